Background: an optimization exercise with open tools, aiming at small area, a short achievable clock period and few clock cycles. Do not read the settings as production practice. Where RTL was checked, it was by simulation tests only, not by an equivalence proof against the original. The runs stand in the order in which they began. Some may have run side by side, so a run need not build on the results above it, and the first need not be the original design. Not every run is shown, and edits may drop behaviour that the tests do not exercise. No functional check of the RTL was part of runs 1 to 8, 11, 12, 16, 17 and 20 to 24. No activity file was given, so power comes from the tool's default toggle rates.

--- flow/run.sh ---
#!/bin/bash
# synth_recipe.tcl (not shown) runs the flow's synth.tcl, then flattens the netlist and writes it again
# the make line also repeats each setting of config.mk as NAME=value (left out here)
make -C /OpenROAD-flow-scripts/flow DESIGN_CONFIG=/design/flow/config.mk WORK_HOME=/design/flow/orfs CLKGATE_MAP_FILE= SYNTH_SCRIPT=/design/flow/synth_recipe.tcl finish
--- flow/config.mk ---
export PLATFORM = sky130hd
export DESIGN_NAME = cle_xu
export DESIGN_NICKNAME = cle_xu
export VERILOG_FILES = /design/flow/design.v
export SDC_FILE = /design/flow/constraint.sdc
export NUM_CORES = 4
export LEC_CHECK = 0
export CAP_MARGIN = 30
export CORE_MARGIN = 2
export CORE_UTILIZATION = 30
export SLEW_MARGIN = 30
--- flow/constraint.sdc ---
create_clock -name core_clock -period 32.0 [get_ports {clk}]
set_input_delay 6.4000 -clock core_clock [delete_from_list [all_inputs] [get_ports {clk}]]
set_output_delay 6.4000 -clock core_clock [all_outputs]
set_load 0.01 [all_outputs]
--- flow/design.v ---
module cle_xu (
    input  wire        clk,
    input  wire        rst,           
    input  wire        in_valid,
    output wire        in_ready,
    input  wire [5:0]  in_op,
    input  wire [2:0]  in_sub,
    input  wire [4:0]  in_qs,         
    input  wire [31:0] in_a,
    input  wire [31:0] in_b,
    input  wire [31:0] in_c,
    output reg         out_valid,
    output reg  [31:0] out_result,
    output reg  [3:0]  out_flags,     
    output reg         out_pred
);
    localparam OP_ADD   = 6'h01, OP_SUB  = 6'h02, OP_MUL   = 6'h03, OP_MAC  = 6'h04,
               OP_MSU   = 6'h05, OP_ACCR = 6'h06, OP_ACCW  = 6'h07, OP_MIN  = 6'h08,
               OP_MAX   = 6'h09, OP_ABS  = 6'h0A, OP_NEG   = 6'h0B, OP_SHV  = 6'h0C,
               OP_AND   = 6'h0D, OP_OR   = 6'h0E, OP_XOR   = 6'h0F, OP_CMP  = 6'h10,
               OP_CLAMP = 6'h12, OP_RATE = 6'h13, OP_DIV   = 6'h14, OP_MOV  = 6'h17;
    localparam signed [127:0] MAX32 = 128'sh7FFFFFFF;
    localparam signed [127:0] MIN32 = -128'sh80000000;
    localparam signed [127:0] MAX72 = (128'sd1 <<< 71) - 128'sd1;
    localparam signed [127:0] MIN72 = -(128'sd1 <<< 71);
    reg signed [71:0] acc [0:3];
    reg               busy;           
    reg        [6:0]  div_cnt;
    reg        [79:0] div_quo;        
    reg        [33:0] div_rem;
    reg        [32:0] div_den;        
    reg               div_neg;        
    assign in_ready = !busy;
    wire accept = in_valid && in_ready;
    wire signed [31:0]  a  = in_a;
    wire signed [31:0]  b  = in_b;
    wire signed [31:0]  c  = in_c;
    wire signed [6:0]   qs = {{2{in_qs[4]}}, in_qs};
    wire        [1:0]   k  = in_sub[1:0];
    wire signed [71:0]  acc_k = acc[k];
    wire signed [63:0]  prod = a * b;
    wire signed [6:0]   shv_s = (b > 32'sd31) ? 7'sd31 : (b < -32'sd31) ? -7'sd31 : b[6:0];
    reg signed [127:0] sc_x;
    reg signed [6:0]   sc_sh;
    always @(*) begin
        sc_x  = 128'sd0;
        sc_sh = qs;
        case (in_op)
            OP_ADD:  sc_x = a + b;
            OP_SUB:  sc_x = a - b;
            OP_MUL:  begin sc_x = prod; sc_sh = qs - 7'sd31; end
            OP_MAC,
            OP_MSU:  sc_x = prod;
            OP_ACCR: begin sc_x = acc_k; sc_sh = qs - 7'sd31; end
            OP_ACCW: begin sc_x = a; sc_sh = qs + 7'sd31; end
            OP_ABS:  sc_x = (a < 0) ? -$signed({a[31], a}) : a;
            OP_NEG:  sc_x = -$signed({a[31], a});
            OP_SHV:  begin sc_x = a; sc_sh = shv_s; end
            OP_MOV:  sc_x = a;
            default: ;
        endcase
    end
    wire        [6:0]   sc_k    = -sc_sh;
    wire signed [127:0] sc_half = (128'sd1 <<< sc_k) >>> 1;
    wire signed [127:0] sc_v    = (sc_sh >= 0) ? (sc_x <<< sc_sh)
                                               : ((sc_x + sc_half) >>> sc_k);
    wire signed [127:0] sc_sat32 = (sc_v > MAX32) ? MAX32 : (sc_v < MIN32) ? MIN32 : sc_v;
    wire                sc_clip32 = (sc_sat32 != sc_v);
    wire signed [127:0] acc_sum  = (in_op == OP_MAC) ? acc_k + sc_v :
                                   (in_op == OP_MSU) ? acc_k - sc_v : sc_v;
    wire signed [127:0] acc_sat  = (acc_sum > MAX72) ? MAX72 : (acc_sum < MIN72) ? MIN72 : acc_sum;
    wire                acc_clip = (acc_sat != acc_sum);
    reg cmp_res;
    always @(*) begin
        case (in_sub)
            3'd0: cmp_res = (a == b);
            3'd1: cmp_res = (a != b);
            3'd2: cmp_res = (a <  b);
            3'd3: cmp_res = (a <= b);
            3'd4: cmp_res = (a >  b);
            3'd5: cmp_res = (a >= b);
            3'd6: cmp_res = (in_a <  in_b);
            default: cmp_res = (in_a >= in_b);
        endcase
    end
    wire signed [31:0] clamp_v = (a > c) ? c : (a < b) ? b : a;
    wire signed [32:0] rate_lim = (b < 0) ? 33'sd0 : {b[31], b};
    wire signed [32:0] rate_d   = {a[31], a} - {c[31], c};
    wire signed [32:0] rate_cd  = (rate_d > rate_lim) ? rate_lim :
                                  (rate_d < -rate_lim) ? -rate_lim : rate_d;
    wire signed [33:0] rate_sum = {{2{c[31]}}, c} + {rate_cd[32], rate_cd};
    wire signed [31:0] rate_v   = (rate_sum > 34'sh7FFFFFFF) ? 32'sh7FFFFFFF :
                                  (rate_sum < -34'sh80000000) ? 32'sh80000000 : rate_sum[31:0];
    wire        [6:0]   div_sh   = qs + 7'sd31;
    wire signed [127:0] div_num  = $signed(a) <<< div_sh;
    wire signed [127:0] div_n0   = (b < 0) ? -div_num : div_num;
    wire signed [127:0] div_d0   = (b < 0) ? -$signed({{96{b[31]}}, b}) : b;
    wire signed [127:0] div_n    = 2 * div_n0 + div_d0;
    wire        [127:0] div_mag  = (div_n < 0) ? -div_n : div_n;
    wire [33:0] div_trial = {div_rem[32:0], div_quo[79]};
    wire        div_ge    = (div_trial >= {1'b0, div_den});
    wire [33:0] div_rnext = div_ge ? div_trial - {1'b0, div_den} : div_trial;
    wire [80:0]  q_mag   = {1'b0, div_quo[78:0], div_ge} + {80'd0, div_neg & (div_rnext != 34'd0)};
    wire         q_big   = div_neg ? (q_mag > 81'h80000000) : (q_mag > 81'h7FFFFFFF);
    wire [31:0]  q_val   = q_big ? (div_neg ? 32'h80000000 : 32'h7FFFFFFF)
                                 : (div_neg ? -q_mag[31:0] : q_mag[31:0]);
    integer i;
    always @(posedge clk) begin
        if (rst) begin
            busy       <= 1'b0;
            out_valid  <= 1'b0;
            out_result <= 32'd0;
            out_flags  <= 4'd0;
            out_pred   <= 1'b0;
            div_cnt    <= 7'd0;
            div_quo    <= 80'd0;
            div_rem    <= 34'd0;
            div_den    <= 33'd0;
            div_neg    <= 1'b0;
            for (i = 0; i < 4; i = i + 1)
                acc[i] <= 72'sd0;
        end else if (busy) begin
            div_rem <= div_rnext;
            div_quo <= {div_quo[78:0], div_ge};
            div_cnt <= div_cnt - 7'd1;
            if (div_cnt == 7'd1) begin
                busy       <= 1'b0;
                out_valid  <= 1'b1;
                out_result <= q_val;
                out_flags  <= {3'b000, q_big};
                out_pred   <= 1'b0;
            end
        end else begin
            out_valid <= accept;
            if (accept) begin
                out_result <= 32'd0;
                out_flags  <= 4'd0;
                out_pred   <= 1'b0;
                case (in_op)
                    OP_ADD, OP_SUB, OP_MUL, OP_ABS, OP_NEG, OP_SHV, OP_MOV: begin
                        out_result <= sc_sat32[31:0];
                        out_flags  <= {3'b000, sc_clip32};
                    end
                    OP_MAC, OP_MSU, OP_ACCW: begin
                        acc[k]    <= acc_sat[71:0];
                        out_flags <= {acc_clip, 1'b0, acc_clip, 1'b0};
                    end
                    OP_ACCR: begin
                        out_result <= sc_sat32[31:0];
                        out_flags  <= {sc_clip32, 2'b00, sc_clip32};
                        if (in_sub[2])
                            acc[k] <= 72'sd0;
                    end
                    OP_MIN: out_result <= (a < b) ? a : b;
                    OP_MAX: out_result <= (a > b) ? a : b;
                    OP_AND: out_result <= in_a & in_b;
                    OP_OR:  out_result <= in_a | in_b;
                    OP_XOR: out_result <= in_a ^ in_b;
                    OP_CMP: out_pred   <= cmp_res;
                    OP_CLAMP: begin
                        out_result <= clamp_v;
                        out_flags  <= {3'b000, in_sub[0] && (clamp_v != a)};
                    end
                    OP_RATE: begin
                        out_result <= rate_v;
                        out_flags  <= {3'b000, in_sub[0] && (rate_cd != rate_d)};
                    end
                    OP_DIV: begin
                        if (b == 0) begin
                            out_result <= (a > 0) ? 32'h7FFFFFFF : (a < 0) ? 32'h80000000 : 32'h0;
                            out_flags  <= 4'b0100;
                        end else begin
                            out_valid <= 1'b0;
                            busy      <= 1'b1;
                            div_cnt   <= 7'd80;
                            div_quo   <= div_mag[79:0];
                            div_rem   <= 34'd0;
                            div_den   <= {div_d0[31:0], 1'b0};
                            div_neg   <= div_n < 0;
                        end
                    end
                    default: ;
                endcase
            end
        end
    end
endmodule
==> results.cfg, run 1 <==
[outcome]
status = complete, no violations

[synth]
synth-seq-cells = 480
synth.distinct_cells = 130
ys.flop_type = edfxtp_1
ys_warn_count = 1
synth_area_um2 = 152000
synth_edf_count = 288
avgSynthCellArea_um2 = 7.15
ys_seq_area_share_pct = 8.20
netlist_instances = 21300
synthArstFlopShare_pct = 0

[placement]
dp_cells = 28900
portBuffers = 151
place.gp.congestion = 1.12
place_area_um2 = 174000
dp_hpwl_um = 910000

[floorplan]
ios = 152
die_w_um = 717
rows = 261
core_um2 = 506000
initial_core_util_pct = 30.1
die_y_um = 717
dieArea_um2 = 514000

[min_path]
whs_endpoint = div_den[32]
min-delay-start = div_den[32]
worstHoldPathCells = 2
hold_class = reg -> reg

[clock_tree]
numCtsBuffers = 54
cts_resized = 0
clock_tree.root_cell = clkbuf_16
clk_latency_ps = 760
hold_buffers = 0
cts.sinks = 480
cts_tree = done
path_clk_slew_ps = 50
cts_setup_buffers = 0
htree_levels = 2
cts_max_path_buffers = 3

[final_layout]
fin_area_um2 = 177000
final_layout_size_suffix_gt1_share_pct = 13.4
multi_input_area_um2 = 129000
final_cell_mix = 2,589 x nor2_1, 2,192 x nand2_1, 2,074 x buf_4
fill_cells = 54700
instances_no_fill = 29100
area_delta_synth_final_pct = 15.9
nets = 24500
layout_commonest_cell = nor2_1
regArea_um2 = 12500

[sta]
rsz0062_at_grt = false
fin_skew_ps = 72.5
period_minus_slack_ps = 31610
tightestPinTransition_ps = 1350
timing.fmax_ghz = 0.0316
final_hold_viol_count = 0
drv_slew = 0
setup_violations = 0
fin_tns_setup_ps = 0
timing.slew.headroom_pct = 8.87
finalCritPeriodShare_pct = 98.8

[global_route]
grt_pass1_vias = 176000
antenna_found_initial = 177
grt_max_degree = 154
grt_overflow = 0
grt_pass1_wl_um = 1500000
grt_use_total_pct = 41.5

[critical_path]
worst_path_max_delay_cell = nor3_1
start_kind = input port
worst_setup_path_end_kind = register
critical_path_arrival_ps = 32250
reg2regPathDepth = 49
critical_path_required_ps = 32630
r2r_slack_ps = 14000
critPathMaxFanout = 15
r2r_start = acc[3][41]
critPathMaxStageDelay_ps = 950
critPathKind = in -> reg
r2r_end = out_flags[3]

[route]
drt-total-wl_um = 1110000
drc_errors = 0
vias_per_cell = 6.55
drt_iter0_markers = 29100
wl_per_cell_um = 38.2
final_antenna_net_count = 0
vias = 191000
dr.pass1.iters = 9

[run]
maxCapViolations = 0
synth_stat cells, types with 153 or more instances:
master    instances  area share (%)
nand4_1         374             1.5
a211oi_1        331             1.6
buf_1           226            0.56
o21a_1          166            0.82
clkbuf_1       1033             2.5
mux2i_1         388             2.5
xnor2_1         512             2.9
o21bai_1        166            0.82
o211ai_1        255             1.3
xor2_1          193             1.1
a21o_1          341             1.7
o21ai_0        1147             3.8
buf_2           191            0.63
o22ai_1         262             1.1
nand3_1         560             1.8
nor4_1          247             1.0
dfxtp_1         192             2.5
and3_1          189            0.78
a31oi_1         285             1.2
or3_1           162            0.67
nand2_1        2204             5.4
nand2b_1        161            0.66
nor3_1          543             1.8
o221ai_1        153            0.88
ha_1           1045             8.6
nor2_1         2623             6.5
fa_1           1091              14
o31ai_1         154            0.76
edfxtp_1        288             5.7
a22oi_1         208             1.0
inv_1          1698             4.2
a21oi_1        1555             5.1
cell type report:
class	count	share of cell area (%)
inverter	1731	3.69
clock buffer	69	0.831
sequential	480	7.08
multi-input combinational	17700	73.0
timing repair buffer	2296	10.3
clock inverter	33	0.198
antenna	116	0.164
tap	6706	4.75
flip-flops by register name (all words and copies together), names as in the netlist:
name and flops:
out_flags 4, div_den 32, out_result 32, busy 1
div_rem 33, div_neg 1, out_valid 1, acc 288
out_pred 1, div_quo 80, div_cnt 7
cell families after synthesis:
logic type,synth area share (%)
AO/OA/AOI/OAI,27.7
XOR/XNOR,4.15
adder cells (fa/ha/maj),22.9
buffers and inverters,8.24
flip-flops,8.20
multiplexers,4.94
other,0.00493
AND/OR/NAND/NOR,23.9
critical path, delay by kind of cell:
family / cells / cell delay [ps]
xor gates and xnor gates: 1 / 160
adders and majority gates: 11 / 5870
buffers and inverters: 16 / 3870
AOI/OAI and AO/OA: 23 / 7930
and+or+nand+nor: 16 / 7880
per-stage QoR:
step	setup slack (ps)	hold slack (ps)	util [%]
5_1_grt	241	487	34.9
3_5_place_dp	1060	454	34.5
2_1_floorplan	5400	436	-
4_1_cts	1700	462	34.8
3_3_place_gp	324	445	34.4
6_report	386	459	34.9
how the worst max path moves through the flow:
stage | startpoint | to | slack (ps)
finish | in_b[12] | out_flags[3] | 390
global route | in_b[12] | out_flags[3] | 240
CTS | in_b[12] | out_flags[3] | 1700
detailed placement | in_b[12] | out_flags[3] | 1060
global placement | in_b[14] | out_flags[3] | 320
floorplan | in_b[31] | acc[0][27] | 5400
routing by layer:
metal | GRT usage [%] | wire length [µm] | up-vias
met5 | 0.719 | 1520 | -
met4 | 22.9 | 75300 | 152
met3 | 15.9 | 151000 | 3005
met2 | 57.6 | 435000 | 13900
met1 | 54.8 | 449000 | 95100
li1 | - | - | 78700
Power of run 1 is left out: the tool's default activity adds up to more than one toggle a clock period on the data nets, which glitch-free logic cannot reach.
==> run 2, diff against run 1 <==
==> flow/design.v (replaced) <==
module cle_xu (
    input  wire        clk,
    input  wire        rst,           
    input  wire        in_valid,
    output reg         in_ready,
    input  wire [5:0]  in_op,
    input  wire [2:0]  in_sub,
    input  wire [4:0]  in_qs,         
    input  wire [31:0] in_a,
    input  wire [31:0] in_b,
    input  wire [31:0] in_c,
    output reg         out_valid,
    output reg  [31:0] out_result,
    output reg  [3:0]  out_flags,     
    output reg         out_pred
);
    localparam OP_ADD   = 6'h01, OP_SUB  = 6'h02, OP_MUL   = 6'h03, OP_MAC  = 6'h04,
               OP_MSU   = 6'h05, OP_ACCR = 6'h06, OP_ACCW  = 6'h07, OP_MIN  = 6'h08,
               OP_MAX   = 6'h09, OP_ABS  = 6'h0A, OP_NEG   = 6'h0B, OP_SHV  = 6'h0C,
               OP_AND   = 6'h0D, OP_OR   = 6'h0E, OP_XOR   = 6'h0F, OP_CMP  = 6'h10,
               OP_CLAMP = 6'h12, OP_RATE = 6'h13, OP_DIV   = 6'h14, OP_MOV  = 6'h17;
    localparam DIV_ITERS = 4'd8;      
    reg        v0;
    reg [5:0]  op0;
    reg [2:0]  sub0;
    reg [4:0]  qs0;
    reg [31:0] a0, b0, c0;
    wire accept = in_valid & in_ready;
    always @(posedge clk) begin
        op0  <= in_op;
        sub0 <= in_sub;
        qs0  <= in_qs;
        a0   <= in_a;
        b0   <= in_b;
        c0   <= in_c;
        v0   <= accept & ~rst;
    end
    wire o_add  = op0 == OP_ADD,  o_sub  = op0 == OP_SUB,  o_mul  = op0 == OP_MUL;
    wire o_mac  = op0 == OP_MAC,  o_msu  = op0 == OP_MSU,  o_accr = op0 == OP_ACCR;
    wire o_accw = op0 == OP_ACCW, o_min  = op0 == OP_MIN,  o_max  = op0 == OP_MAX;
    wire o_abs  = op0 == OP_ABS,  o_neg  = op0 == OP_NEG,  o_shv  = op0 == OP_SHV;
    wire o_and  = op0 == OP_AND,  o_or   = op0 == OP_OR,   o_xor  = op0 == OP_XOR;
    wire o_cmp  = op0 == OP_CMP,  o_clmp = op0 == OP_CLAMP, o_rate = op0 == OP_RATE;
    wire o_div  = op0 == OP_DIV,  o_mov  = op0 == OP_MOV;
    wire mulop = o_mul | o_mac | o_msu | o_accw;
    wire [31:0]        mb   = o_accw ? 32'h80000000 : b0;
    wire signed [63:0] prod = $signed(a0) * $signed(mb);
    wire a_neg = a0[31];
    wire negA  = o_neg | ((o_abs | o_div) & a_neg);
    wire [32:0] ax   = {a0[31], a0};
    wire [32:0] bx   = {b0[31], b0};
    wire [32:0] add_x = negA ? 33'd0 : ax;
    wire [32:0] add_y = o_add ? bx : o_sub ? ~bx : negA ? ~ax : 33'd0;
    wire [32:0] add_s = add_x + add_y + {32'd0, o_sub | negA};
    wire [33:0] cx   = {{2{c0[31]}}, c0};
    wire [33:0] rl   = b0[31] ? 34'd0 : {2'b00, b0};
    wire [33:0] hi   = o_rate ? cx + rl : cx;
    wire [33:0] lo   = o_rate ? cx - rl : {{2{b0[31]}}, b0};
    wire [33:0] a34  = {{2{a0[31]}}, a0};
    wire        gt_hi = $signed(a34) > $signed(hi);
    wire        lt_lo = $signed(a34) < $signed(lo);
    wire        eq_ab = a0 == b0;
    wire        ult   = lt_lo ^ (a0[31] ^ b0[31]);
    wire [31:0] clamp_v = gt_hi ? hi[31:0] : lt_lo ? lo[31:0] : a0;
    reg cmp_res;
    always @(*) begin
        case (sub0)
            3'd0: cmp_res = eq_ab;
            3'd1: cmp_res = ~eq_ab;
            3'd2: cmp_res = lt_lo;
            3'd3: cmp_res = lt_lo | eq_ab;
            3'd4: cmp_res = ~(lt_lo | eq_ab);
            3'd5: cmp_res = ~lt_lo;
            3'd6: cmp_res = ult;
            default: cmp_res = ~ult;
        endcase
    end
    reg [32:0] x_small;
    always @(*) begin
        case (op0)
            OP_ADD, OP_SUB, OP_ABS, OP_NEG, OP_SHV, OP_MOV, OP_DIV: x_small = add_s;
            OP_MIN:   x_small = lt_lo ? ax : bx;
            OP_MAX:   x_small = lt_lo ? bx : ax;
            OP_AND:   x_small = ax & bx;
            OP_OR:    x_small = ax | bx;
            OP_XOR:   x_small = ax ^ bx;
            OP_CLAMP, OP_RATE: x_small = {clamp_v[31], clamp_v};
            default:  x_small = 33'd0;
        endcase
    end
    wire [5:0] shv_k = (~b0[31] & (|b0[30:5])) ? 6'd0 :               
                       ( b0[31] & ~(&b0[30:5])) ? 6'd62 :             
                       (b0[31] & (b0[4:0] == 5'd0)) ? 6'd62 :         
                       6'd31 - {b0[5], b0[4:0]};
    wire       qs_op = o_add | o_sub | o_mul | o_accr | o_abs | o_neg | o_mov;
    wire [5:0] k_a   = o_shv ? shv_k : qs_op ? 6'd31 - {qs0[4], qs0} : 6'd31;
    wire [31:0] b_mag = b0[31] ? -b0 : b0;
    reg        v1;
    reg [63:0] p1;
    reg [4:0]  qs1;
    reg [5:0]  k1;
    reg        shen1, issub1, useacc1, wracc1, clr1, accr1, div1, sat_en1;
    reg [1:0]  idx1;
    reg        satf1, pred1, div0f1, dneg1, azero1, aneg1;
    reg [31:0] dv_d;          
    reg [30:0] dv_r;          
    reg [31:0] dv_q;          
    reg        dv_neg, dv_top, dv_busy;
    reg [3:0]  dv_cnt;
    wire dv_done = dv_busy & (dv_cnt == 4'd0);
    always @(posedge clk) begin
        v1      <= v0 & ~rst;
        p1      <= mulop ? prod : {x_small, 31'd0};
        qs1     <= qs0;
        k1      <= k_a;
        shen1   <= o_mac | o_msu | o_accw | o_div;
        issub1  <= o_msu | o_accw;
        useacc1 <= o_mac | o_msu | o_accr;
        wracc1  <= o_mac | o_msu | o_accw;
        clr1    <= o_accr & sub0[2];
        accr1   <= o_accr;
        div1    <= o_div;
        sat_en1 <= ~(o_mac | o_msu | o_accw);
        idx1    <= sub0[1:0];
        satf1   <= (o_clmp | o_rate) & sub0[0] & (gt_hi | lt_lo);
        pred1   <= o_cmp & cmp_res;
        div0f1  <= o_div & (b0 == 32'd0);
        dneg1   <= a0[31] ^ b0[31];
        azero1  <= a0 == 32'd0;
        aneg1   <= a0[31];
        if (v0 & o_div)
            dv_d <= b_mag;
    end
    reg signed [71:0] acc [0:3];
    wire [4:0]  sh5  = shen1 ? {~qs1[4], qs1[3:0]} : 5'd16;
    wire [94:0] w    = {{31{p1[63]}}, p1} << sh5;
    wire        ok74 = (w[94:89] == {6{w[88]}});
    wire [73:0] addend = ok74 ? w[89:16] : (w[94] ? {1'b1, 73'd0} : {1'b0, {73{1'b1}}});
    wire        rc     = ok74 & w[15];
    wire [74:0] acc_in = useacc1 ? {{3{acc[idx1][71]}}, acc[idx1]} : 75'd0;
    wire [74:0] opnd   = issub1 ? ~{addend[73], addend} : {addend[73], addend};
    wire [74:0] sum    = acc_in + opnd + {74'd0, issub1 ^ rc};
    wire        clip72 = ~(sum[74:71] == 4'b0000 || sum[74:71] == 4'b1111);
    wire [71:0] sat72  = clip72 ? (sum[74] ? {1'b1, 71'd0} : {1'b0, {71{1'b1}}}) : sum[71:0];
    wire [42:0] dv_r0  = addend[73:31];
    wire        dv_ge  = dv_r0 >= {11'd0, dv_d};
    wire        dv_eq  = dv_r0 == {11'd0, dv_d};
    wire        dz     = dv_d == 32'd0;
    wire        dv_quick = dz | (dv_ge & ~(dneg1 & dv_eq));
    wire        dv_load  = v1 & div1 & ~dv_quick;
    wire [32:0] qk_y = dz ? (azero1 ? 33'd0 : aneg1 ? {1'b1, 32'h80000000} : {1'b0, 32'h7FFFFFFF})
                          : (dneg1 ? {1'b1, 32'h7FFFFFFF} : {1'b0, 32'h80000000});
    function [31:0] dstep;    
        input [30:0] r;
        input        bin;
        input [31:0] d;
        reg   [31:0] t;
        reg          ge;
        begin
            t  = {r, bin};
            ge = t >= d;
            dstep = {ge ? t[30:0] - d[30:0] : t[30:0], ge};
        end
    endfunction
    wire [31:0] st1 = dstep(dv_r,       dv_q[31], dv_d);
    wire [31:0] st2 = dstep(st1[31:1],  dv_q[30], dv_d);
    wire [31:0] st3 = dstep(st2[31:1],  dv_q[29], dv_d);
    wire [31:0] st4 = dstep(st3[31:1],  dv_q[28], dv_d);
    wire        dv_inc = dv_q[0] & ~(dv_neg & (dv_r == 31'd0));
    wire [32:0] dv_y   = dv_neg ? ~{1'b0, dv_top, dv_q[31:1]} : {1'b0, dv_top, dv_q[31:1]};
    wire        dv_c   = dv_neg ^ dv_inc;
    wire [32:0] fy = dv_done ? dv_y : qk_y;
    wire        fc = dv_done & dv_c;
    reg        v3;
    reg [71:0] x3;
    reg [5:0]  k3;
    reg        sat_en3, accr3, satf3, pred3, div0f3, accclip3;
    integer i;
    always @(posedge clk) begin
        if (rst) begin
            for (i = 0; i < 4; i = i + 1)
                acc[i] <= 72'd0;
        end else if (v1 & (wracc1 | clr1)) begin
            acc[idx1] <= clr1 ? 72'd0 : sat72;
        end
        if (rst) begin
            dv_busy <= 1'b0;
        end else if (dv_load) begin
            dv_busy <= 1'b1;
        end else if (dv_done) begin
            dv_busy <= 1'b0;
        end
        if (dv_load) begin
            dv_cnt <= DIV_ITERS;
            dv_r   <= dv_eq ? 31'd0 : dv_r0[30:0];
            dv_q   <= {addend[30:0], 1'b0};
            dv_neg <= dneg1;
            dv_top <= dv_eq;
        end else if (dv_busy & (dv_cnt != 4'd0)) begin
            dv_cnt <= dv_cnt - 4'd1;
            dv_r   <= st4[31:1];
            dv_q   <= {dv_q[27:0], st1[0], st2[0], st3[0], st4[0]};
        end
        v3       <= ((v1 & ~dv_load) | dv_done) & ~rst;
        x3       <= (dv_done | (v1 & div1)) ? {{8{fy[32]}}, fy, fc, 30'd0} : sat72;
        k3       <= dv_done ? 6'd31 : k1;
        sat_en3  <= dv_done | sat_en1;
        accr3    <= ~dv_done & accr1;
        satf3    <= ~dv_done & satf1;
        pred3    <= ~dv_done & pred1;
        div0f3   <= ~dv_done & div1 & dz;
        accclip3 <= ~dv_done & wracc1 & clip72;
    end
    wire [72:0] z  = {x3, 1'b0};
    wire        sg = x3[71];
    wire [63:0] l5;
    wire [47:0] l4;
    wire [39:0] l3;
    wire [35:0] l2;
    wire [33:0] l1;
    wire [32:0] l0;
    genvar g;
    generate
        for (g = 0; g < 64; g = g + 1) begin : g5
            assign l5[g] = k3[5] ? ((g + 32 <= 72) ? z[(g + 32 <= 72) ? g + 32 : 0] : sg) : z[g];
        end
        for (g = 0; g < 48; g = g + 1) begin : g4
            assign l4[g] = k3[4] ? l5[g + 16] : l5[g];
        end
        for (g = 0; g < 40; g = g + 1) begin : g3
            assign l3[g] = k3[3] ? l4[g + 8] : l4[g];
        end
        for (g = 0; g < 36; g = g + 1) begin : g2
            assign l2[g] = k3[2] ? l3[g + 4] : l3[g];
        end
        for (g = 0; g < 34; g = g + 1) begin : g1
            assign l1[g] = k3[1] ? l2[g + 2] : l2[g];
        end
        for (g = 0; g < 33; g = g + 1) begin : g0
            assign l0[g] = k3[0] ? l1[g + 1] : l1[g];
        end
    endgenerate
    wire [39:0] dif = x3[70:31] ^ {40{sg}};
    wire [39:0] sfx;
    generate
        for (g = 0; g < 40; g = g + 1) begin : gs
            if (g == 39) assign sfx[g] = dif[g];
            else         assign sfx[g] = dif[g] | sfx[g + 1];
        end
    endgenerate
    wire        ovf   = (k3 <= 6'd39) ? sfx[k3] : 1'b0;
    wire [31:0] yv    = l0[32:1];
    wire        rbit  = l0[0];
    wire        clip  = ovf | (rbit & (yv == 32'h7FFFFFFF));
    wire [31:0] res   = clip ? (sg ? 32'h80000000 : 32'h7FFFFFFF) : yv + {31'd0, rbit};
    always @(posedge clk) begin
        out_valid  <= v3 & ~rst;
        out_result <= res;
        out_flags  <= {accclip3 | (accr3 & clip), div0f3, accclip3, satf3 | (sat_en3 & clip)};
        out_pred   <= pred3;
    end
    always @(posedge clk) begin
        if (rst)
            in_ready <= 1'b1;
        else
            in_ready <= ~((accept & (in_op == OP_DIV)) | (v0 & o_div) | dv_load |
                          (dv_busy & (dv_cnt >= 4'd3)));
    end
endmodule
==> results.cfg, run 2 <==
[synth]
synth_edf_count = 384
avgSynthCellArea_um2 = 8.86
synth_top_area_cell = fa_1
synth_common_cells = 1,429 x inv_1, 1,284 x nand2_1, 1,093 x fa_1
netlist_instances = 11000
ys_seq_area_share_pct = 18.7
synth_area_um2 = 97400
ys.flop_type = edfxtp_1
yosysMostFrequentCell = inv_1
ys_warn_count = 1
synthArstFlopShare_pct = 0
yosys-top-cells-area = fa_1 22%, edfxtp_1 12%, ha_1 8.3%
synth_top_area_share_pct = 22.5
synth-seq-cells = 716
synth.distinct_cells = 111

[route]
vias_per_cell = 5.41
final_antenna_net_count = 0
dr.pass1.iters = 8
wl_per_cell_um = 22.7
drc_errors = 0
vias = 81700
drt-total-wl_um = 344000
drt_iter0_markers = 8456

[placement]
place.gp.congestion = 0.986
dp_hpwl_um = 263000
dp_cells = 14900
portBuffers = 151

[global_route]
gr-max-usage-layer = met2
grt_util_met1_pct = 26.7
grt_pass1_vias = 81300
grt_pass1_wl_um = 517000
antenna_found_initial = 16
grt_use_met2_pct = 32.9
grt_use_total_pct = 20.4
grt_overflow = 0
grt_use_met3_pct = 3.41
grt_max_degree = 104

[clock_tree]
hold_buffers = 0
clk_latency_ps = 740
cts_resized = 0
htree_levels = 3
cts.sinks = 716
numCtsBuffers = 86
path_clk_slew_ps = 60
cts_max_path_buffers = 3
cts_setup_buffers = 0
cts_tree = done
clock_tree.root_cell = clkbuf_16

[floorplan]
core_um2 = 324000
die_w_um = 574
ios = 152
die_y_um = 574
dieArea_um2 = 329000
initial_core_util_pct = 30.1
rows = 209

[final_layout]
reg.largest.list = acc x288, x3 x72, p1 x64
top_register = acc
final_layout_size_suffix_gt1_share_pct = 7.30
layout_commonest_cell = inv_1
fill_cells = 33700
final_cell_mix = 1,428 x inv_1, 1,280 x nand2_1, 1,092 x fa_1
area_delta_synth_final_pct = 9.34
multi_input_area_um2 = 71600
instances_no_fill = 15100
largest_reg_flops = 288
final_util_pct = 32.9
nets = 12500
regArea_um2 = 18300

[critical_path]
path_delay_family = compound AO/OA/AOI/OAI gates
critical_path_required_ps = 32400
start_kind = register
critical_path_arrival_ps = 14550
worst-path-buf-inv = 6
critPathKind = reg -> reg
worst_path_max_delay_cell = a2bb2oi_1
cpMostUsedCell = a21oi_1
worst_setup_path_end_kind = register
critPathMaxFanout = 45
critPathMaxStageDelay_ps = 690

[min_path]
hold_class = reg -> reg

[sta]
timing.fmax_ghz = 0.0707
fin_tns_setup_ps = 0
tightestPinTransition_ps = 1080
rsz0062_at_grt = false
timing.slew.headroom_pct = 27.2
setup_violations = 0
holdWs_ps = 328
final_hold_viol_count = 0
period_minus_slack_ps = 14150
drv_slew = 0
fin_skew_ps = 93.1
finalCritPeriodShare_pct = 44.2

[run]
maxCapViolations = 0

[outcome]
status = complete, no violations
[run 2: changes by cell type after synthesis, sizes merged, moves of 221 or more]
cell / change
nor2: -2149
nand2: -915
a21oi: -850
o21ai: -541
clkbuf: -460
nor3: -432
nand3: -408
ha: -401
buf: -314
a211oi: -283
inv: -275
nand4: -270
o22ai: -231
xnor2: -221
[run 2: logic make-up after synthesis]
family                     Yosys count  share of synthesized area (%)
and+or+nand+nor                   2958                           14.3
AOI/OAI and AO/OA                 2332                           14.9
buffers and inverters             2158                           8.57
adders and majority gates         1737                           30.7
DFF                                716                           18.7
muxes                              620                           8.54
xor gates and xnor gates           475                           4.27
[run 2: area by class of cell]
cell class                 instances  area share [%]
antenna                           10          0.0235
clock buffer                     124            2.37
clock inverter                    38           0.426
inverter                        1434            5.05
multi-input combinational       8122            67.2
sequential                       716            17.1
tap                             4325            5.08
timing repair buffer             339            2.76
[run 2: worst reg2reg max path: cells and delay by family, from the launching register on]
| kind | cells | cell delay [ps] |
|---|---|---|
| AO/OA/AOI/OAI | 30 | 9050 |
| adder cells (fa/ha/maj) | 4 | 1470 |
| buffers and inverters | 6 | 1820 |
| flip-flops | 1 | 380 |
| multiplexers | 2 | 340 |
| AND/OR/NAND/NOR | 5 | 820 |
[run 2: per-stage QoR]
stage	setup WS [ps]	instance area [µm²]
after CTS	18070	106000
after detailed placement	18110	103000
after global placement	18100	103000
after floorplan	20830	97400
after global routing	16900	107000
final	17850	107000
[run 2: path summary, 6_finish.rpt]
kind / from / end / slack, ps / cells past startpoint
setup / recovery: dv_d[23] / dv_r[10] / 17850 / 47
hold / removal: pred3 / out_pred / 330 / 0
setup reg to reg: dv_d[23] / dv_r[10] / 17850 / 47
hold reg to reg: pred3 / out_pred / 330 / 0
[run 2: metal layers]
layer / vias to the layer above / part of all wire [%]
met1: 40700 / 40
met4: 12 / 5.5
met2: 3688 / 45
met5: - / 0.020
li1: 36700 / -
met3: 709 / 8.6
Power of run 2 is left out for the same reason.
--- run 3: outline of the changes from run 2 ---
flow/design.v: 269 -> 2026 lines; modules unchanged: 0
  cle_xu: edited, 269 -> 318 lines
  cle_xu_add: new, 42 lines
  cle_xu_booth: new, 1666 lines, shown in part
==> module cle_xu as of run 3 <==
module cle_xu (
    input  wire        clk,
    input  wire        rst,           
    input  wire        in_valid,
    output reg         in_ready,
    input  wire [5:0]  in_op,
    input  wire [2:0]  in_sub,
    input  wire [4:0]  in_qs,         
    input  wire [31:0] in_a,
    input  wire [31:0] in_b,
    input  wire [31:0] in_c,
    output reg         out_valid,
    output reg  [31:0] out_result,
    output reg  [3:0]  out_flags,     
    output reg         out_pred
);
    localparam OP_ADD   = 6'h01, OP_SUB  = 6'h02, OP_MUL   = 6'h03, OP_MAC  = 6'h04,
               OP_MSU   = 6'h05, OP_ACCR = 6'h06, OP_ACCW  = 6'h07, OP_MIN  = 6'h08,
               OP_MAX   = 6'h09, OP_ABS  = 6'h0A, OP_NEG   = 6'h0B, OP_SHV  = 6'h0C,
               OP_AND   = 6'h0D, OP_OR   = 6'h0E, OP_XOR   = 6'h0F, OP_CMP  = 6'h10,
               OP_CLAMP = 6'h12, OP_RATE = 6'h13, OP_DIV   = 6'h14, OP_MOV  = 6'h17;
    localparam [3:0] DIV_ITERS = 4'd8;    
    reg        v0;
    reg [5:0]  op0;
    reg [2:0]  sub0;
    reg [4:0]  qs0;
    reg [31:0] a0, b0, c0;
    wire accept = in_valid & in_ready;
    reg  rst_q;               
    always @(posedge clk) begin
        rst_q <= rst;
        op0  <= in_op;
        sub0 <= in_sub;
        qs0  <= in_qs;
        a0   <= in_a;
        b0   <= in_b;
        c0   <= in_c;
        v0   <= accept & ~rst;
    end
    wire o_add  = op0 == OP_ADD,  o_sub  = op0 == OP_SUB,  o_mul  = op0 == OP_MUL;
    wire o_mac  = op0 == OP_MAC,  o_msu  = op0 == OP_MSU,  o_accr = op0 == OP_ACCR;
    wire o_accw = op0 == OP_ACCW, o_abs  = op0 == OP_ABS,  o_neg  = op0 == OP_NEG;
    wire o_shv  = op0 == OP_SHV,  o_cmp  = op0 == OP_CMP,  o_clmp = op0 == OP_CLAMP;
    wire o_rate = op0 == OP_RATE, o_div  = op0 == OP_DIV,  o_mov  = op0 == OP_MOV;
    wire mulop = o_mul | o_mac | o_msu;
    wire [63:0] pp_s, pp_c;
    cle_xu_booth u_mul (.a(a0), .b(b0), .s(pp_s), .c(pp_c));
    wire        negA  = o_neg | ((o_abs | o_div) & a0[31]);
    wire [32:0] ax    = {a0[31], a0};
    wire [32:0] bx    = {b0[31], b0};
    wire [32:0] add_x = negA ? 33'd0 : ax;
    wire [32:0] add_y = o_add ? bx : o_sub ? ~bx : negA ? ~ax : 33'd0;
    wire [32:0] add_s;
    cle_xu_add #(33) u_adds (.a(add_x), .b(add_y), .cin(o_sub | negA), .s(add_s), .cout());
    wire [33:0] cx    = {{2{c0[31]}}, c0};
    wire [33:0] rl    = b0[31] ? 34'd0 : {2'b00, b0};
    wire [33:0] c_pl, c_mi;
    cle_xu_add #(34) u_cpl (.a(cx), .b(rl),  .cin(1'b0), .s(c_pl), .cout());
    cle_xu_add #(34) u_cmi (.a(cx), .b(~rl), .cin(1'b1), .s(c_mi), .cout());
    wire [33:0] hi    = o_rate ? c_pl : cx;
    wire [33:0] lo    = o_rate ? c_mi : {{2{b0[31]}}, b0};
    wire [34:0] a35   = {{3{a0[31]}}, a0};
    wire [34:0] d_hi, d_lo;     
    cle_xu_add #(35) u_dhi (.a({hi[33], hi}), .b(~a35), .cin(1'b1), .s(d_hi), .cout());
    cle_xu_add #(35) u_dlo (.a(a35), .b(~{lo[33], lo}), .cin(1'b1), .s(d_lo), .cout());
    wire        gt_hi = d_hi[34];
    wire        lt_lo = d_lo[34];
    wire        eq_ab = a0 == b0;
    wire        ult   = lt_lo ^ (a0[31] ^ b0[31]);
    wire [31:0] clamp_v = gt_hi ? hi[31:0] : lt_lo ? lo[31:0] : a0;
    reg cmp_res;
    always @(*) begin
        case (sub0)
            3'd0: cmp_res = eq_ab;
            3'd1: cmp_res = ~eq_ab;
            3'd2: cmp_res = lt_lo;
            3'd3: cmp_res = lt_lo | eq_ab;
            3'd4: cmp_res = ~(lt_lo | eq_ab);
            3'd5: cmp_res = ~lt_lo;
            3'd6: cmp_res = ult;
            default: cmp_res = ~ult;
        endcase
    end
    wire [31:0] b_mag;
    wire [33:0] b_mag3;
    cle_xu_add #(32) u_bmag (.a(b0 ^ {32{b0[31]}}), .b(32'd0), .cin(b0[31]), .s(b_mag), .cout());
    cle_xu_add #(34) u_bm3 (.a({2'b00, b_mag}), .b({1'b0, b_mag, 1'b0}), .cin(1'b0), .s(b_mag3), .cout());
    wire        dz     = b0 == 32'd0;
    wire        dneg   = a0[31] ^ b0[31];
    wire [62:0] dw     = {31'd0, add_s[31:0]} << {~qs0[4], qs0[3:0]};    
    wire [46:0] dv_r0  = dw[62:16];
    wire        dv_gel;
    cle_xu_add #(32) u_dge (.a(dv_r0[31:0]), .b(~b_mag), .cin(1'b1), .s(), .cout(dv_gel));
    wire        dv_ge  = (|dv_r0[46:32]) | dv_gel;
    wire        dv_eq  = dv_r0 == {15'd0, b_mag};
    wire        dv_quick = dz | (dv_ge & ~(dneg & dv_eq));
    wire [32:0] dv_qy  = dz ? ((a0 == 32'd0) ? 33'd0 : a0[31] ? {1'b1, 32'h80000000} : {1'b0, 32'h7FFFFFFF})
                            : (dneg ? {1'b1, 32'h7FFFFFFF} : {1'b0, 32'h80000000});
    reg [32:0] x_small;
    always @(*) begin
        case (op0)
            OP_ADD, OP_SUB, OP_ABS, OP_NEG, OP_SHV, OP_MOV, OP_ACCW: x_small = add_s;
            OP_MIN:   x_small = lt_lo ? ax : bx;
            OP_MAX:   x_small = lt_lo ? bx : ax;
            OP_AND:   x_small = ax & bx;
            OP_OR:    x_small = ax | bx;
            OP_XOR:   x_small = ax ^ bx;
            OP_CLAMP, OP_RATE: x_small = {clamp_v[31], clamp_v};
            OP_DIV:   x_small = dv_qy;
            default:  x_small = 33'd0;
        endcase
    end
    wire [5:0] shv_k = (~b0[31] & (|b0[30:5])) ? 6'd0 :               
                       ( b0[31] & ~(&b0[30:5])) ? 6'd62 :             
                       (b0[31] & (b0[4:0] == 5'd0)) ? 6'd62 :         
                       6'd31 - {b0[5], b0[4:0]};
    wire       qs_op = o_add | o_sub | o_mul | o_accr | o_abs | o_neg | o_mov;
    wire [5:0] k_a   = o_shv ? shv_k : qs_op ? 6'd31 - {qs0[4], qs0} : 6'd31;
    reg [31:0] dv_d;          
    reg [33:0] dv_d3;         
    reg [30:0] dv_r;          
    reg [31:0] dv_q;          
    reg        dv_neg, dv_top, dv_busy;
    reg [3:0]  dv_cnt;
    wire dv_load = v0 & o_div & ~dv_quick;
    wire dv_done = dv_busy & (dv_cnt == 4'd0);
    function [32:0] dstep;    
        input [30:0] r;
        input [1:0]  bin;
        input [33:0] t1, t2, t3;
        input        g1, g2, g3;
        begin
            if (g3)      dstep = {t3[30:0], 2'd3};
            else if (g2) dstep = {t2[30:0], 2'd2};
            else if (g1) dstep = {t1[30:0], 2'd1};
            else         dstep = {r[28:0], bin, 2'd0};
        end
    endfunction
    wire [33:0] ta = {1'b0, dv_r, dv_q[31:30]};
    wire [33:0] ta1, ta2, ta3, tb1, tb2, tb3;
    wire        ga1, ga2, ga3, gb1, gb2, gb3;
    cle_xu_add #(34) u_da1 (.a(ta), .b(~{2'b00, dv_d}),       .cin(1'b1), .s(ta1), .cout(ga1));
    cle_xu_add #(34) u_da2 (.a(ta), .b(~{1'b0, dv_d, 1'b0}),  .cin(1'b1), .s(ta2), .cout(ga2));
    cle_xu_add #(34) u_da3 (.a(ta), .b(~dv_d3),               .cin(1'b1), .s(ta3), .cout(ga3));
    wire [32:0] st1 = dstep(dv_r, dv_q[31:30], ta1, ta2, ta3, ga1, ga2, ga3);
    wire [33:0] tb = {1'b0, st1[32:2], dv_q[29:28]};
    cle_xu_add #(34) u_db1 (.a(tb), .b(~{2'b00, dv_d}),       .cin(1'b1), .s(tb1), .cout(gb1));
    cle_xu_add #(34) u_db2 (.a(tb), .b(~{1'b0, dv_d, 1'b0}),  .cin(1'b1), .s(tb2), .cout(gb2));
    cle_xu_add #(34) u_db3 (.a(tb), .b(~dv_d3),               .cin(1'b1), .s(tb3), .cout(gb3));
    wire [32:0] st2 = dstep(st1[32:2], dv_q[29:28], tb1, tb2, tb3, gb1, gb2, gb3);
    wire        dv_inc = dv_q[0] & ~(dv_neg & (dv_r == 31'd0));
    wire [32:0] dv_y   = dv_neg ? ~{1'b0, dv_top, dv_q[31:1]} : {1'b0, dv_top, dv_q[31:1]};
    wire        dv_c   = dv_neg ^ dv_inc;
    always @(posedge clk) begin
        if (rst)
            dv_busy <= 1'b0;
        else if (dv_load)
            dv_busy <= 1'b1;
        else if (dv_done)
            dv_busy <= 1'b0;
        if (v0 & o_div) begin
            dv_d   <= b_mag;
            dv_d3  <= b_mag3;
            dv_cnt <= DIV_ITERS;
            dv_r   <= dv_eq ? 31'd0 : dv_r0[30:0];
            dv_q   <= {dw[15:0], 16'd0};
            dv_neg <= dneg;
            dv_top <= dv_eq;
        end else if (dv_busy & (dv_cnt != 4'd0)) begin
            dv_cnt <= dv_cnt - 4'd1;
            dv_r   <= st2[32:2];
            dv_q   <= {dv_q[27:0], st1[1:0], st2[1:0]};
        end
    end
    reg        v1;
    reg [63:0] s1, c1;
    reg [4:0]  qs1;
    reg [5:0]  k1;
    reg        shen1, issub1, useacc1, wracc1, clr1, accr1, sat_en1;
    reg [1:0]  idx1;
    reg        satf1, pred1, div0f1;
    always @(posedge clk) begin
        v1      <= ((v0 & ~dv_load) | dv_done) & ~rst;
        s1      <= dv_done ? {dv_y, dv_c, 30'd0} :
                   mulop   ? pp_s : {x_small, 31'd0};
        c1      <= (mulop & ~dv_done) ? pp_c : 64'd0;
        qs1     <= qs0;
        k1      <= dv_done ? 6'd31 : k_a;
        shen1   <= ~dv_done & (o_mac | o_msu | o_accw);
        issub1  <= ~dv_done & o_msu;
        useacc1 <= ~dv_done & (o_mac | o_msu | o_accr);
        wracc1  <= ~dv_done & (o_mac | o_msu | o_accw);
        clr1    <= ~dv_done & o_accr & sub0[2];
        accr1   <= ~dv_done & o_accr;
        sat_en1 <= dv_done | ~(o_mac | o_msu | o_accw);
        idx1    <= sub0[1:0];
        satf1   <= ~dv_done & (o_clmp | o_rate) & sub0[0] & (gt_hi | lt_lo);
        pred1   <= ~dv_done & o_cmp & cmp_res;
        div0f1  <= ~dv_done & o_div & dz;
    end
    wire [63:0] p1;
    cle_xu_add #(64) u_cpa (.a(s1), .b(c1), .cin(1'b0), .s(p1), .cout());
    wire [4:0]  sh5    = shen1 ? {~qs1[4], qs1[3:0]} : 5'd16;
    wire [94:0] w      = {{31{p1[63]}}, p1} << sh5;
    wire        ok74   = (w[94:89] == {6{w[88]}});
    wire [73:0] addend = ok74 ? w[89:16] : (w[94] ? {1'b1, 73'd0} : {1'b0, {73{1'b1}}});
    wire        rc     = ok74 & w[15];
    reg        v2;
    reg [73:0] opnd2;
    reg        cin2;
    reg [5:0]  k2;
    reg        useacc2, wracc2, clr2, accr2, sat_en2;
    reg [1:0]  idx2;
    reg        satf2, pred2, div0f2;
    always @(posedge clk) begin
        v2      <= v1 & ~rst;
        opnd2   <= issub1 ? ~addend : addend;
        cin2    <= issub1 ^ rc;
        k2      <= k1;
        useacc2 <= useacc1;
        wracc2  <= wracc1;
        clr2    <= clr1;
        accr2   <= accr1;
        sat_en2 <= sat_en1;
        idx2    <= idx1;
        satf2   <= satf1;
        pred2   <= pred1;
        div0f2  <= div0f1;
    end
    reg [71:0] acc [0:3];
    wire [74:0] acc_in = useacc2 ? {{3{acc[idx2][71]}}, acc[idx2]} : 75'd0;
    wire [74:0] sum;
    cle_xu_add #(75) u_acc (.a(acc_in), .b({opnd2[73], opnd2}), .cin(cin2), .s(sum), .cout());
    wire        clip72 = ~(sum[74:71] == 4'b0000 || sum[74:71] == 4'b1111);
    wire [71:0] sat72  = clip72 ? (sum[74] ? {1'b1, 71'd0} : {1'b0, {71{1'b1}}}) : sum[71:0];
    reg        v3;
    reg [71:0] x3;
    reg [5:0]  k3;
    reg        sat_en3, accr3, satf3, pred3, div0f3, accclip3;
    integer i;
    always @(posedge clk) begin
        if (rst_q) begin
            for (i = 0; i < 4; i = i + 1)
                acc[i] <= 72'd0;
        end else if (v2 & (wracc2 | clr2)) begin
            acc[idx2] <= clr2 ? 72'd0 : sat72;
        end
        v3       <= v2 & ~rst;
        x3       <= sat72;
        k3       <= k2;
        sat_en3  <= sat_en2;
        accr3    <= accr2;
        satf3    <= satf2;
        pred3    <= pred2;
        div0f3   <= div0f2;
        accclip3 <= wracc2 & clip72;
    end
    wire [72:0] z  = {x3, 1'b0};
    wire        sg = x3[71];
    wire [63:0] l5;
    wire [47:0] l4;
    wire [39:0] l3;
    wire [35:0] l2;
    wire [33:0] l1;
    wire [32:0] l0;
    genvar g;
    generate
        for (g = 0; g < 64; g = g + 1) begin : g5
            if (g + 32 <= 72) assign l5[g] = k3[5] ? z[g + 32] : z[g];
            else              assign l5[g] = k3[5] ? sg : z[g];
        end
        for (g = 0; g < 48; g = g + 1) begin : g4
            assign l4[g] = k3[4] ? l5[g + 16] : l5[g];
        end
        for (g = 0; g < 40; g = g + 1) begin : g3
            assign l3[g] = k3[3] ? l4[g + 8] : l4[g];
        end
        for (g = 0; g < 36; g = g + 1) begin : g2
            assign l2[g] = k3[2] ? l3[g + 4] : l3[g];
        end
        for (g = 0; g < 34; g = g + 1) begin : g1
            assign l1[g] = k3[1] ? l2[g + 2] : l2[g];
        end
        for (g = 0; g < 33; g = g + 1) begin : g0
            assign l0[g] = k3[0] ? l1[g + 1] : l1[g];
        end
    endgenerate
    wire [39:0] dif = x3[70:31] ^ {40{sg}};
    wire [39:0] sfx;
    generate
        for (g = 0; g < 40; g = g + 1) begin : gs
            if (g == 39) assign sfx[g] = dif[g];
            else         assign sfx[g] = dif[g] | sfx[g + 1];
        end
    endgenerate
    wire        ovf  = (k3 <= 6'd39) ? sfx[k3] : 1'b0;
    wire        ovf1 = (k3 <= 6'd38) ? sfx[k3 + 6'd1] : 1'b0;
    wire [31:0] yv   = l0[32:1];
    wire        rbit = l0[0];
    wire        rmax = rbit & (yv == 32'h7FFFFFFF);
    wire        clip = sg ? (ovf & ~(rmax & ~ovf1)) : (ovf | rmax);
    wire [31:0] yr;
    cle_xu_add #(32) u_rnd (.a(yv), .b(32'd0), .cin(rbit), .s(yr), .cout());
    wire [31:0] res  = clip ? (sg ? 32'h80000000 : 32'h7FFFFFFF) : yr;
    always @(posedge clk) begin
        out_valid  <= v3 & ~rst;
        out_result <= res;
        out_flags  <= {accclip3 | (accr3 & clip), div0f3, accclip3, satf3 | (sat_en3 & clip)};
        out_pred   <= pred3;
    end
    always @(posedge clk) begin
        if (rst)
            in_ready <= 1'b1;
        else
            in_ready <= ~((accept & (in_op == OP_DIV)) | dv_load |
                          (dv_busy & (dv_cnt >= 4'd2)));
    end
endmodule
==> module cle_xu_add as of run 3 <==
module cle_xu_add #(parameter W = 64) (
    input  wire [W-1:0] a, b,
    input  wire         cin,
    output wire [W-1:0] s,
    output wire         cout
);
    localparam L = $clog2(W + 1);
    wire [W:0] g0 = {a & b, cin};
    wire [W:0] p0 = {a ^ b, 1'b0};
    wire [W:0] g [0:2*L];
    wire [W:0] p [0:2*L];
    assign g[0] = g0;
    assign p[0] = p0;
    genvar i, l;
    generate
        for (l = 0; l < L; l = l + 1) begin : up
            for (i = 0; i <= W; i = i + 1) begin : b
                if (((i + 1) % (2 << l)) == 0) begin : n
                    assign g[l+1][i] = g[l][i] | (p[l][i] & g[l][i - (1 << l)]);
                    assign p[l+1][i] = p[l][i] & p[l][i - (1 << l)];
                end else begin : t
                    assign g[l+1][i] = g[l][i];
                    assign p[l+1][i] = p[l][i];
                end
            end
        end
        for (l = L - 1; l > 0; l = l - 1) begin : dn
            for (i = 0; i <= W; i = i + 1) begin : b
                if (((i + 1) % (1 << l)) == (1 << (l - 1)) && i >= (1 << l)) begin : n
                    assign g[2*L-l][i] = g[2*L-l-1][i] | (p[2*L-l-1][i] & g[2*L-l-1][i - (1 << (l - 1))]);
                    assign p[2*L-l][i] = p[2*L-l-1][i] & p[2*L-l-1][i - (1 << (l - 1))];
                end else begin : t
                    assign g[2*L-l][i] = g[2*L-l-1][i];
                    assign p[2*L-l][i] = p[2*L-l-1][i];
                end
            end
        end
    endgenerate
    wire [W:0] c = g[2*L-1];
    assign s    = p0[W:1] ^ c[W-1:0];
    assign cout = c[W];
endmodule
==> module cle_xu_booth as of run 3, first 30 of 1666 lines <==
module cle_xu_booth (input wire [31:0] a, input wire [31:0] b, output wire [63:0] s, output wire [63:0] c);
    wire neg0 = b[1];
    wire one0 = b[0] ^ 1'b0;
    wire two0 = (b[1] & ~b[0] & ~1'b0) | (~b[1] & b[0] & 1'b0);
    wire pp0_0 = ((one0 & a[0]) | (two0 & 1'b0)) ^ neg0;
    wire pp0_1 = ((one0 & a[1]) | (two0 & a[0])) ^ neg0;
    wire pp0_2 = ((one0 & a[2]) | (two0 & a[1])) ^ neg0;
    wire pp0_3 = ((one0 & a[3]) | (two0 & a[2])) ^ neg0;
    wire pp0_4 = ((one0 & a[4]) | (two0 & a[3])) ^ neg0;
    wire pp0_5 = ((one0 & a[5]) | (two0 & a[4])) ^ neg0;
    wire pp0_6 = ((one0 & a[6]) | (two0 & a[5])) ^ neg0;
    wire pp0_7 = ((one0 & a[7]) | (two0 & a[6])) ^ neg0;
    wire pp0_8 = ((one0 & a[8]) | (two0 & a[7])) ^ neg0;
    wire pp0_9 = ((one0 & a[9]) | (two0 & a[8])) ^ neg0;
    wire pp0_10 = ((one0 & a[10]) | (two0 & a[9])) ^ neg0;
    wire pp0_11 = ((one0 & a[11]) | (two0 & a[10])) ^ neg0;
    wire pp0_12 = ((one0 & a[12]) | (two0 & a[11])) ^ neg0;
    wire pp0_13 = ((one0 & a[13]) | (two0 & a[12])) ^ neg0;
    wire pp0_14 = ((one0 & a[14]) | (two0 & a[13])) ^ neg0;
    wire pp0_15 = ((one0 & a[15]) | (two0 & a[14])) ^ neg0;
    wire pp0_16 = ((one0 & a[16]) | (two0 & a[15])) ^ neg0;
    wire pp0_17 = ((one0 & a[17]) | (two0 & a[16])) ^ neg0;
    wire pp0_18 = ((one0 & a[18]) | (two0 & a[17])) ^ neg0;
    wire pp0_19 = ((one0 & a[19]) | (two0 & a[18])) ^ neg0;
    wire pp0_20 = ((one0 & a[20]) | (two0 & a[19])) ^ neg0;
    wire pp0_21 = ((one0 & a[21]) | (two0 & a[20])) ^ neg0;
    wire pp0_22 = ((one0 & a[22]) | (two0 & a[21])) ^ neg0;
    wire pp0_23 = ((one0 & a[23]) | (two0 & a[22])) ^ neg0;
    wire pp0_24 = ((one0 & a[24]) | (two0 & a[23])) ^ neg0;
    wire pp0_25 = ((one0 & a[25]) | (two0 & a[24])) ^ neg0;
--- a/flow/config.mk
+++ b/flow/config.mk
@@ -5,6 +5,7 @@
 export SDC_FILE = /design/flow/constraint.sdc
 export NUM_CORES = 4
 export LEC_CHECK = 0
+export ABC_AREA = 1
 export CAP_MARGIN = 30
 export CORE_MARGIN = 2
 export CORE_UTILIZATION = 30
==> results.cfg, run 3 <==
[outcome]
status = complete, no violations

[synth]
ys_seq_area_share_pct = 24.1
synth-seq-cells = 900
synth_common_cells = 2,459 x nand2_1, 1,349 x inv_1, 783 x nor2_1
synth.distinct_cells = 82
ys_warn_count = 7
synth_top_area_share_pct = 13.8
synth_edf_count = 402
synth_top_area_cell = fa_1
avgSynthCellArea_um2 = 7.78
yosys-top-cells-area = fa_1 14%, edfxtp_1 13%, dfxtp_1 11%
synth_area_um2 = 91400
yosysMostFrequentCell = nand2_1
synthArstFlopShare_pct = 0
ys.flop_type = dfxtp_1
netlist_instances = 11700

[final_layout]
reg.largest.list = acc x288, opnd2 x74, x3 x72
largest_reg_flops = 288
layout_commonest_cell = nand2_1
fill_cells = 32000
nets = 13000
area_delta_synth_final_pct = 9.56
top_register = acc
final_layout_size_suffix_gt1_share_pct = 5.60
final_cell_mix = 2,436 x nand2_1, 1,331 x inv_1, 779 x nor2_1
fin_area_um2 = 100000

[sta]
timing.slew.headroom_pct = 25.5
finalCritPeriodShare_pct = 29.1
tightestPinTransition_ps = 1120
period_minus_slack_ps = 9300
fin_skew_ps = 58.3
setup_violations = 0
drv_slew = 0
fin_tns_setup_ps = 0
final_hold_viol_count = 0
setup_ws_ps = 22700
timing.fmax_ghz = 0.107
rsz0062_at_grt = false

[route]
vias = 82900
dr.pass1.iters = 7
final_antenna_net_count = 0
drc_errors = 0
vias_per_cell = 5.33
drt_iter0_markers = 9877
drt-total-wl_um = 358000
wl_per_cell_um = 23.0

[pwr]
power_leakage_uw = 0.0465
power_density_nw_per_um2 = 72.0
ir_drop_mv = 0.147

[floorplan]
die_y_um = 556
ios = 152
die_w_um = 556
dieArea_um2 = 309000
core_um2 = 303000
rows = 202
initial_core_util_pct = 30.2

[critical_path]
critical_path_arrival_ps = 9960
critPathMaxStageDelay_ps = 810
path_delay_family = compound AO/OA/AOI/OAI gates
worst_path_max_delay_cell = clkinv_1
worst-path-buf-inv = 2
worst_setup_path_end_kind = register
critPathMaxFanout = 30
critical_path_required_ps = 32660
cpMostUsedCell = o21ai_0
start_kind = register
critPathKind = reg -> reg

[global_route]
grt_use_total_pct = 22.6
antenna_found_initial = 12
grt_max_degree = 115
grt_pass1_wl_um = 527000
grt_overflow = 0
grt_pass1_vias = 78800

[clock_tree]
hold_buffers = 0
clk_latency_ps = 760
numCtsBuffers = 100
cts_tree = done
cts_setup_buffers = 0
clock_tree.root_cell = clkbuf_16
path_clk_slew_ps = 70
cts.sinks = 900
htree_levels = 3
cts_max_path_buffers = 3
cts_resized = 0

[placement]
place.gp.congestion = 1.05
pre_cts_slack_ps = 23220
portBuffers = 151
dp_hpwl_um = 259000
place_area_um2 = 96600

[run]
maxCapViolations = 0

[min_path]
hold_class = reg -> reg
## run 3: cell types whose count changed after synthesis, moves of 337 or more
cell     delta
a21oi_1   -337
nand2_1  +1175
nand3_1   +439
o22ai_1   +483
xor2_1    +481
fa_1      -462
## run 3: final cells by class
cell class | count | area [µm²] | area share, %
repair buffers | 358 | 3100 | 3.09
inverters | 1424 | 5360 | 5.35
clock buffers | 140 | 2890 | 2.88
multi-input cells | 8697 | 61100 | 61.0
diodes | 6 | 15.0 | 0.0150
flip-flops and latches | 900 | 22100 | 22.0
well taps | 3978 | 4980 | 4.97
clock inverters | 48 | 638 | 0.637
## run 3: kinds of logic (layout without fill, tap and decap cells)
kind of cell	count (synthesis)	count (layout)	share of synthesized area [%]
simple gates	4144	4144	18.8
compound gates	2212	2212	14.2
buf+inv	2147	1970	9.22
fa+ha+maj	1395	1395	24.3
flops	900	900	24.1
xor+xnor	805	805	7.71
mux	141	141	1.58
other cells	0	6	0
## run 3: layer usage
layer | GRT usage [%] | share of wire, %
met1 | 30.3 | 41
met2 | 32.4 | 40
met3 | 6.98 | 12
met4 | 11.6 | 6.1
met5 | 0 | 0.022
## run 3: per-stage QoR
step | total power [µW] | util (%) | instances | hold WS (ps)
2_1_floorplan | 4040 | - | 11700 | 310
3_3_place_gp | 5720 | 31.9 | 15400 | 311
3_5_place_dp | 5750 | 31.9 | 15400 | 312
4_1_cts | 7010 | 33.0 | 15500 | 324
5_1_grt | 7680 | 33.0 | 15500 | 328
6_report | 7210 | 33.0 | 15600 | 323
## run 3: power by group
| group | switching, µW | internal, µW |
|---|---|---|
| clock | 533 | 718 |
| combinational | 2880 | 1550 |
| sequential | 176 | 1360 |
## run 3: worst reg2reg max path: cells and delay by family, from the launching register on
| kind | cells | cell delay, ps |
|---|---|---|
| buffers and inverters | 2 | 920 |
| AOI/OAI and AO/OA | 16 | 3700 |
| DFF | 1 | 340 |
| adders and majority gates | 3 | 1140 |
| and+or+nand+nor | 15 | 2600 |
| xor gates and xnor gates | 1 | 500 |
## run 3: final timing paths
kind | slack (ps) | endpoint | startpoint | cells past startpoint
min reg2reg | 320 | k2[3] | k1[3] | 0
max | 22700 | v1 | op0[5] | 37
min | 320 | k2[3] | k1[3] | 0
max reg2reg | 22700 | v1 | op0[5] | 37
==> run 4, diff against run 3 <==
--- a/flow/config.mk
+++ b/flow/config.mk
@@ -8,5 +8,5 @@
 export ABC_AREA = 1
 export CAP_MARGIN = 30
 export CORE_MARGIN = 2
-export CORE_UTILIZATION = 30
+export CORE_UTILIZATION = 50
 export SLEW_MARGIN = 30
==> results.cfg, run 4 <==
[critical_path]
critical_path_arrival_ps = 9770
critPathKind = reg -> reg
cpMostUsedCell = nand2_1
critPathLaunch = a0[31]
critPathMaxFanout = 34
critical_path_required_ps = 32620
worst_path_max_delay_cell = dfxtp_1
start_kind = register
r2r_start = a0[31]
worst_setup_path_end_kind = register
critPathMaxStageDelay_ps = 680

[global_route]
grt_max_degree = 97
grt_pass1_vias = 81600
grt_use_total_pct = 38.3
grt_pass1_wl_um = 534000
grt_overflow = 0
antenna_found_initial = 10

[route]
wl_per_cell_um = 26.0
final_antenna_net_count = 0
vias_per_cell = 6.04
vias = 84200
drc_errors = 0
drt_iter0_markers = 8862
dr.pass1.iters = 7
drt-total-wl_um = 362000

[final_layout]
fill_cells = 17400
layout_commonest_cell = nand2_1
fin_area_um2 = 98300
final_cell_mix = 2,432 x nand2_1, 1,334 x inv_1, 779 x nor2_1
reg.largest.list = acc x288, opnd2 x74, x3 x72
final_util_pct = 54.3
largest_reg_flops = 288
final_layout_size_suffix_gt1_share_pct = 5.54
top_register = acc
area_delta_synth_final_pct = 7.57
nets = 13000

[synth]
netlist_instances = 11700
synth-seq-cells = 900
ys_seq_area_share_pct = 24.1
ys.flop_type = dfxtp_1
yosys-top-cells-area = fa_1 14%, edfxtp_1 13%, dfxtp_1 11%
synth_top_area_cell = fa_1
synth_area_um2 = 91400
synth.distinct_cells = 82
synth_top_area_share_pct = 13.8
avgSynthCellArea_um2 = 7.78
synth_common_cells = 2,459 x nand2_1, 1,349 x inv_1, 783 x nor2_1
synthArstFlopShare_pct = 0
synth_edf_count = 402
ys_warn_count = 7
yosysMostFrequentCell = nand2_1

[placement]
place.gp.congestion = 1.01
portBuffers = 151
place_area_um2 = 94500
dp_hpwl_um = 262000

[sta]
timing.fmax_ghz = 0.109
setup_violations = 0
finalCritPeriodShare_pct = 28.6
tightestPinTransition_ps = 1120
holdWs_ps = 314
period_minus_slack_ps = 9150
drv_slew = 0
rsz0062_at_grt = false
final_hold_viol_count = 0
fin_tns_setup_ps = 0
fin_skew_ps = 74.3
timing.slew.headroom_pct = 25.0

[clock_tree]
path_clk_slew_ps = 70
cts.sinks = 900
hold_buffers = 0
numCtsBuffers = 103
cts_setup_buffers = 0
cts_tree = done
cts_max_path_buffers = 3
clk_latency_ps = 800
clock_tree.root_cell = clkbuf_16
cts_resized = 0
htree_levels = 3

[floorplan]
die_y_um = 432
ios = 152
dieArea_um2 = 186000
initial_core_util_pct = 50.5
rows = 156
core_um2 = 181000
die_w_um = 432

[pwr]
power_leakage_uw = 0.0465
power_density_nw_per_um2 = 67.4
power_uw = 6630
ir_drop_mv = 0.120

[run]
maxCapViolations = 0

[min_path]
min-delay-start = satf1
hold_class = reg -> reg

[outcome]
status = complete, no violations
## run 4: cell counts after synthesis
Identical to the previous run, type by type.
## run 4: final timing paths
check	depth (start not counted)	end	slack [ps]
max	43	v1	22850
min	0	satf2	310
max reg2reg	43	v1	22850
min reg2reg	0	satf2	310
## run 4: final cells by class
| class | instances | area (µm²) | area share, % |
|---|---|---|---|
| Inverter | 1424 | 5350 | 5.45 |
| Sequential cell | 900 | 22100 | 22.4 |
| Clock buffer | 142 | 2940 | 2.99 |
| Timing Repair Buffer | 351 | 3070 | 3.12 |
| Multi-Input combinational cell | 8697 | 61100 | 62.2 |
| Clock inverter | 54 | 810 | 0.823 |
| Tap cell | 2370 | 2970 | 3.02 |
| Antenna cell | 3 | 7.51 | 0.00764 |
## run 4: kinds of logic (layout without fill, tap and decap cells)
group                    Yosys count  after routing  share of synthesized area (%)
AO/OA/AOI/OAI                   2212           2212                           14.2
XOR/XNOR                         805            805                           7.71
adder cells (fa/ha/maj)         1395           1395                           24.3
buffers and inverters           2147           1971                           9.22
flip-flops                       900            900                           24.1
multiplexers                     141            141                           1.58
other                              0              3                              0
AND/OR/NAND/NOR                 4144           4144                           18.8
## run 4: through the flow
stage	std cells	setup slack (ps)
after floorplan	11700	24890
after global placement	13700	22850
after detailed placement	13700	22840
after CTS	13900	22860
after global routing	13900	22100
final	13900	22850
## run 4: critical path, delay by kind of cell, from the launching register on
family / cells / cell delay [ps]
DFF: 1 / 680
and+or+nand+nor: 17 / 1720
AOI/OAI and AO/OA: 17 / 3570
buffers and inverters: 6 / 1770
adders and majority gates: 3 / 1220
## run 4: where the power goes
group | internal (µW) | switching (µW)
Sequential | 1360 | 163
Clock | 753 | 551
Combinational | 1430 | 2380
## run 4: layer usage
metal | GRT usage, % | part of all wire (%) | vias up
met1 | 50.7 | 41 | 40400
met5 | 0.0260 | 0.019 | -
li1 | - | - | 38200
met2 | 58.3 | 43 | 4481
met4 | 21.8 | 6.8 | 10
met3 | 7.50 | 9.6 | 1135
==> run 5, diff against run 4 <==
==> flow/flow/run.sh (new file) <==
#!/bin/bash
set -uo pipefail
export SETUP_SLACK_MARGIN=24
bash standard.sh > standard_flow.log 2>&1
==> flow/standard.sh (new file) <==
#!/bin/bash
# synth_recipe.tcl (not shown) runs the flow's synth.tcl, then flattens the netlist and writes it again
# the make line also repeats each setting of config.mk as NAME=value (left out here)
make -C /OpenROAD-flow-scripts/flow DESIGN_CONFIG=/design/flow/config.mk WORK_HOME=/design/flow/orfs CLKGATE_MAP_FILE= SYNTH_SCRIPT=/design/flow/synth_recipe.tcl "${@:-finish}"
removed: flow/run.sh
==> results.cfg, run 5 <==
[global_route]
grt_pass1_vias = 81700
grt_pass1_wl_um = 534000
antenna_found_initial = 10
grt_use_total_pct = 38.3
grt_max_degree = 97
grt_overflow = 0

[sta]
tightestPinTransition_ps = 1120
rsz0062_at_grt = false
drv_slew = 0
timing.slew.headroom_pct = 24.5
period_minus_slack_ps = 7870
fin_skew_ps = 72.1
finalCritPeriodShare_pct = 24.6
holdWs_ps = 318
timing.fmax_ghz = 0.127
fin_tns_setup_ps = 0
final_hold_viol_count = 0
setup_violations = 0

[pwr]
ir_drop_mv = 0.120
power_leakage_uw = 0.0466
power_density_nw_per_um2 = 67.1

[final_layout]
top_register = acc
area_delta_synth_final_pct = 8.13
final_layout_size_suffix_gt1_share_pct = 6.28
largest_reg_flops = 288
final_cell_mix = 2,429 x nand2_1, 1,327 x inv_1, 773 x nor2_1
nets = 13000
layout_commonest_cell = nand2_1
reg.largest.list = acc x288, opnd2 x74, x3 x72

[route]
dr.pass1.iters = 8
drt_iter0_markers = 8845
drt-total-wl_um = 363000
vias_per_cell = 6.04
wl_per_cell_um = 26.0
drc_errors = 0
final_antenna_net_count = 0
vias = 84300

[clock_tree]
numCtsBuffers = 103
cts.sinks = 900
htree_levels = 3
clk_latency_ps = 800
clock_tree.root_cell = clkbuf_16
path_clk_slew_ps = 60
cts_tree = done
cts_max_path_buffers = 3
hold_buffers = 0

[synth]
ys.flop_type = dfxtp_1
synth_top_area_share_pct = 13.8
synth_edf_count = 402
avgSynthCellArea_um2 = 7.78
yosysMostFrequentCell = nand2_1
synth_area_um2 = 91400
synth.distinct_cells = 82
synth_top_area_cell = fa_1
yosys-top-cells-area = fa_1 14%, edfxtp_1 13%, dfxtp_1 11%
synth_common_cells = 2,459 x nand2_1, 1,349 x inv_1, 783 x nor2_1
netlist_instances = 11700
ys_warn_count = 7
ys_seq_area_share_pct = 24.1
synth-seq-cells = 900
synthArstFlopShare_pct = 0

[critical_path]
critPathMaxFanout = 1
worst-path-buf-inv = 1
cp_cell_sequence = dlygate4sd2_1
path_delay_family = flip-flops
critPathMaxStageDelay_ps = 410
worst_setup_path_end_kind = primary output
critPathKind = reg -> out
critical_path_arrival_ps = 1470
critical_path_required_ps = 25600
start_kind = register
worst_path_max_delay_cell = dfxtp_2

[run]
maxCapViolations = 0

[placement]
place.gp.congestion = 1.01
dp_hpwl_um = 262000
portBuffers = 151

[min_path]
hold_class = reg -> reg

[floorplan]
core_um2 = 181000
die_y_um = 432
dieArea_um2 = 186000
initial_core_util_pct = 50.5
ios = 152
die_w_um = 432
rows = 156

[outcome]
status = complete, no violations
## run 5: cell families (layout without fill, tap and decap cells)
logic type | count (synthesis) | after routing | share of synthesized area (%)
xor gates and xnor gates | 805 | 805 | 7.71
and+or+nand+nor | 4144 | 4144 | 18.8
other | 0 | 3 | 0
muxes | 141 | 141 | 1.58
DFF | 900 | 900 | 24.1
buffers and inverters | 2147 | 1991 | 9.22
AOI/OAI and AO/OA | 2212 | 2212 | 14.2
adders and majority gates | 1395 | 1395 | 24.3
## run 5: stage by stage
stage	setup WS, ps	total power [µW]	cells	utilization, %	cell area, µm²
after CTS	24000	6580	13900	54.3	98400
final	24130	6630	14000	54.6	98800
after detailed placement	22840	5260	13700	52.2	94500
after global placement	22850	5210	13700	52.1	94500
after floorplan	24890	4040	11700	-	91400
after global routing	23990	7180	14000	54.6	98800
## run 5: final cells by class
type	count	area, µm²
flip-flops and latches	900	22100
clock inverters	54	810
repair inverters	2	15.0
multi-input cells	8697	61400
diodes	3	7.51
well taps	2370	2970
inverters	1424	5400
clock buffers	142	2940
repair buffers	369	3240
fillers	17400	82300
## run 5: worst paths after layout
kind	to	slack, ps	startpoint	cells past startpoint
worst max-delay path	out_valid	24130	out_valid	1
worst min-delay path	satf2	320	satf1	0
worst max register to register	dv_r[14]	24470	op0[2]	44
worst min register to register	satf2	320	satf1	0
## run 5: routing by layer
metal | routed length [µm] | share of wire (%) | vias up | GRT usage [%]
met5 | 56 | 0.015 | - | 0.0260
met2 | 156000 | 43 | 4507 | 58.3
met4 | 24900 | 6.9 | 8 | 22.0
met1 | 147000 | 40 | 40400 | 50.8
li1 | - | - | 38200 | -
met3 | 35000 | 9.6 | 1151 | 7.48
## run 5: what timing repair did
action                                  4_1_cts  5_1_grt
gates cloned                                  2        1
setup buffers                                 8       10
gates resized for setup                      76      133
endpoints found under the setup margin      377      355
pin swaps                                     2       15
## run 5: power breakdown
group / switching (µW) / internal, µW / leakage (µW)
Sequential: 162 / 1360 / 0.00814
Combinational: 2380 / 1430 / 0.0367
Clock: 551 / 753 / 0.00181
==> run 6, diff against run 5 <==
==> flow/flow/run.sh (replaced) <==
#!/bin/bash
set -uo pipefail
export SETUP_SLACK_MARGIN=25
bash standard.sh > standard_flow.log 2>&1
==> results.cfg, run 6 <==
[route]
vias_per_cell = 6.09
vias = 85500
wl_per_cell_um = 26.5
drc_errors = 0
dr.pass1.iters = 8
drt_iter0_markers = 9203
final_antenna_net_count = 0
drt-total-wl_um = 372000

[critical_path]
r2r_end = dv_r[15]
path_delay_family = flip-flops
cp_cell_sequence = buf_6
critPathMaxFanout = 2
worst_path_max_delay_cell = dfxtp_4
worst_setup_path_end_kind = primary output
r2r_start = op0[1]
reg2regPathDepth = 40
critical_path_required_ps = 25600
critical_path_arrival_ps = 1270
critPathMaxStageDelay_ps = 400
r2r_slack_ps = 25000
start_kind = register
critPathKind = reg -> out
worst-path-buf-inv = 1

[clock_tree]
cts_tree = done
cts.sinks = 900
htree_levels = 3
path_clk_slew_ps = 60
hold_buffers = 0
clock_tree.root_cell = clkbuf_16
numCtsBuffers = 103
cts_max_path_buffers = 3
clk_latency_ps = 810

[final_layout]
final_cell_mix = 2,361 x nand2_1, 1,315 x inv_1, 766 x nor2_1
nets = 13100
fill_cells = 17200
area_delta_synth_final_pct = 10.4
final_layout_size_suffix_gt1_share_pct = 9.32
reg.largest.list = acc x288, opnd2 x74, x3 x72
top_register = acc
largest_reg_flops = 288
fin_area_um2 = 101000
layout_commonest_cell = nand2_1

[synth]
ys_warn_count = 7
synth_top_area_cell = fa_1
synth_area_um2 = 91400
synth_edf_count = 402
netlist_instances = 11700
synth_common_cells = 2,459 x nand2_1, 1,349 x inv_1, 783 x nor2_1
yosys-top-cells-area = fa_1 14%, edfxtp_1 13%, dfxtp_1 11%
avgSynthCellArea_um2 = 7.78
synth_top_area_share_pct = 13.8
ys_seq_area_share_pct = 24.1
ys.flop_type = dfxtp_1
yosysMostFrequentCell = nand2_1
synth.distinct_cells = 82
synthArstFlopShare_pct = 0
synth-seq-cells = 900

[min_path]
hold_class = reg -> reg
min-delay-start = k2[0]
whs_endpoint = k3[0]
worstHoldPathCells = 0

[sta]
timing.fmax_ghz = 0.130
timing.slew.headroom_pct = 29.6
fin_skew_ps = 79.1
finalCritPeriodShare_pct = 24.0
fin_tns_setup_ps = 0
drv_slew = 0
rsz0062_at_grt = true
period_minus_slack_ps = 7670
tightestPinTransition_ps = 1050
setup_violations = 0
final_hold_viol_count = 0
setup_ws_ps = 24330

[floorplan]
dieArea_um2 = 186000
initial_core_util_pct = 50.5
ios = 152
core_um2 = 181000
die_y_um = 432
rows = 156
die_w_um = 432

[placement]
portBuffers = 151
place_area_um2 = 94500
dp_hpwl_um = 263000
place.gp.congestion = 1.02
pre_cts_slack_ps = 23170

[global_route]
grt_overflow = 0
antenna_found_initial = 8
grt_use_total_pct = 39.0
grt_max_degree = 105
grt_pass1_wl_um = 544000
grt_pass1_vias = 82900

[outcome]
status = complete, no violations

[pwr]
ir_drop_mv = 0.140
power_uw = 6690
power_leakage_uw = 0.0477
power_density_nw_per_um2 = 66.3

[run]
maxCapViolations = 0
-- run 6: area by class of cell --
class / count / area [µm²] / area share [%]
multi-input cells: 8698 / 62500 / 62.0
flip-flops and latches: 900 / 22100 / 21.9
inverters: 1424 / 5400 / 5.35
repair buffers: 455 / 4270 / 4.23
well taps: 2370 / 2970 / 2.94
clock buffers: 128 / 2840 / 2.81
clock inverters: 68 / 787 / 0.780
repair inverters: 2 / 15.0 / 0.0149
diodes: 3 / 7.51 / 0.00744
-- run 6: stage by stage --
step / std cells / hold WS [ps] / utilization (%)
detailed placement: 13700 / 312 / 52.2
CTS: 14000 / 291 / 54.7
floorplan: 11700 / 310 / -
global placement: 13700 / 311 / 52.2
global route: 14000 / 313 / 55.7
finish: 14000 / 292 / 55.7
-- run 6: cell families after synthesis --
| logic type | count (synthesis) | share of synthesized area, % |
|---|---|---|
| and+or+nand+nor | 4144 | 18.8 |
| AOI/OAI and AO/OA | 2212 | 14.2 |
| buffers and inverters | 2147 | 9.22 |
| adders and majority gates | 1395 | 24.3 |
| DFF | 900 | 24.1 |
| xor gates and xnor gates | 805 | 7.71 |
| muxes | 141 | 1.58 |
-- run 6: how the worst max path moves through the flow --
stage               startpoint        to  slack, ps  cells past startpoint
finish                in_ready  in_ready      24330                      1
global route          in_ready  in_ready      24300                      1
CTS                   in_ready  in_ready      24280                      1
detailed placement      op0[2]  dv_r[19]      23170                     39
global placement        op0[2]  dv_r[24]      23380                     39
floorplan             in_valid  in_ready      25040                      4
-- run 6: metal layers --
metal | vias to the layer above | track usage, % | wire length (µm)
li1 | 38400 | - | -
met2 | 4815 | 59.5 | 160000
met5 | - | 0 | 36
met4 | 6 | 22.4 | 25500
met1 | 40900 | 50.9 | 147000
met3 | 1369 | 8.76 | 39100
-- run 6: what timing repair did --
| item | CTS | global route |
|---|---|---|
| gates resized for setup | 444 | 315 |
| pin swaps | 44 | 90 |
| setup buffers | 42 | 48 |
| setup endpoints to repair | 470 | 510 |
| endpoints found under the hold margin | 0 | 0 |
| cloned | 4 | 10 |
-- run 6: where the power goes --
part           switching, µW  internal [µW]
clock network            554            706
logic                   2430           1460
registers                176           1360
==> run 7, diff against run 6 <==
--- a/flow/design.v
+++ b/flow/design.v
@@ -20,6 +20,7 @@
                OP_AND   = 6'h0D, OP_OR   = 6'h0E, OP_XOR   = 6'h0F, OP_CMP  = 6'h10,
                OP_CLAMP = 6'h12, OP_RATE = 6'h13, OP_DIV   = 6'h14, OP_MOV  = 6'h17;
     localparam [3:0] DIV_ITERS = 4'd8;    
+    genvar g;
     reg        v0;
     reg [5:0]  op0;
     reg [2:0]  sub0;
@@ -48,14 +49,16 @@
     wire        negA  = o_neg | ((o_abs | o_div) & a0[31]);
     wire [32:0] ax    = {a0[31], a0};
     wire [32:0] bx    = {b0[31], b0};
-    wire [32:0] add_x = negA ? 33'd0 : ax;
-    wire [32:0] add_y = o_add ? bx : o_sub ? ~bx : negA ? ~ax : 33'd0;
+    wire [32:0] cx33  = {c0[31], c0};
+    wire [32:0] rl33  = b0[31] ? 33'd0 : {1'b0, b0};           
+    wire [32:0] add_x = negA ? 33'd0 : o_rate ? cx33 : ax;
+    wire [32:0] add_y = o_add ? bx : o_sub ? ~bx : negA ? ~ax : o_rate ? rl33 : 33'd0;
     wire [32:0] add_s;
     cle_xu_add #(33) u_adds (.a(add_x), .b(add_y), .cin(o_sub | negA), .s(add_s), .cout());
     wire [33:0] cx    = {{2{c0[31]}}, c0};
     wire [33:0] rl    = b0[31] ? 34'd0 : {2'b00, b0};
-    wire [33:0] c_pl, c_mi;
-    cle_xu_add #(34) u_cpl (.a(cx), .b(rl),  .cin(1'b0), .s(c_pl), .cout());
+    wire [33:0] c_pl = {add_s[32], add_s};                   
+    wire [33:0] c_mi;
     cle_xu_add #(34) u_cmi (.a(cx), .b(~rl), .cin(1'b1), .s(c_mi), .cout());
     wire [33:0] hi    = o_rate ? c_pl : cx;
     wire [33:0] lo    = o_rate ? c_mi : {{2{b0[31]}}, b0};
@@ -201,9 +204,44 @@
     wire [63:0] p1;
     cle_xu_add #(64) u_cpa (.a(s1), .b(c1), .cin(1'b0), .s(p1), .cout());
     wire [4:0]  sh5    = shen1 ? {~qs1[4], qs1[3:0]} : 5'd16;
-    wire [94:0] w      = {{31{p1[63]}}, p1} << sh5;
-    wire        ok74   = (w[94:89] == {6{w[88]}});
-    wire [73:0] addend = ok74 ? w[89:16] : (w[94] ? {1'b1, 73'd0} : {1'b0, {73{1'b1}}});
+    wire        psg    = p1[63];
+    wire [64:0] ws0;
+    wire [66:0] ws1;
+    wire [70:0] ws2;
+    wire [78:0] ws3;
+    wire [89:15] w;
+    generate
+        for (g = 0; g <= 64; g = g + 1) begin : gw0
+            if (g == 0)       assign ws0[g] = ~sh5[0] & p1[0];
+            else if (g == 64) assign ws0[g] = psg;
+            else              assign ws0[g] = sh5[0] ? p1[g - 1] : p1[g];
+        end
+        for (g = 0; g <= 66; g = g + 1) begin : gw1
+            if (g < 2)        assign ws1[g] = ~sh5[1] & ws0[g];
+            else if (g > 64)  assign ws1[g] = sh5[1] ? ws0[g - 2] : psg;
+            else              assign ws1[g] = sh5[1] ? ws0[g - 2] : ws0[g];
+        end
+        for (g = 0; g <= 70; g = g + 1) begin : gw2
+            if (g < 4)        assign ws2[g] = ~sh5[2] & ws1[g];
+            else if (g > 66)  assign ws2[g] = sh5[2] ? ws1[g - 4] : psg;
+            else              assign ws2[g] = sh5[2] ? ws1[g - 4] : ws1[g];
+        end
+        for (g = 0; g <= 78; g = g + 1) begin : gw3
+            if (g < 8)        assign ws3[g] = ~sh5[3] & ws2[g];
+            else if (g > 70)  assign ws3[g] = sh5[3] ? ws2[g - 8] : psg;
+            else              assign ws3[g] = sh5[3] ? ws2[g - 8] : ws2[g];
+        end
+        for (g = 15; g <= 89; g = g + 1) begin : gw4
+            if (g < 16)       assign w[g] = ~sh5[4] & ws3[g];
+            else if (g > 78)  assign w[g] = sh5[4] ? ws3[g - 16] : psg;
+            else              assign w[g] = sh5[4] ? ws3[g - 16] : ws3[g];
+        end
+    endgenerate
+    wire [4:0]  ptop   = p1[62:58] ^ {5{psg}};
+    wire        ok74   = ~((sh5 >= 5'd27 & ptop[4]) | (sh5 >= 5'd28 & ptop[3]) |
+                           (sh5 >= 5'd29 & ptop[2]) | (sh5 >= 5'd30 & ptop[1]) |
+                           (sh5 == 5'd31 & ptop[0]));
+    wire [73:0] addend = ok74 ? w[89:16] : (psg ? {1'b1, 73'd0} : {1'b0, {73{1'b1}}});
     wire        rc     = ok74 & w[15];
     reg        v2;
     reg [73:0] opnd2;
@@ -246,7 +284,7 @@
             acc[idx2] <= clr2 ? 72'd0 : sat72;
         end
         v3       <= v2 & ~rst;
-        x3       <= sat72;
+        x3       <= sum[71:0];    
         k3       <= k2;
         sat_en3  <= sat_en2;
         accr3    <= accr2;
@@ -263,7 +301,6 @@
     wire [35:0] l2;
     wire [33:0] l1;
     wire [32:0] l0;
-    genvar g;
     generate
         for (g = 0; g < 64; g = g + 1) begin : g5
             if (g + 32 <= 72) assign l5[g] = k3[5] ? z[g + 32] : z[g];
==> flow/flow/run.sh (replaced) <==
#!/bin/bash
set -uo pipefail
export SETUP_SLACK_MARGIN=25.5
bash standard.sh > standard_flow.log 2>&1
--- a/flow/config.mk
+++ b/flow/config.mk
@@ -9,4 +9,6 @@
 export CAP_MARGIN = 30
 export CORE_MARGIN = 2
 export CORE_UTILIZATION = 50
+export CTS_CLUSTER_DIAMETER = 60
+export CTS_CLUSTER_SIZE = 30
 export SLEW_MARGIN = 30
==> results.cfg, run 7 <==
[outcome]
status = complete, no violations

[clock_tree]
cts_tree = done
path_clk_slew_ps = 70
clock_tree.root_cell = clkbuf_16
htree_levels = 3
hold_buffers = 0
numCtsBuffers = 95
cts.sinks = 900
cts_max_path_buffers = 3
clk_latency_ps = 830

[critical_path]
critical_path_arrival_ps = 1370
critical_path_required_ps = 25600
critPathMaxFanout = 2
worst_setup_path_end_kind = primary output
start_kind = register
worst_path_max_delay_cell = dfxtp_4
path_delay_family = flip-flops
critPathKind = reg -> out
critPathMaxStageDelay_ps = 450
cp_cell_sequence = buf_6
worst-path-buf-inv = 1

[synth]
synth_edf_count = 402
synth_area_um2 = 89300
synthArstFlopShare_pct = 0
avgSynthCellArea_um2 = 7.76
synth.distinct_cells = 74
ys.flop_type = dfxtp_1
ys_warn_count = 7
synth_top_area_share_pct = 13.8
netlist_instances = 11500
ys_seq_area_share_pct = 24.7
synth-seq-cells = 900
synth_top_area_cell = fa_1
yosys-top-cells-area = fa_1 14%, edfxtp_1 14%, dfxtp_1 11%
synth_common_cells = 2,000 x nand2_1, 1,438 x inv_1, 1,062 x o21ai_0
yosysMostFrequentCell = nand2_1

[global_route]
grt_use_total_pct = 42.8
antenna_found_initial = 28
grt_pass1_wl_um = 571000
grt_overflow = 0
grt_max_degree = 80
grt_pass1_vias = 83900

[route]
drt-total-wl_um = 398000
drc_errors = 0
drt_iter0_markers = 10900
vias_per_cell = 6.23
final_antenna_net_count = 0
vias = 86800
wl_per_cell_um = 28.6
dr.pass1.iters = 9

[run]
maxCapViolations = 0

[sta]
fin_skew_ps = 86.3
timing.fmax_ghz = 0.129
drv_slew = 0
final_hold_viol_count = 0
fin_tns_setup_ps = 0
finalCritPeriodShare_pct = 24.3
setup_violations = 0
tightestPinTransition_ps = 1180
period_minus_slack_ps = 7770
rsz0062_at_grt = true
timing.slew.headroom_pct = 19.4

[final_layout]
top_register = acc
layout_commonest_cell = nand2_1
area_delta_synth_final_pct = 13.6
reg.largest.list = acc x288, opnd2 x74, x3 x72
multi_input_area_um2 = 61200
fill_cells = 16600
regArea_um2 = 22100
largest_reg_flops = 288
final_layout_size_suffix_gt1_share_pct = 10.7
nets = 12900
final_cell_mix = 1,901 x nand2_1, 1,396 x inv_1, 967 x nor2_1

[min_path]
hold_class = reg -> reg

[pwr]
power_density_nw_per_um2 = 68.5
swShare_pct = 49.5
power_leakage_uw = 0.0461
combPwrFrac_pct = 60.7
p_int_uw = 3510
p_clk_share_pct = 18.2
power_uw = 6940
p_switching_uw = 3440
ir_drop_mv = 0.149
seqPwrFrac_pct = 21.1

[floorplan]
die_y_um = 427
die_w_um = 427
core_um2 = 178000
initial_core_util_pct = 50.2
dieArea_um2 = 182000
ios = 152
rows = 155

[placement]
place.gp.congestion = 1.07
dp_hpwl_um = 280000
portBuffers = 151
## run 7: cell count changes after synthesis, moves of 35 or more
cell / change
a21oi_1: +91
a22oi_1: -81
inv_1: +89
mux2i_1: -59
nand2_1: -459
nand2_2: -39
nand3_1: -249
nor2_1: +213
o21ai_0: +304
o21ai_1: -35
## run 7: worst paths after layout
kind             from  endpoint  cells past startpoint  slack (ps)
max reg2reg    op0[1]  dv_r[26]                     31       24770
min             k2[0]     k3[0]                      0         330
max          in_ready  in_ready                      1       24230
min reg2reg     k2[0]     k3[0]                      0         330
## run 7: per-layer routing
layer,track usage [%],vias to the layer above,wire (µm)
met5,0,-,259
met4,29.4,38,33400
met3,12.6,1488,46500
met2,64.0,5422,169000
met1,53.2,41900,149000
li1,-,38000,-
## run 7: cell families after synthesis
kind of cell / count (synthesis) / synth area share (%)
multiplexers: 76 / 0.856
AO/OA/AOI/OAI: 2543 / 16.3
buffers and inverters: 2191 / 9.37
adder cells (fa/ha/maj): 1348 / 24.1
flip-flops: 900 / 24.7
XOR/XNOR: 843 / 8.27
AND/OR/NAND/NOR: 3613 / 16.4
## run 7: repair_timing
action | CTS | global route
endpoints found under the setup margin | 438 | 450
gates resized for setup | 676 | 309
cloned | 23 | 6
setup buffers | 110 | 61
hold endpoints to repair | 0 | 0
pin swaps | 110 | 109
## run 7: through the flow
| step | util [%] | area, µm² | setup slack [ps] | instances | hold slack (ps) |
|---|---|---|---|---|---|
| 3_5_place_dp | 52.2 | 93000 | 22700 | 13500 | 312 |
| 6_report | 57.0 | 101000 | 24230 | 13900 | 325 |
| 5_1_grt | 57.0 | 101000 | 24230 | 13900 | 333 |
| 2_1_floorplan | - | 89400 | 25060 | 11500 | 310 |
| 4_1_cts | 55.9 | 99600 | 24200 | 13800 | 326 |
| 3_3_place_gp | 52.2 | 92900 | 22630 | 13500 | 310 |
## run 7: worst register-to-register path: cells and delay by family (launching register included)
kind	cells	cell delay, ps
buffers and inverters	9	1130
muxes	2	410
and+or+nand+nor	12	1800
AOI/OAI and AO/OA	5	1790
DFF	1	350
adders and majority gates	3	1510
## run 7: power groups by stage
stage	Combinational, µW	Clock [µW]	Sequential [µW]
floorplan	2390	0	1410
global placement	3840	0	1480
CTS	3970	1280	1460
global route	4610	1320	1470
detailed placement	3860	0	1480
finish	4210	1270	1460
## run 7: final cells by class
type | instances | area share, %
antenna | 10 | 0.0247
clock buffer | 107 | 2.50
clock inverter | 72 | 1.06
inverter | 1498 | 5.67
multi-input combinational | 8428 | 60.3
sequential | 900 | 21.8
tap | 2355 | 2.90
timing repair buffer | 557 | 5.66
timing repair inverter | 3 | 0.0358
==> run 8, diff against run 7 <==
--- a/flow/design.v
+++ b/flow/design.v
@@ -126,7 +126,7 @@
     reg        dv_neg, dv_top, dv_busy;
     reg [3:0]  dv_cnt;
     wire dv_load = v0 & o_div & ~dv_quick;
-    wire dv_done = dv_busy & (dv_cnt == 4'd0);
+    wire dv_done = dv_busy & (dv_cnt == 4'd1);    
     function [32:0] dstep;    
         input [30:0] r;
         input [1:0]  bin;
@@ -151,9 +151,9 @@
     cle_xu_add #(34) u_db2 (.a(tb), .b(~{1'b0, dv_d, 1'b0}),  .cin(1'b1), .s(tb2), .cout(gb2));
     cle_xu_add #(34) u_db3 (.a(tb), .b(~dv_d3),               .cin(1'b1), .s(tb3), .cout(gb3));
     wire [32:0] st2 = dstep(st1[32:2], dv_q[29:28], tb1, tb2, tb3, gb1, gb2, gb3);
-    wire        dv_inc = dv_q[0] & ~(dv_neg & (dv_r == 31'd0));
-    wire [32:0] dv_y   = dv_neg ? ~{1'b0, dv_top, dv_q[31:1]} : {1'b0, dv_top, dv_q[31:1]};
-    wire        dv_c   = dv_neg ^ dv_inc;
+    wire [30:0] dv_ql  = {dv_q[27:0], st1[1:0], st2[1]};
+    wire [32:0] dv_y   = dv_neg ? ~{1'b0, dv_top, dv_ql} : {1'b0, dv_top, dv_ql};
+    wire        dv_c   = dv_neg ^ (dv_q[0] & ~(dv_neg & (dv_r == 31'd0)));
     always @(posedge clk) begin
         if (rst)
             dv_busy <= 1'b0;
@@ -169,7 +169,7 @@
             dv_q   <= {dw[15:0], 16'd0};
             dv_neg <= dneg;
             dv_top <= dv_eq;
-        end else if (dv_busy & (dv_cnt != 4'd0)) begin
+        end else if (dv_busy) begin
             dv_cnt <= dv_cnt - 4'd1;
             dv_r   <= st2[32:2];
             dv_q   <= {dv_q[27:0], st1[1:0], st2[1:0]};
@@ -182,9 +182,11 @@
     reg        shen1, issub1, useacc1, wracc1, clr1, accr1, sat_en1;
     reg [1:0]  idx1;
     reg        satf1, pred1, div0f1;
+    reg        dvc1;          
     always @(posedge clk) begin
         v1      <= ((v0 & ~dv_load) | dv_done) & ~rst;
-        s1      <= dv_done ? {dv_y, dv_c, 30'd0} :
+        dvc1    <= dv_done;
+        s1      <= dv_done ? {dv_y, 31'd0} :
                    mulop   ? pp_s : {x_small, 31'd0};
         c1      <= (mulop & ~dv_done) ? pp_c : 64'd0;
         qs1     <= qs0;
@@ -202,7 +204,8 @@
         div0f1  <= ~dv_done & o_div & dz;
     end
     wire [63:0] p1;
-    cle_xu_add #(64) u_cpa (.a(s1), .b(c1), .cin(1'b0), .s(p1), .cout());
+    cle_xu_add #(64) u_cpa (.a(s1), .b({c1[63:31], c1[30] | (dvc1 & dv_c), c1[29:0]}),
+                            .cin(1'b0), .s(p1), .cout());
     wire [4:0]  sh5    = shen1 ? {~qs1[4], qs1[3:0]} : 5'd16;
     wire        psg    = p1[63];
     wire [64:0] ws0;
@@ -350,7 +353,7 @@
             in_ready <= 1'b1;
         else
             in_ready <= ~((accept & (in_op == OP_DIV)) | dv_load |
-                          (dv_busy & (dv_cnt >= 4'd2)));
+                          (dv_busy & (dv_cnt >= 4'd3)));
     end
 endmodule
 module cle_xu_add #(parameter W = 64) (
==> flow/flow/run.sh (replaced) <==
#!/bin/bash
set -uo pipefail
export SETUP_SLACK_MARGIN=25
bash standard.sh > standard_flow.log 2>&1
--- a/flow/config.mk
+++ b/flow/config.mk
@@ -9,6 +9,4 @@
 export CAP_MARGIN = 30
 export CORE_MARGIN = 2
 export CORE_UTILIZATION = 50
-export CTS_CLUSTER_DIAMETER = 60
-export CTS_CLUSTER_SIZE = 30
 export SLEW_MARGIN = 30
==> results.cfg, run 8 <==
[sta]
timing.slew.headroom_pct = 25.6
finalCritPeriodShare_pct = 24.1
final_hold_viol_count = 0
setup_ws_ps = 24280
period_minus_slack_ps = 7720
setup_violations = 0
timing.fmax_ghz = 0.130
fin_tns_setup_ps = 0
tightestPinTransition_ps = 1110
drv_slew = 0
rsz0062_at_grt = true
fin_skew_ps = 96.1

[placement]
place.gp.congestion = 1.05
place_area_um2 = 92400
portBuffers = 151
pre_cts_slack_ps = 22460
dp_hpwl_um = 263000

[min_path]
hold_class = reg -> reg
worstHoldPathCells = 0

[critical_path]
worst_setup_path_end_kind = primary output
path_delay_family = flip-flops
critical_path_arrival_ps = 1320
critical_path_required_ps = 25600
worst-path-buf-inv = 1
critPathMaxStageDelay_ps = 390
cp.depth = 1
start_kind = register
critPathMaxFanout = 1
critPathKind = reg -> out
worst_path_max_delay_cell = dfxtp_4
cp_cell_sequence = buf_6
reg2regPathDepth = 16

[floorplan]
initial_core_util_pct = 50.4
die_w_um = 426
core_um2 = 177000
ios = 152
rows = 154
dieArea_um2 = 182000
die_y_um = 426

[synth]
synth_top_area_share_pct = 13.8
synthArstFlopShare_pct = 0
yosys-top-cells-area = fa_1 14%, edfxtp_1 14%, dfxtp_1 11%
avgSynthCellArea_um2 = 7.78
ys.flop_type = dfxtp_1
synth_edf_count = 402
ys_seq_area_share_pct = 24.8
synth_area_um2 = 89100
synth-seq-cells = 901
netlist_instances = 11500
synth_top_area_cell = fa_1
ys_warn_count = 7
synth_common_cells = 2,236 x nand2_1, 1,412 x inv_1, 912 x o21ai_0
yosysMostFrequentCell = nand2_1
synth.distinct_cells = 76

[clock_tree]
hold_buffers = 0
clock_tree.root_cell = clkbuf_16
path_clk_slew_ps = 70
cts.sinks = 901
cts_max_path_buffers = 3
clk_latency_ps = 820
numCtsBuffers = 102
htree_levels = 3
cts_tree = done

[global_route]
grt_pass1_wl_um = 541000
grt_max_degree = 86
grt_use_total_pct = 40.3
grt_pass1_vias = 80900
grt_overflow = 0
antenna_found_initial = 19

[final_layout]
final_cell_mix = 2,131 x nand2_1, 1,371 x inv_1, 817 x o21ai_0
largest_reg_flops = 288
reg.largest.list = acc x288, opnd2 x74, x3 x72
area_delta_synth_final_pct = 11.8
fin_area_um2 = 99600
top_register = acc
nets = 12800
layout_commonest_cell = nand2_1
fill_cells = 16600
final_util_pct = 56.4
final_layout_size_suffix_gt1_share_pct = 9.43

[outcome]
status = complete, no violations

[route]
vias_per_cell = 6.14
vias = 84900
wl_met3_um = 44500
dr.pass1.iters = 9
drt-total-wl_um = 376000
wl_met2_um = 159000
top_layer_used = met5
wl_per_cell_um = 27.2
drt_iter0_markers = 9814
final_antenna_net_count = 0
route.layer.met1.wl_um = 146000
drc_errors = 0

[pwr]
power_density_nw_per_um2 = 68.1
ir_drop_mv = 0.188
power_leakage_uw = 0.0460

[run]
maxCapViolations = 0
==> run 8: cell types whose count changed after synthesis, sizes merged, moves of 34 or more <==
cell / delta
a22oi: +71
nand2: +240
nor2: -191
o21ai: -115
a21oi: -34
xnor2: -38
==> run 8: final timing paths <==
check                    start           end  slack (ps)
hold reg to reg          k1[0]         k2[0]         280
setup reg to reg        b0[14]        s1[33]       25030
setup / recovery  out_flags[0]  out_flags[0]       24280
hold / removal           k1[0]         k2[0]         280
==> run 8: cell families after synthesis <==
logic type,share of synthesized area [%]
buffers and inverters,9.33
xor gates and xnor gates,7.96
adders and majority gates,24.1
DFF,24.8
muxes,0.783
and+or+nand+nor,16.9
AOI/OAI and AO/OA,16.2
==> run 8: through the flow <==
| step | total power [µW] | cells | hold WS (ps) |
|---|---|---|---|
| finish | 6790 | 13800 | 282 |
| global route | 7270 | 13800 | 289 |
| CTS | 6570 | 13700 | 276 |
| detailed placement | 5270 | 13400 | 312 |
| global placement | 5210 | 13400 | 311 |
| floorplan | 3860 | 11500 | 310 |
==> run 8: repair_timing <==
action                     in CTS  in global routing
gates resized for setup       429                347
setup buffers                  62                 86
gates cloned                    6                 11
pin swaps                      37                111
setup endpoints to repair     469                336
==> run 8: area by class of cell <==
| class | instances | area [µm²] | share of cell area, % |
|---|---|---|---|
| Antenna cell | 9 | 22.5 | 0.0226 |
| Clock buffer | 142 | 3070 | 3.08 |
| Clock inverter | 52 | 646 | 0.648 |
| Inverter | 1479 | 5710 | 5.73 |
| Multi-Input combinational cell | 8394 | 60500 | 60.7 |
| Sequential cell | 901 | 22100 | 22.2 |
| Tap cell | 2340 | 2930 | 2.94 |
| Timing Repair Buffer | 497 | 4630 | 4.64 |
| Timing Repair inverter | 3 | 26.3 | 0.0264 |
==> run 8: power by group <==
group          total (µW)  internal (µW)  switching, µW
clock network        1270            729            545
registers            1450           1330            113
logic                4070           1470           2590
total                6790           3540           3250
==> run 8: metal layers <==
| metal | track usage [%] | vias up |
|---|---|---|
| met3 | 11.2 | 1413 |
| met4 | 22.6 | 14 |
| met1 | 52.4 | 40600 |
| li1 | - | 37700 |
| met2 | 60.2 | 5147 |
| met5 | 0 | - |
--- run 9: outline of the changes from run 8 ---
flow/design.v: 2066 -> 2075 lines; modules unchanged: 1
  cle_xu_add: edited, 42 -> 51 lines
  cle_xu_booth: edited, 1666 -> 1666 lines, shown in part
==> module cle_xu_add, changes in run 9 <==
@@ -4,7 +4,16 @@
     output wire [W-1:0] s,
     output wire         cout
 );
-    localparam L = $clog2(W + 1);
+    function integer lg2;      
+        input integer n;
+        integer k;
+        begin
+            lg2 = 0;
+            for (k = 1; k < n; k = k * 2)
+                lg2 = lg2 + 1;
+        end
+    endfunction
+    localparam L = lg2(W + 1);
     wire [W:0] g0 = {a & b, cin};
     wire [W:0] p0 = {a ^ b, 1'b0};
     wire [W:0] g [0:2*L];
==> module cle_xu_booth, changes in run 9, first 38 of 1831 lines <==
@@ -579,960 +579,960 @@
     wire hc1 = pp0_24 & pp1_22;
     wire hs2 = pp0_25 ^ pp1_23;
     wire hc2 = pp0_25 & pp1_23;
-    wire fs3 = pp0_26 ^ pp1_24 ^ pp2_22;
-    wire fc3 = (pp0_26 & pp1_24) | (pp0_26 & pp2_22) | (pp1_24 & pp2_22);
+    wire fs3, fc3;
+    assign {fc3, fs3} = {1'b0, pp0_26} + {1'b0, pp1_24} + {1'b0, pp2_22};
     wire hs4 = pp3_20 ^ pp4_18;
     wire hc4 = pp3_20 & pp4_18;
-    wire fs5 = pp0_27 ^ pp1_25 ^ pp2_23;
-    wire fc5 = (pp0_27 & pp1_25) | (pp0_27 & pp2_23) | (pp1_25 & pp2_23);
+    wire fs5, fc5;
+    assign {fc5, fs5} = {1'b0, pp0_27} + {1'b0, pp1_25} + {1'b0, pp2_23};
     wire hs6 = pp3_21 ^ pp4_19;
     wire hc6 = pp3_21 & pp4_19;
-    wire fs7 = pp0_28 ^ pp1_26 ^ pp2_24;
-    wire fc7 = (pp0_28 & pp1_26) | (pp0_28 & pp2_24) | (pp1_26 & pp2_24);
-    wire fs8 = pp3_22 ^ pp4_20 ^ pp5_18;
-    wire fc8 = (pp3_22 & pp4_20) | (pp3_22 & pp5_18) | (pp4_20 & pp5_18);
+    wire fs7, fc7;
+    assign {fc7, fs7} = {1'b0, pp0_28} + {1'b0, pp1_26} + {1'b0, pp2_24};
+    wire fs8, fc8;
+    assign {fc8, fs8} = {1'b0, pp3_22} + {1'b0, pp4_20} + {1'b0, pp5_18};
     wire hs9 = pp6_16 ^ pp7_14;
     wire hc9 = pp6_16 & pp7_14;
-    wire fs10 = pp0_29 ^ pp1_27 ^ pp2_25;
-    wire fc10 = (pp0_29 & pp1_27) | (pp0_29 & pp2_25) | (pp1_27 & pp2_25);
-    wire fs11 = pp3_23 ^ pp4_21 ^ pp5_19;
-    wire fc11 = (pp3_23 & pp4_21) | (pp3_23 & pp5_19) | (pp4_21 & pp5_19);
+    wire fs10, fc10;
+    assign {fc10, fs10} = {1'b0, pp0_29} + {1'b0, pp1_27} + {1'b0, pp2_25};
+    wire fs11, fc11;
+    assign {fc11, fs11} = {1'b0, pp3_23} + {1'b0, pp4_21} + {1'b0, pp5_19};
     wire hs12 = pp6_17 ^ pp7_15;
     wire hc12 = pp6_17 & pp7_15;
-    wire fs13 = pp0_30 ^ pp1_28 ^ pp2_26;
-    wire fc13 = (pp0_30 & pp1_28) | (pp0_30 & pp2_26) | (pp1_28 & pp2_26);
==> results.cfg, run 9 <==
[clock_tree]
clock_tree.root_cell = clkbuf_16
clk_latency_ps = 810
path_clk_slew_ps = 60
cts.sinks = 901
htree_levels = 3
numCtsBuffers = 99
cts_max_path_buffers = 3
hold_buffers = 0
cts_tree = done

[floorplan]
die_w_um = 427
initial_core_util_pct = 50.2
die_y_um = 427
core_um2 = 178000
dieArea_um2 = 182000
ios = 152
rows = 155

[sta]
fin_skew_ps = 84.2
rsz0062_at_grt = true
timing.slew.headroom_pct = 26.5
tightestPinTransition_ps = 1090
setup_violations = 0
drv_slew = 0
period_minus_slack_ps = 7700
finalCritPeriodShare_pct = 24.1
fin_tns_setup_ps = 0
final_hold_viol_count = 0
timing.fmax_ghz = 0.130

[route]
final_antenna_net_count = 0
vias_per_cell = 6.11
route.layer.met1.wl_um = 145000
wl_per_cell_um = 26.9
dr.pass1.iters = 9
drt-total-wl_um = 376000
wl_met3_um = 42100
drt_iter0_markers = 9821
drc_errors = 0
wl_met2_um = 160000
top_layer_used = met5
vias = 85400

[critical_path]
critical_path_required_ps = 25600
critPathMaxStageDelay_ps = 400
critPathMaxFanout = 1
cp_cell_sequence = buf_6
path_delay_family = flip-flops
start_kind = register
worst_setup_path_end_kind = primary output
critPathKind = reg -> out
critical_path_arrival_ps = 1300
worst-path-buf-inv = 1
worst_path_max_delay_cell = dfxtp_4

[final_layout]
reg.largest.list = acc x288, opnd2 x74, x3 x72
top_register = acc
multi_input_area_um2 = 61000
layout_commonest_cell = nand2_1
final_cell_mix = 2,098 x nand2_1, 1,348 x inv_1, 871 x nor2_1
nets = 13000
final_layout_size_suffix_gt1_share_pct = 10.2
instances_no_fill = 14000
largest_reg_flops = 288
fill_cells = 16700
area_delta_synth_final_pct = 12.6
regArea_um2 = 22100

[outcome]
status = complete, no violations

[synth]
synth_edf_count = 402
synth_comb_area_leader = adder cells
synth-seq-cells = 901
synth_area_um2 = 89500
ys.flop_type = dfxtp_1
ys_warn_count = 7
yosysMostFrequentCell = nand2_1
netlist_instances = 11600
synth.distinct_cells = 79
synthXorXnorAreaFrac_pct = 7.69
avgSynthCellArea_um2 = 7.74
yosys-top-cells-area = fa_1 14%, edfxtp_1 13%, dfxtp_1 11%
synth_common_cells = 2,217 x nand2_1, 1,395 x inv_1, 907 x o21ai_0
synth.area.mux_share_pct = 0.655
ys_seq_area_share_pct = 24.7
synthArstFlopShare_pct = 0
synthSimpleGateAreaFrac_pct = 17.5
synth_top_area_cell = fa_1
synth_top_area_share_pct = 13.8
synthAdderAreaFrac_pct = 24.0
synth-compound-area-share_pct = 16.1

[global_route]
grt_use_total_pct = 40.2
grt_pass1_vias = 82800
grt_max_degree = 91
grt_pass1_wl_um = 543000
grt_overflow = 0
antenna_found_initial = 10

[placement]
portBuffers = 151
dp_hpwl_um = 261000
place.gp.congestion = 1.02
dp_cells = 13600

[run]
maxCapViolations = 0

[pwr]
power_density_nw_per_um2 = 67.1
ir_drop_mv = 0.188
power_leakage_uw = 0.0467

[min_path]
hold_class = reg -> reg
==> run 9: cell families (layout without fill, tap and decap cells) <==
logic type                 Yosys count  in the layout
and+or+nand+nor                   3832           3837
AOI/OAI and AO/OA                 2478           2478
buffers and inverters             2157           2199
adders and majority gates         1350           1350
DFF                                901            901
xor gates and xnor gates           785            785
muxes                               58             58
other                                0              7
==> run 9: per-layer routing <==
metal / up-vias / GRT usage (%)
li1: 38200 / -
met1: 40800 / 51.0
met2: 4979 / 60.5
met3: 1398 / 11.0
met4: 12 / 24.9
met5: - / 0
==> run 9: path summary, 6_finish.rpt <==
path	slack, ps	end	from	cells after the start
worst max-delay path	24300	out_valid	out_valid	1
worst min-delay path	310	k2[0]	k1[0]	0
worst max register to register	24940	dv_r[24]	b0[1]	37
worst min register to register	310	k2[0]	k1[0]	0
==> run 9: timing repair <==
| item | in CTS | in global routing |
|---|---|---|
| endpoints found under the setup margin | 419 | 439 |
| gates resized for setup | 613 | 286 |
| cloned | 19 | 15 |
| setup buffers | 82 | 87 |
| hold endpoints to repair | 0 | 0 |
| pin swaps | 87 | 108 |
==> run 9: per-stage QoR <==
step | total power (µW) | area, µm² | utilization [%] | hold slack (ps) | worst slack [ps]
2_1_floorplan | 3820 | 89500 | - | 310 | 24860
5_1_grt | 7210 | 101000 | 56.6 | 337 | 24270
3_5_place_dp | 5270 | 92900 | 52.2 | 312 | 22390
4_1_cts | 6550 | 98600 | 55.4 | 325 | 24260
6_report | 6760 | 101000 | 56.6 | 312 | 24300
3_3_place_gp | 5230 | 92800 | 52.1 | 312 | 22420
==> run 9: final cells by class <==
| class | instances | area share (%) |
|---|---|---|
| inverter | 1463 | 5.58 |
| clock inverter | 53 | 0.666 |
| sequential | 901 | 22.0 |
| antenna | 7 | 0.0174 |
| timing repair buffer | 549 | 5.43 |
| multi-input combinational | 8508 | 60.6 |
| clock buffer | 133 | 2.82 |
| tap | 2355 | 2.92 |
| timing repair inverter | 1 | 0.00497 |
==> run 9: report_power, final <==
part / internal [µW] / leakage, µW / switching (µW) / total (µW)
registers: 1340 / 0.00812 / 121 / 1460
logic: 1500 / 0.0368 / 2570 / 4070
clock network: 692 / 0.00171 / 535 / 1230
Testbench counts for the RTL of run 9, summed over its fixed seeds: cycles 90,420.
==> run 10, diff against run 9 <==
==> flow/flow/run.sh (replaced) <==
#!/bin/bash
set -uo pipefail
export SETUP_SLACK_MARGIN=25
export BUFFER_PORTS_ARGS="-buffer_cell sky130_fd_sc_hd__buf_2"
bash standard.sh > standard_flow.log 2>&1
==> results.cfg, run 10 <==
[sta]
fin_skew_ps = 85.0
drv_slew = 0
timing.slew.headroom_pct = 25.8
setup_violations = 0
tightestPinTransition_ps = 1110
fin_tns_setup_ps = 0
finalCritPeriodShare_pct = 24.0
period_minus_slack_ps = 7670
timing.fmax_ghz = 0.130
rsz0062_at_grt = true
final_hold_viol_count = 0

[final_layout]
area_delta_synth_final_pct = 11.3
final_cell_mix = 2,119 x nand2_1, 1,339 x inv_1, 871 x nor2_1
instances_no_fill = 13900
largest_reg_flops = 288
nets = 12900
reg.largest.list = acc x288, opnd2 x74, x3 x72
final_layout_size_suffix_gt1_share_pct = 10.9
top_register = acc
layout_commonest_cell = nand2_1

[global_route]
grt_pass1_wl_um = 543000
grt_pass1_vias = 83000
grt_use_total_pct = 40.1
grt_max_degree = 99
grt_overflow = 0
antenna_found_initial = 14

[critical_path]
cp_cell_sequence = buf_6
critPathMaxStageDelay_ps = 400
path_delay_family = flip-flops
worst_path_max_delay_cell = dfxtp_4
critPathMaxFanout = 1
worst_setup_path_end_kind = primary output
critical_path_arrival_ps = 1270
critPathKind = reg -> out
start_kind = register
worst-path-buf-inv = 1
critical_path_required_ps = 25600

[synth]
yosys-top-cells-area = fa_1 14%, edfxtp_1 13%, dfxtp_1 11%
synth_top_area_cell = fa_1
synth-seq-cells = 901
ys_warn_count = 7
netlist_instances = 11600
avgSynthCellArea_um2 = 7.74
synthArstFlopShare_pct = 0
synth_area_um2 = 89500
ys_seq_area_share_pct = 24.7
synth_edf_count = 402
synth_top_area_share_pct = 13.8
yosysMostFrequentCell = nand2_1
synth.distinct_cells = 79
ys.flop_type = dfxtp_1
synth_common_cells = 2,217 x nand2_1, 1,395 x inv_1, 907 x o21ai_0

[floorplan]
dieArea_um2 = 182000
die_w_um = 427
initial_core_util_pct = 50.2
core_um2 = 178000
rows = 155
ios = 152
die_y_um = 427

[route]
drc_errors = 0
final_antenna_net_count = 0
vias = 85600
dr.pass1.iters = 7
drt_iter0_markers = 9336
wl_per_cell_um = 27.0
vias_per_cell = 6.15
drt-total-wl_um = 375000

[outcome]
status = complete, no violations

[placement]
dp_cells = 13600
portBuffers = 151
place.gp.congestion = 1.04
dp_hpwl_um = 262000

[pwr]
ir_drop_mv = 0.178
power_uw = 6780
power_leakage_uw = 0.0461
power_density_nw_per_um2 = 68.1

[min_path]
hold_class = reg -> reg

[clock_tree]
numCtsBuffers = 99
cts_max_path_buffers = 3
path_clk_slew_ps = 60
hold_buffers = 0
htree_levels = 3
cts_tree = done
clock_tree.root_cell = clkbuf_16
cts.sinks = 901
clk_latency_ps = 810

[run]
maxCapViolations = 0
-- run 10: power by group --
group,internal [µW],switching [µW]
clock network,691,522
logic,1490,2610
registers,1340,122
-- run 10: routing by layer --
| layer | track usage, % | share of wire, % | up-vias |
|---|---|---|---|
| met1 | 50.4 | 38 | 40800 |
| li1 | - | - | 38200 |
| met5 | 0.291 | 0.054 | - |
| met4 | 24.2 | 7.3 | 18 |
| met3 | 10.5 | 11 | 1506 |
| met2 | 61.6 | 43 | 5072 |
-- run 10: path summary, 6_finish.rpt --
check                                from         to  slack (ps)  cells after the start
worst max-delay path            out_valid  out_valid       24330                      1
worst min-delay path                k2[5]      k3[5]         320                      0
worst max register to register      b0[7]     s1[31]       25050                     19
worst min register to register      k2[5]      k3[5]         320                      0
-- run 10: cell type report --
cell class | count | area (µm²)
well taps | 2355 | 2950
diodes | 9 | 22.5
multi-input cells | 8508 | 61100
fillers | 16900 | 78500
flip-flops and latches | 901 | 22100
repair buffers | 497 | 4250
inverters | 1463 | 5600
repair inverters | 2 | 13.8
clock buffers | 136 | 2780
clock inverters | 48 | 684
-- run 10: stage by stage --
step	util, %	worst slack (ps)	area (µm²)	hold slack, ps
CTS	54.7	24300	97300	319
floorplan	-	24860	89500	310
global route	55.9	24310	99500	326
global placement	51.7	22640	92000	312
detailed placement	51.7	22960	92000	314
finish	55.9	24330	99500	322
-- run 10: logic make-up after synthesis --
kind of cell               Yosys count  share of synthesized area (%)
adders and majority gates         1350                           24.0
DFF                                901                           24.7
and+or+nand+nor                   3832                           17.5
muxes                               58                          0.655
xor gates and xnor gates           785                           7.69
AOI/OAI and AO/OA                 2478                           16.1
buffers and inverters             2157                           9.30
-- run 10: worst reg2reg max path: cells and delay by family, from the launching register on --
kind | cells | cell delay [ps]
buffers and inverters | 6 | 1870
adder cells (fa/ha/maj) | 7 | 3980
AO/OA/AOI/OAI | 1 | 250
flip-flops | 1 | 300
AND/OR/NAND/NOR | 4 | 330
XOR/XNOR | 1 | 210
-- run 10: timing repair --
item,CTS,global route
cloned,12,13
endpoints found under the setup margin,464,443
pin swaps,69,114
setup buffers,57,76
gates resized for setup,386,348
==> run 11, diff against run 10 <==
--- a/flow/design.v
+++ b/flow/design.v
@@ -44,8 +44,9 @@
     wire o_shv  = op0 == OP_SHV,  o_cmp  = op0 == OP_CMP,  o_clmp = op0 == OP_CLAMP;
     wire o_rate = op0 == OP_RATE, o_div  = op0 == OP_DIV,  o_mov  = op0 == OP_MOV;
     wire mulop = o_mul | o_mac | o_msu;
-    wire [63:0] pp_s, pp_c;
+    wire [63:0] pp_s, pp_c, prod;
     cle_xu_booth u_mul (.a(a0), .b(b0), .s(pp_s), .c(pp_c));
+    cle_xu_add #(64) u_cpa (.a(pp_s), .b(pp_c), .cin(1'b0), .s(prod), .cout());
     wire        negA  = o_neg | ((o_abs | o_div) & a0[31]);
     wire [32:0] ax    = {a0[31], a0};
     wire [32:0] bx    = {b0[31], b0};
@@ -176,7 +177,7 @@
         end
     end
     reg        v1;
-    reg [63:0] s1, c1;
+    reg [63:0] s1;
     reg [4:0]  qs1;
     reg [5:0]  k1;
     reg        shen1, issub1, useacc1, wracc1, clr1, accr1, sat_en1;
@@ -187,8 +188,7 @@
         v1      <= ((v0 & ~dv_load) | dv_done) & ~rst;
         dvc1    <= dv_done;
         s1      <= dv_done ? {dv_y, 31'd0} :
-                   mulop   ? pp_s : {x_small, 31'd0};
-        c1      <= (mulop & ~dv_done) ? pp_c : 64'd0;
+                   mulop   ? prod : {x_small, 31'd0};
         qs1     <= qs0;
         k1      <= dv_done ? 6'd31 : k_a;
         shen1   <= ~dv_done & (o_mac | o_msu | o_accw);
@@ -203,9 +203,7 @@
         pred1   <= ~dv_done & o_cmp & cmp_res;
         div0f1  <= ~dv_done & o_div & dz;
     end
-    wire [63:0] p1;
-    cle_xu_add #(64) u_cpa (.a(s1), .b({c1[63:31], c1[30] | (dvc1 & dv_c), c1[29:0]}),
-                            .cin(1'b0), .s(p1), .cout());
+    wire [63:0] p1 = {s1[63:31], s1[30] | (dvc1 & dv_c), s1[29:0]};
     wire [4:0]  sh5    = shen1 ? {~qs1[4], qs1[3:0]} : 5'd16;
     wire        psg    = p1[63];
     wire [64:0] ws0;
==> results.cfg, run 11 <==
[synth]
synth_edf_count = 402
yosys-top-cells-area = fa_1 14%, edfxtp_1 14%, ha_1 11%
ys_seq_area_share_pct = 24.1
yosysMostFrequentCell = nand2_1
synth.distinct_cells = 73
synth.area.mux_share_pct = 0.377
synth_top_area_share_pct = 14.2
ys.flop_type = dfxtp_1
synthSimpleGateAreaFrac_pct = 17.0
synth_top_area_cell = fa_1
synth_comb_area_leader = adder cells
synth_area_um2 = 86500
avgSynthCellArea_um2 = 7.85
synth_common_cells = 2,048 x nand2_1, 1,245 x inv_1, 840 x o21ai_0
synthAdderAreaFrac_pct = 24.9
ys_warn_count = 7
synth-seq-cells = 839
synth-compound-area-share_pct = 16.5
synthXorXnorAreaFrac_pct = 8.35
netlist_instances = 11000
synthArstFlopShare_pct = 0

[sta]
timing.slew.headroom_pct = 26.1
holdWs_ps = 302
drv_slew = 0
rsz0062_at_grt = true
final_hold_viol_count = 0
fin_skew_ps = 68.1
setup_violations = 0
period_minus_slack_ps = 7690
fin_tns_setup_ps = 0
timing.fmax_ghz = 0.130
finalCritPeriodShare_pct = 24.0
tightestPinTransition_ps = 1100

[final_layout]
reg.largest.list = acc x288, opnd2 x74, x3 x72
area_delta_synth_final_pct = 15.9
largest_reg_flops = 288
top_register = acc
nets = 12600
layout_commonest_cell = nand2_1
final_layout_size_suffix_gt1_share_pct = 13.9
final_cell_mix = 1,941 x nand2_1, 1,172 x inv_1, 708 x ha_1
fin_area_um2 = 100000

[route]
drt-total-wl_um = 379000
drc_errors = 0
drt_iter0_markers = 9926
final_antenna_net_count = 0
vias = 84400
wl_per_cell_um = 28.1
dr.pass1.iters = 9
vias_per_cell = 6.25

[outcome]
status = complete, no violations

[clock_tree]
cts_max_path_buffers = 3
clock_tree.root_cell = clkbuf_16
path_clk_slew_ps = 80
htree_levels = 3
clk_latency_ps = 800
numCtsBuffers = 96
cts_tree = done
cts.sinks = 839

[critical_path]
r2r_end = s1[46]
r2r_slack_ps = 24470
critPathMaxStageDelay_ps = 390
critical_path_arrival_ps = 1290
cp_cell_sequence = buf_6
start_kind = register
cp.depth = 1
critPathMaxFanout = 2
worst-path-buf-inv = 1
worst_path_max_delay_cell = dfxtp_4
path_delay_family = flip-flops
worst_setup_path_end_kind = primary output
r2r_start = op0[5]
critical_path_required_ps = 25600
critPathKind = reg -> out
reg2regPathDepth = 38

[min_path]
worstHoldPathCells = 0
hold_class = reg -> reg
whs_endpoint = sat_en2
min-delay-start = sat_en1

[global_route]
grt_pass1_vias = 81700
grt_util_met1_pct = 52.2
grt_use_met2_pct = 63.0
grt_overflow = 0
grt_use_total_pct = 42.0
gr-max-usage-layer = met2
antenna_found_initial = 18
grt_max_degree = 103
grt_pass1_wl_um = 545000
grt_use_met3_pct = 11.3

[placement]
place.gp.congestion = 1.02
portBuffers = 151
dp_hpwl_um = 256000
place_area_um2 = 89300

[run]
maxCapViolations = 0

[floorplan]
rows = 152
core_um2 = 172000
initial_core_util_pct = 50.4
die_w_um = 420
ios = 152
dieArea_um2 = 176000
die_y_um = 420
[run 11: metrics by stage]
step / instances / utilization, % / setup WS (ps)
after global placement: 13000 / 52.0 / 22760
after CTS: 13400 / 57.1 / 24260
after detailed placement: 13000 / 52.0 / 22640
final: 13500 / 58.4 / 24310
after global routing: 13500 / 58.4 / 24280
after floorplan: 11000 / - / 24860
[run 11: what timing repair did]
action,in CTS,in global routing
gates cloned,45,10
endpoints found under the setup margin,407,395
hold endpoints to repair,0,0
pin swaps,176,155
hold buffers,0,0
gates resized for setup,760,374
setup buffers,188,74
[run 11: layout make-up]
cell class / count / area, µm²
clock buffers: 129 / 2760
repair inverters: 7 / 78.8
diodes: 6 / 15.0
clock inverters: 53 / 533
multi-input cells: 8199 / 60900
repair buffers: 647 / 6800
well taps: 2310 / 2890
inverters: 1318 / 5370
fillers: 15900 / 71400
flip-flops and latches: 839 / 21000
[run 11: how the worst max path moves through the flow]
stage                  start       end  slack, ps
floorplan              b0[3]    s1[54]      24860
global placement      op0[5]    s1[46]      22760
detailed placement    op0[5]    s1[46]      22640
CTS                 in_ready  in_ready      24260
global route        in_ready  in_ready      24280
finish              in_ready  in_ready      24310
[run 11: kinds of logic after synthesis]
kind of cell    after synthesis
compound gates             2426
flops                       839
xor+xnor                    825
simple gates               3560
fa+ha+maj                  1350
buf+inv                    1998
mux                          32
[run 11: per-layer routing]
layer  vias up  share of wire, %  routed length, µm
met1     40300                38             143000
met2      5257                42             161000
li1      37100                 -                  -
met4         8               8.9              33900
met5         -             0.015                 58
met3      1659                11              42000
Power of run 11 is not shown: the default activity estimate is doubtful for this run.
==> run 12, diff against run 11 <==
==> flow/flow/run.sh (replaced) <==
#!/bin/bash
set -uo pipefail
export SETUP_SLACK_MARGIN=24.4
export BUFFER_PORTS_ARGS="-buffer_cell sky130_fd_sc_hd__buf_2"
bash standard.sh > standard_flow.log 2>&1
==> results.cfg, run 12 <==
[synth]
synthArstFlopShare_pct = 0
yosys-top-cells-area = fa_1 14%, edfxtp_1 14%, ha_1 11%
synth.distinct_cells = 73
ys.flop_type = dfxtp_1
synth_area_um2 = 86500
netlist_instances = 11000
avgSynthCellArea_um2 = 7.85
synth_edf_count = 402
synth_top_area_share_pct = 14.2
synth_top_area_cell = fa_1
synth-seq-cells = 839
ys_warn_count = 7
yosysMostFrequentCell = nand2_1
synth_common_cells = 2,048 x nand2_1, 1,245 x inv_1, 840 x o21ai_0
ys_seq_area_share_pct = 24.1

[floorplan]
die_w_um = 420
ios = 152
initial_core_util_pct = 50.4
rows = 152
core_um2 = 172000
die_y_um = 420
dieArea_um2 = 176000

[route]
drt-total-wl_um = 378000
final_antenna_net_count = 0
vias_per_cell = 6.23
drt_iter0_markers = 10300
dr.pass1.iters = 9
wl_per_cell_um = 28.1
vias = 83900
drc_errors = 0

[global_route]
grt_pass1_vias = 80400
antenna_found_initial = 16
grt_overflow = 0
grt_pass1_wl_um = 540000
grt_use_total_pct = 41.7
grt_max_degree = 109

[clock_tree]
cts.sinks = 839
clock_tree.root_cell = clkbuf_16
numCtsBuffers = 99
clk_latency_ps = 840
cts_tree = done
path_clk_slew_ps = 70
htree_levels = 3
cts_max_path_buffers = 3

[sta]
rsz0062_at_grt = true
drv_slew = 0
setup_violations = 0
final_hold_viol_count = 0
timing.fmax_ghz = 0.127
period_minus_slack_ps = 7850
setup_ws_ps = 24150
finalCritPeriodShare_pct = 24.5
tightestPinTransition_ps = 1020
fin_skew_ps = 114
timing.slew.headroom_pct = 32.3
fin_tns_setup_ps = 0

[critical_path]
critPathKind = reg -> reg
path_delay_family = adder cells
start_kind = register
worst_setup_path_end_kind = register
r2r_start = b0[12]
critPathCapture = s1[54]
critPathMaxStageDelay_ps = 580
critical_path_arrival_ps = 8530
critical_path_required_ps = 32680
worst_path_max_delay_cell = fa_2
reg2regPathDepth = 34
cpMostUsedCell = fa_2
r2r_slack_ps = 24150
worst-path-buf-inv = 9
critPathLaunch = b0[12]
r2r_end = s1[54]
cp.depth = 34
critPathMaxFanout = 5

[placement]
pre_cts_slack_ps = 22580
place.gp.congestion = 1.01
dp_hpwl_um = 260000
portBuffers = 151

[final_layout]
reg.largest.list = acc x288, opnd2 x74, x3 x72
top_register = acc
area_delta_synth_final_pct = 13.7
final_layout_size_suffix_gt1_share_pct = 11.6
nets = 12500
largest_reg_flops = 288
layout_commonest_cell = nand2_1
final_cell_mix = 1,999 x nand2_1, 1,193 x inv_1, 774 x o21ai_0

[outcome]
status = complete, no violations

[min_path]
hold_class = reg -> reg

[run]
maxCapViolations = 0
==> run 12: layout make-up <==
cell class | count | area (µm²)
fillers | 16000 | 73400
multi-input cells | 8196 | 59800
flip-flops and latches | 839 | 20900
repair buffers | 600 | 6160
inverters | 1318 | 5180
well taps | 2310 | 2890
clock buffers | 129 | 2760
clock inverters | 57 | 616
diodes | 5 | 12.5
==> run 12: metrics by stage <==
stage                     area [µm²]  util [%]  hold slack [ps]  instances
final                          98400      57.3              317      13500
after detailed placement       89300      52.0              312      13000
after global placement         89200      51.9              311      13000
after floorplan                86600         -              310      11000
after CTS                      96400      56.1              319      13400
after global routing           98300      57.3              330      13500
==> run 12: cell families after synthesis <==
kind of cell | share of synthesized area (%)
compound gates | 16.5
flops | 24.1
xor+xnor | 8.35
buf+inv | 8.86
simple gates | 17.0
fa+ha+maj | 24.9
mux | 0.377
==> run 12: worst min-delay path by stage <==
stage / start / end / slack [ps] / cells past startpoint
after floorplan: accr1 / accr2 / 310 / 0
after global placement: satf2 / satf3 / 310 / 0
after detailed placement: k2[1] / k3[1] / 310 / 0
after CTS: pred2 / pred3 / 320 / 0
after global routing: k2[3] / k3[3] / 330 / 0
final: pred2 / pred3 / 320 / 0
==> run 12: what timing repair did <==
item	4_1_cts	5_1_grt
setup endpoints to repair	384	348
pin swaps	72	140
setup buffers	136	63
cloned	34	8
resized for setup	452	313
hold buffers	0	0
==> run 12: layer usage <==
metal | vias up | wire [µm] | track usage [%]
li1 | 37000 | - | -
met1 | 40000 | 142000 | 51.7
met2 | 5287 | 162000 | 63.7
met3 | 1623 | 40900 | 10.3
met4 | 6 | 33300 | 29.1
met5 | - | 39 | 0
Power of run 12 is not shown: the default activity estimate is doubtful for this run.
==> run 13, diff against run 12 <==
--- a/flow/design.v
+++ b/flow/design.v
@@ -44,9 +44,8 @@
     wire o_shv  = op0 == OP_SHV,  o_cmp  = op0 == OP_CMP,  o_clmp = op0 == OP_CLAMP;
     wire o_rate = op0 == OP_RATE, o_div  = op0 == OP_DIV,  o_mov  = op0 == OP_MOV;
     wire mulop = o_mul | o_mac | o_msu;
-    wire [63:0] pp_s, pp_c, prod;
+    wire [63:0] pp_s, pp_c;
     cle_xu_booth u_mul (.a(a0), .b(b0), .s(pp_s), .c(pp_c));
-    cle_xu_add #(64) u_cpa (.a(pp_s), .b(pp_c), .cin(1'b0), .s(prod), .cout());
     wire        negA  = o_neg | ((o_abs | o_div) & a0[31]);
     wire [32:0] ax    = {a0[31], a0};
     wire [32:0] bx    = {b0[31], b0};
@@ -177,7 +176,7 @@
         end
     end
     reg        v1;
-    reg [63:0] s1;
+    reg [63:0] s1, c1;
     reg [4:0]  qs1;
     reg [5:0]  k1;
     reg        shen1, issub1, useacc1, wracc1, clr1, accr1, sat_en1;
@@ -188,7 +187,8 @@
         v1      <= ((v0 & ~dv_load) | dv_done) & ~rst;
         dvc1    <= dv_done;
         s1      <= dv_done ? {dv_y, 31'd0} :
-                   mulop   ? prod : {x_small, 31'd0};
+                   mulop   ? pp_s : {x_small, 31'd0};
+        c1      <= (mulop & ~dv_done) ? pp_c : 64'd0;
         qs1     <= qs0;
         k1      <= dv_done ? 6'd31 : k_a;
         shen1   <= ~dv_done & (o_mac | o_msu | o_accw);
@@ -203,7 +203,9 @@
         pred1   <= ~dv_done & o_cmp & cmp_res;
         div0f1  <= ~dv_done & o_div & dz;
     end
-    wire [63:0] p1 = {s1[63:31], s1[30] | (dvc1 & dv_c), s1[29:0]};
+    wire [63:0] p1;
+    cle_xu_add #(64) u_cpa (.a(s1), .b({c1[63:31], c1[30] | (dvc1 & dv_c), c1[29:0]}),
+                            .cin(1'b0), .s(p1), .cout());
     wire [4:0]  sh5    = shen1 ? {~qs1[4], qs1[3:0]} : 5'd16;
     wire        psg    = p1[63];
     wire [64:0] ws0;
==> results.cfg, run 13 <==
[outcome]
status = complete, no violations

[synth]
yosysMostFrequentCell = nand2_1
ys_warn_count = 7
synth_top_area_share_pct = 13.8
ys.flop_type = dfxtp_1
ys_seq_area_share_pct = 24.7
synth_edf_count = 402
synth_area_um2 = 89500
avgSynthCellArea_um2 = 7.74
netlist_instances = 11600
yosys-top-cells-area = fa_1 14%, edfxtp_1 13%, dfxtp_1 11%
synth-seq-cells = 901
synth_top_area_cell = fa_1
synthArstFlopShare_pct = 0
synth_common_cells = 2,217 x nand2_1, 1,395 x inv_1, 907 x o21ai_0
synth.distinct_cells = 79

[sta]
tightestPinTransition_ps = 1150
setup_violations = 0
drv_slew = 0
finalCritPeriodShare_pct = 23.8
rsz0062_at_grt = true
fin_skew_ps = 57.7
holdWs_ps = 313
timing.fmax_ghz = 0.131
setup_ws_ps = 24390
timing.slew.headroom_pct = 22.5
fin_tns_setup_ps = 0
final_hold_viol_count = 0
period_minus_slack_ps = 7610

[placement]
place_area_um2 = 92100
portBuffers = 151
dp_cells = 13600
place.gp.congestion = 1.03
dp_hpwl_um = 263000
pre_cts_slack_ps = 22690

[final_layout]
reg.largest.list = acc x288, opnd2 x74, x3 x72
top_register = acc
instances_no_fill = 13800
largest_reg_flops = 288
layout_commonest_cell = nand2_1
final_cell_mix = 2,181 x nand2_1, 1,374 x inv_1, 883 x nor2_1
area_delta_synth_final_pct = 8.63
nets = 12800
final_layout_size_suffix_gt1_share_pct = 7.88
fin_area_um2 = 97200

[critical_path]
critPathMaxStageDelay_ps = 320
critical_path_arrival_ps = 1210
critPathKind = reg -> out
critPathLaunch = out_valid
start_kind = register
r2r_start = op0[2]
worst_setup_path_end_kind = primary output
worst_path_max_delay_cell = dfxtp_2
critical_path_required_ps = 25600
worst-path-buf-inv = 1
critPathMaxFanout = 1
path_delay_family = flip-flops
cp_cell_sequence = buf_6

[global_route]
grt_pass1_vias = 81800
grt_pass1_wl_um = 535000
grt_max_degree = 103
grt_overflow = 0
grt_use_total_pct = 39.5
grt_use_met2_pct = 61.2
antenna_found_initial = 12
gr-max-usage-layer = met2
grt_util_met1_pct = 50.3
grt_use_met3_pct = 8.82

[route]
dr.pass1.iters = 6
wl_per_cell_um = 26.7
vias = 84400
vias_per_cell = 6.11
final_antenna_net_count = 0
drc_errors = 0
drt_iter0_markers = 9223
drt-total-wl_um = 369000

[floorplan]
rows = 155
dieArea_um2 = 182000
ios = 152
die_w_um = 427
die_y_um = 427
initial_core_util_pct = 50.2
core_um2 = 178000

[pwr]
ir_drop_mv = 0.216
power_density_nw_per_um2 = 69.2
power_leakage_uw = 0.0453

[clock_tree]
cts.sinks = 901
clk_latency_ps = 800
cts_max_path_buffers = 3
numCtsBuffers = 101
cts_tree = done
path_clk_slew_ps = 70
htree_levels = 3
clock_tree.root_cell = clkbuf_16

[min_path]
min-delay-start = pred1
hold_class = reg -> reg

[run]
maxCapViolations = 0
run 13: cell types whose count changed after synthesis, moves of 51 or more:
cell      previous run  this run
nand2_1           2048      2217
nand3_1            523       431
inv_1             1245      1395
nor2_1             717       902
xor2_1             712       661
clkbuf_1           477       536
buf_1              141        86
o21ai_0            840       907
dfxtp_1            437       499
run 13: report_power, final:
part	total [µW]	switching, µW	internal [µW]
clock	1260	537	721
sequential	1460	121	1340
combinational	4010	2540	1460
run 13: cells by family (layout without fill, tap and decap cells):
kind of cell             after synthesis  count (layout)  synth area share, %
AND/OR/NAND/NOR                     3832            3837                 17.5
buffers and inverters               2157            2048                 9.30
other                                  0               1                    0
XOR/XNOR                             785             785                 7.69
AO/OA/AOI/OAI                       2478            2478                 16.1
adder cells (fa/ha/maj)             1350            1350                 24.0
flip-flops                           901             901                 24.7
multiplexers                          58              58                0.655
run 13: final timing paths:
| kind | end | slack [ps] | depth (start not counted) |
|---|---|---|---|
| setup reg to reg | dv_r[20] | 24690 | 41 |
| hold reg to reg | pred2 | 310 | 0 |
| setup / recovery | out_valid | 24390 | 1 |
| hold / removal | pred2 | 310 | 0 |
run 13: routing by layer:
metal / up-vias / part of all wire (%)
li1: 37900 / -
met1: 40300 / 39
met2: 4739 / 44
met3: 1443 / 9.7
met4: 8 / 7.4
met5: - / 0.014
run 13: final cells by class:
class,count,area [µm²]
Timing Repair inverter,1,8.76
Timing Repair Buffer,393,3170
Multi-Input combinational cell,8508,59700
Inverter,1463,5540
Tap cell,2355,2950
Antenna cell,1,2.50
Clock buffer,149,3130
Clock inverter,42,528
Fill cell,17000,80900
Sequential cell,901,22100
run 13: worst register-to-register path, delay by kind of cell, from the launching register on:
family,cells,cell delay (ps)
compound gates,9,1590
fa+ha+maj,3,1130
buf+inv,11,1390
flops,1,400
simple gates,18,2560
run 13: metrics by stage:
stage	util [%]	power, µW
5_1_grt	54.6	7160
2_1_floorplan	-	3820
3_5_place_dp	51.7	5210
6_report	54.6	6720
3_3_place_gp	51.7	5170
4_1_cts	54.1	6500
run 13: repair_timing:
item | CTS | global route
hold buffers | 0 | 0
gates cloned | 3 | 9
resized for setup | 111 | 194
setup buffers | 11 | 21
pin swaps | 8 | 24
setup endpoints to repair | 395 | 412
hold endpoints to repair | 0 | 0
Testbench counts for the RTL of run 13, summed over its fixed seeds: cycles 90,420.
==> run 14, diff against run 13 <==
--- a/flow/config.mk
+++ b/flow/config.mk
@@ -8,5 +8,6 @@
 export ABC_AREA = 1
 export CAP_MARGIN = 30
 export CORE_MARGIN = 2
-export CORE_UTILIZATION = 50
+export CORE_UTILIZATION = 55
+export PLACE_DENSITY = 0.65
 export SLEW_MARGIN = 30
==> results.cfg, run 14 <==
[outcome]
status = complete, no violations

[sta]
final_hold_viol_count = 0
period_minus_slack_ps = 7670
tightestPinTransition_ps = 1200
timing.fmax_ghz = 0.130
finalCritPeriodShare_pct = 24.0
setup_violations = 0
drv_slew = 0
fin_tns_setup_ps = 0
timing.slew.headroom_pct = 19.3
fin_skew_ps = 90.7
rsz0062_at_grt = true

[pwr]
p_int_uw = 3490
p_clk_share_pct = 18.2
power_leakage_uw = 0.0451
combPwrFrac_pct = 60.1
p_switching_uw = 3230
power_density_nw_per_um2 = 69.5
swShare_pct = 48.1
seqPwrFrac_pct = 21.7
ir_drop_mv = 0.278

[floorplan]
initial_core_util_pct = 55.1
ios = 152
die_y_um = 407
dieArea_um2 = 166000
die_w_um = 407
rows = 148
core_um2 = 162000

[critical_path]
critPathMaxStageDelay_ps = 370
start_kind = register
critical_path_required_ps = 25600
critPathMaxFanout = 2
cp_cell_sequence = buf_6
critPathKind = reg -> out
path_delay_family = flip-flops
critical_path_arrival_ps = 1270
worst-path-buf-inv = 1
worst_setup_path_end_kind = primary output
worst_path_max_delay_cell = dfxtp_4

[final_layout]
nets = 12800
fill_cells = 14900
fin_area_um2 = 96800
area_delta_synth_final_pct = 8.17
regArea_um2 = 22100
top_register = acc
layout_commonest_cell = nand2_1
final_util_pct = 59.7
final_cell_mix = 2,177 x nand2_1, 1,374 x inv_1, 881 x nor2_1
reg.largest.list = acc x288, opnd2 x74, x3 x72
instances_no_fill = 13600
largest_reg_flops = 288
multi_input_area_um2 = 59800
final_layout_size_suffix_gt1_share_pct = 7.83

[clock_tree]
htree_levels = 3
clock_tree.root_cell = clkbuf_16
numCtsBuffers = 99
path_clk_slew_ps = 70
cts_max_path_buffers = 3
cts.sinks = 901
clk_latency_ps = 810
hold_buffers = 0
cts_tree = done

[synth]
synth_top_area_cell = fa_1
synth_common_cells = 2,217 x nand2_1, 1,395 x inv_1, 907 x o21ai_0
synth_area_um2 = 89500
synth_edf_count = 402
avgSynthCellArea_um2 = 7.74
yosysMostFrequentCell = nand2_1
synth_top_area_share_pct = 13.8
synth.distinct_cells = 79
ys_warn_count = 7
ys.flop_type = dfxtp_1
netlist_instances = 11600
yosys-top-cells-area = fa_1 14%, edfxtp_1 13%, dfxtp_1 11%
synth-seq-cells = 901
synthArstFlopShare_pct = 0
ys_seq_area_share_pct = 24.7

[placement]
place.gp.congestion = 1.05
dp_cells = 13400
place_area_um2 = 91700
dp_hpwl_um = 252000
portBuffers = 151

[min_path]
hold_class = reg -> reg

[route]
final_antenna_net_count = 0
vias = 85200
vias_per_cell = 6.25
wl_per_cell_um = 26.0
drc_errors = 0
drt_iter0_markers = 10600
dr.pass1.iters = 10
drt-total-wl_um = 354000

[global_route]
grt_pass1_vias = 82300
grt_max_degree = 100
grt_overflow = 0
grt_use_total_pct = 41.4
antenna_found_initial = 14
grt_pass1_wl_um = 521000

[run]
maxCapViolations = 0
run 14: cell counts after synthesis:
No cell type changed its count.
run 14: metal layers:
| metal | routed length [µm] | vias to the layer above | global-route usage [%] |
|---|---|---|---|
| met4 | 26400 | 10 | 25.9 |
| li1 | - | 37900 | - |
| met5 | 85 | - | 0.144 |
| met2 | 151000 | 5492 | 62.5 |
| met3 | 42600 | 1531 | 11.2 |
| met1 | 134000 | 40200 | 52.7 |
run 14: area by class of cell:
cell class                 instances  share of cell area, %
timing repair inverter             2                 0.0103
antenna                           11                 0.0284
sequential                       901                   22.8
tap                             2175                   2.81
timing repair buffer             379                   3.09
clock inverter                    56                  0.775
multi-input combinational       8505                   61.8
clock buffer                     132                   2.87
inverter                        1463                   5.74
run 14: what timing repair did:
action,4_1_cts,5_1_grt
gates resized for setup,133,200
setup buffers,10,23
pin swaps,8,28
cloned,2,9
endpoints found under the setup margin,396,391
run 14: per-stage QoR:
step                      power, µW  worst slack [ps]  hold WS, ps
final                          6730             24330          319
after global routing           7140             24310          319
after CTS                      6470             24280          322
after detailed placement       5210             22570          314
after global placement         5170             22760          311
after floorplan                3820             24730          310
run 14: logic make-up (layout without fill, tap and decap cells):
| family | Yosys count | after routing | synth area share (%) |
|---|---|---|---|
| AND/OR/NAND/NOR | 3832 | 3834 | 17.5 |
| other | 0 | 11 | 0 |
| XOR/XNOR | 785 | 785 | 7.69 |
| AO/OA/AOI/OAI | 2478 | 2478 | 16.1 |
| flip-flops | 901 | 901 | 24.7 |
| adder cells (fa/ha/maj) | 1350 | 1350 | 24.0 |
| multiplexers | 58 | 58 | 0.655 |
| buffers and inverters | 2157 | 2032 | 9.30 |
run 14: power groups by stage:
stage	Combinational [µW]	Sequential [µW]	Clock [µW]
after floorplan	2400	1420	0
after global placement	3700	1470	0
after detailed placement	3740	1470	0
after CTS	3780	1450	1240
after global routing	4390	1460	1280
final	4040	1460	1230
run 14: worst paths after layout:
| check | start | slack, ps | cells past startpoint | to |
|---|---|---|---|---|
| hold / removal | k2[5] | 320 | 0 | k3[5] |
| setup / recovery | in_ready | 24330 | 1 | in_ready |
| hold reg to reg | k2[5] | 320 | 0 | k3[5] |
| setup reg to reg | op0[4] | 24750 | 43 | dv_r[7] |
==> run 15, diff against run 14 <==
==> flow/config.mk (replaced) <==
export PLATFORM = sky130hd
export DESIGN_NAME = cle_xu
export DESIGN_NICKNAME = cle_xu
export VERILOG_FILES = /design/flow/design.v
export SDC_FILE = /design/flow/constraint.sdc
export NUM_CORES = 4
export LEC_CHECK = 0
export CAP_MARGIN = 30
export CORE_MARGIN = 2
export CORE_UTILIZATION = 50
export SLEW_MARGIN = 30
==> results.cfg, run 15 <==
[clock_tree]
hold_buffers = 0
htree_levels = 3
cts_tree = done
cts.sinks = 901
numCtsBuffers = 104
path_clk_slew_ps = 60
clock_tree.root_cell = clkbuf_16
cts_max_path_buffers = 3
clk_latency_ps = 780

[synth]
avgSynthCellArea_um2 = 9.16
synth_top_area_cell = fa_1
synth-seq-cells = 901
synth.distinct_cells = 95
synth_area_um2 = 90400
synthArstFlopShare_pct = 0
synth_edf_count = 402
synth_common_cells = 827 x inv_1, 783 x nor2_1, 735 x ha_1
yosys-top-cells-area = fa_1 14%, edfxtp_1 13%, dfxtp_1 11%
ys_seq_area_share_pct = 24.4
ys_warn_count = 7
yosysMostFrequentCell = inv_1
ys.flop_type = dfxtp_1
netlist_instances = 9863
synth_top_area_share_pct = 13.6

[route]
vias = 81000
vias_per_cell = 6.61
dr.pass1.iters = 10
drc_errors = 0
drt-total-wl_um = 400000
drt_iter0_markers = 10300
wl_per_cell_um = 32.7
final_antenna_net_count = 0

[critical_path]
critPathKind = reg -> reg
critPathMaxStageDelay_ps = 810
critical_path_required_ps = 32540
worst-path-buf-inv = 3
r2r_slack_ps = 24200
reg2regPathDepth = 33
r2r_end = dv_r[3]
worst_setup_path_end_kind = register
r2r_start = op0[5]
critPathMaxFanout = 9
path_delay_family = simple AND/OR/NAND/NOR gates
worst_path_max_delay_cell = xnor2_1
critical_path_arrival_ps = 8340
start_kind = register
cpMostUsedCell = o21ai_0

[final_layout]
reg.largest.list = acc x288, opnd2 x74, x3 x72
final_layout_size_suffix_gt1_share_pct = 13.4
final_cell_mix = 811 x inv_1, 763 x nor2_1, 716 x ha_1
final_util_pct = 55.9
top_register = acc
area_delta_synth_final_pct = 11.4
nets = 11300
instances_no_fill = 12300
largest_reg_flops = 288
layout_commonest_cell = inv_1

[min_path]
min-delay-start = k1[1]
hold_class = reg -> reg
whs_endpoint = k2[1]
worstHoldPathCells = 0

[floorplan]
dieArea_um2 = 184000
die_y_um = 429
ios = 152
die_w_um = 429
core_um2 = 180000
initial_core_util_pct = 50.2
rows = 156

[global_route]
grt_use_total_pct = 42.2
antenna_found_initial = 32
grt_pass1_vias = 78700
grt_max_degree = 78
grt_pass1_wl_um = 567000
grt_overflow = 0

[sta]
fin_tns_setup_ps = 0
period_minus_slack_ps = 7800
final_hold_viol_count = 0
rsz0062_at_grt = true
fin_skew_ps = 59.9
setup_violations = 0
tightestPinTransition_ps = 1120
finalCritPeriodShare_pct = 24.4
timing.fmax_ghz = 0.128
drv_slew = 0
timing.slew.headroom_pct = 24.6

[placement]
dp_hpwl_um = 285000
place.gp.congestion = 1.02
portBuffers = 151
dp_cells = 11900

[pwr]
swShare_pct = 50.4
combPwrFrac_pct = 62.8
seqPwrFrac_pct = 19.9
p_switching_uw = 3650
power_density_nw_per_um2 = 72.1
p_clk_share_pct = 17.2
power_leakage_uw = 0.0437
p_int_uw = 3600
ir_drop_mv = 0.260

[run]
maxCapViolations = 0

[outcome]
status = complete, no violations
-- run 15: cell count changes in the layout (fill, tap and decap cells not counted), sizes merged, moves of 108 or more --
cell,previous run,this run
mux4,0,108
buf,371,550
a21o,51,241
inv,1430,842
nor2,916,785
o22ai,551,73
nand2,2231,551
xor2,661,181
xnor2,124,621
a22oi,81,499
mux2i,54,386
and2,7,152
o21ai,1013,622
nand3,434,137
-- run 15: power groups by stage --
stage                     logic, µW  clock network [µW]  registers (µW)
after global placement         4140                   0            1460
after detailed placement       4190                   0            1460
after CTS                      4230                1260            1440
after floorplan                2100                   0            1400
final                          4560                1250            1450
after global routing           4730                1310            1450
-- run 15: how the worst max path moves through the flow --
stage / from / to / cells after the start
finish: op0[5] / dv_r[3] / 33
global route: op0[5] / dv_r[8] / 34
CTS: op0[5] / dv_r[28] / 32
detailed placement: op0[1] / dv_r[16] / 34
global placement: op0[1] / dv_r[16] / 35
floorplan: op0[2] / dv_r[24] / 37
-- run 15: final cells by class --
cell class                      count  area (µm²)
Inverter                          840        3180
Sequential cell                   901       22200
Multi-Input combinational cell   7376       64000
Antenna cell                       11        27.5
Clock inverter                     53         529
Clock buffer                      143        3020
Timing Repair Buffer              564        4690
Tap cell                         2370        2970
Fill cell                       16300       79500
-- run 15: per-stage QoR --
stage | cell area (µm²) | setup slack [ps] | hold WS [ps] | total power, µW
after floorplan | 90400 | 24420 | 310 | 3500
after global placement | 93300 | 22040 | 311 | 5600
after detailed placement | 93300 | 21970 | 312 | 5650
after CTS | 99000 | 24250 | 310 | 6930
after global routing | 101000 | 24060 | 328 | 7490
final | 101000 | 24200 | 317 | 7260
-- run 15: per-layer routing --
layer / GRT usage [%] / routed length [µm] / vias up
met5: 0 / 179 / -
met3: 11.9 / 46600 / 1298
met2: 61.9 / 168000 / 5287
met4: 27.4 / 31900 / 26
li1: - / - / 34700
met1: 54.4 / 154000 / 39600
-- run 15: kinds of logic after synthesis --
family	Yosys count	share of synthesized area, %
flops	901	24.4
mux	578	8.06
simple gates	2064	10.4
compound gates	2574	18.7
fa+ha+maj	1350	23.8
buf+inv	1594	6.78
xor+xnor	802	7.78
-- run 15: worst register-to-register path: cells and delay by family, from the launching register on --
kind	cells	cell delay [ps]
and+or+nand+nor	11	2160
AOI/OAI and AO/OA	13	2100
DFF	1	360
adders and majority gates	3	1070
buffers and inverters	3	490
muxes	2	570
xor gates and xnor gates	1	810
-- run 15: timing repair --
item | 4_1_cts | 5_1_grt
gates resized for setup | 254 | 223
endpoints found under the setup margin | 472 | 448
setup buffers | 85 | 75
cloned | 16 | 3
pin swaps | 55 | 76
==> run 16, diff against run 15 <==
--- a/flow/design.v
+++ b/flow/design.v
@@ -177,9 +177,9 @@
     end
     reg        v1;
     reg [63:0] s1, c1;
-    reg [4:0]  qs1;
+    reg [4:0]  sh1;           
     reg [5:0]  k1;
-    reg        shen1, issub1, useacc1, wracc1, clr1, accr1, sat_en1;
+    reg        issub1, useacc1, wracc1, clr1, accr1, sat_en1;
     reg [1:0]  idx1;
     reg        satf1, pred1, div0f1;
     reg        dvc1;          
@@ -189,9 +189,8 @@
         s1      <= dv_done ? {dv_y, 31'd0} :
                    mulop   ? pp_s : {x_small, 31'd0};
         c1      <= (mulop & ~dv_done) ? pp_c : 64'd0;
-        qs1     <= qs0;
+        sh1     <= (~dv_done & (o_mac | o_msu | o_accw)) ? {~qs0[4], qs0[3:0]} : 5'd16;
         k1      <= dv_done ? 6'd31 : k_a;
-        shen1   <= ~dv_done & (o_mac | o_msu | o_accw);
         issub1  <= ~dv_done & o_msu;
         useacc1 <= ~dv_done & (o_mac | o_msu | o_accr);
         wracc1  <= ~dv_done & (o_mac | o_msu | o_accw);
@@ -206,7 +205,7 @@
     wire [63:0] p1;
     cle_xu_add #(64) u_cpa (.a(s1), .b({c1[63:31], c1[30] | (dvc1 & dv_c), c1[29:0]}),
                             .cin(1'b0), .s(p1), .cout());
-    wire [4:0]  sh5    = shen1 ? {~qs1[4], qs1[3:0]} : 5'd16;
+    wire [4:0]  sh5    = sh1;
     wire        psg    = p1[63];
     wire [64:0] ws0;
     wire [66:0] ws1;
--- a/flow/config.mk
+++ b/flow/config.mk
@@ -5,6 +5,7 @@
 export SDC_FILE = /design/flow/constraint.sdc
 export NUM_CORES = 4
 export LEC_CHECK = 0
+export ABC_AREA = 1
 export CAP_MARGIN = 30
 export CORE_MARGIN = 2
 export CORE_UTILIZATION = 50
==> results.cfg, run 16 <==
[synth]
synth_top_area_cell = fa_1
ys.flop_type = dfxtp_1
ys_seq_area_share_pct = 24.9
synth_top_area_share_pct = 13.9
yosysMostFrequentCell = nand2_1
synthArstFlopShare_pct = 0
synth-seq-cells = 901
yosys-top-cells-area = fa_1 14%, edfxtp_1 14%, dfxtp_1 11%
avgSynthCellArea_um2 = 7.85
synth_edf_count = 402
synth_area_um2 = 88800
synth_common_cells = 2,107 x nand2_1, 1,290 x inv_1, 885 x nor2_1
synth.distinct_cells = 81
netlist_instances = 11300
ys_warn_count = 7

[min_path]
min-delay-start = accr1
worstHoldPathCells = 0
whs_endpoint = accr2
hold_class = reg -> reg

[floorplan]
dieArea_um2 = 181000
die_y_um = 425
ios = 152
initial_core_util_pct = 50.3
core_um2 = 176000
die_w_um = 425
rows = 154

[pwr]
power_leakage_uw = 0.0445
ir_drop_mv = 0.262
power_density_nw_per_um2 = 70.5

[global_route]
antenna_found_initial = 16
grt_pass1_vias = 81600
grt_use_total_pct = 40.3
grt_pass1_wl_um = 541000
grt_max_degree = 78
grt_overflow = 0

[final_layout]
final_cell_mix = 2,076 x nand2_1, 1,262 x inv_1, 869 x nor2_1
area_delta_synth_final_pct = 8.74
top_register = acc
layout_commonest_cell = nand2_1
fill_cells = 16800
nets = 12600
reg.largest.list = acc x288, opnd2 x74, x3 x72
final_layout_size_suffix_gt1_share_pct = 8.35
largest_reg_flops = 288
final_util_pct = 54.7

[critical_path]
worst-path-buf-inv = 1
start_kind = register
worst_path_max_delay_cell = dfxtp_2
worst_setup_path_end_kind = primary output
r2r_start = b0[21]
reg2regPathDepth = 18
r2r_end = s1[32]
critPathKind = reg -> out
path_delay_family = flip-flops
critPathMaxFanout = 1
critical_path_required_ps = 25600
r2r_slack_ps = 24340
critPathMaxStageDelay_ps = 350
cp_cell_sequence = buf_6
critical_path_arrival_ps = 1280

[route]
wl_per_cell_um = 27.3
drt_iter0_markers = 9710
wl_met2_um = 159000
drc_errors = 0
final_antenna_net_count = 0
vias = 84100
vias_per_cell = 6.19
drt-total-wl_um = 372000
route.layer.met1.wl_um = 143000
dr.pass1.iters = 9
top_layer_used = met5
wl_met3_um = 40500

[sta]
fin_tns_setup_ps = 0
finalCritPeriodShare_pct = 24.0
timing.slew.headroom_pct = 28.2
timing.fmax_ghz = 0.130
fin_skew_ps = 81.3
setup_violations = 0
period_minus_slack_ps = 7680
final_hold_viol_count = 0
tightestPinTransition_ps = 1070
drv_slew = 0
rsz0062_at_grt = true

[clock_tree]
path_clk_slew_ps = 60
clock_tree.root_cell = clkbuf_16
cts_tree = done
clk_latency_ps = 810
numCtsBuffers = 101
cts.sinks = 901
htree_levels = 3
cts_max_path_buffers = 3
hold_buffers = 0

[placement]
dp_hpwl_um = 265000
portBuffers = 151
place.gp.congestion = 1.07

[run]
maxCapViolations = 0

[outcome]
status = complete, no violations
==> run 16: cell count changes in the layout (fill, tap and decap cells not counted), moves of 190 or more <==
cell | previous run | this run
a22oi_1 | 498 | 77
inv_1 | 811 | 1262
a21o_1 | 239 | 49
mux2i_1 | 371 | 41
nand3_1 | 133 | 477
nand2_1 | 538 | 2076
xor2_1 | 177 | 696
o22ai_1 | 62 | 537
xnor2_1 | 606 | 112
==> run 16: cells by family (layout without fill, tap and decap cells) <==
family                   after synthesis  count (layout)  synth area share [%]
AO/OA/AOI/OAI                       2386            2386                  15.9
XOR/XNOR                             812             812                  8.01
adder cells (fa/ha/maj)             1350            1350                  24.2
buffers and inverters               2054            1983                  8.98
flip-flops                           901             901                  24.9
multiplexers                          48              48                 0.551
other                                  0              16                     0
AND/OR/NAND/NOR                     3757            3760                  17.5
==> run 16: worst max path at each step <==
stage / slack (ps) / start / end / cells after the start
3_5_place_dp: 22730 / op0[2] / dv_r[23] / 42
6_report: 24320 / out_flags[0] / out_flags[0] / 1
5_1_grt: 24290 / out_flags[0] / out_flags[0] / 1
4_1_cts: 24260 / out_flags[0] / out_flags[0] / 1
2_1_floorplan: 24720 / b0[31] / v1 / 41
3_3_place_gp: 22900 / op0[2] / dv_r[25] / 42
==> run 16: through the flow <==
step                      cell area, µm²  std cells  setup WS, ps  hold WS, ps  total power (µW)
after detailed placement           91400      13300         22730          313              5240
after CTS                          95500      13500         24260          303              6550
after global placement             91300      13300         22900          310              5180
final                              96500      13600         24320          303              6800
after global routing               96500      13600         24290          317              7200
after floorplan                    88800      11300         24720          310              3820
==> run 16: area by class of cell <==
cell class	instances	area (µm²)	share of cell area, %
antenna	16	40.0	0.0415
clock buffer	127	2820	2.92
clock inverter	63	861	0.892
inverter	1375	5270	5.46
multi-input combinational	8356	59300	61.5
sequential	901	22100	22.9
tap	2340	2930	3.03
timing repair buffer	416	3170	3.29
timing repair inverter	2	16.3	0.0169
==> run 16: routing by layer <==
| layer | global-route usage [%] | vias up |
|---|---|---|
| met3 | 10.8 | 1584 |
| met5 | 0.0794 | - |
| met1 | 50.9 | 40200 |
| li1 | - | 37300 |
| met2 | 60.9 | 5078 |
| met4 | 25.7 | 10 |
==> run 16: report_power, final <==
part           switching [µW]  internal (µW)  total (µW)
logic                    2580           1470        4040
registers                 144           1340        1490
clock network             537            738        1280
==> run 16: timing repair <==
action | 4_1_cts | 5_1_grt
gates resized for setup | 118 | 156
endpoints found under the setup margin | 396 | 431
pin swaps | 11 | 25
setup buffers | 8 | 50
cloned | 4 | 4
==> run 17, diff against run 16 <==
==> flow/flow/run.sh (replaced) <==
#!/bin/bash
set -uo pipefail
export SETUP_SLACK_MARGIN=24.55
export BUFFER_PORTS_ARGS="-buffer_cell sky130_fd_sc_hd__buf_2"
bash standard.sh > standard_flow.log 2>&1
==> results.cfg, run 17 <==
[sta]
setup_ws_ps = 24320
holdWs_ps = 306
drv_slew = 0
timing.slew.headroom_pct = 26.7
period_minus_slack_ps = 7680
finalCritPeriodShare_pct = 24.0
rsz0062_at_grt = true
setup_violations = 0
fin_tns_setup_ps = 0
fin_skew_ps = 81.9
timing.fmax_ghz = 0.130
tightestPinTransition_ps = 1100
final_hold_viol_count = 0

[final_layout]
final_util_pct = 55.0
top_register = acc
largest_reg_flops = 288
fill_cells = 16800
regArea_um2 = 22100
layout_commonest_cell = nand2_1
final_layout_size_suffix_gt1_share_pct = 8.92
multi_input_area_um2 = 59500
nets = 12600
final_cell_mix = 2,065 x nand2_1, 1,255 x inv_1, 866 x nor2_1
area_delta_synth_final_pct = 9.22
reg.largest.list = acc x288, opnd2 x74, x3 x72

[clock_tree]
clock_tree.root_cell = clkbuf_16
htree_levels = 3
numCtsBuffers = 101
cts_tree = done
clk_latency_ps = 820
hold_buffers = 0
cts_max_path_buffers = 3
cts.sinks = 901
path_clk_slew_ps = 60

[critical_path]
path_delay_family = flip-flops
critical_path_required_ps = 25600
worst-path-buf-inv = 1
worst_setup_path_end_kind = primary output
worst_path_max_delay_cell = dfxtp_2
critPathMaxFanout = 1
start_kind = register
critPathKind = reg -> out
critical_path_arrival_ps = 1280
critPathMaxStageDelay_ps = 350
cp_cell_sequence = buf_6

[placement]
portBuffers = 151
dp_hpwl_um = 265000
pre_cts_slack_ps = 22730
place.gp.congestion = 1.07

[outcome]
status = complete, no violations

[pwr]
ir_drop_mv = 0.219
power_leakage_uw = 0.0446
power_density_nw_per_um2 = 69.7

[floorplan]
dieArea_um2 = 181000
ios = 152
rows = 154
core_um2 = 176000
die_y_um = 425
initial_core_util_pct = 50.3
die_w_um = 425

[global_route]
grt_use_total_pct = 40.3
grt_overflow = 0
antenna_found_initial = 16
grt_max_degree = 78
grt_pass1_vias = 81700
grt_pass1_wl_um = 541000

[synth]
synth_edf_count = 402
synthArstFlopShare_pct = 0
synth.distinct_cells = 81
ys_warn_count = 7
ys.flop_type = dfxtp_1
yosys-top-cells-area = fa_1 14%, edfxtp_1 14%, dfxtp_1 11%
synth_top_area_cell = fa_1
synth_common_cells = 2,107 x nand2_1, 1,290 x inv_1, 885 x nor2_1
synth_area_um2 = 88800
ys_seq_area_share_pct = 24.9
synth-seq-cells = 901
netlist_instances = 11300
synth_top_area_share_pct = 13.9
yosysMostFrequentCell = nand2_1
avgSynthCellArea_um2 = 7.85

[route]
wl_per_cell_um = 27.4
vias = 84300
vias_per_cell = 6.19
drt-total-wl_um = 373000
final_antenna_net_count = 0
drc_errors = 0
drt_iter0_markers = 9842
dr.pass1.iters = 8

[run]
maxCapViolations = 0

[min_path]
hold_class = reg -> reg
run 17: area by class of cell:
class	count	share of cell area [%]
Clock buffer	127	2.91
Timing Repair Buffer	436	3.53
Clock inverter	63	0.888
Tap cell	2340	3.02
Timing Repair inverter	2	0.0168
Multi-Input combinational cell	8356	61.4
Inverter	1375	5.45
Antenna cell	17	0.0439
Sequential cell	901	22.8
run 17: final timing paths:
| kind | startpoint | to | slack [ps] | depth (start not counted) |
|---|---|---|---|---|
| setup / recovery | out_flags[0] | out_flags[0] | 24320 | 1 |
| hold / removal | accr1 | accr2 | 310 | 0 |
| setup reg to reg | op0[2] | s1[36] | 24730 | 35 |
| hold reg to reg | accr1 | accr2 | 310 | 0 |
run 17: what timing repair did:
item	in CTS	in global routing
setup endpoints to repair	396	457
pin swaps	16	33
setup buffers	13	62
gates resized for setup	147	200
gates cloned	5	7
run 17: kinds of logic after synthesis:
| family | Yosys count | synth area share (%) |
|---|---|---|
| AO/OA/AOI/OAI | 2386 | 15.9 |
| XOR/XNOR | 812 | 8.01 |
| adder cells (fa/ha/maj) | 1350 | 24.2 |
| buffers and inverters | 2054 | 8.98 |
| flip-flops | 901 | 24.9 |
| multiplexers | 48 | 0.551 |
| AND/OR/NAND/NOR | 3757 | 17.5 |
run 17: stage by stage:
step,total power (µW),instance area (µm²),instances
floorplan,3820,88800,11300
global placement,5180,91300,13300
detailed placement,5240,91400,13300
CTS,6550,95700,13500
global route,7210,96900,13600
finish,6750,97000,13600
run 17: report_power, final:
| part | total, µW | internal (µW) | switching (µW) | leakage [µW] |
|---|---|---|---|---|
| clock | 1280 | 738 | 537 | 0.00178 |
| combinational | 3990 | 1460 | 2530 | 0.0347 |
| sequential | 1480 | 1340 | 143 | 0.00812 |
run 17: layer usage:
layer  wire, µm  up-vias  GRT usage [%]  part of all wire (%)
met1     144000    40200           50.9                    39
li1           -    37400              -                     -
met3      40500     1558           10.7                    11
met4      29000       10           25.9                   7.8
met2     159000     5222           60.8                    43
met5         59        -              0                 0.016
==> run 18, diff against run 17 <==
--- a/flow/design.v
+++ b/flow/design.v
@@ -177,9 +177,9 @@
     end
     reg        v1;
     reg [63:0] s1, c1;
-    reg [4:0]  sh1;           
+    reg [4:0]  qs1;
     reg [5:0]  k1;
-    reg        issub1, useacc1, wracc1, clr1, accr1, sat_en1;
+    reg        shen1, issub1, useacc1, wracc1, clr1, accr1, sat_en1;
     reg [1:0]  idx1;
     reg        satf1, pred1, div0f1;
     reg        dvc1;          
@@ -189,8 +189,9 @@
         s1      <= dv_done ? {dv_y, 31'd0} :
                    mulop   ? pp_s : {x_small, 31'd0};
         c1      <= (mulop & ~dv_done) ? pp_c : 64'd0;
-        sh1     <= (~dv_done & (o_mac | o_msu | o_accw)) ? {~qs0[4], qs0[3:0]} : 5'd16;
+        qs1     <= qs0;
         k1      <= dv_done ? 6'd31 : k_a;
+        shen1   <= ~dv_done & (o_mac | o_msu | o_accw);
         issub1  <= ~dv_done & o_msu;
         useacc1 <= ~dv_done & (o_mac | o_msu | o_accr);
         wracc1  <= ~dv_done & (o_mac | o_msu | o_accw);
@@ -205,7 +206,7 @@
     wire [63:0] p1;
     cle_xu_add #(64) u_cpa (.a(s1), .b({c1[63:31], c1[30] | (dvc1 & dv_c), c1[29:0]}),
                             .cin(1'b0), .s(p1), .cout());
-    wire [4:0]  sh5    = sh1;
+    wire [4:0]  sh5    = shen1 ? {~qs1[4], qs1[3:0]} : 5'd16;
     wire        psg    = p1[63];
     wire [64:0] ws0;
     wire [66:0] ws1;
==> results.cfg, run 18 <==
[final_layout]
nets = 12900
reg.largest.list = acc x288, opnd2 x74, x3 x72
final_layout_size_suffix_gt1_share_pct = 8.63
fin_area_um2 = 97800
multi_input_area_um2 = 59900
area_delta_synth_final_pct = 9.34
top_register = acc
layout_commonest_cell = nand2_1
fill_cells = 17000
largest_reg_flops = 288
regArea_um2 = 22100
final_cell_mix = 2,173 x nand2_1, 1,370 x inv_1, 879 x nor2_1

[critical_path]
path_delay_family = flip-flops
critical_path_arrival_ps = 1200
critPathMaxFanout = 1
worst-path-buf-inv = 1
worst_setup_path_end_kind = primary output
r2r_slack_ps = 24720
worst_path_max_delay_cell = dfxtp_2
critical_path_required_ps = 25600
start_kind = register
critPathKind = reg -> out
critPathMaxStageDelay_ps = 320
cp_cell_sequence = buf_6

[synth]
yosysMostFrequentCell = nand2_1
synth-seq-cells = 901
synth_area_um2 = 89500
synthAdderAreaFrac_pct = 24.0
synth-compound-area-share_pct = 16.1
avgSynthCellArea_um2 = 7.74
ys.flop_type = dfxtp_1
synth_edf_count = 402
netlist_instances = 11600
synthArstFlopShare_pct = 0
synthSimpleGateAreaFrac_pct = 17.5
synth_top_area_share_pct = 13.8
synth.area.mux_share_pct = 0.655
synth_common_cells = 2,217 x nand2_1, 1,395 x inv_1, 907 x o21ai_0
synthXorXnorAreaFrac_pct = 7.69
ys_seq_area_share_pct = 24.7
synth_top_area_cell = fa_1
yosys-top-cells-area = fa_1 14%, edfxtp_1 13%, dfxtp_1 11%
synth_comb_area_leader = adder cells
ys_warn_count = 7
synth.distinct_cells = 79

[route]
drt_iter0_markers = 9072
wl_per_cell_um = 26.8
dr.pass1.iters = 9
vias_per_cell = 6.11
vias = 84600
drc_errors = 0
final_antenna_net_count = 0
drt-total-wl_um = 371000

[global_route]
grt_overflow = 0
grt_use_total_pct = 39.6
antenna_found_initial = 12
grt_max_degree = 103
grt_pass1_vias = 81800
grt_pass1_wl_um = 536000

[floorplan]
dieArea_um2 = 182000
die_y_um = 427
initial_core_util_pct = 50.2
core_um2 = 178000
die_w_um = 427
ios = 152
rows = 155

[pwr]
power_leakage_uw = 0.0456
power_density_nw_per_um2 = 68.7
ir_drop_mv = 0.196

[clock_tree]
cts.sinks = 901
cts_max_path_buffers = 3
cts_tree = done
clock_tree.root_cell = clkbuf_16
htree_levels = 3
clk_latency_ps = 800
path_clk_slew_ps = 70
numCtsBuffers = 101

[sta]
fin_tns_setup_ps = 0
finalCritPeriodShare_pct = 23.8
fin_skew_ps = 54.8
final_hold_viol_count = 0
period_minus_slack_ps = 7600
timing.slew.headroom_pct = 22.8
rsz0062_at_grt = true
setup_violations = 0
setup_ws_ps = 24400
timing.fmax_ghz = 0.132
drv_slew = 0
holdWs_ps = 311
tightestPinTransition_ps = 1150

[placement]
dp_hpwl_um = 263000
place_area_um2 = 92100
pre_cts_slack_ps = 22690
portBuffers = 151
place.gp.congestion = 1.03

[min_path]
hold_class = reg -> reg

[run]
maxCapViolations = 0

[outcome]
status = complete, no violations
-- run 18: cell count changes in the layout (fill, tap and decap cells not counted), sizes merged, moves of 20 or more --
cell / previous run / this run
clkbuf: 135 / 158
clkinv: 95 / 73
inv: 1317 / 1422
nand2: 2133 / 2232
nand3: 483 / 434
nor2: 899 / 919
o211ai: 109 / 58
o21ai: 902 / 1013
xor2: 698 / 661
-- run 18: metal layers --
layer	track usage (%)	up-vias	share of wire, %
met3	8.88	1475	10
met2	61.2	4812	43
li1	-	38000	-
met5	0.212	-	0.019
met4	23.9	9	7.6
met1	50.5	40300	39
-- run 18: cells by family after synthesis --
kind of cell               Yosys count
DFF                                901
AOI/OAI and AO/OA                 2478
muxes                               58
and+or+nand+nor                   3832
buffers and inverters             2157
adders and majority gates         1350
xor gates and xnor gates           785
-- run 18: layout make-up --
| class | instances | share of cell area, % |
|---|---|---|
| Sequential cell | 901 | 22.6 |
| Clock buffer | 149 | 3.20 |
| Multi-Input combinational cell | 8509 | 61.3 |
| Tap cell | 2355 | 3.01 |
| Timing Repair Buffer | 430 | 3.65 |
| Inverter | 1463 | 5.69 |
| Clock inverter | 42 | 0.540 |
| Timing Repair inverter | 1 | 0.00895 |
| Antenna cell | 7 | 0.0179 |
-- run 18: stage by stage --
step / instances / power, µW / util, %
finish: 13900 / 6720 / 54.9
global route: 13900 / 7160 / 54.9
CTS: 13800 / 6500 / 54.2
detailed placement: 13600 / 5210 / 51.7
global placement: 13600 / 5170 / 51.7
floorplan: 11600 / 3820 / -
-- run 18: worst paths after layout --
kind,cells past startpoint,to,from
worst max-delay path,1,out_valid,out_valid
worst min-delay path,0,pred2,pred1
worst max register to register,32,s1[47],b0[1]
worst min register to register,0,pred2,pred1
-- run 18: power breakdown --
part           leakage (µW)  total [µW]  switching (µW)  internal, µW
combinational        0.0356        4000            2530          1470
clock               0.00180        1260             536           721
sequential          0.00811        1460             121          1340
-- run 18: timing repair --
| action | in CTS | in global routing |
|---|---|---|
| pin swaps | 11 | 45 |
| endpoints found under the hold margin | 0 | 0 |
| hold buffers | 0 | 0 |
| setup endpoints to repair | 395 | 446 |
| setup buffers | 15 | 50 |
| cloned | 6 | 11 |
| gates resized for setup | 143 | 259 |
Testbench counts for the RTL of run 18, summed over its fixed seeds: cycles 90,420.
==> run 19, diff against run 18 <==
==> flow/flow/run.sh (replaced) <==
#!/bin/bash
set -uo pipefail
export SETUP_SLACK_MARGIN=24.4
export BUFFER_PORTS_ARGS="-buffer_cell sky130_fd_sc_hd__buf_2"
bash standard.sh > standard_flow.log 2>&1
--- a/flow/config.mk
+++ b/flow/config.mk
@@ -9,4 +9,5 @@
 export CAP_MARGIN = 30
 export CORE_MARGIN = 2
 export CORE_UTILIZATION = 50
+export CTS_BUF_LIST = sky130_fd_sc_hd__clkbuf_16 sky130_fd_sc_hd__clkbuf_8 sky130_fd_sc_hd__clkbuf_4
 export SLEW_MARGIN = 30
==> results.cfg, run 19 <==
[outcome]
status = complete, no violations

[min_path]
worstHoldPathCells = 0
whs_endpoint = pred2
hold_class = reg -> reg
min-delay-start = pred1

[clock_tree]
numCtsBuffers = 101
cts.sinks = 901
path_clk_slew_ps = 70
clock_tree.root_cell = clkbuf_16
cts_tree = done
htree_levels = 3
cts_max_path_buffers = 3
clk_latency_ps = 800

[global_route]
grt_use_total_pct = 39.5
antenna_found_initial = 12
grt_pass1_wl_um = 535000
grt_max_degree = 103
grt_overflow = 0
grt_pass1_vias = 81800

[final_layout]
top_register = acc
layout_commonest_cell = nand2_1
final_cell_mix = 2,181 x nand2_1, 1,374 x inv_1, 883 x nor2_1
largest_reg_flops = 288
final_layout_size_suffix_gt1_share_pct = 8.00
nets = 12800
reg.largest.list = acc x288, opnd2 x74, x3 x72
area_delta_synth_final_pct = 8.70

[sta]
tightestPinTransition_ps = 1160
holdWs_ps = 314
setup_violations = 0
fin_tns_setup_ps = 0
fin_skew_ps = 53.3
period_minus_slack_ps = 7610
timing.fmax_ghz = 0.131
drv_slew = 0
rsz0062_at_grt = true
finalCritPeriodShare_pct = 23.8
setup_ws_ps = 24390
timing.slew.headroom_pct = 21.5
final_hold_viol_count = 0

[pwr]
ir_drop_mv = 0.214
power_density_nw_per_um2 = 69.2
power_leakage_uw = 0.0453
power_uw = 6730

[critical_path]
r2r_slack_ps = 24670
critPathKind = reg -> out
critPathMaxStageDelay_ps = 320
path_delay_family = flip-flops
critical_path_arrival_ps = 1210
cp_cell_sequence = buf_6
worst_setup_path_end_kind = primary output
critical_path_required_ps = 25600
critPathMaxFanout = 1
worst-path-buf-inv = 1
r2r_start = op0[3]
reg2regPathDepth = 41
worst_path_max_delay_cell = dfxtp_2
r2r_end = dv_r[20]
start_kind = register

[synth]
synth.distinct_cells = 79
avgSynthCellArea_um2 = 7.74
synthAdderAreaFrac_pct = 24.0
synth_edf_count = 402
synth_top_area_cell = fa_1
synth_comb_area_leader = adder cells
ys.flop_type = dfxtp_1
synthArstFlopShare_pct = 0
synth.area.mux_share_pct = 0.655
yosys-top-cells-area = fa_1 14%, edfxtp_1 13%, dfxtp_1 11%
synth-seq-cells = 901
netlist_instances = 11600
synthSimpleGateAreaFrac_pct = 17.5
ys_seq_area_share_pct = 24.7
synth_top_area_share_pct = 13.8
synth_area_um2 = 89500
synth-compound-area-share_pct = 16.1
synthXorXnorAreaFrac_pct = 7.69
synth_common_cells = 2,217 x nand2_1, 1,395 x inv_1, 907 x o21ai_0
yosysMostFrequentCell = nand2_1
ys_warn_count = 7

[floorplan]
die_y_um = 427
core_um2 = 178000
dieArea_um2 = 182000
die_w_um = 427
ios = 152
initial_core_util_pct = 50.2
rows = 155

[route]
drt-total-wl_um = 369000
drc_errors = 0
vias = 84200
vias_per_cell = 6.10
drt_iter0_markers = 9177
final_antenna_net_count = 0
wl_per_cell_um = 26.7
dr.pass1.iters = 7

[placement]
place.gp.congestion = 1.03
portBuffers = 151
dp_hpwl_um = 263000
pre_cts_slack_ps = 22690

[run]
maxCapViolations = 0
[run 19: logic make-up (layout without fill, tap and decap cells)]
logic type               after synthesis  count (layout)
AO/OA/AOI/OAI                       2478            2478
XOR/XNOR                             785             785
adder cells (fa/ha/maj)             1350            1350
buffers and inverters               2157            2048
flip-flops                           901             901
multiplexers                          58              58
other                                  0               3
AND/OR/NAND/NOR                     3832            3837
[run 19: layer usage]
layer / share of wire [%] / up-vias / global-route usage [%] / routed length, µm
li1: - / 37900 / - / -
met1: 39 / 40100 / 50.3 / 144000
met2: 43 / 4769 / 61.2 / 160000
met3: 10 / 1416 / 8.85 / 36900
met4: 7.5 / 11 / 23.8 / 27500
met5: 0.023 / - / 0.212 / 84
[run 19: final cells by class]
type	count	area [µm²]
antenna	3	7.51
clock buffer	149	3190
clock inverter	42	528
fill	17000	80800
inverter	1463	5540
multi-input combinational	8508	59700
sequential	901	22100
tap	2355	2950
timing repair buffer	393	3170
timing repair inverter	1	8.76
[run 19: report_power, final]
group	total (µW)	switching, µW	internal (µW)
combinational	4000	2540	1460
clock	1270	538	734
sequential	1460	120	1340
[run 19: metrics by stage]
| step | instances | area [µm²] | utilization (%) |
|---|---|---|---|
| 2_1_floorplan | 11600 | 89500 | - |
| 3_3_place_gp | 13600 | 92000 | 51.7 |
| 3_5_place_dp | 13600 | 92100 | 51.7 |
| 4_1_cts | 13800 | 96300 | 54.1 |
| 5_1_grt | 13800 | 97200 | 54.6 |
| 6_report | 13800 | 97200 | 54.6 |
[run 19: worst max-delay path by stage]
stage                              start             end  slack [ps]  cells after the start
after floorplan                   op0[1]         dv_r[2]       24730                     48
after global placement            op0[2]         dv_r[0]       22650                     42
after detailed placement          op0[2]              v1       22690                     41
after CTS                      out_valid       out_valid       24330                      1
after global routing      out_result[12]  out_result[12]       24340                      1
final                          out_valid       out_valid       24390                      1
[run 19: repair_timing]
| item | CTS | global route |
|---|---|---|
| hold buffers | 0 | 0 |
| setup buffers | 11 | 21 |
| endpoints found under the setup margin | 395 | 412 |
| cloned | 3 | 9 |
| resized for setup | 111 | 194 |
| pin swaps | 8 | 24 |
==> run 20, diff against run 19 <==
--- a/flow/design.v
+++ b/flow/design.v
@@ -177,9 +177,9 @@
     end
     reg        v1;
     reg [63:0] s1, c1;
-    reg [4:0]  qs1;
+    reg [4:0]  sh1;           
     reg [5:0]  k1;
-    reg        shen1, issub1, useacc1, wracc1, clr1, accr1, sat_en1;
+    reg        issub1, useacc1, wracc1, clr1, accr1, sat_en1;
     reg [1:0]  idx1;
     reg        satf1, pred1, div0f1;
     reg        dvc1;          
@@ -189,9 +189,8 @@
         s1      <= dv_done ? {dv_y, 31'd0} :
                    mulop   ? pp_s : {x_small, 31'd0};
         c1      <= (mulop & ~dv_done) ? pp_c : 64'd0;
-        qs1     <= qs0;
+        sh1     <= (~dv_done & (o_mac | o_msu | o_accw)) ? {~qs0[4], qs0[3:0]} : 5'd16;
         k1      <= dv_done ? 6'd31 : k_a;
-        shen1   <= ~dv_done & (o_mac | o_msu | o_accw);
         issub1  <= ~dv_done & o_msu;
         useacc1 <= ~dv_done & (o_mac | o_msu | o_accr);
         wracc1  <= ~dv_done & (o_mac | o_msu | o_accw);
@@ -206,7 +205,7 @@
     wire [63:0] p1;
     cle_xu_add #(64) u_cpa (.a(s1), .b({c1[63:31], c1[30] | (dvc1 & dv_c), c1[29:0]}),
                             .cin(1'b0), .s(p1), .cout());
-    wire [4:0]  sh5    = shen1 ? {~qs1[4], qs1[3:0]} : 5'd16;
+    wire [4:0]  sh5    = sh1;
     wire        psg    = p1[63];
     wire [64:0] ws0;
     wire [66:0] ws1;
@@ -275,7 +274,7 @@
     wire        clip72 = ~(sum[74:71] == 4'b0000 || sum[74:71] == 4'b1111);
     wire [71:0] sat72  = clip72 ? (sum[74] ? {1'b1, 71'd0} : {1'b0, {71{1'b1}}}) : sum[71:0];
     reg        v3;
-    reg [71:0] x3;
+    reg [71:15] x3;           
     reg [5:0]  k3;
     reg        sat_en3, accr3, satf3, pred3, div0f3, accclip3;
     integer i;
@@ -287,7 +286,7 @@
             acc[idx2] <= clr2 ? 72'd0 : sat72;
         end
         v3       <= v2 & ~rst;
-        x3       <= sum[71:0];    
+        x3       <= sum[71:15];   
         k3       <= k2;
         sat_en3  <= sat_en2;
         accr3    <= accr2;
@@ -296,7 +295,7 @@
         div0f3   <= div0f2;
         accclip3 <= wracc2 & clip72;
     end
-    wire [72:0] z  = {x3, 1'b0};
+    wire [72:0] z  = {x3, 16'd0};
     wire        sg = x3[71];
     wire [63:0] l5;
     wire [47:0] l4;
--- a/flow/config.mk
+++ b/flow/config.mk
@@ -9,5 +9,4 @@
 export CAP_MARGIN = 30
 export CORE_MARGIN = 2
 export CORE_UTILIZATION = 50
-export CTS_BUF_LIST = sky130_fd_sc_hd__clkbuf_16 sky130_fd_sc_hd__clkbuf_8 sky130_fd_sc_hd__clkbuf_4
 export SLEW_MARGIN = 30
==> results.cfg, run 20 <==
[final_layout]
final_cell_mix = 2,074 x nand2_1, 1,297 x inv_1, 1,014 x nor2_1
area_delta_synth_final_pct = 9.08
reg.largest.list = acc x288, opnd2 x74, s1 x64
multi_input_area_um2 = 59600
regArea_um2 = 21800
fin_area_um2 = 96600
final_layout_size_suffix_gt1_share_pct = 7.87
layout_commonest_cell = nand2_1
largest_reg_flops = 288
nets = 12700
top_register = acc
fill_cells = 16800

[clock_tree]
clk_latency_ps = 790
hold_buffers = 0
htree_levels = 3
cts.sinks = 886
cts_tree = done
clock_tree.root_cell = clkbuf_16
cts_max_path_buffers = 3
path_clk_slew_ps = 80
numCtsBuffers = 100

[global_route]
grt_overflow = 0
gr-max-usage-layer = met2
grt_use_total_pct = 39.0
grt_max_degree = 77
grt_pass1_vias = 81200
grt_pass1_wl_um = 527000
antenna_found_initial = 7
grt_use_met2_pct = 59.7
grt_use_met3_pct = 8.89
grt_util_met1_pct = 50.9

[synth]
synth_area_um2 = 88500
synth_common_cells = 2,102 x nand2_1, 1,328 x inv_1, 1,030 x nor2_1
synthArstFlopShare_pct = 0
avgSynthCellArea_um2 = 7.73
ys_seq_area_share_pct = 24.6
synth_top_area_cell = fa_1
synth_top_area_share_pct = 13.9
yosysMostFrequentCell = nand2_1
netlist_instances = 11500
ys_warn_count = 7
ys.flop_type = dfxtp_1
synth-seq-cells = 886
synth.distinct_cells = 65
yosys-top-cells-area = fa_1 14%, edfxtp_1 14%, dfxtp_1 11%
synth_edf_count = 402

[pwr]
power_density_nw_per_um2 = 68.7
power_leakage_uw = 0.0444
power_uw = 6630
ir_drop_mv = 0.113

[route]
drt_iter0_markers = 9704
drt-total-wl_um = 361000
drc_errors = 0
vias_per_cell = 6.11
final_antenna_net_count = 0
dr.pass1.iters = 8
vias = 83600
wl_per_cell_um = 26.3

[critical_path]
r2r_end = dv_r[29]
cp.depth = 1
start_kind = register
critPathLaunch = out_flags[0]
critPathMaxFanout = 1
critical_path_required_ps = 25600
reg2regPathDepth = 42
path_delay_family = flip-flops
critPathMaxStageDelay_ps = 400
worst_setup_path_end_kind = primary output
r2r_start = op0[5]
critPathCapture = out_flags[0]
worst_path_max_delay_cell = dfxtp_4
critPathKind = reg -> out
cp_cell_sequence = buf_6
critical_path_arrival_ps = 1300
worst-path-buf-inv = 1
r2r_slack_ps = 24670

[sta]
rsz0062_at_grt = true
fin_skew_ps = 73.1
period_minus_slack_ps = 7700
setup_violations = 0
drv_slew = 0
fin_tns_setup_ps = 0
timing.fmax_ghz = 0.130
finalCritPeriodShare_pct = 24.1
final_hold_viol_count = 0
tightestPinTransition_ps = 1130
timing.slew.headroom_pct = 23.8

[floorplan]
ios = 152
initial_core_util_pct = 50.3
dieArea_um2 = 180000
die_w_um = 425
rows = 154
core_um2 = 176000
die_y_um = 425

[placement]
place.gp.congestion = 1.01
place_area_um2 = 91100
portBuffers = 151
dp_hpwl_um = 255000

[run]
maxCapViolations = 0

[outcome]
status = complete, no violations

[min_path]
hold_class = reg -> reg
-- run 20: metal layers --
metal | share of wire [%] | up-vias
li1 | - | 37600
met4 | 7.1 | 8
met2 | 43 | 4738
met5 | 0.016 | -
met3 | 10 | 1363
met1 | 40 | 39900
-- run 20: cells by family after synthesis --
kind of cell	count (synthesis)	synth area share [%]
buf+inv	2085	8.96
compound gates	2408	15.8
fa+ha+maj	1351	24.3
mux	44	0.503
xor+xnor	794	7.86
flops	886	24.6
simple gates	3887	17.9
-- run 20: worst min-delay path by stage --
stage	depth (start not counted)	from	slack, ps	end
2_1_floorplan	0	accr1	310	accr2
3_3_place_gp	0	k2[4]	310	k3[4]
3_5_place_dp	0	k1[0]	310	k2[0]
4_1_cts	0	div0f2	320	div0f3
5_1_grt	0	k1[0]	330	k2[0]
6_report	0	div0f2	320	div0f3
-- run 20: cell type report --
| type | instances | area share, % |
|---|---|---|
| Clock buffer | 133 | 2.98 |
| Clock inverter | 57 | 0.893 |
| Sequential cell | 886 | 22.6 |
| Multi-Input combinational cell | 8491 | 61.8 |
| Timing Repair inverter | 1 | 0.0117 |
| Inverter | 1386 | 5.50 |
| Antenna cell | 4 | 0.0104 |
| Tap cell | 2340 | 3.03 |
| Timing Repair Buffer | 396 | 3.22 |
-- run 20: worst reg2reg max path: cells and delay by family, from the launching register on --
kind            cells  cell delay, ps
compound gates      9            1620
fa+ha+maj           3            1070
buf+inv             7            1030
flops               1             420
simple gates       23            2960
-- run 20: what timing repair did --
action	4_1_cts	5_1_grt
gates resized for setup	128	194
endpoints found under the setup margin	458	457
pin swaps	15	26
cloned	6	8
setup buffers	19	25
-- run 20: power by group --
group	leakage, µW	internal (µW)	switching (µW)	total (µW)
combinational	0.0346	1440	2440	3880
sequential	0.00800	1320	129	1450
clock	0.00181	757	543	1300
total	0.0444	3520	3110	6630
-- run 20: through the flow --
step | hold WS, ps | utilization, % | instances | setup WS (ps)
2_1_floorplan | 310 | - | 11500 | 24440
6_report | 323 | 54.8 | 13700 | 24300
5_1_grt | 329 | 54.8 | 13700 | 24270
3_5_place_dp | 312 | 51.7 | 13400 | 22160
4_1_cts | 322 | 54.3 | 13700 | 24240
3_3_place_gp | 312 | 51.7 | 13400 | 22120
==> run 21, diff against run 20 <==
==> flow/flow/run.sh (replaced) <==
#!/bin/bash
set -uo pipefail
export SETUP_SLACK_MARGIN=24.5
export BUFFER_PORTS_ARGS="-buffer_cell sky130_fd_sc_hd__buf_2"
bash standard.sh > standard_flow.log 2>&1
==> results.cfg, run 21 <==
[synth]
netlist_instances = 11500
synth_common_cells = 2,102 x nand2_1, 1,328 x inv_1, 1,030 x nor2_1
ys_warn_count = 7
avgSynthCellArea_um2 = 7.73
ys.flop_type = dfxtp_1
yosys-top-cells-area = fa_1 14%, edfxtp_1 14%, dfxtp_1 11%
synth_top_area_cell = fa_1
synth-seq-cells = 886
synth_top_area_share_pct = 13.9
synthArstFlopShare_pct = 0
synth_area_um2 = 88500
ys_seq_area_share_pct = 24.6
synth.distinct_cells = 65
yosysMostFrequentCell = nand2_1
synth_edf_count = 402

[floorplan]
ios = 152
die_w_um = 425
dieArea_um2 = 180000
rows = 154
initial_core_util_pct = 50.3
die_y_um = 425
core_um2 = 176000

[clock_tree]
clk_latency_ps = 820
hold_buffers = 0
cts_tree = done
numCtsBuffers = 101
clock_tree.root_cell = clkbuf_16
cts.sinks = 886
htree_levels = 3
cts_max_path_buffers = 3
path_clk_slew_ps = 60

[min_path]
hold_class = reg -> reg
min-delay-start = k2[0]

[sta]
drv_slew = 0
rsz0062_at_grt = true
finalCritPeriodShare_pct = 24.1
final_hold_viol_count = 0
timing.fmax_ghz = 0.130
tightestPinTransition_ps = 1130
fin_tns_setup_ps = 0
setup_violations = 0
period_minus_slack_ps = 7720
fin_skew_ps = 99.8
timing.slew.headroom_pct = 23.9

[global_route]
grt_max_degree = 117
antenna_found_initial = 15
grt_overflow = 0
grt_use_total_pct = 38.6
grt_pass1_vias = 78900
grt_pass1_wl_um = 521000

[final_layout]
nets = 12700
fill_cells = 16900
layout_commonest_cell = nand2_1
instances_no_fill = 13700
area_delta_synth_final_pct = 8.68
multi_input_area_um2 = 59600
final_layout_size_suffix_gt1_share_pct = 7.77
final_cell_mix = 2,069 x nand2_1, 1,296 x inv_1, 1,014 x nor2_1
top_register = acc
largest_reg_flops = 288
reg.largest.list = acc x288, opnd2 x74, s1 x64
regArea_um2 = 21800

[placement]
dp_cells = 13400
dp_hpwl_um = 256000
place.gp.congestion = 1.01
portBuffers = 151

[pwr]
power_leakage_uw = 0.0442
power_density_nw_per_um2 = 69.1
ir_drop_mv = 0.212

[route]
vias_per_cell = 6.05
vias = 82800
wl_per_cell_um = 26.2
dr.pass1.iters = 6
drt-total-wl_um = 359000
drt_iter0_markers = 8982
final_antenna_net_count = 0
drc_errors = 0

[critical_path]
worst_path_max_delay_cell = dfxtp_4
critical_path_required_ps = 25600
critPathMaxFanout = 1
start_kind = register
critPathLaunch = out_flags[0]
cp_cell_sequence = buf_6
critical_path_arrival_ps = 1320
worst_setup_path_end_kind = primary output
critPathMaxStageDelay_ps = 390
path_delay_family = flip-flops
worst-path-buf-inv = 1
critPathKind = reg -> out
r2r_start = b0[7]

[run]
maxCapViolations = 0

[outcome]
status = complete, no violations
run 21: cell counts after synthesis:
No cell type changed its count.
run 21: cell type report:
class                   instances  share of cell area (%)
diodes                          6                  0.0156
inverters                    1386                    5.51
clock inverters                48                   0.584
repair buffers                395                    3.23
flip-flops and latches        886                    22.7
multi-input cells            8490                    61.9
well taps                    2340                    3.04
clock buffers                 143                    3.02
run 21: cells by family (layout without fill, tap and decap cells):
| logic type | after synthesis | count (layout) | share of synthesized area (%) |
|---|---|---|---|
| simple gates | 3887 | 3893 | 17.9 |
| compound gates | 2408 | 2408 | 15.8 |
| buf+inv | 2085 | 1972 | 8.96 |
| fa+ha+maj | 1351 | 1351 | 24.3 |
| flops | 886 | 886 | 24.6 |
| xor+xnor | 794 | 794 | 7.86 |
| mux | 44 | 44 | 0.503 |
| other cells | 0 | 6 | 0 |
run 21: worst paths after layout:
kind | slack, ps | endpoint | cells after the start
worst min register to register | 290 | k3[0] | 0
worst max register to register | 24570 | s1[34] | 16
worst max-delay path | 24280 | out_flags[0] | 1
worst min-delay path | 290 | k3[0] | 0
run 21: layer usage:
layer	share of wire [%]	global-route usage [%]	up-vias
met5	0.018	0	-
met2	43	59.0	4521
met4	6.9	21.8	6
met1	40	50.4	39500
li1	-	-	37600
met3	10	8.73	1260
run 21: through the flow:
stage	setup WS (ps)	util (%)	cell area [µm²]	hold slack (ps)	total power, µW
2_1_floorplan	24840	-	88500	310	3820
3_3_place_gp	22730	51.7	91000	311	5230
3_5_place_dp	23050	51.7	91100	312	5280
4_1_cts	24220	54.0	95000	298	6500
5_1_grt	24250	54.6	96200	306	7080
6_report	24280	54.6	96200	291	6650
run 21: what timing repair did:
item | CTS | global route
endpoints found under the setup margin | 460 | 462
gates cloned | 3 | 10
setup buffers | 18 | 32
pin swaps | 10 | 44
resized for setup | 102 | 199
run 21: where the power goes:
group	internal, µW	leakage [µW]	switching, µW
registers	1320	0.00800	126
logic	1470	0.0346	2530
clock network	674	0.00167	528
==> run 22, diff against run 21 <==
==> flow/flow/run.sh (replaced) <==
#!/bin/bash
set -uo pipefail
export SETUP_SLACK_MARGIN=24.4
export BUFFER_PORTS_ARGS="-buffer_cell sky130_fd_sc_hd__buf_2"
bash standard.sh > standard_flow.log 2>&1
--- a/flow/config.mk
+++ b/flow/config.mk
@@ -8,5 +8,5 @@
 export ABC_AREA = 1
 export CAP_MARGIN = 30
 export CORE_MARGIN = 2
-export CORE_UTILIZATION = 50
+export CORE_UTILIZATION = 46
 export SLEW_MARGIN = 30
==> results.cfg, run 22 <==
[outcome]
status = complete, no violations

[synth]
yosysMostFrequentCell = nand2_1
synth_top_area_share_pct = 13.9
yosys-top-cells-area = fa_1 14%, edfxtp_1 14%, dfxtp_1 11%
synth_area_um2 = 88500
synth-seq-cells = 886
synth_common_cells = 2,102 x nand2_1, 1,328 x inv_1, 1,030 x nor2_1
netlist_instances = 11500
synth.area.mux_share_pct = 0.503
synthArstFlopShare_pct = 0
synthXorXnorAreaFrac_pct = 7.86
synthSimpleGateAreaFrac_pct = 17.9
synth_edf_count = 402
synth_comb_area_leader = adder cells
synth-compound-area-share_pct = 15.8
synthAdderAreaFrac_pct = 24.3
ys_warn_count = 7
synth_top_area_cell = fa_1
synth.distinct_cells = 65
avgSynthCellArea_um2 = 7.73
ys.flop_type = dfxtp_1
ys_seq_area_share_pct = 24.6

[floorplan]
rows = 161
die_y_um = 443
core_um2 = 192000
dieArea_um2 = 196000
initial_core_util_pct = 46.2
ios = 152
die_w_um = 443

[sta]
finalCritPeriodShare_pct = 24.1
fin_skew_ps = 73.1
drv_slew = 0
holdWs_ps = 288
tightestPinTransition_ps = 1110
fin_tns_setup_ps = 0
timing.slew.headroom_pct = 25.1
setup_violations = 0
final_hold_viol_count = 0
period_minus_slack_ps = 7710
rsz0062_at_grt = true
timing.fmax_ghz = 0.130
setup_ws_ps = 24290

[global_route]
grt_pass1_wl_um = 533000
grt_max_degree = 95
antenna_found_initial = 17
grt_pass1_vias = 80700
grt_use_total_pct = 36.2
grt_overflow = 0

[route]
drc_errors = 0
vias = 83000
wl_per_cell_um = 26.3
vias_per_cell = 5.97
final_antenna_net_count = 0
dr.pass1.iters = 9
drt-total-wl_um = 366000
drt_iter0_markers = 9062

[final_layout]
reg.largest.list = acc x288, opnd2 x74, s1 x64
largest_reg_flops = 288
final_util_pct = 50.3
final_cell_mix = 2,072 x nand2_1, 1,294 x inv_1, 1,015 x nor2_1
regArea_um2 = 21800
layout_commonest_cell = nand2_1
nets = 12700
top_register = acc
area_delta_synth_final_pct = 9.06
fill_cells = 19000
multi_input_area_um2 = 59500
final_layout_size_suffix_gt1_share_pct = 7.78

[critical_path]
path_delay_family = flip-flops
worst-path-buf-inv = 1
critical_path_arrival_ps = 1310
critPathMaxStageDelay_ps = 390
worst_setup_path_end_kind = primary output
cp_cell_sequence = buf_6
critPathMaxFanout = 1
worst_path_max_delay_cell = dfxtp_4
critPathKind = reg -> out
critical_path_required_ps = 25600
start_kind = register

[pwr]
power_uw = 6670
ir_drop_mv = 0.206
p_switching_uw = 3170
p_int_uw = 3490
power_density_nw_per_um2 = 69.1
swShare_pct = 47.6
p_clk_share_pct = 19.0
power_leakage_uw = 0.0444
combPwrFrac_pct = 59.3
seqPwrFrac_pct = 21.7

[clock_tree]
clk_latency_ps = 810
cts.sinks = 886
path_clk_slew_ps = 60
cts_max_path_buffers = 3
htree_levels = 3
cts_tree = done
clock_tree.root_cell = clkbuf_16
numCtsBuffers = 103

[placement]
dp_hpwl_um = 262000
place.gp.congestion = 1.01
portBuffers = 151
pre_cts_slack_ps = 22840

[min_path]
hold_class = reg -> reg

[run]
maxCapViolations = 0
==> run 22: changes by cell type in the layout (fill, tap and decap cells not counted), sizes merged, moves of 3 or more <==
cell and delta:
clkinv +9, bufinv +5, clkinvlp -5, buf +6, inv +3, clkbuf -6, diode +6
==> run 22: cell type report <==
type                       count  share of cell area (%)
multi-input combinational   8488                    61.6
sequential                   886                    22.6
clock inverter                59                   0.740
timing repair inverter         1                 0.00907
timing repair buffer         402                    3.20
antenna                       12                  0.0311
inverter                    1386                    5.50
clock buffer                 137                    3.05
tap                         2526                    3.27
==> run 22: power groups by stage <==
stage                     sequential, µW  clock [µW]  combinational [µW]
after detailed placement            1470           0                3780
after CTS                           1440        1290                3810
after global placement              1470           0                3740
final                               1450        1260                3960
after floorplan                     1410           0                2410
after global routing                1450        1330                4380
==> run 22: cell families (layout without fill, tap and decap cells) <==
group | count (synthesis) | count (layout)
AOI/OAI and AO/OA | 2408 | 2408
xor gates and xnor gates | 794 | 794
adders and majority gates | 1351 | 1351
buffers and inverters | 2085 | 1985
DFF | 886 | 886
muxes | 44 | 44
other | 0 | 12
and+or+nand+nor | 3887 | 3891
==> run 22: routing by layer <==
metal / wire length [µm] / track usage [%] / up-vias
met2: 157000 / 55.0 / 4309
met1: 149000 / 47.2 / 39800
li1: - / - / 37600
met5: 76 / 0 / -
met4: 25000 / 20.9 / 12
met3: 35100 / 8.07 / 1243
==> run 22: what timing repair did <==
action                                  in CTS  in global routing
hold buffers                                 0                  0
setup buffers                                5                 32
pin swaps                                    7                 32
gates cloned                                 2                 11
resized for setup                           91                168
endpoints found under the setup margin     301                444
==> run 22: through the flow <==
step | instance area (µm²) | instances
floorplan | 88500 | 11500
global route | 96500 | 13900
CTS | 95500 | 13800
finish | 96500 | 13900
global placement | 91400 | 13600
detailed placement | 91500 | 13600
==> run 22: worst paths after layout <==
check	start	cells after the start	slack (ps)	end
setup / recovery	out_valid	1	24290	out_valid
setup reg to reg	b0[9]	18	24450	s1[34]
hold / removal	idx1[1]	0	290	idx2[1]
hold reg to reg	idx1[1]	0	290	idx2[1]
==> run 23, diff against run 22 <==
==> flow/flow/run.sh (replaced) <==
#!/bin/bash
set -uo pipefail
export SETUP_SLACK_MARGIN=24.45
export BUFFER_PORTS_ARGS="-buffer_cell sky130_fd_sc_hd__buf_2"
bash standard.sh > standard_flow.log 2>&1
--- a/flow/config.mk
+++ b/flow/config.mk
@@ -8,5 +8,5 @@
 export ABC_AREA = 1
 export CAP_MARGIN = 30
 export CORE_MARGIN = 2
-export CORE_UTILIZATION = 46
+export CORE_UTILIZATION = 50
 export SLEW_MARGIN = 30
==> results.cfg, run 23 <==
[pwr]
p_int_uw = 3470
seqPwrFrac_pct = 21.8
power_uw = 6650
combPwrFrac_pct = 60.1
ir_drop_mv = 0.211
power_leakage_uw = 0.0442
power_density_nw_per_um2 = 69.1
p_clk_share_pct = 18.1
p_switching_uw = 3180
swShare_pct = 47.8

[final_layout]
final_layout_size_suffix_gt1_share_pct = 7.65
largest_reg_flops = 288
regArea_um2 = 21800
reg.largest.list = acc x288, opnd2 x74, s1 x64
multi_input_area_um2 = 59500
final_util_pct = 54.6
final_cell_mix = 2,073 x nand2_1, 1,295 x inv_1, 1,015 x nor2_1
nets = 12700
fill_cells = 16900
area_delta_synth_final_pct = 8.59
top_register = acc
layout_commonest_cell = nand2_1

[route]
top_layer_used = met5
drc_errors = 0
dr.pass1.iters = 7
vias_per_cell = 6.07
drt_iter0_markers = 9259
final_antenna_net_count = 0
drt-total-wl_um = 359000
vias = 83100
route.layer.met1.wl_um = 143000
wl_met3_um = 36000
wl_met2_um = 155000
wl_per_cell_um = 26.2

[critical_path]
start_kind = register
worst-path-buf-inv = 1
reg2regPathDepth = 16
r2r_slack_ps = 24600
worst_setup_path_end_kind = primary output
critPathKind = reg -> out
critical_path_arrival_ps = 1320
cp_cell_sequence = buf_6
critPathMaxFanout = 1
cp.depth = 1
path_delay_family = flip-flops
worst_path_max_delay_cell = dfxtp_4
r2r_start = b0[7]
critical_path_required_ps = 25600
r2r_end = s1[34]
critPathMaxStageDelay_ps = 390

[floorplan]
rows = 154
die_w_um = 425
dieArea_um2 = 180000
ios = 152
core_um2 = 176000
die_y_um = 425
initial_core_util_pct = 50.3

[global_route]
antenna_found_initial = 15
grt_use_total_pct = 38.6
grt_pass1_vias = 78800
grt_pass1_wl_um = 521000
grt_overflow = 0
grt_max_degree = 117

[min_path]
min-delay-start = k2[0]
whs_endpoint = k3[0]
hold_class = reg -> reg
worstHoldPathCells = 0

[synth]
synth_area_um2 = 88500
synthArstFlopShare_pct = 0
synth_common_cells = 2,102 x nand2_1, 1,328 x inv_1, 1,030 x nor2_1
yosysMostFrequentCell = nand2_1
ys_seq_area_share_pct = 24.6
ys.flop_type = dfxtp_1
synth.distinct_cells = 65
avgSynthCellArea_um2 = 7.73
netlist_instances = 11500
synth_top_area_share_pct = 13.9
synth_top_area_cell = fa_1
ys_warn_count = 7
yosys-top-cells-area = fa_1 14%, edfxtp_1 14%, dfxtp_1 11%
synth-seq-cells = 886
synth_edf_count = 402

[sta]
timing.slew.headroom_pct = 23.0
final_hold_viol_count = 0
fin_tns_setup_ps = 0
finalCritPeriodShare_pct = 24.1
drv_slew = 0
period_minus_slack_ps = 7720
tightestPinTransition_ps = 1140
setup_violations = 0
timing.fmax_ghz = 0.129
rsz0062_at_grt = true
fin_skew_ps = 96.5
holdWs_ps = 286

[clock_tree]
clock_tree.root_cell = clkbuf_16
cts_max_path_buffers = 3
cts_tree = done
path_clk_slew_ps = 60
htree_levels = 3
numCtsBuffers = 101
cts.sinks = 886
clk_latency_ps = 810

[outcome]
status = complete, no violations

[placement]
portBuffers = 151
dp_hpwl_um = 256000
place.gp.congestion = 1.01

[run]
maxCapViolations = 0
==> run 23: cell counts after synthesis <==
No cell type changed its count.
==> run 23: routing by layer <==
metal / GRT usage, % / vias up
met5: 0 / -
met4: 21.8 / 2
met3: 8.70 / 1258
met2: 59.0 / 4573
met1: 50.5 / 39600
li1: - / 37600
==> run 23: area by class of cell <==
type / count / area share, %
Antenna cell: 9 / 0.0234
Clock buffer: 143 / 3.02
Clock inverter: 48 / 0.584
Inverter: 1386 / 5.50
Multi-Input combinational cell: 8490 / 61.9
Sequential cell: 886 / 22.7
Tap cell: 2340 / 3.05
Timing Repair Buffer: 394 / 3.21
==> run 23: timing repair <==
item                       4_1_cts  5_1_grt
setup buffers                   17       32
gates cloned                     3       11
setup endpoints to repair      459      461
pin swaps                        8       31
hold buffers                     0        0
gates resized for setup         96      167
==> run 23: power groups by stage <==
stage / Combinational (µW) / Sequential (µW) / Clock (µW)
final: 4000 / 1450 / 1200
after global routing: 4370 / 1450 / 1260
after CTS: 3840 / 1440 / 1220
after detailed placement: 3810 / 1470 / 0
after global placement: 3760 / 1470 / 0
after floorplan: 2410 / 1410 / 0
==> run 23: stage by stage <==
step | worst slack (ps) | instances | area (µm²)
2_1_floorplan | 24840 | 11500 | 88500
3_3_place_gp | 22730 | 13400 | 91000
3_5_place_dp | 23050 | 13400 | 91100
4_1_cts | 24220 | 13600 | 95000
5_1_grt | 24250 | 13700 | 96100
6_report | 24280 | 13700 | 96100
==> run 23: worst max path at each step <==
stage | from | endpoint | slack (ps)
detailed placement | op0[4] | dv_r[23] | 23050
global route | out_flags[0] | out_flags[0] | 24250
CTS | out_flags[0] | out_flags[0] | 24220
floorplan | in_op[3] | in_ready | 24840
global placement | op0[4] | dv_r[24] | 22730
finish | out_flags[0] | out_flags[0] | 24280
==> run 23: logic make-up (layout without fill, tap and decap cells) <==
group / count (synthesis) / in the layout / synth area share [%]
compound gates: 2408 / 2408 / 15.8
mux: 44 / 44 / 0.503
xor+xnor: 794 / 794 / 7.86
buf+inv: 2085 / 1971 / 8.96
flops: 886 / 886 / 24.6
simple gates: 3887 / 3893 / 17.9
other cells: 0 / 9 / 0
fa+ha+maj: 1351 / 1351 / 24.3
==> run 24, diff against run 23 <==
==> flow/flow/run.sh (replaced) <==
#!/bin/bash
set -uo pipefail
export SETUP_SLACK_MARGIN=24.25
export BUFFER_PORTS_ARGS="-buffer_cell sky130_fd_sc_hd__buf_2"
bash standard.sh > standard_flow.log 2>&1
==> results.cfg, run 24 <==
[placement]
dp_hpwl_um = 255000
place_area_um2 = 91100
portBuffers = 151
place.gp.congestion = 1.01

[route]
vias_per_cell = 6.09
drt_iter0_markers = 9411
vias = 83500
drc_errors = 0
final_antenna_net_count = 0
wl_per_cell_um = 26.4
dr.pass1.iters = 7
drt-total-wl_um = 362000

[critical_path]
critPathMaxStageDelay_ps = 400
critical_path_arrival_ps = 1310
worst_setup_path_end_kind = primary output
critPathKind = reg -> out
start_kind = register
cp_cell_sequence = buf_6
worst-path-buf-inv = 1
critPathMaxFanout = 1
path_delay_family = flip-flops
critical_path_required_ps = 25600
worst_path_max_delay_cell = dfxtp_4

[clock_tree]
path_clk_slew_ps = 80
numCtsBuffers = 100
cts_max_path_buffers = 3
clk_latency_ps = 800
htree_levels = 3
cts.sinks = 886
clock_tree.root_cell = clkbuf_16
cts_tree = done
hold_buffers = 0

[final_layout]
final_cell_mix = 2,080 x nand2_1, 1,298 x inv_1, 1,016 x nor2_1
largest_reg_flops = 288
area_delta_synth_final_pct = 8.71
reg.largest.list = acc x288, opnd2 x74, s1 x64
final_layout_size_suffix_gt1_share_pct = 7.42
top_register = acc
nets = 12700
layout_commonest_cell = nand2_1
fin_area_um2 = 96200
fill_cells = 16800

[pwr]
combPwrFrac_pct = 58.5
p_int_uw = 3510
ir_drop_mv = 0.116
power_leakage_uw = 0.0443
seqPwrFrac_pct = 21.9
swShare_pct = 47.0
p_switching_uw = 3120
power_uw = 6630
power_density_nw_per_um2 = 68.9
p_clk_share_pct = 19.6

[floorplan]
die_y_um = 425
ios = 152
initial_core_util_pct = 50.3
rows = 154
dieArea_um2 = 180000
die_w_um = 425
core_um2 = 176000

[synth]
netlist_instances = 11500
synthArstFlopShare_pct = 0
synth-seq-cells = 886
synth_top_area_cell = fa_1
synth_area_um2 = 88500
ys_seq_area_share_pct = 24.6
yosys-top-cells-area = fa_1 14%, edfxtp_1 14%, dfxtp_1 11%
avgSynthCellArea_um2 = 7.73
synth_edf_count = 402
ys_warn_count = 7
yosysMostFrequentCell = nand2_1
synth_top_area_share_pct = 13.9
synth.distinct_cells = 65
ys.flop_type = dfxtp_1
synth_common_cells = 2,102 x nand2_1, 1,328 x inv_1, 1,030 x nor2_1

[outcome]
status = complete, no violations

[global_route]
grt_pass1_vias = 81200
grt_max_degree = 77
grt_overflow = 0
grt_pass1_wl_um = 526000
grt_use_total_pct = 38.9
antenna_found_initial = 11

[sta]
fin_tns_setup_ps = 0
finalCritPeriodShare_pct = 24.1
timing.fmax_ghz = 0.130
period_minus_slack_ps = 7710
final_hold_viol_count = 0
timing.slew.headroom_pct = 25.0
fin_skew_ps = 70.3
drv_slew = 0
tightestPinTransition_ps = 1110
rsz0062_at_grt = true
setup_violations = 0

[run]
maxCapViolations = 0

[min_path]
hold_class = reg -> reg
==> run 24: cell types whose count changed in the layout (fill, tap and decap cells not counted), moves of 7 or more <==
cell and change:
buf_4 +10, bufinv_16 +11, buf_2 +12, dfxtp_1 +17, nand2_1 +7, clkbuf_1 -11
o21ai_1 +13, buf_6 -13, dfxtp_2 -17
==> run 24: power groups by stage <==
stage | Clock (µW) | Combinational [µW] | Sequential, µW
final | 1300 | 3880 | 1450
after global routing | 1360 | 4310 | 1450
after CTS | 1320 | 3760 | 1450
after detailed placement | 0 | 3730 | 1470
after global placement | 0 | 3670 | 1470
after floorplan | 0 | 2410 | 1410
==> run 24: cells by family after synthesis <==
family,count (synthesis),share of synthesized area (%)
multiplexers,44,0.503
flip-flops,886,24.6
AO/OA/AOI/OAI,2408,15.8
buffers and inverters,2085,8.96
adder cells (fa/ha/maj),1351,24.3
XOR/XNOR,794,7.86
AND/OR/NAND/NOR,3887,17.9
==> run 24: metal layers <==
metal | global-route usage (%) | part of all wire, % | routed length, µm | vias up
li1 | - | - | - | 37600
met1 | 50.7 | 40 | 143000 | 39900
met2 | 59.6 | 43 | 155000 | 4698
met3 | 8.75 | 10 | 37600 | 1289
met4 | 22.1 | 6.9 | 25000 | 6
met5 | 0.212 | 0.025 | 91 | -
==> run 24: metrics by stage <==
step           hold WS, ps  instances  utilization (%)  setup slack, ps
2_1_floorplan          310      11500                -            24440
3_3_place_gp           312      13400             51.7            22120
3_5_place_dp           312      13400             51.7            22160
4_1_cts                322      13600             54.1            24240
5_1_grt                329      13700             54.6            24190
6_report               321      13700             54.6            24290
==> run 24: path summary, 6_finish.rpt <==
kind,start,to,slack [ps],cells past startpoint
worst max register to register,op0[3],v1,24520,43
worst min-delay path,div0f2,div0f3,320,0
worst min register to register,div0f2,div0f3,320,0
worst max-delay path,out_flags[0],out_flags[0],24290,1
==> run 24: cell type report <==
| class | count | area, µm² | area share (%) |
|---|---|---|---|
| clock inverter | 57 | 862 | 0.896 |
| timing repair inverter | 1 | 8.76 | 0.00910 |
| timing repair buffer | 399 | 3010 | 3.12 |
| clock buffer | 133 | 2880 | 2.99 |
| multi-input combinational | 8492 | 59400 | 61.8 |
| tap | 2340 | 2930 | 3.04 |
| antenna | 7 | 17.5 | 0.0182 |
| sequential | 886 | 21800 | 22.6 |
| inverter | 1386 | 5310 | 5.52 |
==> run 24: what timing repair did <==
action / CTS / global route
cloned: 3 / 12
pin swaps: 8 / 20
setup buffers: 7 / 40
gates resized for setup: 92 / 117
endpoints found under the setup margin: 416 / 389
==> run 25, diff against run 24 <==
--- a/flow/design.v
+++ b/flow/design.v
@@ -177,9 +177,9 @@
     end
     reg        v1;
     reg [63:0] s1, c1;
-    reg [4:0]  sh1;           
+    reg [4:0]  qs1;
     reg [5:0]  k1;
-    reg        issub1, useacc1, wracc1, clr1, accr1, sat_en1;
+    reg        shen1, issub1, useacc1, wracc1, clr1, accr1, sat_en1;
     reg [1:0]  idx1;
     reg        satf1, pred1, div0f1;
     reg        dvc1;          
@@ -189,8 +189,9 @@
         s1      <= dv_done ? {dv_y, 31'd0} :
                    mulop   ? pp_s : {x_small, 31'd0};
         c1      <= (mulop & ~dv_done) ? pp_c : 64'd0;
-        sh1     <= (~dv_done & (o_mac | o_msu | o_accw)) ? {~qs0[4], qs0[3:0]} : 5'd16;
+        qs1     <= qs0;
         k1      <= dv_done ? 6'd31 : k_a;
+        shen1   <= ~dv_done & (o_mac | o_msu | o_accw);
         issub1  <= ~dv_done & o_msu;
         useacc1 <= ~dv_done & (o_mac | o_msu | o_accr);
         wracc1  <= ~dv_done & (o_mac | o_msu | o_accw);
@@ -205,7 +206,7 @@
     wire [63:0] p1;
     cle_xu_add #(64) u_cpa (.a(s1), .b({c1[63:31], c1[30] | (dvc1 & dv_c), c1[29:0]}),
                             .cin(1'b0), .s(p1), .cout());
-    wire [4:0]  sh5    = sh1;
+    wire [4:0]  sh5    = shen1 ? {~qs1[4], qs1[3:0]} : 5'd16;
     wire        psg    = p1[63];
     wire [64:0] ws0;
     wire [66:0] ws1;
@@ -274,7 +275,7 @@
     wire        clip72 = ~(sum[74:71] == 4'b0000 || sum[74:71] == 4'b1111);
     wire [71:0] sat72  = clip72 ? (sum[74] ? {1'b1, 71'd0} : {1'b0, {71{1'b1}}}) : sum[71:0];
     reg        v3;
-    reg [71:15] x3;           
+    reg [71:0] x3;
     reg [5:0]  k3;
     reg        sat_en3, accr3, satf3, pred3, div0f3, accclip3;
     integer i;
@@ -286,7 +287,7 @@
             acc[idx2] <= clr2 ? 72'd0 : sat72;
         end
         v3       <= v2 & ~rst;
-        x3       <= sum[71:15];   
+        x3       <= sum[71:0];    
         k3       <= k2;
         sat_en3  <= sat_en2;
         accr3    <= accr2;
@@ -295,7 +296,7 @@
         div0f3   <= div0f2;
         accclip3 <= wracc2 & clip72;
     end
-    wire [72:0] z  = {x3, 16'd0};
+    wire [72:0] z  = {x3, 1'b0};
     wire        sg = x3[71];
     wire [63:0] l5;
     wire [47:0] l4;
==> results.cfg, run 25 <==
[synth]
netlist_instances = 11600
synth_area_um2 = 89500
ys.flop_type = dfxtp_1
yosysMostFrequentCell = nand2_1
ys_warn_count = 7
synth.distinct_cells = 79
synth_edf_count = 402
synthArstFlopShare_pct = 0
ys_seq_area_share_pct = 24.7
synth_top_area_share_pct = 13.8
avgSynthCellArea_um2 = 7.74
synth_top_area_cell = fa_1
yosys-top-cells-area = fa_1 14%, edfxtp_1 13%, dfxtp_1 11%
synth-seq-cells = 901
synth_common_cells = 2,217 x nand2_1, 1,395 x inv_1, 907 x o21ai_0

[critical_path]
cp_cell_sequence = buf_2
start_kind = register
critPathKind = reg -> out
critPathMaxFanout = 1
worst-path-buf-inv = 1
critical_path_required_ps = 25600
path_delay_family = flip-flops
critPathMaxStageDelay_ps = 390
critical_path_arrival_ps = 1310
worst_setup_path_end_kind = primary output
worst_path_max_delay_cell = dfxtp_4

[placement]
place_area_um2 = 92100
dp_hpwl_um = 262000
place.gp.congestion = 1.02
portBuffers = 151

[sta]
period_minus_slack_ps = 7710
finalCritPeriodShare_pct = 24.1
setup_violations = 0
timing.slew.headroom_pct = 18.9
final_hold_viol_count = 0
tightestPinTransition_ps = 1200
rsz0062_at_grt = true
drv_slew = 0
fin_tns_setup_ps = 0
fin_skew_ps = 77.0
holdWs_ps = 300
timing.fmax_ghz = 0.130

[global_route]
antenna_found_initial = 13
grt_overflow = 0
grt_pass1_wl_um = 530000
grt_use_total_pct = 39.1
grt_pass1_vias = 81300
grt_max_degree = 99

[route]
vias = 83800
dr.pass1.iters = 9
drc_errors = 0
vias_per_cell = 6.07
drt-total-wl_um = 364000
wl_per_cell_um = 26.4
drt_iter0_markers = 9442
final_antenna_net_count = 0

[pwr]
power_leakage_uw = 0.0451
seqPwrFrac_pct = 21.9
swShare_pct = 47.5
p_int_uw = 3510
p_switching_uw = 3180
power_uw = 6680
power_density_nw_per_um2 = 69.1
p_clk_share_pct = 18.6
combPwrFrac_pct = 59.4
ir_drop_mv = 0.174

[final_layout]
area_delta_synth_final_pct = 8.13
fin_area_um2 = 96700
final_cell_mix = 2,183 x nand2_1, 1,374 x inv_1, 884 x nor2_1
final_util_pct = 54.3
layout_commonest_cell = nand2_1
largest_reg_flops = 288
top_register = acc
nets = 12800
final_layout_size_suffix_gt1_share_pct = 7.43
reg.largest.list = acc x288, opnd2 x74, x3 x72
fill_cells = 17200

[outcome]
status = complete, no violations

[floorplan]
initial_core_util_pct = 50.2
die_w_um = 427
ios = 152
core_um2 = 178000
dieArea_um2 = 182000
die_y_um = 427
rows = 155

[clock_tree]
numCtsBuffers = 101
path_clk_slew_ps = 60
clock_tree.root_cell = clkbuf_16
cts_max_path_buffers = 3
htree_levels = 3
cts_tree = done
clk_latency_ps = 810
cts.sinks = 901

[min_path]
hold_class = reg -> reg

[run]
maxCapViolations = 0
## run 25: area by class of cell
cell class / count / area (µm²) / area share, %
Multi-Input combinational cell: 8509 / 59700 / 61.7
Sequential cell: 901 / 22100 / 22.8
Inverter: 1463 / 5560 / 5.74
Tap cell: 2355 / 2950 / 3.05
Timing Repair Buffer: 390 / 2830 / 2.92
Clock buffer: 130 / 2750 / 2.84
Clock inverter: 57 / 827 / 0.855
Antenna cell: 8 / 20.0 / 0.0207
## run 25: cell families (layout without fill, tap and decap cells)
group,count (synthesis),count (layout),synth area share (%)
multiplexers,58,58,0.655
XOR/XNOR,785,785,7.69
adder cells (fa/ha/maj),1350,1350,24.0
AND/OR/NAND/NOR,3832,3838,17.5
AO/OA/AOI/OAI,2478,2478,16.1
other,0,8,0
buffers and inverters,2157,2040,9.30
flip-flops,901,901,24.7
## run 25: routing by layer
layer | part of all wire (%) | wire length [µm] | GRT usage [%] | up-vias
met5 | 0.012 | 42 | 0 | -
met4 | 7.1 | 26000 | 23.3 | 6
met3 | 10 | 38200 | 9.48 | 1326
met2 | 44 | 159000 | 60.9 | 4615
met1 | 39 | 141000 | 49.1 | 40000
li1 | - | - | - | 37900
## run 25: per-stage QoR
stage	setup WS, ps	cells
3_3_place_gp	22430	13600
2_1_floorplan	24260	11600
4_1_cts	24250	13800
5_1_grt	24230	13800
6_report	24290	13800
3_5_place_dp	22620	13600
## run 25: timing repair
item,in CTS,in global routing
endpoints found under the setup margin,358,324
pin swaps,9,25
gates cloned,1,8
gates resized for setup,79,140
hold buffers,0,0
setup buffers,10,22
## run 25: worst paths after layout
| check | slack, ps | to | cells after the start | from |
|---|---|---|---|---|
| setup / recovery | 24290 | out_valid | 1 | out_valid |
| hold / removal | 300 | accr3 | 0 | accr2 |
| setup reg to reg | 24580 | dv_r[17] | 35 | dv_d[22] |
| hold reg to reg | 300 | accr3 | 0 | accr2 |
## run 25: power groups by stage
stage	Clock, µW	Combinational [µW]	Sequential, µW
global route	1300	4360	1470
finish	1240	3970	1470
detailed placement	0	3780	1480
floorplan	0	2400	1420
CTS	1260	3800	1460
global placement	0	3730	1480
Testbench counts for the RTL of run 25, summed over its fixed seeds: cycles 90,420.

[re-timing with driven ports]
In the flow no input, the clock included, has a driving cell. The finished layouts below were timed again as built, in two steps.
Step 1, drivers: a clkbuf_16 drives clk and a buf_2 each remaining input, both assumed.
Step 2 adds t to the input delays and takes it off the output delays; t is the mean of the earliest and latest rising clock arrival at the registers after step 1. Input paths then give back, and output paths get back, about the clock's delay inside the block.
Slacks: ideal / step 1 / step 2; pairs: ideal / step 1.
| run | t, ns | setup WS [ns] | hold WS [ns] | worst setup path after step 2 | latest minus earliest clock arrival (ns) |
|---|---|---|---|---|---|
| run 1 | 0.841 | 0.386 / 0.460 / -0.381 | 0.459 / 0.459 / 0.459 | input to register | 0.077 / 0.078 |
| run 2 | 0.789 | 17.853 / 17.853 / 17.853 | 0.328 / 0.328 / 0.328 | register to register | 0.111 / 0.110 |
| run 3 | 0.822 | 22.696 / 22.696 / 22.696 | 0.323 / 0.323 / 0.323 | register to register | 0.059 / 0.059 |
| run 4 | 0.861 | 22.848 / 22.848 / 22.848 | 0.314 / 0.314 / 0.314 | register to register | 0.083 / 0.083 |
| run 5 | 0.866 | 24.126 / 24.030 / 24.176 | 0.318 / 0.318 / 0.318 | input to register | 0.084 / 0.084 |
| run 6 | 0.872 | 24.325 / 24.227 / 24.147 | 0.292 / 0.292 / 0.292 | input to register | 0.080 / 0.080 |
| run 7 | 0.885 | 24.234 / 24.138 / 24.074 | 0.325 / 0.325 / 0.325 | input to register | 0.089 / 0.089 |
| run 8 | 0.873 | 24.280 / 24.183 / 24.425 | 0.282 / 0.282 / 0.282 | input to register | 0.097 / 0.097 |
| run 9 | 0.857 | 24.301 / 24.209 / 24.261 | 0.312 / 0.312 / 0.312 | input to register | 0.088 / 0.089 |
| run 10 | 0.859 | 24.328 / 24.234 / 24.561 | 0.322 / 0.322 / 0.322 | input to register | 0.087 / 0.087 |
| run 11 | 0.857 | 24.307 / 24.214 / 24.474 | 0.302 / 0.302 / 0.302 | register to register | 0.074 / 0.075 |
| run 12 | 0.882 | 24.153 / 24.153 / 24.153 | 0.317 / 0.317 / 0.317 | register to register | 0.118 / 0.118 |
| run 13 | 0.873 | 24.392 / 24.291 / 24.537 | 0.313 / 0.313 / 0.313 | input to register | 0.059 / 0.059 |
| run 14 | 0.862 | 24.330 / 24.234 / 24.509 | 0.319 / 0.319 / 0.319 | input to register | 0.097 / 0.098 |
| run 15 | 0.849 | 24.197 / 24.197 / 24.197 | 0.317 / 0.317 / 0.317 | register to register | 0.063 / 0.063 |
| run 16 | 0.867 | 24.324 / 24.228 / 24.344 | 0.303 / 0.303 / 0.303 | register to register | 0.087 / 0.087 |
| run 17 | 0.871 | 24.319 / 24.226 / 24.731 | 0.306 / 0.306 / 0.306 | register to register | 0.085 / 0.085 |
| run 18 | 0.865 | 24.397 / 24.297 / 24.548 | 0.311 / 0.311 / 0.311 | input to register | 0.067 / 0.068 |
| run 19 | 0.869 | 24.392 / 24.291 / 24.541 | 0.314 / 0.314 / 0.314 | input to register | 0.057 / 0.056 |
| run 20 | 0.861 | 24.303 / 24.206 / 24.476 | 0.323 / 0.323 / 0.323 | input to register | 0.094 / 0.094 |
| run 21 | 0.867 | 24.280 / 24.180 / 24.496 | 0.291 / 0.291 / 0.291 | input to register | 0.107 / 0.107 |
| run 22 | 0.866 | 24.287 / 24.200 / 24.446 | 0.288 / 0.288 / 0.288 | register to register | 0.076 / 0.076 |
| run 23 | 0.866 | 24.277 / 24.178 / 24.505 | 0.286 / 0.286 / 0.286 | input to register | 0.107 / 0.107 |
| run 24 | 0.869 | 24.292 / 24.194 / 24.480 | 0.321 / 0.321 / 0.321 | input to register | 0.090 / 0.089 |
| run 25 | 0.868 | 24.295 / 24.197 / 24.582 | 0.300 / 0.300 / 0.300 | register to register | 0.080 / 0.080 |
Met with ideal ports but missed after step 2: setup timing in run 1. The setup slack of run 1, which loses most, moves by +0.074 ns with the drivers and by -0.767 ns with both steps.
